This design comes from an exercise in tuning for small area, a short achievable clock period and few clock cycles per item on the open sky130 flow, not from production work. In this exercise RTL edits were held to simulation tests only and were not proved equivalent to the original. Runs are listed by start time; runs that overlapped did not see each other's results, and the first one shown may already differ from the original design. Not every run is shown, and edits may drop behaviour that the tests do not exercise. Power is estimated from default activity; no workload was simulated.

==> flow/run.sh <==
#!/bin/bash
# synth_recipe.tcl (not shown) runs the flow's synth.tcl, then flattens the netlist and writes it again
# the make line also repeats each setting of config.mk as NAME=value (left out here)
make -C /OpenROAD-flow-scripts/flow DESIGN_CONFIG=/design/flow/config.mk WORK_HOME=/design/flow/orfs CLKGATE_MAP_FILE= SYNTH_SCRIPT=/design/flow/synth_recipe.tcl finish
==> flow/config.mk <==
export PLATFORM = sky130hd
export DESIGN_NAME = cap_meas
export DESIGN_NICKNAME = cap_meas
export VERILOG_FILES = /design/flow/design.v
export SDC_FILE = /design/flow/constraint.sdc
export NUM_CORES = 4
export LEC_CHECK = 0
export CAP_MARGIN = 20
export CORE_MARGIN = 2
export CORE_UTILIZATION = 40
export SLEW_MARGIN = 20
==> flow/constraint.sdc <==
create_clock -name core_clock -period 14.0 [get_ports {clk}]
set_input_delay 2.8000 -clock core_clock [delete_from_list [all_inputs] [get_ports {clk}]]
set_output_delay 2.8000 -clock core_clock [all_outputs]
set_load 0.01 [all_outputs]
==> flow/design.v <==
module cap_meas (
    input  wire               clk,
    input  wire               rst,
    input  wire               start,
    input  wire signed [13:0] top,
    input  wire signed [13:0] base,
    output wire               ready,
    input  wire               in_valid,
    input  wire               in_last,
    input  wire signed [13:0] in_code,
    output reg                done,
    output reg  signed [13:0] res_min,
    output reg  signed [13:0] res_max,
    output reg  signed [31:0] res_mean,
    output reg         [31:0] res_rms,
    output reg         [31:0] res_period,
    output reg         [47:0] res_freq,
    output reg         [14:0] res_ampl,
    output reg         [31:0] res_rise,
    output reg         [31:0] res_fall,
    output reg         [31:0] res_over,
    output reg         [9:0]  res_none
);
    localparam S_IDLE = 2'd0, S_STREAM = 2'd1, S_CALC = 2'd2;
    localparam OP_MEAN = 4'd0,  OP_MSQ  = 4'd1,  OP_SQRT = 4'd2,
               OP_MF   = 4'd3,  OP_ML   = 4'd4,  OP_PER  = 4'd5,
               OP_FREQ = 4'd6,  OP_RL   = 4'd7,  OP_RH   = 4'd8,
               OP_FH   = 4'd9,  OP_FL   = 4'd10, OP_OVER = 4'd11;
    localparam NW = 76;    
    localparam DW = 26;    
    localparam [56:0] FREQ_K = 57'd64000000000000000;
    reg [1:0] state;
    wire signed [14:0] d_in = top - base;
    wire        [15:0] low_x  = d_in + 16'sd16395;           
    wire        [15:0] high_x = 16'sd16395 - d_in;           
    wire        [31:0] low_p  = low_x * 32'd52429;
    wire        [31:0] high_p = high_x * 32'd52429;
    wire signed [15:0] low_off  = $signed({3'b000, low_p[31:19]}) - 16'sd1639;    
    wire signed [15:0] mid_off  = (d_in + 15'sd1) >>> 1;                           
    wire signed [15:0] high_adj = $signed({3'b000, high_p[31:19]}) - 16'sd1639;   
    wire        [11:0] hyst_in  = (d_in >= 15'sd128) ? d_in[15-1:4] : 12'd8;
    reg signed [13:0] r_top;
    reg signed [14:0] r_d;
    reg signed [16:0] up_low, dn_low, up_mid, dn_mid, up_high, dn_high;
    reg signed [13:0] v_low, v_mid, v_high;
    reg        [15:0] cnt;
    reg signed [13:0] mn, mx, prev;
    reg signed [30:0] sum;
    reg        [41:0] sumsq;
    reg               s_low, s_mid, s_high;
    reg [15:0] mf_k, ml_k, lc_k, rh_k, hc_k, fl_k;
    reg [14:0] mf_n, ml_n, lc_n, rh_n, hc_n, fl_n;
    reg [14:0] mf_d, ml_d, lc_d, rh_d, hc_d, fl_d;
    reg [15:0] mid_cnt;
    reg        lc_ok, hc_ok, rise_ok, fall_ok;
    reg [15:0] rl_k;    
    reg [14:0] rl_n, rl_d;
    reg [15:0] fh_k;    
    reg [14:0] fh_n, fh_d;
    wire signed [16:0] x2 = $signed({in_code, 1'b0});
    wire signed [27:0] sq = in_code * in_code;
    wire first = (cnt == 16'd0);
    wire rise_low  = !first && !s_low  && (x2 >= up_low);
    wire fall_low  = !first &&  s_low  && (x2 <= dn_low);
    wire rise_mid  = !first && !s_mid  && (x2 >= up_mid);
    wire rise_high = !first && !s_high && (x2 >= up_high);
    wire fall_high = !first &&  s_high && (x2 <= dn_high);
    wire fall_mid  = !first &&  s_mid  && (x2 <= dn_mid);
    function [14:0] rnum;
        input signed [13:0] v, a;
        reg signed [14:0] t;
        begin
            t = v - a;
            rnum = t[14] ? 15'd0 : t;
        end
    endfunction
    wire [14:0] den_r = in_code - prev;    
    wire [14:0] den_f = prev - in_code;    
    reg  [3:0]    op;
    reg           op_load;
    reg  [6:0]    it;
    reg  [NW-1:0] quo;
    reg  [DW:0]   rem;
    reg  [DW-1:0] den;
    reg  [59:0]   sq_rad;
    reg  [31:0]   sq_root;
    reg  [31:0]   sq_rem;
    wire [DW+1:0] rem_sh  = {rem, quo[NW-1]};
    wire [DW+1:0] rem_sub = rem_sh - {2'b00, den};
    wire [33:0] sq_trial = {sq_rem[31:0], sq_rad[59:58]} - {sq_root[31:0], 2'b01};
    reg  [31:0] t_mf, t_ml, t_rl, t_rh, t_fh, t_fl;   
    reg  [NW-1:0] msq_q;
    wire [23:0] span     = t_ml - t_mf;
    wire [15:0] c_m1     = mid_cnt - 16'd1;
    wire        per_ok   = (mid_cnt >= 16'd2);
    wire        d_pos    = (r_d > 15'sd0);
    reg  [NW-1:0] ld_num;
    reg  [DW-1:0] ld_den;
    function [31:0] xtime;    
        input [15:0] k;
        input [NW-1:0] frac;
        begin
            xtime = {k - 16'd1, 8'd0} + frac[31:0];
        end
    endfunction
    wire signed [15:0] over_diff = mx - r_top;
    always @(*) begin
        ld_num = {NW{1'b0}};
        ld_den = {{(DW-1){1'b0}}, 1'b1};
        case (op)
            OP_MEAN: begin
                ld_num = ({45'd0, sum + $signed({2'b00, cnt, 13'd0})} << 17) + cnt;
                ld_den = {cnt, 1'b0};
            end
            OP_MSQ: begin
                ld_num = {sumsq, 32'd0};
                ld_den = cnt;
            end
            OP_MF: begin ld_num = {mf_n, 9'd0} + mf_d; ld_den = {mf_d, 1'b0}; end
            OP_ML: begin ld_num = {ml_n, 9'd0} + ml_d; ld_den = {ml_d, 1'b0}; end
            OP_PER: begin
                ld_num = {span, 1'b0} + c_m1;
                ld_den = {c_m1, 1'b0};
            end
            OP_FREQ: begin
                ld_num = ((c_m1 * FREQ_K) << 1) + span;
                ld_den = {span, 1'b0};
            end
            OP_RL: begin ld_num = {rl_n, 9'd0} + rl_d; ld_den = {rl_d, 1'b0}; end
            OP_RH: begin ld_num = {rh_n, 9'd0} + rh_d; ld_den = {rh_d, 1'b0}; end
            OP_FH: begin ld_num = {fh_n, 9'd0} + fh_d; ld_den = {fh_d, 1'b0}; end
            OP_FL: begin ld_num = {fl_n, 9'd0} + fl_d; ld_den = {fl_d, 1'b0}; end
            OP_OVER: begin
                ld_num = {over_diff, 17'd0} + r_d;
                ld_den = {r_d, 1'b0};
            end
            default: ;
        endcase
        if (ld_den == {DW{1'b0}})
            ld_den = {{(DW-1){1'b0}}, 1'b1};
    end
    assign ready = (state == S_IDLE);
    always @(posedge clk) begin
        if (rst) begin
            state <= S_IDLE;
            done  <= 1'b0;
        end else begin
            done <= 1'b0;
            case (state)
                S_IDLE: begin
                    if (start) begin
                        state   <= S_STREAM;
                        r_top   <= top;
                        r_d     <= d_in;
                        v_low   <= base + low_off;
                        v_mid   <= base + mid_off;
                        v_high  <= top + high_adj;
                        up_low  <= 2 * (base + low_off) + $signed({1'b0, hyst_in});
                        dn_low  <= 2 * (base + low_off) - $signed({1'b0, hyst_in});
                        up_mid  <= 2 * (base + mid_off) + $signed({1'b0, hyst_in});
                        dn_mid  <= 2 * (base + mid_off) - $signed({1'b0, hyst_in});
                        up_high <= 2 * (top + high_adj) + $signed({1'b0, hyst_in});
                        dn_high <= 2 * (top + high_adj) - $signed({1'b0, hyst_in});
                        cnt     <= 16'd0;
                        sum     <= 31'sd0;
                        sumsq   <= 42'd0;
                        mid_cnt <= 16'd0;
                        lc_ok   <= 1'b0;
                        hc_ok   <= 1'b0;
                        rise_ok <= 1'b0;
                        fall_ok <= 1'b0;
                    end
                end
                S_STREAM: begin
                    if (in_valid) begin
                        cnt   <= cnt + 16'd1;
                        prev  <= in_code;
                        sum   <= sum + in_code;
                        sumsq <= sumsq + $unsigned(sq);
                        if (first || in_code < mn) mn <= in_code;
                        if (first || in_code > mx) mx <= in_code;
                        if (first) begin
                            s_low  <= (in_code >= v_low);
                            s_mid  <= (in_code >= v_mid);
                            s_high <= (in_code >= v_high);
                        end else begin
                            if (rise_low)  s_low  <= 1'b1;
                            if (fall_low)  s_low  <= 1'b0;
                            if (rise_mid)  s_mid  <= 1'b1;
                            if (fall_mid)  s_mid  <= 1'b0;
                            if (rise_high) s_high <= 1'b1;
                            if (fall_high) s_high <= 1'b0;
                        end
                        if (rise_mid) begin
                            if (mid_cnt != 16'hFFFF) mid_cnt <= mid_cnt + 16'd1;
                            if (mid_cnt == 16'd0) begin
                                mf_k <= cnt; mf_n <= rnum(v_mid, prev); mf_d <= den_r;
                            end
                            ml_k <= cnt; ml_n <= rnum(v_mid, prev); ml_d <= den_r;
                        end
                        if (rise_low) begin
                            lc_ok <= 1'b1;
                            lc_k <= cnt; lc_n <= rnum(v_low, prev); lc_d <= den_r;
                        end else if (fall_low) begin
                            lc_ok <= 1'b0;
                        end
                        if (rise_high && !rise_ok && (lc_ok || rise_low)) begin
                            rise_ok <= 1'b1;
                            rh_k <= cnt; rh_n <= rnum(v_high, prev); rh_d <= den_r;
                            if (rise_low) begin
                                rl_k <= cnt; rl_n <= rnum(v_low, prev); rl_d <= den_r;
                            end else begin
                                rl_k <= lc_k; rl_n <= lc_n; rl_d <= lc_d;
                            end
                        end
                        if (fall_high) begin
                            hc_ok <= 1'b1;
                            hc_k <= cnt; hc_n <= rnum(prev, v_high); hc_d <= den_f;
                        end else if (rise_high) begin
                            hc_ok <= 1'b0;
                        end
                        if (fall_low && !fall_ok && (hc_ok || fall_high)) begin
                            fall_ok <= 1'b1;
                            fl_k <= cnt; fl_n <= rnum(prev, v_low); fl_d <= den_f;
                            if (fall_high) begin
                                fh_k <= cnt; fh_n <= rnum(prev, v_high); fh_d <= den_f;
                            end else begin
                                fh_k <= hc_k; fh_n <= hc_n; fh_d <= hc_d;
                            end
                        end
                        if (in_last) begin
                            state   <= S_CALC;
                            op      <= OP_MEAN;
                            op_load <= 1'b1;
                        end
                    end
                end
                S_CALC: begin
                    if (op_load) begin
                        op_load <= 1'b0;
                        if (op == OP_SQRT) begin
                            sq_rad  <= msq_q[59:0];
                            sq_root <= 32'd0;
                            sq_rem  <= 32'd0;
                            it      <= 7'd30;
                        end else begin
                            quo <= ld_num;
                            rem <= {(DW+1){1'b0}};
                            den <= ld_den;
                            it  <= NW[6:0];
                        end
                    end else if (it != 7'd0) begin
                        it <= it - 7'd1;
                        if (op == OP_SQRT) begin
                            sq_rad <= {sq_rad[57:0], 2'b00};
                            if (!sq_trial[33]) begin
                                sq_rem  <= sq_trial[31:0];
                                sq_root <= {sq_root[30:0], 1'b1};
                            end else begin
                                sq_rem  <= {sq_rem[29:0], sq_rad[59:58]};
                                sq_root <= {sq_root[30:0], 1'b0};
                            end
                        end else begin
                            if (!rem_sub[DW+1]) begin
                                rem <= rem_sub[DW:0];
                                quo <= {quo[NW-2:0], 1'b1};
                            end else begin
                                rem <= rem_sh[DW:0];
                                quo <= {quo[NW-2:0], 1'b0};
                            end
                        end
                    end else begin
                        case (op)
                            OP_MEAN: res_mean <= quo[31:0] - 32'd536870912;
                            OP_MSQ:  msq_q    <= quo;
                            OP_SQRT: res_rms  <= sq_root;
                            OP_MF:   t_mf     <= xtime(mf_k, quo);
                            OP_ML:   t_ml     <= xtime(ml_k, quo);
                            OP_PER:  res_period <= per_ok ? quo[31:0] : 32'd0;
                            OP_FREQ: res_freq   <= per_ok ? quo[47:0] : 48'd0;
                            OP_RL:   t_rl     <= xtime(rl_k, quo);
                            OP_RH:   t_rh     <= xtime(rh_k, quo);
                            OP_FH:   t_fh     <= xtime(fh_k, quo);
                            OP_FL:   t_fl     <= xtime(fl_k, quo);
                            OP_OVER: res_over <= (d_pos && over_diff > 16'sd0) ? quo[31:0] : 32'd0;
                            default: ;
                        endcase
                        if (op == OP_OVER) begin
                            state    <= S_IDLE;
                            done     <= 1'b1;
                            res_min  <= mn;
                            res_max  <= mx;
                            res_ampl <= mx - mn;
                            res_rise <= (d_pos && rise_ok) ? t_rh - t_rl : 32'd0;
                            res_fall <= (d_pos && fall_ok) ? t_fl - t_fh : 32'd0;
                            res_none <= {!d_pos,
                                         !(d_pos && fall_ok),
                                         !(d_pos && rise_ok),
                                         1'b0,
                                         !per_ok, !per_ok,
                                         4'b0000};
                        end else begin
                            op      <= op + 4'd1;
                            op_load <= 1'b1;
                        end
                    end
                end
                default: state <= S_IDLE;
            endcase
        end
    end
endmodule
==> qor.log, run 1 <==
qor: run_status.outcome no timing/DRC/antenna violations
qor: clock_network.clock_pin_slew_worst_setup_and_hold_paths 0.05 ns
qor: sta.worst-slew-pin-transition 1.22 ns
qor: final_layout.num-fill-cells 26,200
qor: sta.finalHoldViolCount 0
qor: floorplanning.die-area 288,000 µm²
qor: route.totalWireLength 354,000 µm
qor: critical_path.r2r_start mid_cnt[0]$_SDFFCE_PN0P_
qor: sta.worst_relative_slew_slack 0.178
qor: route.drt_first_iter_violations 7,631
qor: yosys.ys_top_cells_by_area edfxtp_1, ha_1, fa_1
qor: critical_path.worst_path_max_delay_cell fa_1
qor: yosys.synth.yosys.warnings 1
qor: global_route.first_pass_grt_wire_length 524,000 µm
qor: final_layout.final_layout_size_suffix_gt1_frac 0.0733
qor: clock_network.clock_buffer_count_from_cts 173
qor: clock_network.cts.hold.buffers_added 0
qor: critical_path.worstRegToRegCells 29
qor: yosys.synth_cells 10,600
qor: critical_path.endpoint_kind register
qor: sta.maximum_clock_skew_at_final_layout 0.0985 ns
qor: floorplanning.rows 195
qor: sta.layout_worst_path_cycle_share 0.947
qor: critical_path.cp.required 14.56 ns
qor: clock_network.clk_latency 0.89 ns
qor: floorplanning.fp.dieH 536 µm
qor: route.antenna_violating_nets_post_route 0
qor: route.route.detailed.wl_per_inst 23.4 µm
qor: clock_network.tritoncts_clock_tree built
qor: global_route.grt_max_degree 207
qor: floorplanning.pin_count 342
qor: critical_path.setup.worst_path.end dn_low[13]$_DFFE_PP_
qor: sta.timing.final.ws_setup 0.739 ns
qor: sta.holdWs 0.444 ns
qor: global_route.globalRoute.totalOverflow 0
qor: yosys.yosys.cell_types.count 105
qor: yosys.part_of_the_yosys_area_used_for_sequential_elements 0.391
qor: critical_path.cp_slowest_stage_delay 0.51 ns
qor: yosys.postSynthRegisterBits 1,476
qor: clock_network.clock_sink_count 1,476
qor: sta.grt_setup_unrepaired no
qor: yosys.synth.cell_area 113,000 µm²
qor: global_route.via_count_of_the_first_global_routing_pass 82,100
qor: place.place_congestion 1.00
qor: yosys.asyncSetResetFlopFracSynth 0
qor: global_route.groute.usage.overall 0.242
qor: floorplanning.chipWidth 536 µm
qor: critical_path.worst-r2r-setup-slack 3.26 ns
qor: critical_path.critPathLaunch top[0]
qor: route.drc 0
qor: critical_path.kind_of_critical_path input pin to register
qor: clock_network.h_tree_level_count 4
qor: yosys.synth.top_cell.area_share 0.390
qor: flow_run.max_cap_viol_count 0
qor: critical_path.critPathLaunchType input pin
qor: place.place_hpwl 276,000 µm
qor: sta.achievable_freq 75.4 MHz
qor: sta.min_period 13.26 ns
qor: floorplanning.start_util 0.402
qor: clock_network.cts_root_buf clkbuf_16
qor: final_layout.final_area 129,000 µm²
qor: route.detailedRoute.firstPassIterationCount 6
qor: yosys.dominantRegCellSynth edfxtp_1
qor: route.via_per_inst 5.43
qor: critical_path.critical_path_peak_fanout 4
qor: global_route.grt_antenna_before_repair 17
qor: sta.setup-violations-final 0
qor: clock_network.cts_max_path_buffers 4
qor: yosys.synth-edff-count 1,473
qor: sta.maxSlewViolCount 0
qor: critical_path.endpoint_of_the_worst_slack_reg_to_reg_timing_path quo[73]$_DFFE_PP_
qor: worst_hold_path.timing.hold.worst.class register to register
qor: floorplanning.core 282,000 µm²
qor: place.placed_cell_area 123,000 µm²
qor: place.port-buffer-count 336
qor: route.vias 82,000
qor: final_layout.synthToLayoutAreaGrowth 13.7%
qor: critical_path.arrival 13.82 ns
qor: yosys.postSynthAreaPerCell 10.7 µm²
qor: place.dpl_worst_slack -0.258 ns
qor: yosys.yosys.area.top_type edfxtp_1
qor: final_layout.final_nets 13,200
qor: final_layout.postLayoutCoreUtil 0.457
==> layer usage <==
metal,global-route usage,up-vias,share of wire
met5,0,-,0.00012
met4,0.0855,6,0.038
met3,0.0302,568,0.064
met2,0.396,2776,0.46
met1,0.331,40300,0.44
li1,-,38400,-
==> Yosys cell counts, types with 100 or more instances <==
master	count
edfxtp_1	1473
inv_1	1354
ha_1	1320
nor2_1	892
xnor2_1	583
fa_1	570
nand2_1	567
a21oi_1	566
o21ai_0	349
xor2_1	336
a21o_1	222
clkbuf_1	210
nor3_1	167
nand3_1	164
nor2b_1	157
and2_1	134
o21a_1	120
o21bai_1	111
nand2b_1	100
==> worst min path at each step <==
stage	slack, ns	to	cells past startpoint	startpoint
detailed placement	0.43	msq_q[56]$_DFFE_PP_	0	quo[56]$_DFFE_PP_
CTS	0.44	msq_q[50]$_DFFE_PP_	0	quo[50]$_DFFE_PP_
global route	0.46	msq_q[56]$_DFFE_PP_	0	quo[56]$_DFFE_PP_
finish	0.44	msq_q[50]$_DFFE_PP_	0	quo[50]$_DFFE_PP_
global placement	0.43	msq_q[54]$_DFFE_PP_	0	quo[54]$_DFFE_PP_
floorplan	0.42	msq_q[54]$_DFFE_PP_	0	quo[54]$_DFFE_PP_
==> layout by cell type, fill, tap and decap left out, types with 38 or more instances in the layout <==
cell type,count
o21a_1,120
xnor2_1,579
a222oi_1,38
and3_1,70
nand4_1,87
a21oi_1,565
a211oi_1,58
xor2_1,332
a22oi_1,43
mux2_2,93
ha_1,1320
or3_1,50
nand2_1,567
nor3_1,165
o21ai_0,346
buf_4,325
nor2b_1,157
nand3_1,164
a31oi_1,63
clkdlybuf4s50_1,326
o21bai_1,111
nand2b_1,99
clkinv_1,39
o31ai_1,45
nor2_1,876
mux2i_1,54
and2_1,132
clkbuf_16,176
nor4_1,46
fa_1,570
edfxtp_1,1473
a21o_1,222
inv_1,1352
==> state kept, by name, indices dropped and copies added, names as in the netlist, 24 cells and up <==
name / flops
res_rise: 32
sum: 31
t_fl: 32
res_mean: 32
den: 25
res_period: 32
sumsq: 42
t_mf: 24
res_freq: 48
sq_root: 32
t_ml: 24
t_rh: 32
sq_rad: 60
sq_rem: 32
res_fall: 32
quo: 76
res_over: 32
msq_q: 60
t_rl: 32
t_fh: 32
rem: 27
res_rms: 32
==> cells by family (layout without fill, tap and decap cells) <==
group	count (synthesis)	after routing	synth area share
DFF	1476	1476	0.391
buffers and inverters	1615	2352	0.0539
and+or+nand+nor	2590	2590	0.110
AOI/OAI and AO/OA	1970	1970	0.114
other	2	15	0.0000663
muxes	147	147	0.0140
xor gates and xnor gates	921	921	0.0713
adders and majority gates	1890	1890	0.246
==> metrics by stage <==
stage | std cells | setup TNS [ns]
floorplan | 10600 | 0
global placement | 14800 | -0.0242
detailed placement | 14800 | -1.16
CTS | 15100 | 0
global route | 15100 | 0
finish | 15100 | 0
==> cell type report <==
class / instances / area [µm²] / share of cell area
multi-input combinational: 7529 / 63200 / 0.490
sequential: 1476 / 44300 / 0.344
timing repair buffer: 667 / 5900 / 0.0457
inverter: 1370 / 5150 / 0.0399
tap: 3743 / 4680 / 0.0363
clock buffer: 199 / 4510 / 0.0350
clock inverter: 116 / 1150 / 0.00892
antenna: 4 / 10.0 / 0.0000776
==> what timing repair did <==
| item | in CTS | in global routing |
|---|---|---|
| setup endpoints to repair | 0 | 7 |
| setup buffers | 0 | 0 |
| gates resized for setup | 0 | 9 |
| hold endpoints to repair | 0 | 0 |
==> worst max-delay path, delay by kind of cell <==
family                   cells  cell delay (ns)
adder cells (fa/ha/maj)     11             4.17
AO/OA/AOI/OAI               15             3.03
XOR/XNOR                     5             0.86
buffers and inverters        8             1.16
AND/OR/NAND/NOR              9             1.76
Testbench counts, summed over its fixed seeds: cycles 366,200, records 256.
Power of run 1 is not shown: default switching activity piles up to over one toggle a cycle in this logic, so the estimate is an artifact.
==> inputs of run 2 (changes only) <==
==> flow/design.v (replaced) <==
module cap_meas (
    input  wire               clk,
    input  wire               rst,
    input  wire               start,
    input  wire signed [13:0] top,
    input  wire signed [13:0] base,
    output wire               ready,
    input  wire               in_valid,
    input  wire               in_last,
    input  wire signed [13:0] in_code,
    output reg                done,
    output reg  signed [13:0] res_min,
    output reg  signed [13:0] res_max,
    output wire signed [31:0] res_mean,
    output wire        [31:0] res_rms,
    output wire        [31:0] res_period,
    output reg         [47:0] res_freq,
    output reg         [14:0] res_ampl,
    output wire        [31:0] res_rise,
    output wire        [31:0] res_fall,
    output wire        [31:0] res_over,
    output reg         [9:0]  res_none
);
    localparam [63:0] C5 = 64'd30517578125;
    reg               iv_r, il_r;
    reg signed [13:0] ix_r;
    always @(posedge clk) begin
        if (rst) begin
            iv_r <= 1'b0;
            il_r <= 1'b0;
        end else begin
            iv_r <= in_valid;
            il_r <= in_valid & in_last;
        end
        ix_r <= in_code;
    end
    reg busy_s;       
    reg s_end;        
    reg first;        
    wire take = start & ~busy_s;
    assign ready = ~busy_s;
    reg signed [13:0] top_r, base_r;
    always @(posedge clk)
        if (take) begin
            top_r  <= top;
            base_r <= base;
        end
    wire signed [14:0] d_w  = top_r - base_r;
    wire        [15:0] u10  = d_w + 16'sd16395;       
    wire        [31:0] p10  = u10 * 32'd52429;         
    reg         [11:0] l1_q;                          
    reg                l1_nz;                         
    reg  signed [14:0] l1_d;
    always @(posedge clk) begin
        l1_q  <= p10[30:19];
        l1_nz <= |p10[18:15];
        l1_d  <= d_w;
    end
    wire signed [15:0] lv_low  = base_r + $signed({4'd0, l1_q}) - 16'sd1639;
    wire signed [15:0] lv_mid  = base_r + (($signed({l1_d[14], l1_d}) + 16'sd1) >>> 1);
    wire signed [15:0] lv_high = top_r - $signed({4'd0, l1_q}) + 16'sd1640 - $signed({15'd0, l1_nz});
    wire        [9:0]  hyst    = (l1_d >= 15'sd128) ? l1_d[13:4] : 10'd8;
    reg                first_n;
    wire signed [15:0] h_eff   = first_n ? 16'sd0 : $signed({6'd0, hyst});
    reg signed [15:0] v_low, v_mid, v_high;
    reg signed [15:0] up_low, dn_low, up_mid, dn_mid, up_high, dn_high;
    reg               d_pos;
    always @(posedge clk) begin
        v_low   <= lv_low;
        v_mid   <= lv_mid;
        v_high  <= lv_high;
        up_low  <= (lv_low  <<< 1) + h_eff;
        dn_low  <= (lv_low  <<< 1) - h_eff;
        up_mid  <= (lv_mid  <<< 1) + h_eff;
        dn_mid  <= (lv_mid  <<< 1) - h_eff;
        up_high <= (lv_high <<< 1) + h_eff;
        dn_high <= (lv_high <<< 1) - h_eff;
        d_pos   <= (l1_d > 15'sd0);
    end
    reg               vB, lB;
    reg signed [13:0] xB;
    reg        [26:0] sqB;
    wire signed [27:0] sq_w = ix_r * ix_r;
    always @(posedge clk) begin
        if (rst) begin
            vB <= 1'b0;
            lB <= 1'b0;
        end else begin
            vB <= iv_r;
            lB <= il_r;
        end
        xB  <= ix_r;
        sqB <= sq_w[26:0];
    end
    always @(*) first_n = first & ~vB;
    wire signed [15:0] x2 = {xB[13], xB, 1'b0};
    wire ge_l = (x2 >= up_low),  le_l = (x2 <= dn_low);
    wire ge_m = (x2 >= up_mid),  le_m = (x2 <= dn_mid);
    wire ge_h = (x2 >= up_high), le_h = (x2 <= dn_high);
    reg s_low, s_mid, s_high;
    wire ev   = vB & ~first;
    wire r_l  = ev & ~s_low  & ge_l;
    wire f_l  = ev &  s_low  & le_l;
    wire r_m  = ev & ~s_mid  & ge_m;
    wire f_m  = ev &  s_mid  & le_m;
    wire r_h  = ev & ~s_high & ge_h;
    wire f_h  = ev &  s_high & le_h;
    reg        [15:0] cnt;        
    reg        [15:0] mcnt;       
    reg signed [13:0] mn, mx, prev;
    reg        [29:0] sum_o;      
    reg        [41:0] sumsq;
    reg               lc_ok, hc_ok, rise_ok, fall_ok;
    reg [15:0] sk [0:5];
    reg [13:0] sa [0:5];          
    reg [13:0] sb [0:5];          
    reg [5:0]  sval, sfd;         
    wire       mid_first = r_m & (mcnt == 16'd0);
    wire       rise_done = r_h & ~rise_ok & (lc_ok | r_l);
    wire       fall_done = f_l & ~fall_ok & (hc_ok | f_h);
    wire [5:0] swr = {fall_done,
                      f_h & ~fall_ok,
                      rise_done,
                      r_l & ~rise_ok,
                      r_m,
                      mid_first};
    reg        fb;                
    reg [2:0]  fsel;
    reg [3:0]  fit;
    reg [15:0] frem;
    reg [14:0] fden;
    reg [8:0]  fq;
    localparam P_IDLE = 3'd0, P_MSQ = 3'd1, P_MEAN = 3'd2, P_FMUL = 3'd3,
               P_FDIV = 3'd4, P_PER = 3'd5, P_OVER = 3'd6;
    reg  [2:0]  pst;
    reg         pld;              
    reg  [5:0]  pit;
    reg  [23:0] R;
    reg  [23:0] DV;
    reg  [47:0] NS;
    reg  [29:0] so_c;             
    reg  [14:0] u_c;              
    reg  [13:0] d_c;              
    reg  [13:0] df_c;             
    reg         per_ok, ov_ok;
    reg  [29:0] mq;               
    reg  [29:0] root;             
    reg  [31:0] srem;
    reg  [1:0]  qpair;
    reg         sq_go;
    reg  [15:0] mcar;             
    reg  [23:0] per_r;            
    reg  [29:0] ovr_r;            
    reg  [23:0] rise_r, fall_r;
    wire need_m = (mcnt >= 16'd2);
    wire need_r = rise_ok & d_pos;
    wire need_f = fall_ok & d_pos;
    wire fr_ok  = (~need_m | (sfd[0] & sfd[1])) &
                  (~need_r | (sfd[2] & sfd[3])) &
                  (~need_f | (sfd[4] & sfd[5]));
    wire hand   = s_end & fr_ok & (pst == P_IDLE) & ~done;
    function [23:0] tdiff;
        input [15:0] kp, kn;
        input [8:0]  fp, fn;
        reg   [15:0] kd;
        reg   [9:0]  fd;
        begin
            kd = kp - kn;
            fd = {1'b0, fp} - {1'b0, fn};
            tdiff = {kd + {{14{fd[9]}}, fd[9:8]}, fd[7:0]};
        end
    endfunction
    wire [23:0] span_w = tdiff(sk[1], sk[0], sa[1][8:0], sa[0][8:0]);
    wire [23:0] rise_w = tdiff(sk[3], sk[2], sa[3][8:0], sa[2][8:0]);
    wire [23:0] fall_w = tdiff(sk[5], sk[4], sa[5][8:0], sa[4][8:0]);
    wire [5:0] sfin = {fall_ok, fall_ok, rise_ok, rise_ok, 1'b0, sval[0]};
    wire [5:0] sneed = {need_f, need_f, need_r, need_r, need_m, need_m};
    wire [5:0] selig = sval & ~sfd & ~swr & (s_end ? sneed : 6'b111111);
    wire [5:0] sfinal = selig & sfin;
    reg  [2:0] fpick;
    reg        fany;
    always @(*) begin
        fany  = 1'b1;
        fpick = 3'd0;
        if      (sfinal[0]) fpick = 3'd0;
        else if (sfinal[3]) fpick = 3'd3;
        else if (sfinal[2]) fpick = 3'd2;
        else if (sfinal[5]) fpick = 3'd5;
        else if (sfinal[4]) fpick = 3'd4;
        else if (selig[1])  fpick = 3'd1;
        else if (selig[2])  fpick = 3'd2;
        else if (selig[4])  fpick = 3'd4;
        else if (selig[0])  fpick = 3'd0;
        else if (selig[3])  fpick = 3'd3;
        else if (selig[5])  fpick = 3'd5;
        else                fany  = 1'b0;
    end
    reg signed [15:0] f_lv;
    reg               f_rise;
    always @(*) begin
        case (fpick)
            3'd0, 3'd1: begin f_lv = v_mid;  f_rise = 1'b1; end
            3'd2:       begin f_lv = v_low;  f_rise = 1'b1; end
            3'd3:       begin f_lv = v_high; f_rise = 1'b1; end
            3'd4:       begin f_lv = v_high; f_rise = 1'b0; end
            default:    begin f_lv = v_low;  f_rise = 1'b0; end
        endcase
    end
    wire signed [13:0] f_a = sa[fpick];
    wire signed [13:0] f_b = sb[fpick];
    wire signed [16:0] f_num = f_rise ? (f_lv - f_a) : (f_a - f_lv);
    wire        [14:0] f_den = f_rise ? (f_b - f_a) : (f_a - f_b);
    wire [16:0] frem2 = {frem, 1'b0};
    wire [16:0] fsub  = frem2 - {2'b00, fden};
    wire        fbit  = ~fsub[16];
    wire [9:0]  fq_n  = {fq, fbit};
    wire [8:0]  frac  = fq_n[9:1] + {8'd0, fq_n[0]};    
    wire        fabort = swr[fsel] | take | (s_end & ~sneed[fsel]);
    wire        ffin   = fb & (fit == 4'd8) & ~fabort;
    integer i;
    always @(posedge clk) begin
        if (rst) begin
            busy_s <= 1'b0;
            s_end  <= 1'b0;
            first  <= 1'b0;
            fb     <= 1'b0;
        end else begin
            if (take) begin
                busy_s  <= 1'b1;
                first   <= 1'b1;
                s_end   <= 1'b0;
            end
            if (vB) first <= 1'b0;
            if (vB & lB) s_end <= 1'b1;
            if (hand) begin
                busy_s <= 1'b0;
                s_end  <= 1'b0;
            end
            if (fb) begin
                if (fabort | ffin) fb <= 1'b0;
            end else if (fany & ~take & busy_s) begin
                fb <= 1'b1;
            end
        end
        if (take) begin
            cnt     <= 16'd0;
            mcnt    <= 16'd0;
            lc_ok   <= 1'b0;
            hc_ok   <= 1'b0;
            rise_ok <= 1'b0;
            fall_ok <= 1'b0;
            sval    <= 6'd0;
        end
        if (vB) begin
            cnt   <= cnt + 16'd1;
            prev  <= xB;
            sum_o <= first ? {16'd0, ~xB[13], xB[12:0]} : sum_o + {16'd0, ~xB[13], xB[12:0]};
            sumsq <= first ? {15'd0, sqB} : sumsq + {15'd0, sqB};
            if (first || xB < mn) mn <= xB;
            if (first || xB > mx) mx <= xB;
            if (first) begin
                s_low  <= ge_l;
                s_mid  <= ge_m;
                s_high <= ge_h;
            end else begin
                if (r_l) s_low  <= 1'b1;
                if (f_l) s_low  <= 1'b0;
                if (r_m) s_mid  <= 1'b1;
                if (f_m) s_mid  <= 1'b0;
                if (r_h) s_high <= 1'b1;
                if (f_h) s_high <= 1'b0;
            end
            if (r_m) mcnt <= mcnt + 16'd1;
            if (!rise_ok) begin
                if (r_l) lc_ok <= 1'b1;
                else if (f_l) lc_ok <= 1'b0;
            end
            if (!fall_ok) begin
                if (f_h) hc_ok <= 1'b1;
                else if (r_h) hc_ok <= 1'b0;
            end
            if (rise_done) rise_ok <= 1'b1;
            if (fall_done) fall_ok <= 1'b1;
        end
        for (i = 0; i < 6; i = i + 1) begin
            if (swr[i]) begin
                sk[i] <= cnt;
                sa[i] <= prev;
                sb[i] <= xB;
            end else if (ffin && fsel == i) begin
                sa[i] <= {5'd0, frac};
            end
        end
        if (swr != 6'd0 || ffin) begin
            sval <= (take ? 6'd0 : sval) | swr;
        end
        if (take) sfd <= 6'd0;
        else sfd <= (sfd & ~swr) | ((ffin ? (6'd1 << fsel) : 6'd0));
        if (!fb) begin
            fsel <= fpick;
            fit  <= 4'd0;
            frem <= f_num[16] ? 16'd0 : f_num[15:0];
            fden <= f_den;
            fq   <= 9'd0;
        end else begin
            fit  <= fit + 4'd1;
            frem <= fbit ? fsub[15:0] : frem2[15:0];
            fq   <= fq_n[8:0];
        end
    end
    wire [24:0] dsub = {R, NS[47]} - {1'b0, DV};
    wire        qbit = ~dsub[24];
    wire [23:0] R_n  = qbit ? dsub[23:0] : {R[22:0], NS[47]};
    wire [32:0] strial = {srem[30:0], qpair} - {1'b0, root, 2'b01};
    wire        cbit = C5[pit];
    wire [15:0] msum = mcar + (cbit ? {1'b0, u_c} : 16'd0);
    wire [24:0] spanp = {1'b0, per_r} + {11'd0, u_c[14:1]};
    always @(posedge clk) begin
        done <= 1'b0;
        if (rst) begin
            pst   <= P_IDLE;
            sq_go <= 1'b0;
        end else begin
            if (hand) begin
                pst     <= P_MSQ;
                pld     <= 1'b0;
                pit     <= 6'd0;
                R       <= {9'd0, sumsq[41:27]};
                NS      <= {sumsq[26:0], 21'd0};
                DV      <= {8'd0, cnt};
                so_c    <= sum_o;
                u_c     <= mcnt[14:0] - 15'd1;
                d_c     <= l1_d[13:0];
                df_c    <= mx - top_r;
                per_ok  <= need_m;
                ov_ok   <= d_pos & (mx > top_r);
                res_min <= mn;
                res_max <= mx;
                res_ampl <= mx - mn;
                rise_r  <= need_r ? rise_w : 24'd0;
                fall_r  <= need_f ? fall_w : 24'd0;
                per_r   <= span_w;
                res_none <= {~d_pos, ~need_f, ~need_r, 1'b0, ~need_m, ~need_m, 4'b0000};
                root    <= 30'd0;
                srem    <= 32'd0;
                qpair   <= 2'b00;
                sq_go   <= 1'b0;
            end else begin
                case (pst)
                    P_MSQ: begin
                        if (pit == 6'd0) ovr_r <= {5'd0, spanp};
                        pit   <= pit + 6'd1;
                        R     <= R_n;
                        NS    <= {NS[46:0], 1'b0};
                        qpair <= {qpair[0], qbit};
                        sq_go <= ~pit[0];
                        if (pit == 6'd58) begin
                            pst <= P_MEAN;
                            pld <= 1'b1;
                        end
                    end
                    P_MEAN: begin
                        sq_go <= 1'b0;
                        if (pld) begin
                            pld <= 1'b0;
                            pit <= 6'd0;
                            R   <= {8'd0, so_c[29:14]};
                            NS  <= {so_c[13:0], 1'b0, DV[15:1], 18'd0};
                        end else begin
                            pit <= pit + 6'd1;
                            R   <= R_n;
                            NS  <= {NS[46:0], 1'b0};
                            mq  <= {mq[28:0], qbit};
                            if (pit == 6'd29) begin
                                pst <= per_ok ? P_FMUL : (ov_ok ? P_OVER : P_IDLE);
                                pld <= 1'b1;
                                if (!per_ok) begin
                                    res_freq <= 48'd0;
                                    per_r    <= 24'd0;
                                end
                                if (!per_ok && !ov_ok) begin
                                    done  <= 1'b1;
                                    ovr_r <= 30'd0;
                                end
                            end
                        end
                    end
                    P_FMUL: begin
                        if (pld) begin
                            pld  <= 1'b0;
                            pit  <= 6'd0;
                            mcar <= {14'd0, per_r[23:22]};
                            NS[20:0] <= per_r[21:1];
                        end else begin
                            pit  <= pit + 6'd1;
                            mcar <= {1'b0, msum[15:1]};
                            {R, NS[47:21]} <= {msum[0], R, NS[47:22]};
                            if (pit == 6'd50) begin
                                pst <= P_FDIV;
                                pld <= 1'b1;
                            end
                        end
                    end
                    P_FDIV: begin
                        if (pld) begin
                            pld <= 1'b0;
                            pit <= 6'd0;
                            DV  <= per_r;
                        end else begin
                            pit <= pit + 6'd1;
                            R   <= R_n;
                            NS  <= {NS[46:0], 1'b0};
                            res_freq <= {res_freq[46:0], qbit};
                            if (pit == 6'd47) begin
                                pst <= P_PER;
                                pld <= 1'b1;
                            end
                        end
                    end
                    P_PER: begin
                        if (pld) begin
                            pld <= 1'b0;
                            pit <= 6'd0;
                            R   <= 24'd0;
                            NS  <= {ovr_r[24:0], 23'd0};
                            DV  <= {9'd0, u_c};
                        end else begin
                            pit   <= pit + 6'd1;
                            R     <= R_n;
                            NS    <= {NS[46:0], 1'b0};
                            per_r <= {per_r[22:0], qbit};
                            if (pit == 6'd24) begin
                                pst <= ov_ok ? P_OVER : P_IDLE;
                                pld <= 1'b1;
                                if (!ov_ok) begin
                                    done  <= 1'b1;
                                    ovr_r <= 30'd0;
                                end
                            end
                        end
                    end
                    P_OVER: begin
                        if (pld) begin
                            pld <= 1'b0;
                            pit <= 6'd0;
                            R   <= 24'd0;
                            NS  <= {df_c, 3'd0, d_c[13:1], 18'd0};
                            DV  <= {10'd0, d_c};
                        end else begin
                            pit   <= pit + 6'd1;
                            R     <= R_n;
                            NS    <= {NS[46:0], 1'b0};
                            ovr_r <= {ovr_r[28:0], qbit};
                            if (pit == 6'd29) begin
                                pst  <= P_IDLE;
                                done <= 1'b1;
                            end
                        end
                    end
                    default: ;
                endcase
            end
            if (sq_go) begin
                if (!strial[32]) begin
                    srem <= strial[31:0];
                    root <= {root[28:0], 1'b1};
                end else begin
                    srem <= {srem[29:0], qpair};
                    root <= {root[28:0], 1'b0};
                end
            end
        end
    end
    assign res_mean   = {{3{~mq[29]}}, mq[28:0]};
    assign res_rms    = {2'b00, root};
    assign res_period = {8'd0, per_r};
    assign res_rise   = {8'd0, rise_r};
    assign res_fall   = {8'd0, fall_r};
    assign res_over   = {2'b00, ovr_r};
endmodule
==> run 2 against run 1 <==
  * Still clean
  * Utilization is essentially flat
  * Area after synthesis is 31% lower
  * Register-to-register slack better by 0.98 ns
  * Via count decreased by 31%
  * Fmax is 36% higher
  * Critical path type is now register to register
  * Largest cell class unchanged
==> qor.log, run 2 <==
qor: yosys.synth-edff-count 926 [was 1,473]
qor: final_layout.num-fill-cells 18,300 [was 26,200]
qor: clock_network.cts_max_path_buffers 3 [was 4]
qor: place.place_congestion 0.943 [was 1.00]
qor: floorplanning.pin_count 342 [unchanged]
qor: sta.grt_setup_unrepaired no [unchanged]
qor: floorplanning.rows 162 [was 195]
qor: route.via_per_inst 5.37 [was 5.43]
qor: yosys.synth.yosys.warnings 4 [was 1]
qor: final_layout.final_layout_size_suffix_gt1_frac 0.0534 [was 0.0733]
qor: sta.min_period 9.76 ns [was 13.26 ns]
qor: yosys.yosys.cell_types.count 100 [was 105]
qor: clock_network.cts.hold.buffers_added 0 [unchanged]
qor: global_route.first_pass_grt_wire_length 341,000 µm [was 524,000 µm]
qor: sta.maxSlewViolCount 0 [unchanged]
qor: yosys.part_of_the_yosys_area_used_for_sequential_elements 0.428 [was 0.391]
qor: clock_network.clock_pin_slew_worst_setup_and_hold_paths 0.06 ns [was 0.05 ns]
qor: critical_path.worstRegToRegCells 38 [was 29]
qor: critical_path.critPathLaunch top_r[0]$_DFFE_PP_ [was top[0]]
qor: yosys.yosys.area.top_type edfxtp_1 [unchanged]
qor: route.route.detailed.wl_per_inst 21.6 µm [was 23.4 µm]
qor: yosys.synth.top_cell.area_share 0.353 [was 0.390]
qor: critical_path.critPathLaunchType register [was input pin]
qor: yosys.dominantRegCellSynth edfxtp_1 [unchanged]
qor: sta.layout_worst_path_cycle_share 0.697 [was 0.947]
qor: sta.setup-violations-final 0 [unchanged]
qor: clock_network.cts_root_buf clkbuf_16 [unchanged]
qor: place.place_hpwl 173,000 µm [was 276,000 µm]
qor: worst_hold_path.hold_start mn[12]$_DFFE_PP_ [was quo[50]$_DFFE_PP_]
qor: run_status.outcome no timing/DRC/antenna violations [unchanged]
qor: route.detailedRoute.firstPassIterationCount 8 [was 6]
qor: floorplanning.core 195,000 µm² [was 282,000 µm²]
qor: global_route.via_count_of_the_first_global_routing_pass 55,900 [was 82,100]
qor: route.antenna_violating_nets_post_route 0 [unchanged]
qor: critical_path.arrival 10.46 ns [was 13.82 ns]
qor: clock_network.post-cts-setup-buffers 0 [unchanged]
qor: critical_path.endpoint_kind register [unchanged]
qor: place.port-buffer-count 308 [was 336]
qor: critical_path.r2r_start top_r[0]$_DFFE_PP_ [was mid_cnt[0]$_SDFFCE_PN0P_]
qor: critical_path.cp_slowest_stage_delay 0.73 ns [was 0.51 ns]
qor: global_route.globalRoute.totalOverflow 0 [unchanged]
qor: sta.finalHoldViolCount 0 [unchanged]
qor: sta.maximum_clock_skew_at_final_layout 0.0414 ns [was 0.0985 ns]
qor: clock_network.tritoncts_clock_tree built [unchanged]
qor: final_layout.synthToLayoutAreaGrowth 13.4% [was 13.7%]
qor: sta.worst_relative_slew_slack 0.238 [was 0.178]
qor: final_layout.mostFrequentLayoutCells edfxtp_1, inv_1, ha_1 [unchanged]
qor: final_layout.layout_commonest_cell edfxtp_1 [unchanged]
qor: final_layout.regMostFlops sk [was quo]
qor: floorplanning.chipWidth 448 µm [was 536 µm]
qor: floorplanning.start_util 0.403 [was 0.402]
qor: yosys.ys_top_cells_by_area edfxtp_1, ha_1, fa_1 [unchanged]
qor: yosys.postSynthRegisterBits 1,221 [was 1,476]
qor: critical_path.path_common_cell inv_1
qor: final_layout.multi_input_comb_area 40,400 µm² [was 63,200 µm²]
qor: yosys.asyncSetResetFlopFracSynth 0 [unchanged]
qor: final_layout.final_nets 8,924 [was 13,200]
qor: yosys.synth.top_cells.by_count edfxtp_1, inv_1, ha_1 [unchanged]
qor: yosys.synth_cells 7,517 [was 10,600]
qor: clock_network.clk_latency 0.80 ns [was 0.89 ns]
qor: floorplanning.die-area 200,000 µm² [was 288,000 µm²]
qor: clock_network.clock_sink_count 1,221 [was 1,476]
qor: final_layout.max_reg_flops 96 [was 76]
qor: route.totalWireLength 227,000 µm [was 354,000 µm]
qor: yosys.postSynthAreaPerCell 10.5 µm² [was 10.7 µm²]
qor: sta.setup_tns 0 ns [unchanged]
qor: route.drc 0 [unchanged]
qor: flow_run.max_cap_viol_count 0 [unchanged]
qor: critical_path.cp.required 14.70 ns [was 14.56 ns]
qor: worst_hold_path.timing.hold.worst.class register to register [unchanged]
qor: global_route.groute.usage.overall 0.224 [was 0.242]
qor: sta.worst-slew-pin-transition 1.13 ns [was 1.22 ns]
qor: critical_path.worst_path_max_delay_cell a2111oi_0 [was fa_1]
qor: floorplanning.fp.dieH 448 µm [was 536 µm]
qor: clock_network.resized_cells_post_cts 0 [unchanged]
qor: critical_path.kind_of_critical_path register to register [was input pin to register]
qor: sta.achievable_freq 102 MHz [was 75.4 MHz]
qor: critical_path.critical_path_peak_fanout 5 [was 4]
qor: clock_network.h_tree_level_count 4 [unchanged]
qor: route.vias 56,600 [was 82,000]
qor: route.drt_first_iter_violations 4,796 [was 7,631]
qor: yosys.synthMostInstantiatedCell edfxtp_1 [unchanged]
qor: worst_hold_path.worst_hold_path.num_cells 0 [unchanged]
qor: final_layout.sequential_cell_area 33,700 µm² [was 44,300 µm²]
qor: final_layout.reg.largest.list sk: 96 flops, sa: 84 flops, sb: 84 flops [was quo: 76 flops, msq_q: 60 flops, sq_rad: 60 flops]
qor: clock_network.clock_buffer_count_from_cts 142 [was 173]
qor: yosys.synth.cell_area 78,700 µm² [was 113,000 µm²]
qor: global_route.grt_max_degree 83 [was 207]
qor: global_route.grt_antenna_before_repair 12 [was 17]
[run 2: worst paths after layout]
path / to / slack, ns
worst max-delay path: l1_q[11]$_DFF_P_ / 4.24
worst min-delay path: res_min[12]$_DFFE_PP_ / 0.43
worst max register to register: l1_q[11]$_DFF_P_ / 4.24
worst min register to register: res_min[12]$_DFFE_PP_ / 0.43
[run 2: metal layers]
metal,track usage,up-vias,wire (µm)
met5,0,-,0
li1,-,26600,-
met3,0.0307,421,13800
met1,0.300,27800,98400
met2,0.363,1824,105000
met4,0.0987,0,10700
[run 2: layout make-up]
class / instances / area share
Multi-Input combinational cell: 5109 / 0.453
Sequential cell: 1221 / 0.378
Clock buffer: 184 / 0.0427
Timing Repair Buffer: 401 / 0.0424
Inverter: 926 / 0.0390
Tap cell: 2624 / 0.0368
Clock inverter: 76 / 0.00817
Antenna cell: 9 / 0.000252
[run 2: cell families (layout without fill, tap and decap cells)]
kind of cell               after synthesis  in the layout  share of synthesized area
DFF                                   1221           1221                      0.428
muxes                                  124            124                     0.0171
AOI/OAI and AO/OA                     1470           1470                      0.122
buffers and inverters                 1219           1587                     0.0620
and+or+nand+nor                       1936           1936                      0.116
other                                    1             42                  0.0000476
adders and majority gates             1076           1076                      0.202
xor gates and xnor gates               470            470                     0.0526
[run 2: stage by stage]
stage / std cells / setup slack [ns] / hold WS [ns] / area, µm² / utilization
floorplan: 7549 / 3.23 / 0.363 / 78800 / -
global placement: 10300 / 4.28 / 0.424 / 84700 / 0.434
detailed placement: 10300 / 4.30 / 0.429 / 84700 / 0.434
CTS: 10500 / 4.18 / 0.419 / 89200 / 0.457
global route: 10500 / 3.68 / 0.448 / 89200 / 0.457
finish: 10600 / 4.24 / 0.426 / 89200 / 0.457
[run 2: worst max-delay path, delay by kind of cell, from the launching register on]
family                   cells  cell delay (ns)
AO/OA/AOI/OAI               16             3.88
XOR/XNOR                     3             0.85
adder cells (fa/ha/maj)      9             3.53
buffers and inverters        6             0.39
flip-flops                   1             0.39
AND/OR/NAND/NOR              4             0.60
Testbench counts for the RTL of run 2, summed over its fixed seeds: cycles 143,349, records 256.
Power of run 2 is not shown: the default activity estimate is doubtful for this run.
==> inputs of run 3 (changes only) <==
==> flow/design.v (replaced) <==
module cap_meas (
    input  wire               clk,
    input  wire               rst,
    input  wire               start,
    input  wire signed [13:0] top,
    input  wire signed [13:0] base,
    output wire               ready,
    input  wire               in_valid,
    input  wire               in_last,
    input  wire signed [13:0] in_code,
    output reg                done,
    output reg  signed [13:0] res_min,
    output reg  signed [13:0] res_max,
    output wire signed [31:0] res_mean,
    output wire        [31:0] res_rms,
    output wire        [31:0] res_period,
    output wire        [47:0] res_freq,
    output reg         [14:0] res_ampl,
    output wire        [31:0] res_rise,
    output wire        [31:0] res_fall,
    output wire        [31:0] res_over,
    output reg         [9:0]  res_none
);
    localparam [63:0] C5 = 64'd30517578125;
    reg busy_s;       
    reg s_end;        
    reg first;        
    wire take = start & ~busy_s;
    assign ready = ~busy_s;
    reg        [4:0]  pv, pl;     
    reg signed [13:0] x0r, x1r, x2r, xA, xB;
    always @(posedge clk) begin
        if (rst) begin
            pv <= 5'd0;
            pl <= 5'd0;
        end else begin
            pv <= {pv[3:0], in_valid};
            pl <= {pl[3:0], in_valid & in_last};
        end
        x0r <= in_code;
        x1r <= x0r;
        x2r <= x1r;
        xA  <= x2r;
        xB  <= xA;
    end
    wire vA = pv[3];
    wire vB = pv[4];
    wire lB = pl[4];
    reg signed [13:0] top_r, base_r;
    always @(posedge clk)
        if (take) begin
            top_r  <= top;
            base_r <= base;
        end
    reg signed [14:0] l1_d;
    reg        [15:0] l1_u;
    always @(posedge clk) begin
        l1_d <= top_r - base_r;
        l1_u <= top_r - base_r + 16'sd16395;
    end
    reg [21:0] l2_b;
    wire [17:0] u3 = {2'b00, l1_u} + {1'b0, l1_u, 1'b0};
    always @(posedge clk)
        l2_b <= {4'd0, u3} + {u3, 4'd0};
    wire [31:0] p10 = {l2_b[21:0], 10'd0} + {8'd0, l2_b, 2'b00} + {16'd0, l1_u};
    reg  [11:0] l3_q;             
    reg         l3_nz;            
    always @(posedge clk) begin
        l3_q  <= p10[30:19];
        l3_nz <= |p10[18:15];
    end
    reg signed [15:0] v_low, v_mid, v_high;
    reg        [9:0]  hc;
    reg               d_pos;
    wire [9:0] h_w = (l1_d >= 15'sd128) ? l1_d[13:4] : 10'd8;
    always @(posedge clk) begin
        v_low  <= base_r + $signed({4'd0, l3_q}) - 16'sd1639;
        v_mid  <= base_r + (($signed({l1_d[14], l1_d}) + 16'sd1) >>> 1);
        v_high <= top_r - $signed({4'd0, l3_q}) + 16'sd1640 - $signed({15'd0, l3_nz});
        hc     <= h_w[9:1] + {8'd0, h_w[0]};
        d_pos  <= (l1_d > 15'sd0);
    end
    wire signed [15:0] hcs  = {6'd0, hc};
    wire signed [15:0] nhcs = -hcs;
    reg signed [15:0] e_low, e_mid, e_high;
    reg        [26:0] sqB;
    wire [13:0] ax = xA[13] ? (14'd0 - xA) : xA;
    wire [27:0] sq_w = ax * ax;
    always @(posedge clk) begin
        e_low  <= xA - v_low;
        e_mid  <= xA - v_mid;
        e_high <= xA - v_high;
        sqB    <= sq_w[26:0];
    end
    wire ge_l = (e_low  >= hcs), le_l = (e_low  <= nhcs);
    wire ge_m = (e_mid  >= hcs), le_m = (e_mid  <= nhcs);
    wire ge_h = (e_high >= hcs), le_h = (e_high <= nhcs);
    reg s_low, s_mid, s_high;
    wire ev   = vB & ~first;
    wire r_l  = ev & ~s_low  & ge_l;
    wire f_l  = ev &  s_low  & le_l;
    wire r_m  = ev & ~s_mid  & ge_m;
    wire f_m  = ev &  s_mid  & le_m;
    wire r_h  = ev & ~s_high & ge_h;
    wire f_h  = ev &  s_high & le_h;
    reg        [15:0] cnt;        
    reg        [15:0] mcnt;       
    reg signed [13:0] mn, mx, prev;
    reg        [29:0] sum_o;      
    reg        [41:0] sumsq;
    reg               lc_ok, hc_ok, rise_ok, fall_ok;
    reg [15:0] sk [0:5];
    reg [13:0] sa [0:5];          
    reg [13:0] sb [0:5];          
    reg [5:0]  sval, sfd;         
    wire       mid_first = r_m & (mcnt == 16'd0);
    wire       rise_done = r_h & ~rise_ok & (lc_ok | r_l);
    wire       fall_done = f_l & ~fall_ok & (hc_ok | f_h);
    wire [5:0] swr = {fall_done,
                      f_h & ~fall_ok,
                      rise_done,
                      r_l & ~rise_ok,
                      r_m,
                      mid_first};
    wire need_m = (mcnt >= 16'd2);
    wire need_r = rise_ok & d_pos;
    wire need_f = fall_ok & d_pos;
    reg        fld;               
    reg        fb;                
    reg [2:0]  fsel;
    reg [3:0]  fit;
    reg [15:0] frem;
    reg [14:0] fden;
    reg [7:0]  fq;
    wire [5:0] sfin  = {fall_ok, fall_ok, rise_ok, rise_ok, 1'b0, 1'b1};
    wire [5:0] sneed = {need_f, need_f, need_r, need_r, need_m, need_m};
    wire [5:0] selig = sval & ~sfd & (s_end ? sneed : 6'b111111);
    wire [5:0] sfinal = selig & sfin;
    reg  [2:0] fpick;
    reg        fany;
    always @(*) begin
        fany  = 1'b1;
        fpick = 3'd0;
        if      (sfinal[0]) fpick = 3'd0;
        else if (sfinal[3]) fpick = 3'd3;
        else if (sfinal[2]) fpick = 3'd2;
        else if (sfinal[5]) fpick = 3'd5;
        else if (sfinal[4]) fpick = 3'd4;
        else if (selig[1])  fpick = 3'd1;
        else if (selig[2])  fpick = 3'd2;
        else if (selig[4])  fpick = 3'd4;
        else                fany  = 1'b0;
    end
    reg signed [15:0] f_lv;
    reg               f_rise;
    always @(*) begin
        case (fsel)
            3'd0, 3'd1: begin f_lv = v_mid;  f_rise = 1'b1; end
            3'd2:       begin f_lv = v_low;  f_rise = 1'b1; end
            3'd3:       begin f_lv = v_high; f_rise = 1'b1; end
            3'd4:       begin f_lv = v_high; f_rise = 1'b0; end
            default:    begin f_lv = v_low;  f_rise = 1'b0; end
        endcase
    end
    wire signed [13:0] f_a = sa[fsel];
    wire signed [13:0] f_b = sb[fsel];
    wire signed [16:0] f_num = f_rise ? (f_lv - f_a) : (f_a - f_lv);
    wire        [14:0] f_den = f_rise ? (f_b - f_a) : (f_a - f_b);
    wire [16:0] frem2 = {frem, 1'b0};
    wire [16:0] fsub  = frem2 - {2'b00, fden};
    wire        fbit  = ~fsub[16];
    wire [8:0]  q9    = {fq, fbit};
    wire [8:0]  frac  = {1'b0, q9[8:1]} + {8'd0, q9[0]};
    wire        fabort = (fld | fb) & (swr[fsel] | (s_end & ~sneed[fsel]));
    wire        ffin   = fb & (fit == 4'd8) & ~fabort;
    localparam P_IDLE = 3'd0, P_MSQ = 3'd1, P_MEAN = 3'd2, P_OVER = 3'd3,
               P_PER = 3'd4, P_FMUL = 3'd5, P_FDIV = 3'd6;
    reg  [2:0]  pst;
    reg         pld;              
    reg  [5:0]  pit;
    reg  [23:0] R;
    reg  [23:0] DV;
    reg  [47:0] NS;               
    reg  [29:0] so_c;             
    reg  [14:0] u_c;              
    reg  [13:0] d_c;              
    reg  [13:0] df_c;             
    reg         per_ok, ov_ok;
    reg  [29:0] mq;               
    reg  [29:0] root;             
    reg  [31:0] srem;
    reg  [1:0]  qpair;
    reg         sq_go;
    reg  [15:0] mcar;             
    reg  [23:0] per_r;            
    reg  [29:0] ovr_r;            
    reg  [23:0] rise_r, fall_r;
    wire fr_ok  = (~need_m | (sfd[0] & sfd[1])) &
                  (~need_r | (sfd[2] & sfd[3])) &
                  (~need_f | (sfd[4] & sfd[5]));
    wire hand   = s_end & fr_ok & (pst == P_IDLE) & ~done;
    function [23:0] tdiff;
        input [15:0] kp, kn;
        input [8:0]  fp, fn;
        reg   [23:0] x;
        reg   [1:0]  c;
        begin
            x = {kp, fp[7:0]} - {kn, fn[7:0]};
            c = {1'b0, fp[8]} - {1'b0, fn[8]};
            tdiff = x + {{14{c[1]}}, c, 8'd0};
        end
    endfunction
    wire [23:0] span_w = tdiff(sk[1], sk[0], sa[1][8:0], sa[0][8:0]);
    wire [23:0] rise_w = tdiff(sk[3], sk[2], sa[3][8:0], sa[2][8:0]);
    wire [23:0] fall_w = tdiff(sk[5], sk[4], sa[5][8:0], sa[4][8:0]);
    integer i;
    always @(posedge clk) begin
        if (rst) begin
            busy_s <= 1'b0;
            s_end  <= 1'b0;
            first  <= 1'b0;
            fld    <= 1'b0;
            fb     <= 1'b0;
        end else begin
            if (take) begin
                busy_s  <= 1'b1;
                first   <= 1'b1;
                s_end   <= 1'b0;
            end
            if (vB) first <= 1'b0;
            if (vB & lB) s_end <= 1'b1;
            if (hand) begin
                busy_s <= 1'b0;
                s_end  <= 1'b0;
            end
            if (take | fabort) begin
                fld <= 1'b0;
                fb  <= 1'b0;
            end else if (fld) begin
                fld <= 1'b0;
                fb  <= 1'b1;
            end else if (fb) begin
                if (ffin) fb <= 1'b0;
            end else if (fany & busy_s) begin
                fld <= 1'b1;
            end
        end
        if (take) begin
            cnt     <= 16'd0;
            mcnt    <= 16'd0;
            lc_ok   <= 1'b0;
            hc_ok   <= 1'b0;
            rise_ok <= 1'b0;
            fall_ok <= 1'b0;
        end
        if (vB) begin
            cnt   <= cnt + 16'd1;
            prev  <= xB;
            sum_o <= first ? {16'd0, ~xB[13], xB[12:0]} : sum_o + {16'd0, ~xB[13], xB[12:0]};
            sumsq <= first ? {15'd0, sqB} : sumsq + {15'd0, sqB};
            if (first || xB < mn) mn <= xB;
            if (first || xB > mx) mx <= xB;
            if (first) begin
                s_low  <= ~e_low[15];
                s_mid  <= ~e_mid[15];
                s_high <= ~e_high[15];
            end else begin
                if (r_l) s_low  <= 1'b1;
                if (f_l) s_low  <= 1'b0;
                if (r_m) s_mid  <= 1'b1;
                if (f_m) s_mid  <= 1'b0;
                if (r_h) s_high <= 1'b1;
                if (f_h) s_high <= 1'b0;
            end
            if (r_m) mcnt <= mcnt + 16'd1;
            if (!rise_ok) begin
                if (r_l) lc_ok <= 1'b1;
                else if (f_l) lc_ok <= 1'b0;
            end
            if (!fall_ok) begin
                if (f_h) hc_ok <= 1'b1;
                else if (r_h) hc_ok <= 1'b0;
            end
            if (rise_done) rise_ok <= 1'b1;
            if (fall_done) fall_ok <= 1'b1;
        end
        for (i = 0; i < 6; i = i + 1) begin
            if (swr[i]) begin
                sk[i] <= cnt;
                sa[i] <= prev;
                sb[i] <= xB;
            end else if (ffin && fsel == i) begin
                sa[i] <= {5'd0, frac};
            end
        end
        if (take) begin
            sval <= 6'd0;
            sfd  <= 6'd0;
        end else begin
            sval <= sval | swr;
            sfd  <= (sfd & ~swr) | (ffin ? (6'd1 << fsel) : 6'd0);
        end
        if (!fld && !fb) fsel <= fpick;
        if (fld) begin
            fit  <= 4'd0;
            frem <= f_num[16] ? 16'd0 : f_num[15:0];
            fden <= f_den;
        end else begin
            fit  <= fit + 4'd1;
            frem <= fbit ? fsub[15:0] : frem2[15:0];
            fq   <= q9[7:0];
        end
    end
    wire [24:0] dsub = {R, NS[47]} - {1'b0, DV};
    wire        qbit = ~dsub[24];
    wire [23:0] R_n  = qbit ? dsub[23:0] : {R[22:0], NS[47]};
    wire [32:0] strial = {srem[30:0], qpair} - {1'b0, root, 2'b01};
    wire        cbit = C5[pit];
    wire [15:0] msum = mcar + (cbit ? {1'b0, u_c} : 16'd0);
    wire [24:0] spanp = {1'b0, per_r} + {11'd0, u_c[14:1]};
    always @(posedge clk) begin
        done <= 1'b0;
        if (rst) begin
            pst   <= P_IDLE;
            sq_go <= 1'b0;
        end else begin
            if (hand) begin
                pst     <= P_MSQ;
                pit     <= 6'd0;
                R       <= {9'd0, sumsq[41:27]};
                NS      <= {sumsq[26:0], 21'd0};
                DV      <= {8'd0, cnt};
                so_c    <= sum_o;
                u_c     <= mcnt[14:0] - 15'd1;
                d_c     <= l1_d[13:0];
                df_c    <= mx - top_r;
                per_ok  <= need_m;
                ov_ok   <= d_pos & (mx > top_r);
                res_min <= mn;
                res_max <= mx;
                res_ampl <= mx - mn;
                rise_r  <= need_r ? rise_w : 24'd0;
                fall_r  <= need_f ? fall_w : 24'd0;
                per_r   <= span_w;
                res_none <= {~d_pos, ~need_f, ~need_r, 1'b0, ~need_m, ~need_m, 4'b0000};
                root    <= 30'd0;
                srem    <= 32'd0;
                qpair   <= 2'b00;
                sq_go   <= 1'b0;
            end else begin
                case (pst)
                    P_MSQ: begin
                        pit   <= pit + 6'd1;
                        R     <= R_n;
                        NS    <= {NS[46:0], 1'b0};
                        qpair <= {qpair[0], qbit};
                        sq_go <= ~pit[0];
                        if (pit == 6'd58) begin
                            pst <= P_MEAN;
                            pld <= 1'b1;
                        end
                    end
                    P_MEAN: begin
                        sq_go <= 1'b0;
                        if (pld) begin
                            pld <= 1'b0;
                            pit <= 6'd0;
                            R   <= {8'd0, so_c[29:14]};
                            NS  <= {so_c[13:0], 1'b0, DV[15:1], 18'd0};
                        end else begin
                            pit <= pit + 6'd1;
                            R   <= R_n;
                            NS  <= {NS[46:0], 1'b0};
                            mq  <= {mq[28:0], qbit};
                            if (pit == 6'd29) begin
                                pst <= P_OVER;
                                pld <= 1'b1;
                            end
                        end
                    end
                    P_OVER: begin
                        if (pld) begin
                            pld <= 1'b0;
                            pit <= 6'd0;
                            R   <= 24'd0;
                            NS  <= {df_c, 3'd0, d_c[13:1], 18'd0};
                            DV  <= {10'd0, d_c};
                            if (!ov_ok) begin
                                ovr_r <= 30'd0;
                                pst   <= P_PER;
                                pld   <= 1'b1;
                            end
                        end else begin
                            pit   <= pit + 6'd1;
                            R     <= R_n;
                            NS    <= {NS[46:0], 1'b0};
                            ovr_r <= {ovr_r[28:0], qbit};
                            if (pit == 6'd29) begin
                                pst <= P_PER;
                                pld <= 1'b1;
                            end
                        end
                    end
                    P_PER: begin
                        if (pld) begin
                            pld <= 1'b0;
                            pit <= 6'd0;
                            R   <= 24'd0;
                            NS  <= {spanp, 23'd0};
                            DV  <= {9'd0, u_c};
                            if (!per_ok) begin
                                per_r <= 24'd0;
                                NS    <= 48'd0;
                                pst   <= P_IDLE;
                                done  <= 1'b1;
                            end
                        end else begin
                            pit <= pit + 6'd1;
                            R   <= R_n;
                            NS  <= {NS[46:0], qbit};
                            if (pit == 6'd24) begin
                                per_r <= {NS[22:0], qbit};
                                DV    <= per_r;
                                pst   <= P_FMUL;
                                pld   <= 1'b1;
                            end
                        end
                    end
                    P_FMUL: begin
                        if (pld) begin
                            pld  <= 1'b0;
                            pit  <= 6'd0;
                            mcar <= {14'd0, DV[23:22]};
                            NS[20:0] <= DV[21:1];
                        end else begin
                            pit  <= pit + 6'd1;
                            mcar <= {1'b0, msum[15:1]};
                            {R, NS[47:21]} <= {msum[0], R, NS[47:22]};
                            if (pit == 6'd50) begin
                                pst <= P_FDIV;
                                pit <= 6'd0;
                            end
                        end
                    end
                    P_FDIV: begin
                        pit <= pit + 6'd1;
                        R   <= R_n;
                        NS  <= {NS[46:0], qbit};
                        if (pit == 6'd47) begin
                            pst  <= P_IDLE;
                            done <= 1'b1;
                        end
                    end
                    default: ;
                endcase
            end
            if (sq_go) begin
                if (!strial[32]) begin
                    srem <= strial[31:0];
                    root <= {root[28:0], 1'b1};
                end else begin
                    srem <= {srem[29:0], qpair};
                    root <= {root[28:0], 1'b0};
                end
            end
        end
    end
    assign res_mean   = {{3{~mq[29]}}, mq[28:0]};
    assign res_rms    = {2'b00, root};
    assign res_period = {8'd0, per_r};
    assign res_freq   = NS;
    assign res_rise   = {8'd0, rise_r};
    assign res_fall   = {8'd0, fall_r};
    assign res_over   = {2'b00, ovr_r};
endmodule
==> run 3 against run 2 <==
  * Sequential share of layout area grew 0.48 points
  * Largest cell class unchanged
  * Register-to-register slack improved by 0.97 ns
  * Die area is 2.5% lower
  * Synthesized cell count fell by 0.24%
  * Area after synthesis fell by 2.6%
  * Clock skew down 0.0047 ns
  * Still clean on timing, DRC and antenna
  * Clock-buffer cell count increased by 8
  * Critical path depth fell by 11
  * Final area fell by 2.1%
==> qor.log, run 3 <==
qor: yosys.synth.top_cell.area_share 0.347 [was 0.353]
qor: yosys.ys_top_cells_by_area edfxtp_1, ha_1, dfxtp_1 [was edfxtp_1, ha_1, fa_1]
qor: route.totalWireLength 228,000 µm [was 227,000 µm]
qor: critical_path.critPathLaunchType register [unchanged]
qor: critical_path.worstRegToRegCells 27 [was 38]
qor: final_layout.final_layout_size_suffix_gt1_frac 0.0557 [was 0.0534]
qor: floorplanning.die-area 195,000 µm² [was 200,000 µm²]
qor: final_layout.reg.largest.list sk: 96 flops, sa: 84 flops, sb: 84 flops [unchanged]
qor: critical_path.cp.required 14.74 ns [was 14.70 ns]
qor: clock_network.clock_pin_slew_worst_setup_and_hold_paths 0.06 ns [about the same]
qor: yosys.synth-edff-count 886 [was 926]
qor: clock_network.cts.hold.buffers_added 0 [unchanged]
qor: yosys.synth.top_cells.by_count edfxtp_1, inv_1, ha_1 [unchanged]
qor: global_route.via_count_of_the_first_global_routing_pass 56,300 [was 55,900]
qor: yosys.postSynthRegisterBits 1,226 [was 1,221]
qor: floorplanning.pin_count 342 [unchanged]
qor: global_route.globalRoute.totalOverflow 0 [unchanged]
qor: floorplanning.fp.dieH 442 µm [was 448 µm]
qor: place.port-buffer-count 308 [unchanged]
qor: floorplanning.start_util 0.403 [about the same]
qor: worst_hold_path.timing.hold.worst.class register to register [unchanged]
qor: yosys.yosys.area.top_type edfxtp_1 [unchanged]
qor: route.route.detailed.wl_per_inst 21.8 µm [was 21.6 µm]
qor: critical_path.r2r_start xA[0]$_DFF_P_ [was top_r[0]$_DFFE_PP_]
qor: sta.worst_relative_slew_slack 0.111 [was 0.238]
qor: yosys.asyncSetResetFlopFracSynth 0 [unchanged]
qor: critical_path.endpoint_of_the_worst_slack_reg_to_reg_timing_path sqB[25]$_DFF_P_ [was l1_q[11]$_DFF_P_]
qor: flow_run.max_cap_viol_count 0 [unchanged]
qor: global_route.gr_busiest_metal met2 [unchanged]
qor: yosys.synthMostInstantiatedCell edfxtp_1 [unchanged]
qor: critical_path.kind_of_critical_path register to register [unchanged]
qor: final_layout.final_nets 8,796 [was 8,924]
qor: global_route.grt_max_degree 118 [was 83]
qor: final_layout.regMostFlops sk [unchanged]
qor: yosys.dominantRegCellSynth edfxtp_1 [unchanged]
qor: clock_network.clock_buffer_count_from_cts 144 [was 142]
qor: global_route.gr-usage-met1 0.294 [was 0.300]
qor: sta.setup-violations-final 0 [unchanged]
qor: yosys.postSynthAreaPerCell 10.2 µm² [was 10.5 µm²]
qor: sta.worst-slew-pin-transition 1.32 ns [was 1.13 ns]
qor: power_and_ir_drop.post-layout-total-power 0.0153 W
qor: sta.min_period 8.79 ns [was 9.76 ns]
qor: clock_network.cts_root_buf clkbuf_16 [unchanged]
qor: critical_path.critical_path_peak_fanout 13 [was 5]
qor: power_and_ir_drop.leakage 36.4 nW
qor: clock_network.clock_sink_count 1,226 [was 1,221]
qor: sta.timing.final.ws_setup 5.21 ns [was 4.24 ns]
qor: global_route.use_met2 0.383 [was 0.363]
qor: final_layout.mostFrequentLayoutCells edfxtp_1, inv_1, ha_1 [unchanged]
qor: sta.grt_setup_unrepaired no [unchanged]
qor: final_layout.synthToLayoutAreaGrowth 13.9% [was 13.4%]
qor: clock_network.post-cts-setup-buffers 0 [unchanged]
qor: global_route.groute.usage.overall 0.229 [was 0.224]
qor: route.via_per_inst 5.46 [was 5.37]
qor: clock_network.clk_latency 0.80 ns [about the same]
qor: sta.maximum_clock_skew_at_final_layout 0.0367 ns [was 0.0414 ns]
qor: power_and_ir_drop.vdd_ir_drop_max 0.285 mV
qor: route.antenna_violating_nets_post_route 0 [unchanged]
qor: floorplanning.rows 160 [was 162]
qor: run_status.outcome no timing/DRC/antenna violations [unchanged]
qor: final_layout.layout_commonest_cell edfxtp_1 [unchanged]
qor: worst_hold_path.hold_start x2r[11]$_DFF_P_ [was mn[12]$_DFFE_PP_]
qor: sta.achievable_freq 114 MHz [was 102 MHz]
qor: global_route.grt_antenna_before_repair 6 [was 12]
qor: place.place_hpwl 174,000 µm [was 173,000 µm]
qor: clock_network.h_tree_level_count 4 [unchanged]
qor: yosys.part_of_the_yosys_area_used_for_sequential_elements 0.436 [was 0.428]
qor: route.detailedRoute.firstPassIterationCount 7 [was 8]
qor: place.place_congestion 0.927 [was 0.943]
qor: yosys.synth_cells 7,499 [was 7,517]
qor: critical_path.endpoint_kind register [unchanged]
qor: sta.setup_tns 0 ns [unchanged]
qor: route.drt_first_iter_violations 4,671 [was 4,796]
qor: global_route.first_pass_grt_wire_length 343,000 µm [was 341,000 µm]
qor: place.dpl_worst_slack 5.23 ns [was 4.30 ns]
qor: critical_path.worst-r2r-setup-slack 5.21 ns [was 4.24 ns]
qor: sta.finalHoldViolCount 0 [unchanged]
qor: worst_hold_path.worst_hold_path.num_cells 0 [unchanged]
qor: floorplanning.core 190,000 µm² [was 195,000 µm²]
qor: clock_network.cts_max_path_buffers 3 [unchanged]
qor: yosys.synth.cell_area 76,700 µm² [was 78,700 µm²]
qor: final_layout.num-fill-cells 17,800 [was 18,300]
qor: route.drc 0 [unchanged]
qor: global_route.grt_use_met3 0.0344 [was 0.0307]
qor: sta.layout_worst_path_cycle_share 0.628 [was 0.697]
qor: floorplanning.chipWidth 442 µm [was 448 µm]
qor: yosys.yosys.cell_types.count 104 [was 100]
qor: power_and_ir_drop.pwr_density_cell 175 nW/µm²
qor: worst_hold_path.holdPathEnd xA[11]$_DFF_P_ [was res_min[12]$_DFFE_PP_]
qor: yosys.synth.yosys.warnings 4 [unchanged]
qor: critical_path.arrival 9.53 ns [was 10.46 ns]
qor: final_layout.max_reg_flops 96 [unchanged]
qor: route.vias 57,000 [was 56,600]
qor: sta.holdWs 0.286 ns [was 0.426 ns]
qor: sta.maxSlewViolCount 0 [unchanged]
qor: clock_network.resized_cells_post_cts 0 [unchanged]
qor: clock_network.tritoncts_clock_tree built [unchanged]
## run 3: changes by cell type after synthesis, sizes merged, moves of 36 or more
cell	change
nand2	-36
mux2i	+62
inv	-89
dfxtp	+45
nand3	+62
edfxtp	-40
and2	-71
o21ai	+52
fa	-121
a21o	-44
nor2	+108
and3	-58
## run 3: per-stage QoR
| stage | std cells | area, µm² | util |
|---|---|---|---|
| detailed placement | 10200 | 82500 | 0.433 |
| floorplan | 7540 | 76900 | - |
| finish | 10400 | 87400 | 0.459 |
| CTS | 10400 | 87300 | 0.459 |
| global placement | 10200 | 82500 | 0.433 |
| global route | 10400 | 87300 | 0.459 |
## run 3: layer usage
| metal | part of all wire | vias up | routed length, µm |
|---|---|---|---|
| met5 | 0 | - | 0 |
| met4 | 0.045 | 0 | 10300 |
| met3 | 0.061 | 395 | 13900 |
| met2 | 0.47 | 1861 | 108000 |
| met1 | 0.42 | 27700 | 95400 |
| li1 | - | 27000 | - |
## run 3: cell type report
type | instances | area [µm²] | area share
Multi-Input combinational cell | 5200 | 39000 | 0.447
Inverter | 843 | 3170 | 0.0362
Clock inverter | 74 | 826 | 0.00945
Antenna cell | 2 | 5.00 | 0.0000573
Clock buffer | 192 | 3990 | 0.0457
Sequential cell | 1226 | 33400 | 0.383
Tap cell | 2511 | 3140 | 0.0360
Timing Repair Buffer | 398 | 3770 | 0.0431
## run 3: power breakdown
| group | leakage, nW | switching (W) | internal [W] |
|---|---|---|---|
| clock network | 2.33 | 0.00160 | 0.00226 |
| logic | 23.1 | 0.00381 | 0.00288 |
| registers | 10.9 | 0.000367 | 0.00436 |
## run 3: kinds of logic (layout without fill, tap and decap cells)
| kind of cell | Yosys count | count (layout) | synth area share |
|---|---|---|---|
| simple gates | 1988 | 1988 | 0.121 |
| compound gates | 1587 | 1587 | 0.134 |
| flops | 1226 | 1226 | 0.436 |
| buf+inv | 1114 | 1507 | 0.0590 |
| fa+ha+maj | 936 | 936 | 0.173 |
| xor+xnor | 472 | 472 | 0.0542 |
| mux | 174 | 174 | 0.0234 |
| other cells | 2 | 45 | 0.0000979 |
## run 3: worst max-delay path, cell delays in order (launching register included)
cell and delay, ns:
dfxtp_1 0.61, inv_2 0.23, ha_1 0.28, nand2_1 0.13, o21ai_0 0.13, xor2_1 0.57, clkinv_1 0.55, nand2_1 0.26
inv_1 0.08, fa_1 0.53, inv_1 0.05, fa_1 0.50, inv_1 0.05, fa_1 0.51, fa_1 0.44, fa_1 0.54
inv_1 0.05, fa_1 0.53, inv_1 0.04, ha_1 0.34, a2111o_1 0.42, or4_1 0.43, nor3_2 0.20, o31ai_1 0.27
a2111o_1 0.46, a31o_2 0.25, a21oi_2 0.14, xnor2_1 0.12
## run 3: how the worst max path moves through the flow
stage | start | depth (start not counted) | to | slack, ns
2_1_floorplan | rst | 2 | d_c[0]$_DFFE_PP_ | 3.22
3_3_place_gp | xA[0]$_DFF_P_ | 27 | sqB[25]$_DFF_P_ | 5.32
3_5_place_dp | xA[0]$_DFF_P_ | 27 | sqB[25]$_DFF_P_ | 5.23
4_1_cts | xA[0]$_DFF_P_ | 27 | sqB[25]$_DFF_P_ | 5.19
5_1_grt | xA[0]$_DFF_P_ | 27 | sqB[25]$_DFF_P_ | 4.73
6_report | xA[0]$_DFF_P_ | 27 | sqB[25]$_DFF_P_ | 5.21
Testbench counts for the RTL of run 3, summed over its fixed seeds: cycles 144,040, records 256.
==> inputs of run 4 (changes only) <==
--- a/flow/design.v
+++ b/flow/design.v
@@ -26,6 +26,7 @@
     reg s_end;        
     reg first;        
     wire take = start & ~busy_s;
+    reg  take_r;      
     assign ready = ~busy_s;
     reg        [4:0]  pv, pl;     
     reg signed [13:0] x0r, x1r, x2r, xA, xB;
@@ -59,9 +60,16 @@
         l1_u <= top_r - base_r + 16'sd16395;
     end
     reg [21:0] l2_b;
-    wire [17:0] u3 = {2'b00, l1_u} + {1'b0, l1_u, 1'b0};
+    wire [21:0] b_0 = {6'd0, l1_u};
+    wire [21:0] b_1 = {5'd0, l1_u, 1'b0};
+    wire [21:0] b_4 = {2'd0, l1_u, 4'd0};
+    wire [21:0] b_5 = {1'd0, l1_u, 5'd0};
+    wire [21:0] b_s1 = b_0 ^ b_1 ^ b_4;
+    wire [21:0] b_c1 = ((b_0 & b_1) | (b_0 & b_4) | (b_1 & b_4)) << 1;
+    wire [21:0] b_s2 = b_s1 ^ b_c1 ^ b_5;
+    wire [21:0] b_c2 = ((b_s1 & b_c1) | (b_s1 & b_5) | (b_c1 & b_5)) << 1;
     always @(posedge clk)
-        l2_b <= {4'd0, u3} + {u3, 4'd0};
+        l2_b <= b_s2 + b_c2;
     wire [31:0] p10 = {l2_b[21:0], 10'd0} + {8'd0, l2_b, 2'b00} + {16'd0, l1_u};
     reg  [11:0] l3_q;             
     reg         l3_nz;            
@@ -71,6 +79,7 @@
     end
     reg signed [15:0] v_low, v_mid, v_high;
     reg        [9:0]  hc;
+    reg        [9:0]  hcm1;           
     reg               d_pos;
     wire [9:0] h_w = (l1_d >= 15'sd128) ? l1_d[13:4] : 10'd8;
     always @(posedge clk) begin
@@ -78,23 +87,191 @@
         v_mid  <= base_r + (($signed({l1_d[14], l1_d}) + 16'sd1) >>> 1);
         v_high <= top_r - $signed({4'd0, l3_q}) + 16'sd1640 - $signed({15'd0, l3_nz});
         hc     <= h_w[9:1] + {8'd0, h_w[0]};
+        hcm1   <= h_w[9:1] + {8'd0, h_w[0]} - 10'd1;
         d_pos  <= (l1_d > 15'sd0);
     end
-    wire signed [15:0] hcs  = {6'd0, hc};
-    wire signed [15:0] nhcs = -hcs;
     reg signed [15:0] e_low, e_mid, e_high;
-    reg        [26:0] sqB;
-    wire [13:0] ax = xA[13] ? (14'd0 - xA) : xA;
-    wire [27:0] sq_w = ax * ax;
+    reg        [26:0] sqS, sqC;
+    wire s13 = xA[13];
+    wire [12:0] y = xA[12:0] ^ {13{s13}};
+    wire cs1 = (y[0] & y[9]) ^ (y[1] & y[8]);
+    wire cs2 = (y[0] & y[9]) & (y[1] & y[8]);
+    wire cs3 = (y[0] & y[10]) ^ (y[1] & y[9]);
+    wire cs4 = (y[0] & y[10]) & (y[1] & y[9]);
+    wire cs5 = (y[0] & y[11]) ^ (y[1] & y[10]) ^ (y[2] & y[9]);
+    wire cs6 = ((y[0] & y[11]) & (y[1] & y[10])) | ((y[0] & y[11]) & (y[2] & y[9])) | ((y[1] & y[10]) & (y[2] & y[9]));
+    wire cs7 = (y[3] & y[8]) ^ (y[4] & y[7]);
+    wire cs8 = (y[3] & y[8]) & (y[4] & y[7]);
+    wire cs9 = (y[0] & y[12]) ^ (y[1] & y[11]) ^ (y[2] & y[10]);
+    wire cs10 = ((y[0] & y[12]) & (y[1] & y[11])) | ((y[0] & y[12]) & (y[2] & y[10])) | ((y[1] & y[11]) & (y[2] & y[10]));
+    wire cs11 = (y[3] & y[9]) ^ (y[4] & y[8]);
+    wire cs12 = (y[3] & y[9]) & (y[4] & y[8]);
+    wire cs13 = (y[1] & y[12]) ^ (y[2] & y[11]) ^ (y[3] & y[10]);
+    wire cs14 = ((y[1] & y[12]) & (y[2] & y[11])) | ((y[1] & y[12]) & (y[3] & y[10])) | ((y[2] & y[11]) & (y[3] & y[10]));
+    wire cs15 = (y[4] & y[9]) ^ (y[5] & y[8]);
+    wire cs16 = (y[4] & y[9]) & (y[5] & y[8]);
+    wire cs17 = (y[2] & y[12]) ^ (y[3] & y[11]);
+    wire cs18 = (y[2] & y[12]) & (y[3] & y[11]);
+    wire cs19 = (y[3] & y[12]) ^ (y[4] & y[11]);
+    wire cs20 = (y[3] & y[12]) & (y[4] & y[11]);
+    wire cs21 = (y[0] & y[5]) ^ (y[1] & y[4]);
+    wire cs22 = (y[0] & y[5]) & (y[1] & y[4]);
+    wire cs23 = (y[0] & y[6]) ^ (y[1] & y[5]);
+    wire cs24 = (y[0] & y[6]) & (y[1] & y[5]);
+    wire cs25 = (y[0] & y[7]) ^ (y[1] & y[6]) ^ (y[2] & y[5]);
+    wire cs26 = ((y[0] & y[7]) & (y[1] & y[6])) | ((y[0] & y[7]) & (y[2] & y[5])) | ((y[1] & y[6]) & (y[2] & y[5]));
+    wire cs27 = (y[3] & y[4]) ^ y[4];
+    wire cs28 = (y[3] & y[4]) & y[4];
+    wire cs29 = (y[0] & y[8]) ^ (y[1] & y[7]) ^ (y[2] & y[6]);
+    wire cs30 = ((y[0] & y[8]) & (y[1] & y[7])) | ((y[0] & y[8]) & (y[2] & y[6])) | ((y[1] & y[7]) & (y[2] & y[6]));
+    wire cs31 = (y[3] & y[5]) ^ (s13 & y[8]);
+    wire cs32 = (y[3] & y[5]) & (s13 & y[8]);
+    wire cs33 = cs1 ^ (y[2] & y[7]) ^ (y[3] & y[6]);
+    wire cs34 = (cs1 & (y[2] & y[7])) | (cs1 & (y[3] & y[6])) | ((y[2] & y[7]) & (y[3] & y[6]));
+    wire cs35 = (y[4] & y[5]) ^ y[5] ^ (s13 & y[9]);
+    wire cs36 = ((y[4] & y[5]) & y[5]) | ((y[4] & y[5]) & (s13 & y[9])) | (y[5] & (s13 & y[9]));
+    wire cs37 = cs2 ^ cs3 ^ (y[2] & y[8]);
+    wire cs38 = (cs2 & cs3) | (cs2 & (y[2] & y[8])) | (cs3 & (y[2] & y[8]));
+    wire cs39 = (y[3] & y[7]) ^ (y[4] & y[6]) ^ (s13 & y[10]);
+    wire cs40 = ((y[3] & y[7]) & (y[4] & y[6])) | ((y[3] & y[7]) & (s13 & y[10])) | ((y[4] & y[6]) & (s13 & y[10]));
+    wire cs41 = cs4 ^ cs5 ^ cs7;
+    wire cs42 = (cs4 & cs5) | (cs4 & cs7) | (cs5 & cs7);
+    wire cs43 = (y[5] & y[6]) ^ y[6] ^ (s13 & y[11]);
+    wire cs44 = ((y[5] & y[6]) & y[6]) | ((y[5] & y[6]) & (s13 & y[11])) | (y[6] & (s13 & y[11]));
+    wire cs45 = cs6 ^ cs8 ^ cs9;
+    wire cs46 = (cs6 & cs8) | (cs6 & cs9) | (cs8 & cs9);
+    wire cs47 = cs11 ^ (y[5] & y[7]) ^ (s13 & y[12]);
+    wire cs48 = (cs11 & (y[5] & y[7])) | (cs11 & (s13 & y[12])) | ((y[5] & y[7]) & (s13 & y[12]));
+    wire cs49 = cs10 ^ cs12 ^ cs13;
+    wire cs50 = (cs10 & cs12) | (cs10 & cs13) | (cs12 & cs13);
+    wire cs51 = cs15 ^ (y[6] & y[7]) ^ y[7];
+    wire cs52 = (cs15 & (y[6] & y[7])) | (cs15 & y[7]) | ((y[6] & y[7]) & y[7]);
+    wire cs53 = cs14 ^ cs16 ^ cs17;
+    wire cs54 = (cs14 & cs16) | (cs14 & cs17) | (cs16 & cs17);
+    wire cs55 = (y[4] & y[10]) ^ (y[5] & y[9]) ^ (y[6] & y[8]);
+    wire cs56 = ((y[4] & y[10]) & (y[5] & y[9])) | ((y[4] & y[10]) & (y[6] & y[8])) | ((y[5] & y[9]) & (y[6] & y[8]));
+    wire cs57 = cs18 ^ cs19 ^ (y[5] & y[10]);
+    wire cs58 = (cs18 & cs19) | (cs18 & (y[5] & y[10])) | (cs19 & (y[5] & y[10]));
+    wire cs59 = (y[6] & y[9]) ^ (y[7] & y[8]) ^ y[8];
+    wire cs60 = ((y[6] & y[9]) & (y[7] & y[8])) | ((y[6] & y[9]) & y[8]) | ((y[7] & y[8]) & y[8]);
+    wire cs61 = cs20 ^ (y[4] & y[12]) ^ (y[5] & y[11]);
+    wire cs62 = (cs20 & (y[4] & y[12])) | (cs20 & (y[5] & y[11])) | ((y[4] & y[12]) & (y[5] & y[11]));
+    wire cs63 = (y[6] & y[10]) ^ (y[7] & y[9]);
+    wire cs64 = (y[6] & y[10]) & (y[7] & y[9]);
+    wire cs65 = (y[5] & y[12]) ^ (y[6] & y[11]) ^ (y[7] & y[10]);
+    wire cs66 = ((y[5] & y[12]) & (y[6] & y[11])) | ((y[5] & y[12]) & (y[7] & y[10])) | ((y[6] & y[11]) & (y[7] & y[10]));
+    wire cs67 = (y[8] & y[9]) ^ y[9];
+    wire cs68 = (y[8] & y[9]) & y[9];
+    wire cs69 = (y[6] & y[12]) ^ (y[7] & y[11]);
+    wire cs70 = (y[6] & y[12]) & (y[7] & y[11]);
+    wire cs71 = (y[7] & y[12]) ^ (y[8] & y[11]);
+    wire cs72 = (y[7] & y[12]) & (y[8] & y[11]);
+    wire cs73 = (y[0] & y[3]) ^ (y[1] & y[2]);
+    wire cs74 = (y[0] & y[3]) & (y[1] & y[2]);
+    wire cs75 = (y[0] & y[4]) ^ (y[1] & y[3]);
+    wire cs76 = (y[0] & y[4]) & (y[1] & y[3]);
+    wire cs77 = cs21 ^ (y[2] & y[3]) ^ y[3];
+    wire cs78 = (cs21 & (y[2] & y[3])) | (cs21 & y[3]) | ((y[2] & y[3]) & y[3]);
+    wire cs79 = cs22 ^ cs23 ^ (y[2] & y[4]);
+    wire cs80 = (cs22 & cs23) | (cs22 & (y[2] & y[4])) | (cs23 & (y[2] & y[4]));
+    wire cs81 = cs24 ^ cs25 ^ cs27;
+    wire cs82 = (cs24 & cs25) | (cs24 & cs27) | (cs25 & cs27);
+    wire cs83 = cs26 ^ cs28 ^ cs29;
+    wire cs84 = (cs26 & cs28) | (cs26 & cs29) | (cs28 & cs29);
+    wire cs85 = cs30 ^ cs32 ^ cs33;
+    wire cs86 = (cs30 & cs32) | (cs30 & cs33) | (cs32 & cs33);
+    wire cs87 = cs34 ^ cs36 ^ cs37;
+    wire cs88 = (cs34 & cs36) | (cs34 & cs37) | (cs36 & cs37);
+    wire cs89 = cs38 ^ cs40 ^ cs41;
+    wire cs90 = (cs38 & cs40) | (cs38 & cs41) | (cs40 & cs41);
+    wire cs91 = cs42 ^ cs44 ^ cs45;
+    wire cs92 = (cs42 & cs44) | (cs42 & cs45) | (cs44 & cs45);
+    wire cs93 = cs46 ^ cs48 ^ cs49;
+    wire cs94 = (cs46 & cs48) | (cs46 & cs49) | (cs48 & cs49);
+    wire cs95 = cs50 ^ cs52 ^ cs53;
+    wire cs96 = (cs50 & cs52) | (cs50 & cs53) | (cs52 & cs53);
+    wire cs97 = cs54 ^ cs56 ^ cs57;
+    wire cs98 = (cs54 & cs56) | (cs54 & cs57) | (cs56 & cs57);
+    wire cs99 = cs58 ^ cs60 ^ cs61;
+    wire cs100 = (cs58 & cs60) | (cs58 & cs61) | (cs60 & cs61);
+    wire cs101 = cs62 ^ cs64 ^ cs65;
+    wire cs102 = (cs62 & cs64) | (cs62 & cs65) | (cs64 & cs65);
+    wire cs103 = cs66 ^ cs68 ^ cs69;
+    wire cs104 = (cs66 & cs68) | (cs66 & cs69) | (cs68 & cs69);
+    wire cs105 = cs70 ^ cs71 ^ (y[9] & y[10]);
+    wire cs106 = (cs70 & cs71) | (cs70 & (y[9] & y[10])) | (cs71 & (y[9] & y[10]));
+    wire cs107 = cs72 ^ (y[8] & y[12]);
+    wire cs108 = cs72 & (y[8] & y[12]);
+    wire cs109 = (y[9] & y[12]) ^ (y[10] & y[11]);
+    wire cs110 = (y[9] & y[12]) & (y[10] & y[11]);
+    wire cs111 = (y[0] & y[1]) ^ y[1];
+    wire cs112 = (y[0] & y[1]) & y[1];
+    wire cs113 = (y[0] & y[2]) ^ (s13 & y[2]);
+    wire cs114 = (y[0] & y[2]) & (s13 & y[2]);
+    wire cs115 = cs73 ^ y[2] ^ (s13 & y[3]);
+    wire cs116 = (cs73 & y[2]) | (cs73 & (s13 & y[3])) | (y[2] & (s13 & y[3]));
+    wire cs117 = cs74 ^ cs75 ^ (s13 & y[4]);
+    wire cs118 = (cs74 & cs75) | (cs74 & (s13 & y[4])) | (cs75 & (s13 & y[4]));
+    wire cs119 = cs76 ^ cs77 ^ (s13 & y[5]);
+    wire cs120 = (cs76 & cs77) | (cs76 & (s13 & y[5])) | (cs77 & (s13 & y[5]));
+    wire cs121 = cs78 ^ cs79 ^ (s13 & y[6]);
+    wire cs122 = (cs78 & cs79) | (cs78 & (s13 & y[6])) | (cs79 & (s13 & y[6]));
+    wire cs123 = cs80 ^ cs81 ^ (s13 & y[7]);
+    wire cs124 = (cs80 & cs81) | (cs80 & (s13 & y[7])) | (cs81 & (s13 & y[7]));
+    wire cs125 = cs82 ^ cs83 ^ cs31;
+    wire cs126 = (cs82 & cs83) | (cs82 & cs31) | (cs83 & cs31);
+    wire cs127 = cs84 ^ cs85 ^ cs35;
+    wire cs128 = (cs84 & cs85) | (cs84 & cs35) | (cs85 & cs35);
+    wire cs129 = cs86 ^ cs87 ^ cs39;
+    wire cs130 = (cs86 & cs87) | (cs86 & cs39) | (cs87 & cs39);
+    wire cs131 = cs88 ^ cs89 ^ cs43;
+    wire cs132 = (cs88 & cs89) | (cs88 & cs43) | (cs89 & cs43);
+    wire cs133 = cs90 ^ cs91 ^ cs47;
+    wire cs134 = (cs90 & cs91) | (cs90 & cs47) | (cs91 & cs47);
+    wire cs135 = cs92 ^ cs93 ^ cs51;
+    wire cs136 = (cs92 & cs93) | (cs92 & cs51) | (cs93 & cs51);
+    wire cs137 = cs94 ^ cs95 ^ cs55;
+    wire cs138 = (cs94 & cs95) | (cs94 & cs55) | (cs95 & cs55);
+    wire cs139 = cs96 ^ cs97 ^ cs59;
+    wire cs140 = (cs96 & cs97) | (cs96 & cs59) | (cs97 & cs59);
+    wire cs141 = cs98 ^ cs99 ^ cs63;
+    wire cs142 = (cs98 & cs99) | (cs98 & cs63) | (cs99 & cs63);
+    wire cs143 = cs100 ^ cs101 ^ cs67;
+    wire cs144 = (cs100 & cs101) | (cs100 & cs67) | (cs101 & cs67);
+    wire cs145 = cs102 ^ cs103 ^ (y[8] & y[10]);
+    wire cs146 = (cs102 & cs103) | (cs102 & (y[8] & y[10])) | (cs103 & (y[8] & y[10]));
+    wire cs147 = cs104 ^ cs105 ^ y[10];
+    wire cs148 = (cs104 & cs105) | (cs104 & y[10]) | (cs105 & y[10]);
+    wire cs149 = cs106 ^ cs107 ^ (y[9] & y[11]);
+    wire cs150 = (cs106 & cs107) | (cs106 & (y[9] & y[11])) | (cs107 & (y[9] & y[11]));
+    wire cs151 = cs108 ^ cs109 ^ y[11];
+    wire cs152 = (cs108 & cs109) | (cs108 & y[11]) | (cs109 & y[11]);
+    wire cs153 = cs110 ^ (y[10] & y[12]);
+    wire cs154 = cs110 & (y[10] & y[12]);
+    wire cs155 = (y[11] & y[12]) ^ y[12];
+    wire cs156 = (y[11] & y[12]) & y[12];
+    wire [26:0] sq_s = {1'b0, cs156, cs154, cs152, cs150, cs148, cs146, cs144, cs142, cs140, cs138, cs136, cs134, cs132, cs130, cs128, cs126, cs124, cs122, cs120, cs118, cs116, cs114, cs112, cs111, (s13 & y[0]), y[0]};
+    wire [26:0] sq_c = {1'b0, 1'b0, cs155, cs153, cs151, cs149, cs147, cs145, cs143, cs141, cs139, cs137, cs135, cs133, cs131, cs129, cs127, cs125, cs123, cs121, cs119, cs117, cs115, cs113, (s13 & y[1]), 1'b0, s13};
     always @(posedge clk) begin
         e_low  <= xA - v_low;
         e_mid  <= xA - v_mid;
         e_high <= xA - v_high;
-        sqB    <= sq_w[26:0];
+        sqS    <= sq_s;
+        sqC    <= sq_c;
     end
-    wire ge_l = (e_low  >= hcs), le_l = (e_low  <= nhcs);
-    wire ge_m = (e_mid  >= hcs), le_m = (e_mid  <= nhcs);
-    wire ge_h = (e_high >= hcs), le_h = (e_high <= nhcs);
+    function ge_hc;
+        input [15:0] e;
+        input [9:0]  t;
+        ge_hc = ~e[15] & ((|e[14:10]) | (e[9:0] >= t));
+    endfunction
+    function le_hc;
+        input [15:0] e;
+        input [9:0]  t;
+        le_hc = e[15] & ((|(~e[14:10])) | ((~e[9:0]) >= t));
+    endfunction
+    wire ge_l = ge_hc(e_low,  hc), le_l = le_hc(e_low,  hcm1);
+    wire ge_m = ge_hc(e_mid,  hc), le_m = le_hc(e_mid,  hcm1);
+    wire ge_h = ge_hc(e_high, hc), le_h = le_hc(e_high, hcm1);
     reg s_low, s_mid, s_high;
     wire ev   = vB & ~first;
     wire r_l  = ev & ~s_low  & ge_l;
@@ -106,8 +283,14 @@
     reg        [15:0] cnt;        
     reg        [15:0] mcnt;       
     reg signed [13:0] mn, mx, prev;
-    reg        [29:0] sum_o;      
-    reg        [41:0] sumsq;
+    reg        [15:0] so_lo;      
+    reg        [13:0] so_hi;      
+    reg               so_cy;      
+    reg        [26:0] ss_lo;      
+    reg        [14:0] ss_hi;
+    reg               ss_cy;
+    wire       [29:0] sum_o = {so_hi, so_lo};
+    wire       [41:0] sumsq = {ss_hi, ss_lo};
     reg               lc_ok, hc_ok, rise_ok, fall_ok;
     reg [15:0] sk [0:5];
     reg [13:0] sa [0:5];          
@@ -125,54 +308,60 @@
     wire need_m = (mcnt >= 16'd2);
     wire need_r = rise_ok & d_pos;
     wire need_f = fall_ok & d_pos;
+    integer i, j;
     reg        fld;               
+    reg        fl2;               
+    reg        fneg;              
     reg        fb;                
-    reg [2:0]  fsel;
+    reg [5:0]  fsel;              
     reg [3:0]  fit;
     reg [15:0] frem;
     reg [14:0] fden;
-    reg [7:0]  fq;
+    reg [8:0]  fq;
+    reg        fr_r;              
+    reg [2:0]  fl_r;              
     wire [5:0] sfin  = {fall_ok, fall_ok, rise_ok, rise_ok, 1'b0, 1'b1};
     wire [5:0] sneed = {need_f, need_f, need_r, need_r, need_m, need_m};
     wire [5:0] selig = sval & ~sfd & (s_end ? sneed : 6'b111111);
     wire [5:0] sfinal = selig & sfin;
-    reg  [2:0] fpick;
-    reg        fany;
+    reg  [5:0] fpick;
     always @(*) begin
-        fany  = 1'b1;
-        fpick = 3'd0;
-        if      (sfinal[0]) fpick = 3'd0;
-        else if (sfinal[3]) fpick = 3'd3;
-        else if (sfinal[2]) fpick = 3'd2;
-        else if (sfinal[5]) fpick = 3'd5;
-        else if (sfinal[4]) fpick = 3'd4;
-        else if (selig[1])  fpick = 3'd1;
-        else if (selig[2])  fpick = 3'd2;
-        else if (selig[4])  fpick = 3'd4;
-        else                fany  = 1'b0;
+        fpick = 6'd0;
+        if      (sfinal[0]) fpick = 6'b000001;
+        else if (sfinal[3]) fpick = 6'b001000;
+        else if (sfinal[2]) fpick = 6'b000100;
+        else if (sfinal[5]) fpick = 6'b100000;
+        else if (sfinal[4]) fpick = 6'b010000;
+        else if (selig[1])  fpick = 6'b000010;
+        else if (selig[2])  fpick = 6'b000100;
+        else if (selig[4])  fpick = 6'b010000;
     end
-    reg signed [15:0] f_lv;
-    reg               f_rise;
+    wire fany = |fpick;
+    wire signed [15:0] f_lv = ({16{fl_r[1]}} & v_mid) |
+                              ({16{fl_r[0]}} & v_low) |
+                              ({16{fl_r[2]}} & v_high);
+    wire               f_rise = fr_r;
+    reg  signed [13:0] f_a, f_b;
     always @(*) begin
-        case (fsel)
-            3'd0, 3'd1: begin f_lv = v_mid;  f_rise = 1'b1; end
-            3'd2:       begin f_lv = v_low;  f_rise = 1'b1; end
-            3'd3:       begin f_lv = v_high; f_rise = 1'b1; end
-            3'd4:       begin f_lv = v_high; f_rise = 1'b0; end
-            default:    begin f_lv = v_low;  f_rise = 1'b0; end
-        endcase
+        f_a = 14'd0;
+        f_b = 14'd0;
+        for (j = 0; j < 6; j = j + 1) begin
+            f_a = f_a | ({14{fsel[j]}} & sa[j]);
+            f_b = f_b | ({14{fsel[j]}} & sb[j]);
+        end
     end
-    wire signed [13:0] f_a = sa[fsel];
-    wire signed [13:0] f_b = sb[fsel];
-    wire signed [16:0] f_num = f_rise ? (f_lv - f_a) : (f_a - f_lv);
-    wire        [14:0] f_den = f_rise ? (f_b - f_a) : (f_a - f_b);
+    wire signed [13:0] l_a  = frem[13:0];
+    wire signed [13:0] l_b  = fden[13:0];
+    wire signed [15:0] n_x  = f_rise ? f_lv : {{2{l_a[13]}}, l_a};
+    wire signed [15:0] n_y  = f_rise ? {{2{l_a[13]}}, l_a} : f_lv;
+    wire signed [16:0] f_num = n_x - n_y;
+    wire        [14:0] f_den = f_rise ? (l_b - l_a) : (l_a - l_b);
     wire [16:0] frem2 = {frem, 1'b0};
     wire [16:0] fsub  = frem2 - {2'b00, fden};
     wire        fbit  = ~fsub[16];
-    wire [8:0]  q9    = {fq, fbit};
-    wire [8:0]  frac  = {1'b0, q9[8:1]} + {8'd0, q9[0]};
-    wire        fabort = (fld | fb) & (swr[fsel] | (s_end & ~sneed[fsel]));
-    wire        ffin   = fb & (fit == 4'd8) & ~fabort;
+    wire [8:0]  frac  = {1'b0, fq[8:1]} + {8'd0, fq[0]};
+    wire        fabort = (fld | fl2 | fb) & |(fsel & (swr | (s_end ? ~sneed : 6'd0)));
+    wire        ffin   = fb & (fit == 4'd9) & ~fabort;
     localparam P_IDLE = 3'd0, P_MSQ = 3'd1, P_MEAN = 3'd2, P_OVER = 3'd3,
                P_PER = 3'd4, P_FMUL = 3'd5, P_FDIV = 3'd6;
     reg  [2:0]  pst;
@@ -198,7 +387,8 @@
     wire fr_ok  = (~need_m | (sfd[0] & sfd[1])) &
                   (~need_r | (sfd[2] & sfd[3])) &
                   (~need_f | (sfd[4] & sfd[5]));
-    wire hand   = s_end & fr_ok & (pst == P_IDLE) & ~done;
+    reg  hand_r;
+    wire hand   = s_end & fr_ok & (pst == P_IDLE) & ~done & ~hand_r;
     function [23:0] tdiff;
         input [15:0] kp, kn;
         input [8:0]  fp, fn;
@@ -213,17 +403,23 @@
     wire [23:0] span_w = tdiff(sk[1], sk[0], sa[1][8:0], sa[0][8:0]);
     wire [23:0] rise_w = tdiff(sk[3], sk[2], sa[3][8:0], sa[2][8:0]);
     wire [23:0] fall_w = tdiff(sk[5], sk[4], sa[5][8:0], sa[4][8:0]);
-    integer i;
+    wire [26:0] sq_x  = ss_lo ^ sqS ^ sqC;
+    wire [26:0] sq_m  = (ss_lo & sqS) | (ss_lo & sqC) | (sqS & sqC);
+    wire [27:0] sq_acc = {1'b0, sq_x} + {sq_m, 1'b0};
+    wire [16:0] so_acc = {1'b0, so_lo} + {3'd0, ~xB[13], xB[12:0]};
     always @(posedge clk) begin
         if (rst) begin
             busy_s <= 1'b0;
+            take_r <= 1'b0;
             s_end  <= 1'b0;
             first  <= 1'b0;
             fld    <= 1'b0;
+            fl2    <= 1'b0;
             fb     <= 1'b0;
         end else begin
-            if (take) begin
-                busy_s  <= 1'b1;
+            take_r <= take;
+            if (take) busy_s <= 1'b1;
+            if (take_r) begin
                 first   <= 1'b1;
                 s_end   <= 1'b0;
             end
@@ -233,11 +429,15 @@
                 busy_s <= 1'b0;
                 s_end  <= 1'b0;
             end
-            if (take | fabort) begin
+            if (take_r | fabort) begin
                 fld <= 1'b0;
+                fl2 <= 1'b0;
                 fb  <= 1'b0;
             end else if (fld) begin
                 fld <= 1'b0;
+                fl2 <= 1'b1;
+            end else if (fl2) begin
+                fl2 <= 1'b0;
                 fb  <= 1'b1;
             end else if (fb) begin
                 if (ffin) fb <= 1'b0;
@@ -245,7 +445,17 @@
                 fld <= 1'b1;
             end
         end
-        if (take) begin
+        so_hi <= so_hi + {13'd0, so_cy};
+        ss_hi <= ss_hi + {14'd0, ss_cy};
+        so_cy <= 1'b0;
+        ss_cy <= 1'b0;
+        if (take_r) begin
+            so_lo   <= 16'd0;
+            so_hi   <= 14'd0;
+            ss_lo   <= 27'd0;
+            ss_hi   <= 15'd0;
+            mn      <= 14'sd8191;
+            mx      <= -14'sd8192;
             cnt     <= 16'd0;
             mcnt    <= 16'd0;
             lc_ok   <= 1'b0;
@@ -256,10 +466,10 @@
         if (vB) begin
             cnt   <= cnt + 16'd1;
             prev  <= xB;
-            sum_o <= first ? {16'd0, ~xB[13], xB[12:0]} : sum_o + {16'd0, ~xB[13], xB[12:0]};
-            sumsq <= first ? {15'd0, sqB} : sumsq + {15'd0, sqB};
-            if (first || xB < mn) mn <= xB;
-            if (first || xB > mx) mx <= xB;
+            {so_cy, so_lo} <= so_acc;
+            {ss_cy, ss_lo} <= sq_acc;
+            if (xB < mn) mn <= xB;
+            if (xB > mx) mx <= xB;
             if (first) begin
                 s_low  <= ~e_low[15];
                 s_mid  <= ~e_mid[15];
@@ -289,42 +499,48 @@
                 sk[i] <= cnt;
                 sa[i] <= prev;
                 sb[i] <= xB;
-            end else if (ffin && fsel == i) begin
-                sa[i] <= {5'd0, frac};
+            end else if (ffin && fsel[i]) begin
+                sa[i] <= fneg ? 14'd0 : {5'd0, frac};
             end
         end
-        if (take) begin
+        if (take_r) begin
             sval <= 6'd0;
             sfd  <= 6'd0;
         end else begin
             sval <= sval | swr;
-            sfd  <= (sfd & ~swr) | (ffin ? (6'd1 << fsel) : 6'd0);
+            sfd  <= (sfd & ~swr) | (ffin ? fsel : 6'd0);
+        end
+        if (!fld && !fl2 && !fb) begin
+            fsel <= fpick;
+            fr_r <= |fpick[3:0];
+            fl_r <= {fpick[3] | fpick[4], fpick[0] | fpick[1], fpick[2] | fpick[5]};
         end
-        if (!fld && !fb) fsel <= fpick;
         if (fld) begin
+            frem <= {2'b00, f_a};
+            fden <= {1'b0, f_b};
+        end else if (fl2) begin
             fit  <= 4'd0;
-            frem <= f_num[16] ? 16'd0 : f_num[15:0];
+            frem <= f_num[15:0];
+            fneg <= f_num[16];
             fden <= f_den;
         end else begin
             fit  <= fit + 4'd1;
             frem <= fbit ? fsub[15:0] : frem2[15:0];
-            fq   <= q9[7:0];
+            fq   <= {fq[7:0], fbit};
         end
     end
     wire [24:0] dsub = {R, NS[47]} - {1'b0, DV};
     wire        qbit = ~dsub[24];
     wire [23:0] R_n  = qbit ? dsub[23:0] : {R[22:0], NS[47]};
     wire [32:0] strial = {srem[30:0], qpair} - {1'b0, root, 2'b01};
-    wire        cbit = C5[pit];
+    reg         cbit;             
     wire [15:0] msum = mcar + (cbit ? {1'b0, u_c} : 16'd0);
     wire [24:0] spanp = {1'b0, per_r} + {11'd0, u_c[14:1]};
     always @(posedge clk) begin
-        done <= 1'b0;
-        if (rst) begin
-            pst   <= P_IDLE;
-            sq_go <= 1'b0;
-        end else begin
-            if (hand) begin
+        done   <= 1'b0;
+        hand_r <= hand;
+        begin
+            if (hand_r) begin
                 pst     <= P_MSQ;
                 pit     <= 6'd0;
                 R       <= {9'd0, sumsq[41:27]};
@@ -431,9 +647,11 @@
                             pld  <= 1'b0;
                             pit  <= 6'd0;
                             mcar <= {14'd0, DV[23:22]};
+                            cbit <= C5[0];
                             NS[20:0] <= DV[21:1];
                         end else begin
                             pit  <= pit + 6'd1;
+                            cbit <= C5[pit + 6'd1];
                             mcar <= {1'b0, msum[15:1]};
                             {R, NS[47:21]} <= {msum[0], R, NS[47:22]};
                             if (pit == 6'd50) begin
@@ -464,6 +682,12 @@
                 end
             end
         end
+        if (rst) begin
+            pst    <= P_IDLE;
+            sq_go  <= 1'b0;
+            done   <= 1'b0;
+            hand_r <= 1'b0;
+        end
     end
     assign res_mean   = {{3{~mq[29]}}, mq[28:0]};
     assign res_rms    = {2'b00, root};
==> run 4 against run 3 <==
  * Still clean on timing, DRC and antenna
  * Sequential share of layout area is 1.4 points higher
  * Clock power is 1% lower
  * Flip-flop and latch count is 49 higher
  * Total power is 2.4% lower
  * Combinational power is 13% lower
==> qor.log, run 4 <==
qor: yosys.dominantRegCellSynth edfxtp_1 [unchanged]
qor: global_route.grt_max_degree 93 [was 118]
qor: global_route.globalRoute.totalOverflow 0 [unchanged]
qor: clock_network.cts_max_path_buffers 3 [unchanged]
qor: power_and_ir_drop.pwr_density_cell 176 nW/µm² [was 175 nW/µm²]
qor: yosys.synth.top_cell.area_share 0.323 [was 0.347]
qor: yosys.synth.cell_area 74,100 µm² [was 76,700 µm²]
qor: floorplanning.core 183,000 µm² [was 190,000 µm²]
qor: place.port-buffer-count 308 [unchanged]
qor: yosys.ys_top_cells_by_area edfxtp_1, dfxtp_1, ha_1 [was edfxtp_1, ha_1, dfxtp_1]
qor: floorplanning.rows 157 [was 160]
qor: route.drt_first_iter_violations 5,084 [was 4,671]
qor: place.place_hpwl 168,000 µm [was 174,000 µm]
qor: global_route.grt_antenna_before_repair 8 [was 6]
qor: route.via_per_inst 5.51 [was 5.46]
qor: yosys.postSynthRegisterBits 1,275 [was 1,226]
qor: clock_network.clock_sink_count 1,275 [was 1,226]
qor: critical_path.critPathLaunchType register [unchanged]
qor: critical_path.worstRegToRegCells 15 [was 27]
qor: power_and_ir_drop.leakage 34.5 nW [was 36.4 nW]
qor: sta.worst_relative_slew_slack 0.288 [was 0.111]
qor: yosys.yosys.cell_types.count 99 [was 104]
qor: critical_path.cp.required 11.20 ns [was 14.74 ns]
qor: floorplanning.pin_count 342 [unchanged]
qor: sta.setup-violations-final 0 [unchanged]
qor: critical_path.arrival 2.19 ns [was 9.53 ns]
qor: clock_network.post-cts-setup-buffers 0 [unchanged]
qor: critical_path.crit_buf_inv 1 [was 7]
qor: clock_network.tritoncts_clock_tree built [unchanged]
qor: final_layout.regMostFlops sk [unchanged]
qor: critical_path.worst-r2r-setup-slack 9.01 ns [was 5.21 ns]
qor: final_layout.max_reg_flops 96 [unchanged]
qor: power_and_ir_drop.fraction_of_power_spent_switching_nets 0.372 [was 0.378]
qor: power_and_ir_drop.power.share.combinational 0.392 [was 0.438]
qor: yosys.yosys.area.top_type edfxtp_1 [unchanged]
qor: yosys.synth-edff-count 796 [was 886]
qor: flow_run.max_cap_viol_count 0 [unchanged]
qor: route.detailedRoute.firstPassIterationCount 6 [was 7]
qor: power_and_ir_drop.power_switching 0.00553 W [was 0.00577 W]
qor: sta.min_period 4.99 ns [was 8.79 ns]
qor: place.place_congestion 0.945 [was 0.927]
qor: sta.timing.final.ws_setup 9.01 ns [was 5.21 ns]
qor: worst_hold_path.timing.hold.worst.class register to register [unchanged]
qor: clock_network.clock_buffer_count_from_cts 147 [was 144]
qor: sta.holdWs 0.321 ns [was 0.286 ns]
qor: yosys.asyncSetResetFlopFracSynth 0 [unchanged]
qor: critical_path.endpoint_of_the_worst_slack_reg_to_reg_timing_path sa[0][1]$_DFFE_PP_ [was sqB[25]$_DFF_P_]
qor: power_and_ir_drop.share_clk_of_total_power 0.256 [was 0.253]
qor: run_status.outcome no timing/DRC/antenna violations [unchanged]
qor: global_route.first_pass_grt_wire_length 332,000 µm [was 343,000 µm]
qor: clock_network.clk_latency 0.81 ns [was 0.80 ns]
qor: global_route.groute.usage.overall 0.232 [was 0.229]
qor: final_layout.reg.largest.list sk: 96 flops, sa: 84 flops, sb: 84 flops [unchanged]
qor: sta.setup_tns 0 ns [unchanged]
qor: power_and_ir_drop.cellInternalPower 0.00936 W [was 0.00949 W]
qor: route.drc 0 [unchanged]
qor: sta.worst-slew-pin-transition 1.06 ns [was 1.32 ns]
qor: floorplanning.start_util 0.404 [was 0.403]
qor: critical_path.critical_path_peak_fanout 8 [was 13]
qor: power_and_ir_drop.p_seq_frac 0.352 [was 0.310]
qor: critical_path.timing.critical_path.max_delay_family flip-flops [was adder cells]
qor: power_and_ir_drop.post-layout-total-power 0.0149 W [was 0.0153 W]
qor: final_layout.final_nets 8,352 [was 8,796]
qor: final_layout.multi_input_comb_area 36,500 µm² [was 39,000 µm²]
qor: clock_network.cts_root_buf clkbuf_16 [unchanged]
qor: final_layout.synthToLayoutAreaGrowth 13.9% [about the same]
qor: critical_path.kind_of_critical_path register to primary output [was register to register]
qor: route.vias 55,400 [was 57,000]
qor: clock_network.cts.hold.buffers_added 0 [unchanged]
qor: sta.finalHoldViolCount 0 [unchanged]
qor: final_layout.layout_commonest_cell edfxtp_1 [unchanged]
qor: critical_path.setup.worst_path.end res_period[14] [was sqB[25]$_DFF_P_]
qor: clock_network.clock_pin_slew_worst_setup_and_hold_paths 0.06 ns [about the same]
qor: critical_path.r2r_start hc[9]$_DFF_P_ [was xA[0]$_DFF_P_]
qor: floorplanning.fp.dieH 434 µm [was 442 µm]
qor: final_layout.mostFrequentLayoutCells edfxtp_1, inv_1, ha_1 [unchanged]
qor: critical_path.endpoint_kind primary output [was register]
qor: place.dpl_worst_slack 9.04 ns [was 5.23 ns]
qor: clock_network.h_tree_level_count 4 [unchanged]
qor: critical_path.cp_slowest_stage_delay 0.70 ns [was 0.61 ns]
qor: final_layout.postLayoutCoreUtil 0.460 [was 0.459]
qor: floorplanning.chipWidth 434 µm [was 442 µm]
qor: critical_path.critPathLaunch per_r[14]$_DFFE_PP_ [was xA[0]$_DFF_P_]
qor: final_layout.num-fill-cells 17,200 [was 17,800]
qor: critical_path.path_depth 1 [was 27]
qor: yosys.synth_cells 7,204 [was 7,499]
qor: floorplanning.die-area 189,000 µm² [was 195,000 µm²]
qor: critical_path.worst_path_max_delay_cell edfxtp_1 [was dfxtp_1]
qor: worst_hold_path.worst_hold_path.num_cells 0 [unchanged]
qor: sta.layout_worst_path_cycle_share 0.356 [was 0.628]
qor: route.totalWireLength 223,000 µm [was 228,000 µm]
qor: sta.grt_setup_unrepaired no [unchanged]
qor: final_layout.final_layout_size_suffix_gt1_frac 0.0584 [was 0.0557]
qor: yosys.synthMostInstantiatedCell edfxtp_1 [unchanged]
qor: critical_path.crit_chain clkdlybuf4s50_1
qor: power_and_ir_drop.vdd_ir_drop_max 0.161 mV [was 0.285 mV]
qor: final_layout.sequential_cell_area 33,500 µm² [was 33,400 µm²]
qor: route.route.detailed.wl_per_inst 22.2 µm [was 21.8 µm]
qor: sta.achievable_freq 200 MHz [was 114 MHz]
qor: yosys.synth.top_cells.by_count edfxtp_1, inv_1, ha_1 [unchanged]
qor: sta.maxSlewViolCount 0 [unchanged]
qor: global_route.via_count_of_the_first_global_routing_pass 53,800 [was 56,300]
qor: yosys.part_of_the_yosys_area_used_for_sequential_elements 0.452 [was 0.436]
qor: route.antenna_violating_nets_post_route 0 [unchanged]
qor: yosys.synth.yosys.warnings 4 [unchanged]
qor: yosys.postSynthAreaPerCell 10.3 µm² [was 10.2 µm²]
qor: clock_network.resized_cells_post_cts 0 [unchanged]
qor: sta.maximum_clock_skew_at_final_layout 0.0333 ns [was 0.0367 ns]
[run 4: per-stage QoR]
step           instances  cell area, µm²
5_1_grt            10000           84400
4_1_cts            10000           84300
3_3_place_gp        9776           79600
2_1_floorplan       7236           74200
3_5_place_dp        9776           79600
6_report           10000           84400
[run 4: worst reg2reg max path, stage by stage (launching register included)]
cell and delay (ns):
dfxtp_1 0.30, inv_1 0.07, ha_1 0.19, or4_1 0.39
a2111oi_0 0.52, a21boi_1 0.14, a21oi_2 0.15, buf_4 0.32
inv_2 0.05, buf_4 0.33, and3_2 0.33, buf_4 0.32
o21ai_1 0.25, nand4_1 0.60, o31ai_2 0.41, buf_4 0.30
[run 4: power by group through the flow]
| stage | Combinational (W) | Clock, W | Sequential, W |
|---|---|---|---|
| after floorplan | 0.00437 | 0 | 0.00501 |
| after global placement | 0.00562 | 0 | 0.00530 |
| after detailed placement | 0.00574 | 0 | 0.00531 |
| after CTS | 0.00579 | 0.00388 | 0.00523 |
| after global routing | 0.00654 | 0.00402 | 0.00529 |
| final | 0.00584 | 0.00381 | 0.00524 |
[run 4: logic make-up (layout without fill, tap and decap cells)]
family / Yosys count / count (layout) / share of synthesized area
other cells: 1 / 35 / 0.0000506
mux: 135 / 135 / 0.0192
compound gates: 1557 / 1557 / 0.137
simple gates: 1924 / 1924 / 0.126
flops: 1275 / 1275 / 0.452
buf+inv: 1076 / 1423 / 0.0581
fa+ha+maj: 842 / 842 / 0.161
xor+xnor: 394 / 394 / 0.0466
[run 4: per-layer routing]
metal,track usage,wire length [µm],part of all wire
met1,0.293,91600,0.41
met2,0.390,106000,0.47
met3,0.0336,14400,0.064
met4,0.111,11400,0.051
met5,0,0,0
[run 4: layout make-up]
cell class / count / area share
Antenna cell: 2 / 0.0000593
Clock buffer: 197 / 0.0480
Clock inverter: 72 / 0.00796
Inverter: 769 / 0.0342
Multi-Input combinational cell: 4885 / 0.433
Sequential cell: 1275 / 0.397
Tap cell: 2464 / 0.0365
Timing Repair Buffer: 385 / 0.0436
[run 4: how the worst min path moves through the flow]
stage / from / slack [ns] / endpoint
finish: x1r[5]$_DFF_P_ / 0.32 / x2r[5]$_DFF_P_
CTS: x1r[2]$_DFF_P_ / 0.32 / x2r[2]$_DFF_P_
floorplan: x0r[0]$_DFF_P_ / 0.31 / x1r[0]$_DFF_P_
global route: x0r[1]$_DFF_P_ / 0.33 / x1r[1]$_DFF_P_
detailed placement: x1r[10]$_DFF_P_ / 0.31 / x2r[10]$_DFF_P_
global placement: x1r[5]$_DFF_P_ / 0.31 / x2r[5]$_DFF_P_
Testbench counts for the RTL of run 4, summed over its fixed seeds: cycles 144,143, records 256.
==> inputs of run 5 (changes only) <==
==> flow/flow/run.sh (new file) <==
#!/bin/bash
set -euo pipefail
export SETUP_SLACK_MARGIN=${SETUP_SLACK_MARGIN_OVERRIDE:-9.4}
bash standard.sh > standard.log 2>&1
==> flow/standard.sh (new file) <==
#!/bin/bash
# synth_recipe.tcl (not shown) runs the flow's synth.tcl, then flattens the netlist and writes it again
# the make line also repeats each setting of config.mk as NAME=value (left out here)
make -C /OpenROAD-flow-scripts/flow DESIGN_CONFIG=/design/flow/config.mk WORK_HOME=/design/flow/orfs CLKGATE_MAP_FILE= SYNTH_SCRIPT=/design/flow/synth_recipe.tcl "${@:-finish}"
removed: flow/run.sh
==> run 5 against run 4 <==
  * Total power grew 0.59%
  * Largest power group unchanged
  * Critical path depth is the same
  * Critical path type unchanged
  * Register-to-register slack gained 0.62 ns
  * Synthesized cell count is the same
  * Still clean on timing, DRC and antenna
  * Area after synthesis is the same
  * Largest cell class unchanged
  * Combinational power grew 0.7%
==> qor.log, run 5 <==
qor: run_status.outcome no timing/DRC/antenna violations [unchanged]
qor: clock_network.cts_root_buf clkbuf_16 [unchanged]
qor: critical_path.critPathLaunchType register [unchanged]
qor: critical_path.endpoint_kind primary output [unchanged]
qor: floorplanning.core 183,000 µm² [unchanged]
qor: global_route.first_pass_grt_wire_length 331,000 µm [was 332,000 µm]
qor: sta.worst-slew-pin-transition 1.19 ns [was 1.06 ns]
qor: route.antenna_violating_nets_post_route 0 [unchanged]
qor: global_route.groute.usage.overall 0.232 [about the same]
qor: sta.achievable_freq 218 MHz [was 200 MHz]
qor: yosys.synth.top_cell.area_share 0.323 [unchanged]
qor: clock_network.clock_buffer_count_from_cts 147 [unchanged]
qor: yosys.synth.yosys.warnings 4 [unchanged]
qor: place.place_hpwl 167,000 µm [was 168,000 µm]
qor: critical_path.worst-r2r-setup-slack 9.63 ns [was 9.01 ns]
qor: critical_path.arrival 1.78 ns [was 2.19 ns]
qor: route.detailedRoute.firstPassIterationCount 9 [was 6]
qor: floorplanning.chipWidth 434 µm [unchanged]
qor: sta.timing.final.ws_setup 9.42 ns [was 9.01 ns]
qor: sta.min_period 4.58 ns [was 4.99 ns]
qor: sta.setup-violations-final 0 [unchanged]
qor: route.route.detailed.wl_per_inst 22.0 µm [was 22.2 µm]
qor: clock_network.cts.hold.buffers_added 0 [unchanged]
qor: critical_path.kind_of_critical_path register to primary output [unchanged]
qor: global_route.use_met2 0.378 [was 0.390]
qor: clock_network.h_tree_level_count 4 [unchanged]
qor: global_route.grt_use_met3 0.0354 [was 0.0336]
qor: clock_network.tritoncts_clock_tree built [unchanged]
qor: place.placed_cell_area 79,600 µm² [about the same]
qor: yosys.postSynthAreaPerCell 10.3 µm² [unchanged]
qor: yosys.postSynthRegisterBits 1,275 [unchanged]
qor: power_and_ir_drop.vdd_ir_drop_max 0.148 mV [was 0.161 mV]
qor: global_route.grt_max_degree 146 [was 93]
qor: route.drc 0 [unchanged]
qor: sta.maximum_clock_skew_at_final_layout 0.0360 ns [was 0.0333 ns]
qor: final_layout.num-fill-cells 17,200 [about the same]
qor: place.dpl_worst_slack 8.92 ns [was 9.04 ns]
qor: final_layout.final_area 85,200 µm² [was 84,400 µm²]
qor: final_layout.synthToLayoutAreaGrowth 15.0% [was 13.9%]
qor: floorplanning.pin_count 342 [unchanged]
qor: yosys.synth.top_cells.by_count edfxtp_1, inv_1, ha_1 [unchanged]
qor: critical_path.crit_buf_inv 1 [unchanged]
qor: floorplanning.rows 157 [unchanged]
qor: power_and_ir_drop.pwr_density_cell 176 nW/µm² [about the same]
qor: clock_network.clock_sink_count 1,275 [unchanged]
qor: sta.setup_tns 0 ns [unchanged]
qor: sta.worst_relative_slew_slack 0.206 [was 0.288]
qor: yosys.synthMostInstantiatedCell edfxtp_1 [unchanged]
qor: final_layout.final_layout_size_suffix_gt1_frac 0.0711 [was 0.0584]
qor: route.totalWireLength 223,000 µm [about the same]
qor: floorplanning.fp.dieH 434 µm [unchanged]
qor: critical_path.worst_path_max_delay_cell edfxtp_1 [unchanged]
qor: final_layout.layout_commonest_cell edfxtp_1 [unchanged]
qor: floorplanning.start_util 0.404 [unchanged]
qor: sta.maxSlewViolCount 0 [unchanged]
qor: critical_path.timing.critical_path.max_delay_family flip-flops [unchanged]
qor: final_layout.regMostFlops sk [unchanged]
qor: critical_path.cp_slowest_stage_delay 0.59 ns [was 0.70 ns]
qor: flow_run.max_cap_viol_count 0 [unchanged]
qor: clock_network.cts_max_path_buffers 3 [unchanged]
qor: critical_path.cp.required 11.20 ns [about the same]
qor: global_route.via_count_of_the_first_global_routing_pass 53,600 [was 53,800]
qor: final_layout.reg.largest.list sk: 96 flops, sa: 84 flops, sb: 84 flops [unchanged]
qor: final_layout.final_nets 8,429 [was 8,352]
qor: power_and_ir_drop.leakage 35.1 nW [was 34.5 nW]
qor: worst_hold_path.timing.hold.worst.class register to register [unchanged]
qor: power_and_ir_drop.cellInternalPower 0.00945 W [was 0.00936 W]
qor: place.place_congestion 0.952 [was 0.945]
qor: route.drt_first_iter_violations 4,850 [was 5,084]
qor: global_route.gr_busiest_metal met2 [unchanged]
qor: critical_path.critical_path_peak_fanout 2 [was 8]
qor: yosys.part_of_the_yosys_area_used_for_sequential_elements 0.452 [unchanged]
qor: yosys.asyncSetResetFlopFracSynth 0 [unchanged]
qor: power_and_ir_drop.power.share.combinational 0.392 [about the same]
qor: power_and_ir_drop.fraction_of_power_spent_switching_nets 0.369 [was 0.372]
qor: yosys.synth-edff-count 796 [unchanged]
qor: clock_network.clk_latency 0.80 ns [was 0.81 ns]
qor: yosys.yosys.cell_types.count 99 [unchanged]
qor: power_and_ir_drop.p_seq_frac 0.346 [was 0.352]
qor: yosys.yosys.area.top_type edfxtp_1 [unchanged]
qor: sta.layout_worst_path_cycle_share 0.327 [was 0.356]
qor: yosys.ys_top_cells_by_area edfxtp_1, dfxtp_1, ha_1 [unchanged]
qor: global_route.globalRoute.totalOverflow 0 [unchanged]
qor: global_route.grt_antenna_before_repair 15 [was 8]
qor: critical_path.crit_chain dlygate4sd2_1 [was clkdlybuf4s50_1]
qor: clock_network.clock_pin_slew_worst_setup_and_hold_paths 0.06 ns [about the same]
qor: power_and_ir_drop.share_clk_of_total_power 0.262 [was 0.256]
qor: yosys.dominantRegCellSynth edfxtp_1 [unchanged]
qor: final_layout.mostFrequentLayoutCells edfxtp_1, inv_1, ha_1 [unchanged]
qor: route.via_per_inst 5.47 [was 5.51]
qor: yosys.synth.cell_area 74,100 µm² [unchanged]
qor: final_layout.max_reg_flops 96 [unchanged]
qor: sta.grt_setup_unrepaired yes [was no]
qor: floorplanning.die-area 189,000 µm² [unchanged]
qor: power_and_ir_drop.power_switching 0.00553 W [about the same]
qor: yosys.synth_cells 7,204 [unchanged]
qor: place.port-buffer-count 308 [unchanged]
qor: global_route.gr-usage-met1 0.293 [about the same]
qor: sta.finalHoldViolCount 0 [unchanged]
qor: route.vias 55,500 [was 55,400]
## run 5: cell count changes in the layout (fill, tap and decap cells not counted), moves of 4 or more
| cell | before | now |
|---|---|---|
| clkdlybuf4s50_1 | 308 | 215 |
| dlygate4sd2_1 | 0 | 90 |
| buf_4 | 75 | 148 |
| dfxtp_1 | 471 | 461 |
| diode_2 | 2 | 9 |
| clkinv_1 | 24 | 18 |
| clkinvlp_4 | 7 | 13 |
| dfxtp_2 | 7 | 12 |
| dfxtp_4 | 1 | 6 |
| bufinv_16 | 9 | 13 |
| clkbuf_8 | 12 | 8 |
## run 5: per-stage QoR
step	std cells	utilization	hold WS, ns	power [W]
after floorplan	7236	-	0.310	0.00938
after global routing	10100	0.464	0.330	0.0160
after detailed placement	9777	0.434	0.313	0.0110
final	10100	0.464	0.320	0.0150
after global placement	9776	0.434	0.315	0.0109
after CTS	10100	0.463	0.320	0.0150
## run 5: power by group through the flow
stage | Combinational [W] | Clock (W) | Sequential, W
2_1_floorplan | 0.00437 | 0 | 0.00501
3_3_place_gp | 0.00563 | 0 | 0.00527
3_5_place_dp | 0.00575 | 0 | 0.00528
4_1_cts | 0.00584 | 0.00401 | 0.00518
5_1_grt | 0.00660 | 0.00415 | 0.00524
6_report | 0.00588 | 0.00392 | 0.00518
## run 5: final timing paths
path | from | to | cells after the start
setup / recovery | per_r[2]$_DFFE_PP_ | res_period[2] | 1
hold / removal | x0r[1]$_DFF_P_ | x1r[1]$_DFF_P_ | 0
setup reg to reg | hc[9]$_DFF_P_ | sa[0][7]$_DFFE_PP_ | 12
hold reg to reg | x0r[1]$_DFF_P_ | x1r[1]$_DFF_P_ | 0
## run 5: per-layer routing
metal | vias to the layer above | share of wire
met2 | 1915 | 0.46
li1 | 26100 | -
met3 | 472 | 0.064
met4 | 8 | 0.063
met1 | 26900 | 0.41
met5 | - | 0.00018
## run 5: logic make-up (layout without fill, tap and decap cells)
kind of cell	count (synthesis)	after routing	share of synthesized area
multiplexers	135	135	0.0192
XOR/XNOR	394	394	0.0466
AND/OR/NAND/NOR	1924	1925	0.126
AO/OA/AOI/OAI	1557	1557	0.137
adder cells (fa/ha/maj)	842	842	0.161
buffers and inverters	1076	1502	0.0581
flip-flops	1275	1275	0.452
other	1	42	0.0000506
## run 5: final cells by class
class / count / area [µm²] / area share
Multi-Input combinational cell: 4886 / 36600 / 0.429
Sequential cell: 1275 / 33500 / 0.394
Timing Repair Buffer: 460 / 4160 / 0.0489
Clock buffer: 193 / 4060 / 0.0477
Tap cell: 2464 / 3080 / 0.0362
Inverter: 769 / 2900 / 0.0341
Clock inverter: 79 / 833 / 0.00979
Antenna cell: 9 / 22.5 / 0.000264
Timing Repair inverter: 1 / 5.00 / 0.0000588
## run 5: timing repair
item                       4_1_cts  5_1_grt
setup endpoints to repair      121       22
cloned                           1        1
pin swaps                        2        3
setup buffers                   56       20
resized for setup              106       14
==> inputs of run 6 (changes only) <==
--- a/flow/design.v
+++ b/flow/design.v
@@ -15,7 +15,7 @@
     output wire        [31:0] res_rms,
     output wire        [31:0] res_period,
     output wire        [47:0] res_freq,
-    output reg         [14:0] res_ampl,
+    output wire        [14:0] res_ampl,
     output wire        [31:0] res_rise,
     output wire        [31:0] res_fall,
     output wire        [31:0] res_over,
@@ -28,25 +28,23 @@
     wire take = start & ~busy_s;
     reg  take_r;      
     assign ready = ~busy_s;
-    reg        [4:0]  pv, pl;     
-    reg signed [13:0] x0r, x1r, x2r, xA, xB;
+    reg        [3:0]  pv, pl;     
+    reg signed [13:0] x0r, x1r, xA, xB;
     always @(posedge clk) begin
         if (rst) begin
-            pv <= 5'd0;
-            pl <= 5'd0;
+            pv <= 4'd0;
+            pl <= 4'd0;
         end else begin
-            pv <= {pv[3:0], in_valid};
-            pl <= {pl[3:0], in_valid & in_last};
+            pv <= {pv[2:0], in_valid};
+            pl <= {pl[2:0], in_valid & in_last};
         end
         x0r <= in_code;
         x1r <= x0r;
-        x2r <= x1r;
-        xA  <= x2r;
+        xA  <= x1r;
         xB  <= xA;
     end
-    wire vA = pv[3];
-    wire vB = pv[4];
-    wire lB = pl[4];
+    wire vB = pv[3];
+    wire lB = pl[3];
     reg signed [13:0] top_r, base_r;
     always @(posedge clk)
         if (take) begin
@@ -59,18 +57,207 @@
         l1_d <= top_r - base_r;
         l1_u <= top_r - base_r + 16'sd16395;
     end
-    reg [21:0] l2_b;
-    wire [21:0] b_0 = {6'd0, l1_u};
-    wire [21:0] b_1 = {5'd0, l1_u, 1'b0};
-    wire [21:0] b_4 = {2'd0, l1_u, 4'd0};
-    wire [21:0] b_5 = {1'd0, l1_u, 5'd0};
-    wire [21:0] b_s1 = b_0 ^ b_1 ^ b_4;
-    wire [21:0] b_c1 = ((b_0 & b_1) | (b_0 & b_4) | (b_1 & b_4)) << 1;
-    wire [21:0] b_s2 = b_s1 ^ b_c1 ^ b_5;
-    wire [21:0] b_c2 = ((b_s1 & b_c1) | (b_s1 & b_5) | (b_c1 & b_5)) << 1;
-    always @(posedge clk)
-        l2_b <= b_s2 + b_c2;
-    wire [31:0] p10 = {l2_b[21:0], 10'd0} + {8'd0, l2_b, 2'b00} + {16'd0, l1_u};
+    wire m10_1 = l1_u[11] ^ l1_u[9];
+    wire m10_2 = l1_u[11] & l1_u[9];
+    wire m10_3 = l1_u[12] ^ l1_u[10] ^ l1_u[9];
+    wire m10_4 = (l1_u[12] & l1_u[10]) | (l1_u[12] & l1_u[9]) | (l1_u[10] & l1_u[9]);
+    wire m10_5 = l1_u[13] ^ l1_u[11] ^ l1_u[10];
+    wire m10_6 = (l1_u[13] & l1_u[11]) | (l1_u[13] & l1_u[10]) | (l1_u[11] & l1_u[10]);
+    wire m10_7 = l1_u[14] ^ l1_u[12] ^ l1_u[11];
+    wire m10_8 = (l1_u[14] & l1_u[12]) | (l1_u[14] & l1_u[11]) | (l1_u[12] & l1_u[11]);
+    wire m10_9 = l1_u[8] ^ l1_u[7];
+    wire m10_10 = l1_u[8] & l1_u[7];
+    wire m10_11 = l1_u[15] ^ l1_u[13] ^ l1_u[12];
+    wire m10_12 = (l1_u[15] & l1_u[13]) | (l1_u[15] & l1_u[12]) | (l1_u[13] & l1_u[12]);
+    wire m10_13 = l1_u[9] ^ l1_u[8] ^ l1_u[5];
+    wire m10_14 = (l1_u[9] & l1_u[8]) | (l1_u[9] & l1_u[5]) | (l1_u[8] & l1_u[5]);
+    wire m10_15 = l1_u[4] ^ l1_u[1];
+    wire m10_16 = l1_u[4] & l1_u[1];
+    wire m10_17 = l1_u[14] ^ l1_u[13] ^ l1_u[10];
+    wire m10_18 = (l1_u[14] & l1_u[13]) | (l1_u[14] & l1_u[10]) | (l1_u[13] & l1_u[10]);
+    wire m10_19 = l1_u[9] ^ l1_u[6] ^ l1_u[5];
+    wire m10_20 = (l1_u[9] & l1_u[6]) | (l1_u[9] & l1_u[5]) | (l1_u[6] & l1_u[5]);
+    wire m10_21 = l1_u[2] ^ l1_u[1];
+    wire m10_22 = l1_u[2] & l1_u[1];
+    wire m10_23 = l1_u[15] ^ l1_u[14] ^ l1_u[11];
+    wire m10_24 = (l1_u[15] & l1_u[14]) | (l1_u[15] & l1_u[11]) | (l1_u[14] & l1_u[11]);
+    wire m10_25 = l1_u[10] ^ l1_u[7] ^ l1_u[6];
+    wire m10_26 = (l1_u[10] & l1_u[7]) | (l1_u[10] & l1_u[6]) | (l1_u[7] & l1_u[6]);
+    wire m10_27 = l1_u[3] ^ l1_u[2];
+    wire m10_28 = l1_u[3] & l1_u[2];
+    wire m10_29 = l1_u[15] ^ l1_u[12] ^ l1_u[11];
+    wire m10_30 = (l1_u[15] & l1_u[12]) | (l1_u[15] & l1_u[11]) | (l1_u[12] & l1_u[11]);
+    wire m10_31 = l1_u[8] ^ l1_u[7] ^ l1_u[4];
+    wire m10_32 = (l1_u[8] & l1_u[7]) | (l1_u[8] & l1_u[4]) | (l1_u[7] & l1_u[4]);
+    wire m10_33 = l1_u[13] ^ l1_u[12] ^ l1_u[9];
+    wire m10_34 = (l1_u[13] & l1_u[12]) | (l1_u[13] & l1_u[9]) | (l1_u[12] & l1_u[9]);
+    wire m10_35 = l1_u[14] ^ l1_u[13];
+    wire m10_36 = l1_u[14] & l1_u[13];
+    wire m10_37 = l1_u[15] ^ l1_u[14];
+    wire m10_38 = l1_u[15] & l1_u[14];
+    wire m10_39 = l1_u[7] ^ l1_u[5];
+    wire m10_40 = l1_u[7] & l1_u[5];
+    wire m10_41 = l1_u[8] ^ l1_u[6] ^ l1_u[5];
+    wire m10_42 = (l1_u[8] & l1_u[6]) | (l1_u[8] & l1_u[5]) | (l1_u[6] & l1_u[5]);
+    wire m10_43 = l1_u[9] ^ l1_u[7] ^ l1_u[6];
+    wire m10_44 = (l1_u[9] & l1_u[7]) | (l1_u[9] & l1_u[6]) | (l1_u[7] & l1_u[6]);
+    wire m10_45 = l1_u[10] ^ l1_u[8] ^ l1_u[7];
+    wire m10_46 = (l1_u[10] & l1_u[8]) | (l1_u[10] & l1_u[7]) | (l1_u[8] & l1_u[7]);
+    wire m10_47 = l1_u[4] ^ l1_u[3];
+    wire m10_48 = l1_u[4] & l1_u[3];
+    wire m10_49 = m10_1 ^ l1_u[8] ^ l1_u[5];
+    wire m10_50 = (m10_1 & l1_u[8]) | (m10_1 & l1_u[5]) | (l1_u[8] & l1_u[5]);
+    wire m10_51 = l1_u[4] ^ l1_u[1] ^ l1_u[0];
+    wire m10_52 = (l1_u[4] & l1_u[1]) | (l1_u[4] & l1_u[0]) | (l1_u[1] & l1_u[0]);
+    wire m10_53 = m10_2 ^ m10_3 ^ l1_u[6];
+    wire m10_54 = (m10_2 & m10_3) | (m10_2 & l1_u[6]) | (m10_3 & l1_u[6]);
+    wire m10_55 = l1_u[5] ^ l1_u[2] ^ l1_u[1];
+    wire m10_56 = (l1_u[5] & l1_u[2]) | (l1_u[5] & l1_u[1]) | (l1_u[2] & l1_u[1]);
+    wire m10_57 = m10_4 ^ m10_5 ^ l1_u[7];
+    wire m10_58 = (m10_4 & m10_5) | (m10_4 & l1_u[7]) | (m10_5 & l1_u[7]);
+    wire m10_59 = l1_u[6] ^ l1_u[3] ^ l1_u[2];
+    wire m10_60 = (l1_u[6] & l1_u[3]) | (l1_u[6] & l1_u[2]) | (l1_u[3] & l1_u[2]);
+    wire m10_61 = m10_6 ^ m10_7 ^ m10_9;
+    wire m10_62 = (m10_6 & m10_7) | (m10_6 & m10_9) | (m10_7 & m10_9);
+    wire m10_63 = l1_u[4] ^ l1_u[3] ^ l1_u[0];
+    wire m10_64 = (l1_u[4] & l1_u[3]) | (l1_u[4] & l1_u[0]) | (l1_u[3] & l1_u[0]);
+    wire m10_65 = m10_8 ^ m10_10 ^ m10_11;
+    wire m10_66 = (m10_8 & m10_10) | (m10_8 & m10_11) | (m10_10 & m10_11);
+    wire m10_67 = m10_13 ^ m10_15 ^ l1_u[0];
+    wire m10_68 = (m10_13 & m10_15) | (m10_13 & l1_u[0]) | (m10_15 & l1_u[0]);
+    wire m10_69 = m10_12 ^ m10_14 ^ m10_16;
+    wire m10_70 = (m10_12 & m10_14) | (m10_12 & m10_16) | (m10_14 & m10_16);
+    wire m10_71 = m10_17 ^ m10_19 ^ m10_21;
+    wire m10_72 = (m10_17 & m10_19) | (m10_17 & m10_21) | (m10_19 & m10_21);
+    wire m10_73 = m10_18 ^ m10_20 ^ m10_22;
+    wire m10_74 = (m10_18 & m10_20) | (m10_18 & m10_22) | (m10_20 & m10_22);
+    wire m10_75 = m10_23 ^ m10_25 ^ m10_27;
+    wire m10_76 = (m10_23 & m10_25) | (m10_23 & m10_27) | (m10_25 & m10_27);
+    wire m10_77 = m10_24 ^ m10_26 ^ m10_28;
+    wire m10_78 = (m10_24 & m10_26) | (m10_24 & m10_28) | (m10_26 & m10_28);
+    wire m10_79 = m10_29 ^ m10_31 ^ l1_u[3];
+    wire m10_80 = (m10_29 & m10_31) | (m10_29 & l1_u[3]) | (m10_31 & l1_u[3]);
+    wire m10_81 = m10_30 ^ m10_32 ^ m10_33;
+    wire m10_82 = (m10_30 & m10_32) | (m10_30 & m10_33) | (m10_32 & m10_33);
+    wire m10_83 = l1_u[8] ^ l1_u[5] ^ l1_u[4];
+    wire m10_84 = (l1_u[8] & l1_u[5]) | (l1_u[8] & l1_u[4]) | (l1_u[5] & l1_u[4]);
+    wire m10_85 = m10_34 ^ m10_35 ^ l1_u[10];
+    wire m10_86 = (m10_34 & m10_35) | (m10_34 & l1_u[10]) | (m10_35 & l1_u[10]);
+    wire m10_87 = l1_u[9] ^ l1_u[6] ^ l1_u[5];
+    wire m10_88 = (l1_u[9] & l1_u[6]) | (l1_u[9] & l1_u[5]) | (l1_u[6] & l1_u[5]);
+    wire m10_89 = m10_36 ^ m10_37 ^ l1_u[11];
+    wire m10_90 = (m10_36 & m10_37) | (m10_36 & l1_u[11]) | (m10_37 & l1_u[11]);
+    wire m10_91 = l1_u[10] ^ l1_u[7] ^ l1_u[6];
+    wire m10_92 = (l1_u[10] & l1_u[7]) | (l1_u[10] & l1_u[6]) | (l1_u[7] & l1_u[6]);
+    wire m10_93 = m10_38 ^ l1_u[15] ^ l1_u[12];
+    wire m10_94 = (m10_38 & l1_u[15]) | (m10_38 & l1_u[12]) | (l1_u[15] & l1_u[12]);
+    wire m10_95 = l1_u[11] ^ l1_u[8] ^ l1_u[7];
+    wire m10_96 = (l1_u[11] & l1_u[8]) | (l1_u[11] & l1_u[7]) | (l1_u[8] & l1_u[7]);
+    wire m10_97 = l1_u[13] ^ l1_u[12] ^ l1_u[9];
+    wire m10_98 = (l1_u[13] & l1_u[12]) | (l1_u[13] & l1_u[9]) | (l1_u[12] & l1_u[9]);
+    wire m10_99 = l1_u[14] ^ l1_u[13];
+    wire m10_100 = l1_u[14] & l1_u[13];
+    wire m10_101 = l1_u[15] ^ l1_u[14];
+    wire m10_102 = l1_u[15] & l1_u[14];
+    wire m10_103 = l1_u[6] ^ l1_u[4];
+    wire m10_104 = l1_u[6] & l1_u[4];
+    wire m10_105 = m10_39 ^ l1_u[4] ^ l1_u[1];
+    wire m10_106 = (m10_39 & l1_u[4]) | (m10_39 & l1_u[1]) | (l1_u[4] & l1_u[1]);
+    wire m10_107 = m10_40 ^ m10_41 ^ l1_u[2];
+    wire m10_108 = (m10_40 & m10_41) | (m10_40 & l1_u[2]) | (m10_41 & l1_u[2]);
+    wire m10_109 = m10_42 ^ m10_43 ^ l1_u[3];
+    wire m10_110 = (m10_42 & m10_43) | (m10_42 & l1_u[3]) | (m10_43 & l1_u[3]);
+    wire m10_111 = m10_44 ^ m10_45 ^ m10_47;
+    wire m10_112 = (m10_44 & m10_45) | (m10_44 & m10_47) | (m10_45 & m10_47);
+    wire m10_113 = m10_46 ^ m10_48 ^ m10_49;
+    wire m10_114 = (m10_46 & m10_48) | (m10_46 & m10_49) | (m10_48 & m10_49);
+    wire m10_115 = m10_50 ^ m10_52 ^ m10_53;
+    wire m10_116 = (m10_50 & m10_52) | (m10_50 & m10_53) | (m10_52 & m10_53);
+    wire m10_117 = m10_54 ^ m10_56 ^ m10_57;
+    wire m10_118 = (m10_54 & m10_56) | (m10_54 & m10_57) | (m10_56 & m10_57);
+    wire m10_119 = m10_58 ^ m10_60 ^ m10_61;
+    wire m10_120 = (m10_58 & m10_60) | (m10_58 & m10_61) | (m10_60 & m10_61);
+    wire m10_121 = m10_62 ^ m10_64 ^ m10_65;
+    wire m10_122 = (m10_62 & m10_64) | (m10_62 & m10_65) | (m10_64 & m10_65);
+    wire m10_123 = m10_66 ^ m10_68 ^ m10_69;
+    wire m10_124 = (m10_66 & m10_68) | (m10_66 & m10_69) | (m10_68 & m10_69);
+    wire m10_125 = m10_70 ^ m10_72 ^ m10_73;
+    wire m10_126 = (m10_70 & m10_72) | (m10_70 & m10_73) | (m10_72 & m10_73);
+    wire m10_127 = m10_74 ^ m10_76 ^ m10_77;
+    wire m10_128 = (m10_74 & m10_76) | (m10_74 & m10_77) | (m10_76 & m10_77);
+    wire m10_129 = m10_78 ^ m10_80 ^ m10_81;
+    wire m10_130 = (m10_78 & m10_80) | (m10_78 & m10_81) | (m10_80 & m10_81);
+    wire m10_131 = m10_82 ^ m10_84 ^ m10_85;
+    wire m10_132 = (m10_82 & m10_84) | (m10_82 & m10_85) | (m10_84 & m10_85);
+    wire m10_133 = m10_86 ^ m10_88 ^ m10_89;
+    wire m10_134 = (m10_86 & m10_88) | (m10_86 & m10_89) | (m10_88 & m10_89);
+    wire m10_135 = m10_90 ^ m10_92 ^ m10_93;
+    wire m10_136 = (m10_90 & m10_92) | (m10_90 & m10_93) | (m10_92 & m10_93);
+    wire m10_137 = m10_94 ^ m10_96 ^ m10_97;
+    wire m10_138 = (m10_94 & m10_96) | (m10_94 & m10_97) | (m10_96 & m10_97);
+    wire m10_139 = m10_98 ^ m10_99 ^ l1_u[10];
+    wire m10_140 = (m10_98 & m10_99) | (m10_98 & l1_u[10]) | (m10_99 & l1_u[10]);
+    wire m10_141 = m10_100 ^ m10_101 ^ l1_u[11];
+    wire m10_142 = (m10_100 & m10_101) | (m10_100 & l1_u[11]) | (m10_101 & l1_u[11]);
+    wire m10_143 = m10_102 ^ l1_u[15] ^ l1_u[12];
+    wire m10_144 = (m10_102 & l1_u[15]) | (m10_102 & l1_u[12]) | (l1_u[15] & l1_u[12]);
+    wire m10_145 = l1_u[3] ^ l1_u[1];
+    wire m10_146 = l1_u[3] & l1_u[1];
+    wire m10_147 = l1_u[4] ^ l1_u[2] ^ l1_u[1];
+    wire m10_148 = (l1_u[4] & l1_u[2]) | (l1_u[4] & l1_u[1]) | (l1_u[2] & l1_u[1]);
+    wire m10_149 = l1_u[5] ^ l1_u[3] ^ l1_u[2];
+    wire m10_150 = (l1_u[5] & l1_u[3]) | (l1_u[5] & l1_u[2]) | (l1_u[3] & l1_u[2]);
+    wire m10_151 = m10_103 ^ l1_u[3] ^ l1_u[0];
+    wire m10_152 = (m10_103 & l1_u[3]) | (m10_103 & l1_u[0]) | (l1_u[3] & l1_u[0]);
+    wire m10_153 = m10_104 ^ m10_105 ^ l1_u[0];
+    wire m10_154 = (m10_104 & m10_105) | (m10_104 & l1_u[0]) | (m10_105 & l1_u[0]);
+    wire m10_155 = m10_106 ^ m10_107 ^ l1_u[1];
+    wire m10_156 = (m10_106 & m10_107) | (m10_106 & l1_u[1]) | (m10_107 & l1_u[1]);
+    wire m10_157 = m10_108 ^ m10_109 ^ l1_u[2];
+    wire m10_158 = (m10_108 & m10_109) | (m10_108 & l1_u[2]) | (m10_109 & l1_u[2]);
+    wire m10_159 = m10_110 ^ m10_111 ^ l1_u[0];
+    wire m10_160 = (m10_110 & m10_111) | (m10_110 & l1_u[0]) | (m10_111 & l1_u[0]);
+    wire m10_161 = m10_112 ^ m10_113 ^ m10_51;
+    wire m10_162 = (m10_112 & m10_113) | (m10_112 & m10_51) | (m10_113 & m10_51);
+    wire m10_163 = m10_114 ^ m10_115 ^ m10_55;
+    wire m10_164 = (m10_114 & m10_115) | (m10_114 & m10_55) | (m10_115 & m10_55);
+    wire m10_165 = m10_116 ^ m10_117 ^ m10_59;
+    wire m10_166 = (m10_116 & m10_117) | (m10_116 & m10_59) | (m10_117 & m10_59);
+    wire m10_167 = m10_118 ^ m10_119 ^ m10_63;
+    wire m10_168 = (m10_118 & m10_119) | (m10_118 & m10_63) | (m10_119 & m10_63);
+    wire m10_169 = m10_120 ^ m10_121 ^ m10_67;
+    wire m10_170 = (m10_120 & m10_121) | (m10_120 & m10_67) | (m10_121 & m10_67);
+    wire m10_171 = m10_122 ^ m10_123 ^ m10_71;
+    wire m10_172 = (m10_122 & m10_123) | (m10_122 & m10_71) | (m10_123 & m10_71);
+    wire m10_173 = m10_124 ^ m10_125 ^ m10_75;
+    wire m10_174 = (m10_124 & m10_125) | (m10_124 & m10_75) | (m10_125 & m10_75);
+    wire m10_175 = m10_126 ^ m10_127 ^ m10_79;
+    wire m10_176 = (m10_126 & m10_127) | (m10_126 & m10_79) | (m10_127 & m10_79);
+    wire m10_177 = m10_128 ^ m10_129 ^ m10_83;
+    wire m10_178 = (m10_128 & m10_129) | (m10_128 & m10_83) | (m10_129 & m10_83);
+    wire m10_179 = m10_130 ^ m10_131 ^ m10_87;
+    wire m10_180 = (m10_130 & m10_131) | (m10_130 & m10_87) | (m10_131 & m10_87);
+    wire m10_181 = m10_132 ^ m10_133 ^ m10_91;
+    wire m10_182 = (m10_132 & m10_133) | (m10_132 & m10_91) | (m10_133 & m10_91);
+    wire m10_183 = m10_134 ^ m10_135 ^ m10_95;
+    wire m10_184 = (m10_134 & m10_135) | (m10_134 & m10_95) | (m10_135 & m10_95);
+    wire m10_185 = m10_136 ^ m10_137 ^ l1_u[8];
+    wire m10_186 = (m10_136 & m10_137) | (m10_136 & l1_u[8]) | (m10_137 & l1_u[8]);
+    wire m10_187 = m10_138 ^ m10_139 ^ l1_u[9];
+    wire m10_188 = (m10_138 & m10_139) | (m10_138 & l1_u[9]) | (m10_139 & l1_u[9]);
+    wire m10_189 = m10_140 ^ m10_141 ^ l1_u[10];
+    wire m10_190 = (m10_140 & m10_141) | (m10_140 & l1_u[10]) | (m10_141 & l1_u[10]);
+    wire m10_191 = m10_142 ^ m10_143 ^ l1_u[11];
+    wire m10_192 = (m10_142 & m10_143) | (m10_142 & l1_u[11]) | (m10_143 & l1_u[11]);
+    wire m10_193 = m10_144 ^ l1_u[13] ^ l1_u[12];
+    wire m10_194 = (m10_144 & l1_u[13]) | (m10_144 & l1_u[12]) | (l1_u[13] & l1_u[12]);
+    wire m10_195 = l1_u[14] ^ l1_u[13];
+    wire m10_196 = l1_u[14] & l1_u[13];
+    wire m10_197 = l1_u[15] ^ l1_u[14];
+    wire m10_198 = l1_u[15] & l1_u[14];
+    wire [31:0] m10_s = {1'b0, m10_198, m10_196, m10_194, m10_192, m10_190, m10_188, m10_186, m10_184, m10_182, m10_180, m10_178, m10_176, m10_174, m10_172, m10_170, m10_168, m10_166, m10_164, m10_162, m10_160, m10_158, m10_156, m10_154, m10_152, m10_150, m10_148, m10_146, m10_145, l1_u[2], l1_u[1], l1_u[0]};
+    wire [31:0] m10_c = {1'b0, l1_u[15], m10_197, m10_195, m10_193, m10_191, m10_189, m10_187, m10_185, m10_183, m10_181, m10_179, m10_177, m10_175, m10_173, m10_171, m10_169, m10_167, m10_165, m10_163, m10_161, m10_159, m10_157, m10_155, m10_153, m10_151, m10_149, m10_147, l1_u[0], l1_u[0], 1'b0, 1'b0};
+    wire [31:0] p10 = m10_s + m10_c;
     reg  [11:0] l3_q;             
     reg         l3_nz;            
     always @(posedge clk) begin
@@ -370,10 +557,7 @@
     reg  [23:0] R;
     reg  [23:0] DV;
     reg  [47:0] NS;               
-    reg  [29:0] so_c;             
     reg  [14:0] u_c;              
-    reg  [13:0] d_c;              
-    reg  [13:0] df_c;             
     reg         per_ok, ov_ok;
     reg  [29:0] mq;               
     reg  [29:0] root;             
@@ -383,6 +567,8 @@
     reg  [15:0] mcar;             
     reg  [23:0] per_r;            
     reg  [29:0] ovr_r;            
+    reg  [2:0]  tsel;             
+    reg         r_ok_c, f_ok_c;
     reg  [23:0] rise_r, fall_r;
     wire fr_ok  = (~need_m | (sfd[0] & sfd[1])) &
                   (~need_r | (sfd[2] & sfd[3])) &
@@ -400,9 +586,11 @@
             tdiff = x + {{14{c[1]}}, c, 8'd0};
         end
     endfunction
-    wire [23:0] span_w = tdiff(sk[1], sk[0], sa[1][8:0], sa[0][8:0]);
-    wire [23:0] rise_w = tdiff(sk[3], sk[2], sa[3][8:0], sa[2][8:0]);
-    wire [23:0] fall_w = tdiff(sk[5], sk[4], sa[5][8:0], sa[4][8:0]);
+    wire [15:0] td_kp = ({16{tsel[0]}} & sk[1]) | ({16{tsel[1]}} & sk[3]) | ({16{tsel[2]}} & sk[5]);
+    wire [15:0] td_kn = ({16{tsel[0]}} & sk[0]) | ({16{tsel[1]}} & sk[2]) | ({16{tsel[2]}} & sk[4]);
+    wire [8:0]  td_fp = ({9{tsel[0]}} & sa[1][8:0]) | ({9{tsel[1]}} & sa[3][8:0]) | ({9{tsel[2]}} & sa[5][8:0]);
+    wire [8:0]  td_fn = ({9{tsel[0]}} & sa[0][8:0]) | ({9{tsel[1]}} & sa[2][8:0]) | ({9{tsel[2]}} & sa[4][8:0]);
+    wire [23:0] td_w  = tdiff(td_kp, td_kn, td_fp, td_fn);
     wire [26:0] sq_x  = ss_lo ^ sqS ^ sqC;
     wire [26:0] sq_m  = (ss_lo & sqS) | (ss_lo & sqC) | (sqS & sqC);
     wire [27:0] sq_acc = {1'b0, sq_x} + {sq_m, 1'b0};
@@ -536,9 +724,13 @@
     reg         cbit;             
     wire [15:0] msum = mcar + (cbit ? {1'b0, u_c} : 16'd0);
     wire [24:0] spanp = {1'b0, per_r} + {11'd0, u_c[14:1]};
+    wire [14:0] ampl_w = res_max - res_min;
     always @(posedge clk) begin
         done   <= 1'b0;
         hand_r <= hand;
+        tsel   <= {tsel[1:0], hand};
+        if (tsel[1]) rise_r <= r_ok_c ? td_w : 24'd0;
+        if (tsel[2]) fall_r <= f_ok_c ? td_w : 24'd0;
         begin
             if (hand_r) begin
                 pst     <= P_MSQ;
@@ -546,18 +738,16 @@
                 R       <= {9'd0, sumsq[41:27]};
                 NS      <= {sumsq[26:0], 21'd0};
                 DV      <= {8'd0, cnt};
-                so_c    <= sum_o;
+                mq      <= sum_o;
                 u_c     <= mcnt[14:0] - 15'd1;
-                d_c     <= l1_d[13:0];
-                df_c    <= mx - top_r;
+                ovr_r   <= {mx[13:0] - top_r[13:0], l1_d[13:0], 2'b00};
+                r_ok_c  <= need_r;
+                f_ok_c  <= need_f;
                 per_ok  <= need_m;
                 ov_ok   <= d_pos & (mx > top_r);
                 res_min <= mn;
                 res_max <= mx;
-                res_ampl <= mx - mn;
-                rise_r  <= need_r ? rise_w : 24'd0;
-                fall_r  <= need_f ? fall_w : 24'd0;
-                per_r   <= span_w;
+                per_r   <= td_w;
                 res_none <= {~d_pos, ~need_f, ~need_r, 1'b0, ~need_m, ~need_m, 4'b0000};
                 root    <= 30'd0;
                 srem    <= 32'd0;
@@ -581,8 +771,8 @@
                         if (pld) begin
                             pld <= 1'b0;
                             pit <= 6'd0;
-                            R   <= {8'd0, so_c[29:14]};
-                            NS  <= {so_c[13:0], 1'b0, DV[15:1], 18'd0};
+                            R   <= {8'd0, mq[29:14]};
+                            NS  <= {mq[13:0], 1'b0, DV[15:1], 18'd0};
                         end else begin
                             pit <= pit + 6'd1;
                             R   <= R_n;
@@ -599,8 +789,8 @@
                             pld <= 1'b0;
                             pit <= 6'd0;
                             R   <= 24'd0;
-                            NS  <= {df_c, 3'd0, d_c[13:1], 18'd0};
-                            DV  <= {10'd0, d_c};
+                            NS  <= {ovr_r[29:16], 3'd0, ovr_r[15:3], 18'd0};
+                            DV  <= {10'd0, ovr_r[15:2]};
                             if (!ov_ok) begin
                                 ovr_r <= 30'd0;
                                 pst   <= P_PER;
@@ -627,6 +817,7 @@
                             if (!per_ok) begin
                                 per_r <= 24'd0;
                                 NS    <= 48'd0;
+                                R     <= {9'd0, ampl_w};
                                 pst   <= P_IDLE;
                                 done  <= 1'b1;
                             end
@@ -667,6 +858,7 @@
                         if (pit == 6'd47) begin
                             pst  <= P_IDLE;
                             done <= 1'b1;
+                            R    <= {9'd0, ampl_w};
                         end
                     end
                     default: ;
@@ -687,6 +879,7 @@
             sq_go  <= 1'b0;
             done   <= 1'b0;
             hand_r <= 1'b0;
+            tsel   <= 3'd0;
         end
     end
     assign res_mean   = {{3{~mq[29]}}, mq[28:0]};
@@ -696,4 +889,5 @@
     assign res_rise   = {8'd0, rise_r};
     assign res_fall   = {8'd0, fall_r};
     assign res_over   = {2'b00, ovr_r};
+    assign res_ampl   = R[14:0];
 endmodule
==> flow/flow/run.sh (replaced) <==
#!/bin/bash
set -euo pipefail
export SETUP_SLACK_MARGIN=9.8
bash standard.sh > standard.log 2>&1
--- a/flow/config.mk
+++ b/flow/config.mk
@@ -7,5 +7,5 @@
 export LEC_CHECK = 0
 export CAP_MARGIN = 20
 export CORE_MARGIN = 2
-export CORE_UTILIZATION = 40
+export CORE_UTILIZATION = 55
 export SLEW_MARGIN = 20
==> run 6 against run 5 <==
  * Worst hold slack gained 0.0046 ns
  * Worst setup slack lost 0.22 ns
  * Still clean on timing, DRC and antenna
  * Register-to-register slack got worse by 0.43 ns
  * Area after synthesis decreased by 6.3%
  * Non-clock buffer count rose by 174
  * Critical endpoint is now l3_q[11]$_DFF_P_
  * Wire length decreased by 3.6%
  * Largest cell class unchanged
==> qor.log, run 6 <==
qor: flow_run.max_cap_viol_count 0 [unchanged]
qor: critical_path.worst-r2r-setup-slack 9.20 ns [was 9.63 ns]
qor: power_and_ir_drop.leakage 34.0 nW [was 35.1 nW]
qor: sta.layout_worst_path_cycle_share 0.343 [was 0.327]
qor: place.port-buffer-count 308 [unchanged]
qor: route.route.detailed.wl_per_inst 24.0 µm [was 22.0 µm]
qor: yosys.synthMostInstantiatedCell edfxtp_1 [unchanged]
qor: yosys.postSynthAreaPerCell 10.3 µm² [about the same]
qor: global_route.first_pass_grt_wire_length 319,000 µm [was 331,000 µm]
qor: clock_network.cts.hold.buffers_added 0 [unchanged]
qor: critical_path.path_common_cell fa_1
qor: final_layout.layout_commonest_cell edfxtp_1 [unchanged]
qor: critical_path.kind_of_critical_path register to register [was register to primary output]
qor: yosys.synth.cell_area 69,400 µm² [was 74,100 µm²]
qor: yosys.synth-edff-count 723 [was 796]
qor: critical_path.critical_path_peak_fanout 3 [was 2]
qor: worst_hold_path.timing.hold.worst.class register to register [unchanged]
qor: route.vias 53,400 [was 55,500]
qor: route.antenna_violating_nets_post_route 0 [unchanged]
qor: critical_path.crit_chain inv_4 > fa_1 > inv_1 > fa_1 > fa_1 > inv_1 > fa_1 > inv_2 > ha_4 > o21ai_2 > a21oi_2 > o221ai_1 > o21bai_1 > a21oi_2 > buf_6 > o21a_4 > o41ai_4 > a211oi_2 > o31ai_2 > xor2_1 [was dlygate4sd2_1]
qor: yosys.synth.top_cells.by_count edfxtp_1, inv_1, ha_1 [unchanged]
qor: final_layout.final_nets 8,023 [was 8,429]
qor: sta.worst-slew-pin-transition 1.20 ns [was 1.19 ns]
qor: critical_path.arrival 5.48 ns [was 1.78 ns]
qor: sta.maximum_clock_skew_at_final_layout 0.0290 ns [was 0.0360 ns]
qor: final_layout.final_layout_size_suffix_gt1_frac 0.149 [was 0.0711]
qor: sta.setup-violations-final 0 [unchanged]
qor: clock_network.h_tree_level_count 4 [unchanged]
qor: global_route.via_count_of_the_first_global_routing_pass 50,600 [was 53,600]
qor: final_layout.max_reg_flops 96 [unchanged]
qor: final_layout.postLayoutCoreUtil 0.638 [was 0.464]
qor: route.detailedRoute.firstPassIterationCount 10 [was 9]
qor: yosys.synth.yosys.warnings 4 [unchanged]
qor: floorplanning.die-area 129,000 µm² [was 189,000 µm²]
qor: route.totalWireLength 215,000 µm [was 223,000 µm]
qor: global_route.grt_antenna_before_repair 16 [was 15]
qor: final_layout.final_area 80,000 µm² [was 85,200 µm²]
qor: yosys.synth_cells 6,726 [was 7,204]
qor: run_status.outcome no timing/DRC/antenna violations [unchanged]
qor: floorplanning.rows 130 [was 157]
qor: critical_path.cp.required 14.68 ns [was 11.20 ns]
qor: yosys.ys_top_cells_by_area edfxtp_1, dfxtp_1, ha_1 [unchanged]
qor: floorplanning.core 125,000 µm² [was 183,000 µm²]
qor: sta.timing.final.ws_setup 9.20 ns [was 9.42 ns]
qor: route.drt_first_iter_violations 6,370 [was 4,850]
qor: power_and_ir_drop.pwr_density_cell 201 nW/µm² [was 176 nW/µm²]
qor: clock_network.clk_latency 0.77 ns [was 0.80 ns]
qor: sta.maxSlewViolCount 0 [unchanged]
qor: route.via_per_inst 5.96 [was 5.47]
qor: critical_path.timing.critical_path.max_delay_family adder cells [was flip-flops]
qor: yosys.yosys.cell_types.count 101 [was 99]
qor: critical_path.crit_buf_inv 5 [was 1]
qor: critical_path.cp_slowest_stage_delay 0.53 ns [was 0.59 ns]
qor: clock_network.clock_sink_count 1,168 [was 1,275]
qor: yosys.yosys.area.top_type edfxtp_1 [unchanged]
qor: place.place_congestion 0.963 [was 0.952]
qor: yosys.asyncSetResetFlopFracSynth 0 [unchanged]
qor: critical_path.critPathLaunchType register [unchanged]
qor: power_and_ir_drop.vdd_ir_drop_max 0.482 mV [was 0.148 mV]
qor: sta.worst_relative_slew_slack 0.201 [was 0.206]
qor: floorplanning.pin_count 342 [unchanged]
qor: route.drc 0 [unchanged]
qor: yosys.synth.top_cell.area_share 0.313 [was 0.323]
qor: global_route.groute.usage.overall 0.325 [was 0.232]
qor: floorplanning.fp.dieH 359 µm [was 434 µm]
qor: sta.finalHoldViolCount 0 [unchanged]
qor: sta.min_period 4.80 ns [was 4.58 ns]
qor: final_layout.reg.largest.list sk: 96 flops, sa: 84 flops, sb: 84 flops [unchanged]
qor: final_layout.synthToLayoutAreaGrowth 15.2% [was 15.0%]
qor: clock_network.cts_max_path_buffers 3 [unchanged]
qor: floorplanning.start_util 0.554 [was 0.404]
qor: floorplanning.chipWidth 359 µm [was 434 µm]
qor: place.placed_cell_area 73,900 µm² [was 79,600 µm²]
qor: critical_path.endpoint_kind register [was primary output]
qor: yosys.postSynthRegisterBits 1,168 [was 1,275]
qor: clock_network.clock_buffer_count_from_cts 131 [was 147]
qor: sta.setup_tns 0 ns [unchanged]
qor: yosys.dominantRegCellSynth edfxtp_1 [unchanged]
qor: clock_network.cts_root_buf clkbuf_16 [unchanged]
qor: sta.grt_setup_unrepaired yes [unchanged]
qor: final_layout.regMostFlops sk [unchanged]
qor: final_layout.mostFrequentLayoutCells edfxtp_1, inv_1, ha_1 [unchanged]
qor: place.dpl_worst_slack 8.96 ns [was 8.92 ns]
qor: global_route.grt_max_degree 83 [was 146]
qor: sta.achievable_freq 208 MHz [was 218 MHz]
qor: clock_network.tritoncts_clock_tree built [unchanged]
qor: global_route.globalRoute.totalOverflow 0 [unchanged]
qor: place.place_hpwl 154,000 µm [was 167,000 µm]
qor: clock_network.clock_pin_slew_worst_setup_and_hold_paths 0.06 ns [about the same]
qor: yosys.part_of_the_yosys_area_used_for_sequential_elements 0.441 [was 0.452]
qor: critical_path.worst_path_max_delay_cell fa_1 [was edfxtp_1]
run 6: cell count changes after synthesis, moves of 52 or more:
cell	before	now
nor2_1	584	514
mux2_2	49	101
ha_1	655	572
o21ai_0	377	300
inv_1	763	694
edfxtp_1	796	723
nand3_1	207	146
a222oi_1	29	103
run 6: timing repair:
action / CTS / global route
endpoints found under the setup margin: 424 / 260
pin swaps: 24 / 50
setup buffers: 194 / 69
gates resized for setup: 1139 / 88
gates cloned: 1 / 3
run 6: power by group:
| part | total (W) | switching, W | internal [W] |
|---|---|---|---|
| Sequential | 0.00455 | 0.000413 | 0.00414 |
| Clock | 0.00344 | 0.00145 | 0.00200 |
| Combinational | 0.00811 | 0.00432 | 0.00379 |
run 6: layout make-up:
type | instances | area, µm²
Fill cell | 10300 | 45400
Multi-Input combinational cell | 4574 | 35400
Sequential cell | 1168 | 30700
Timing Repair Buffer | 634 | 4880
Clock buffer | 195 | 3830
Inverter | 697 | 2650
Tap cell | 1650 | 2060
Clock inverter | 45 | 443
Antenna cell | 3 | 7.51
run 6: per-layer routing:
layer	vias to the layer above	global-route usage	wire [µm]
met4	8	0.138	9530
li1	24800	-	-
met1	26000	0.459	92300
met2	2290	0.498	94700
met5	-	0	57
met3	396	0.0527	18300
run 6: stage by stage:
| stage | cells | hold WS [ns] | power, W |
|---|---|---|---|
| after floorplan | 6758 | 0.310 | 0.00977 |
| after global placement | 8454 | 0.310 | 0.0113 |
| after detailed placement | 8454 | 0.312 | 0.0114 |
| after CTS | 8889 | 0.325 | 0.0153 |
| after global routing | 8964 | 0.331 | 0.0172 |
| final | 8966 | 0.324 | 0.0161 |
run 6: worst reg2reg max path: cells and delay by family, from the launching register on:
kind	cells	cell delay (ns)
buffers and inverters	5	0.34
AO/OA/AOI/OAI	9	1.62
XOR/XNOR	1	0.17
adder cells (fa/ha/maj)	5	2.24
flip-flops	1	0.37
run 6: kinds of logic (layout without fill, tap and decap cells):
kind of cell | after synthesis | count (layout) | share of synthesized area
compound gates | 1445 | 1446 | 0.141
xor+xnor | 378 | 378 | 0.0477
fa+ha+maj | 771 | 771 | 0.160
buf+inv | 1017 | 1571 | 0.0597
flops | 1168 | 1168 | 0.441
mux | 183 | 183 | 0.0284
other cells | 1 | 36 | 0.0000540
simple gates | 1763 | 1763 | 0.122
run 6: worst paths after layout:
path                            cells past startpoint              from          endpoint
worst max-delay path                               20  l1_u[12]$_DFF_P_  l3_q[11]$_DFF_P_
worst min-delay path                                0    x0r[6]$_DFF_P_    x1r[6]$_DFF_P_
worst max register to register                     20  l1_u[12]$_DFF_P_  l3_q[11]$_DFF_P_
worst min register to register                      0    x0r[6]$_DFF_P_    x1r[6]$_DFF_P_
Testbench counts for the RTL of run 6, summed over its fixed seeds: cycles 143,919, records 256.
==> inputs of run 7 (changes only) <==
--- a/flow/design.v
+++ b/flow/design.v
@@ -28,23 +28,24 @@
     wire take = start & ~busy_s;
     reg  take_r;      
     assign ready = ~busy_s;
-    reg        [3:0]  pv, pl;     
-    reg signed [13:0] x0r, x1r, xA, xB;
+    reg        [4:0]  pv, pl;     
+    reg signed [13:0] x0r, x1r, x2r, xA, xB;
     always @(posedge clk) begin
         if (rst) begin
-            pv <= 4'd0;
-            pl <= 4'd0;
+            pv <= 5'd0;
+            pl <= 5'd0;
         end else begin
-            pv <= {pv[2:0], in_valid};
-            pl <= {pl[2:0], in_valid & in_last};
+            pv <= {pv[3:0], in_valid};
+            pl <= {pl[3:0], in_valid & in_last};
         end
         x0r <= in_code;
         x1r <= x0r;
-        xA  <= x1r;
+        x2r <= x1r;
+        xA  <= x2r;
         xB  <= xA;
     end
-    wire vB = pv[3];
-    wire lB = pl[3];
+    wire vB = pv[4];
+    wire lB = pl[4];
     reg signed [13:0] top_r, base_r;
     always @(posedge clk)
         if (take) begin
@@ -52,212 +53,31 @@
             base_r <= base;
         end
     reg signed [14:0] l1_d;
-    reg        [15:0] l1_u;
-    always @(posedge clk) begin
+    always @(posedge clk)
         l1_d <= top_r - base_r;
-        l1_u <= top_r - base_r + 16'sd16395;
-    end
-    wire m10_1 = l1_u[11] ^ l1_u[9];
-    wire m10_2 = l1_u[11] & l1_u[9];
-    wire m10_3 = l1_u[12] ^ l1_u[10] ^ l1_u[9];
-    wire m10_4 = (l1_u[12] & l1_u[10]) | (l1_u[12] & l1_u[9]) | (l1_u[10] & l1_u[9]);
-    wire m10_5 = l1_u[13] ^ l1_u[11] ^ l1_u[10];
-    wire m10_6 = (l1_u[13] & l1_u[11]) | (l1_u[13] & l1_u[10]) | (l1_u[11] & l1_u[10]);
-    wire m10_7 = l1_u[14] ^ l1_u[12] ^ l1_u[11];
-    wire m10_8 = (l1_u[14] & l1_u[12]) | (l1_u[14] & l1_u[11]) | (l1_u[12] & l1_u[11]);
-    wire m10_9 = l1_u[8] ^ l1_u[7];
-    wire m10_10 = l1_u[8] & l1_u[7];
-    wire m10_11 = l1_u[15] ^ l1_u[13] ^ l1_u[12];
-    wire m10_12 = (l1_u[15] & l1_u[13]) | (l1_u[15] & l1_u[12]) | (l1_u[13] & l1_u[12]);
-    wire m10_13 = l1_u[9] ^ l1_u[8] ^ l1_u[5];
-    wire m10_14 = (l1_u[9] & l1_u[8]) | (l1_u[9] & l1_u[5]) | (l1_u[8] & l1_u[5]);
-    wire m10_15 = l1_u[4] ^ l1_u[1];
-    wire m10_16 = l1_u[4] & l1_u[1];
-    wire m10_17 = l1_u[14] ^ l1_u[13] ^ l1_u[10];
-    wire m10_18 = (l1_u[14] & l1_u[13]) | (l1_u[14] & l1_u[10]) | (l1_u[13] & l1_u[10]);
-    wire m10_19 = l1_u[9] ^ l1_u[6] ^ l1_u[5];
-    wire m10_20 = (l1_u[9] & l1_u[6]) | (l1_u[9] & l1_u[5]) | (l1_u[6] & l1_u[5]);
-    wire m10_21 = l1_u[2] ^ l1_u[1];
-    wire m10_22 = l1_u[2] & l1_u[1];
-    wire m10_23 = l1_u[15] ^ l1_u[14] ^ l1_u[11];
-    wire m10_24 = (l1_u[15] & l1_u[14]) | (l1_u[15] & l1_u[11]) | (l1_u[14] & l1_u[11]);
-    wire m10_25 = l1_u[10] ^ l1_u[7] ^ l1_u[6];
-    wire m10_26 = (l1_u[10] & l1_u[7]) | (l1_u[10] & l1_u[6]) | (l1_u[7] & l1_u[6]);
-    wire m10_27 = l1_u[3] ^ l1_u[2];
-    wire m10_28 = l1_u[3] & l1_u[2];
-    wire m10_29 = l1_u[15] ^ l1_u[12] ^ l1_u[11];
-    wire m10_30 = (l1_u[15] & l1_u[12]) | (l1_u[15] & l1_u[11]) | (l1_u[12] & l1_u[11]);
-    wire m10_31 = l1_u[8] ^ l1_u[7] ^ l1_u[4];
-    wire m10_32 = (l1_u[8] & l1_u[7]) | (l1_u[8] & l1_u[4]) | (l1_u[7] & l1_u[4]);
-    wire m10_33 = l1_u[13] ^ l1_u[12] ^ l1_u[9];
-    wire m10_34 = (l1_u[13] & l1_u[12]) | (l1_u[13] & l1_u[9]) | (l1_u[12] & l1_u[9]);
-    wire m10_35 = l1_u[14] ^ l1_u[13];
-    wire m10_36 = l1_u[14] & l1_u[13];
-    wire m10_37 = l1_u[15] ^ l1_u[14];
-    wire m10_38 = l1_u[15] & l1_u[14];
-    wire m10_39 = l1_u[7] ^ l1_u[5];
-    wire m10_40 = l1_u[7] & l1_u[5];
-    wire m10_41 = l1_u[8] ^ l1_u[6] ^ l1_u[5];
-    wire m10_42 = (l1_u[8] & l1_u[6]) | (l1_u[8] & l1_u[5]) | (l1_u[6] & l1_u[5]);
-    wire m10_43 = l1_u[9] ^ l1_u[7] ^ l1_u[6];
-    wire m10_44 = (l1_u[9] & l1_u[7]) | (l1_u[9] & l1_u[6]) | (l1_u[7] & l1_u[6]);
-    wire m10_45 = l1_u[10] ^ l1_u[8] ^ l1_u[7];
-    wire m10_46 = (l1_u[10] & l1_u[8]) | (l1_u[10] & l1_u[7]) | (l1_u[8] & l1_u[7]);
-    wire m10_47 = l1_u[4] ^ l1_u[3];
-    wire m10_48 = l1_u[4] & l1_u[3];
-    wire m10_49 = m10_1 ^ l1_u[8] ^ l1_u[5];
-    wire m10_50 = (m10_1 & l1_u[8]) | (m10_1 & l1_u[5]) | (l1_u[8] & l1_u[5]);
-    wire m10_51 = l1_u[4] ^ l1_u[1] ^ l1_u[0];
-    wire m10_52 = (l1_u[4] & l1_u[1]) | (l1_u[4] & l1_u[0]) | (l1_u[1] & l1_u[0]);
-    wire m10_53 = m10_2 ^ m10_3 ^ l1_u[6];
-    wire m10_54 = (m10_2 & m10_3) | (m10_2 & l1_u[6]) | (m10_3 & l1_u[6]);
-    wire m10_55 = l1_u[5] ^ l1_u[2] ^ l1_u[1];
-    wire m10_56 = (l1_u[5] & l1_u[2]) | (l1_u[5] & l1_u[1]) | (l1_u[2] & l1_u[1]);
-    wire m10_57 = m10_4 ^ m10_5 ^ l1_u[7];
-    wire m10_58 = (m10_4 & m10_5) | (m10_4 & l1_u[7]) | (m10_5 & l1_u[7]);
-    wire m10_59 = l1_u[6] ^ l1_u[3] ^ l1_u[2];
-    wire m10_60 = (l1_u[6] & l1_u[3]) | (l1_u[6] & l1_u[2]) | (l1_u[3] & l1_u[2]);
-    wire m10_61 = m10_6 ^ m10_7 ^ m10_9;
-    wire m10_62 = (m10_6 & m10_7) | (m10_6 & m10_9) | (m10_7 & m10_9);
-    wire m10_63 = l1_u[4] ^ l1_u[3] ^ l1_u[0];
-    wire m10_64 = (l1_u[4] & l1_u[3]) | (l1_u[4] & l1_u[0]) | (l1_u[3] & l1_u[0]);
-    wire m10_65 = m10_8 ^ m10_10 ^ m10_11;
-    wire m10_66 = (m10_8 & m10_10) | (m10_8 & m10_11) | (m10_10 & m10_11);
-    wire m10_67 = m10_13 ^ m10_15 ^ l1_u[0];
-    wire m10_68 = (m10_13 & m10_15) | (m10_13 & l1_u[0]) | (m10_15 & l1_u[0]);
-    wire m10_69 = m10_12 ^ m10_14 ^ m10_16;
-    wire m10_70 = (m10_12 & m10_14) | (m10_12 & m10_16) | (m10_14 & m10_16);
-    wire m10_71 = m10_17 ^ m10_19 ^ m10_21;
-    wire m10_72 = (m10_17 & m10_19) | (m10_17 & m10_21) | (m10_19 & m10_21);
-    wire m10_73 = m10_18 ^ m10_20 ^ m10_22;
-    wire m10_74 = (m10_18 & m10_20) | (m10_18 & m10_22) | (m10_20 & m10_22);
-    wire m10_75 = m10_23 ^ m10_25 ^ m10_27;
-    wire m10_76 = (m10_23 & m10_25) | (m10_23 & m10_27) | (m10_25 & m10_27);
-    wire m10_77 = m10_24 ^ m10_26 ^ m10_28;
-    wire m10_78 = (m10_24 & m10_26) | (m10_24 & m10_28) | (m10_26 & m10_28);
-    wire m10_79 = m10_29 ^ m10_31 ^ l1_u[3];
-    wire m10_80 = (m10_29 & m10_31) | (m10_29 & l1_u[3]) | (m10_31 & l1_u[3]);
-    wire m10_81 = m10_30 ^ m10_32 ^ m10_33;
-    wire m10_82 = (m10_30 & m10_32) | (m10_30 & m10_33) | (m10_32 & m10_33);
-    wire m10_83 = l1_u[8] ^ l1_u[5] ^ l1_u[4];
-    wire m10_84 = (l1_u[8] & l1_u[5]) | (l1_u[8] & l1_u[4]) | (l1_u[5] & l1_u[4]);
-    wire m10_85 = m10_34 ^ m10_35 ^ l1_u[10];
-    wire m10_86 = (m10_34 & m10_35) | (m10_34 & l1_u[10]) | (m10_35 & l1_u[10]);
-    wire m10_87 = l1_u[9] ^ l1_u[6] ^ l1_u[5];
-    wire m10_88 = (l1_u[9] & l1_u[6]) | (l1_u[9] & l1_u[5]) | (l1_u[6] & l1_u[5]);
-    wire m10_89 = m10_36 ^ m10_37 ^ l1_u[11];
-    wire m10_90 = (m10_36 & m10_37) | (m10_36 & l1_u[11]) | (m10_37 & l1_u[11]);
-    wire m10_91 = l1_u[10] ^ l1_u[7] ^ l1_u[6];
-    wire m10_92 = (l1_u[10] & l1_u[7]) | (l1_u[10] & l1_u[6]) | (l1_u[7] & l1_u[6]);
-    wire m10_93 = m10_38 ^ l1_u[15] ^ l1_u[12];
-    wire m10_94 = (m10_38 & l1_u[15]) | (m10_38 & l1_u[12]) | (l1_u[15] & l1_u[12]);
-    wire m10_95 = l1_u[11] ^ l1_u[8] ^ l1_u[7];
-    wire m10_96 = (l1_u[11] & l1_u[8]) | (l1_u[11] & l1_u[7]) | (l1_u[8] & l1_u[7]);
-    wire m10_97 = l1_u[13] ^ l1_u[12] ^ l1_u[9];
-    wire m10_98 = (l1_u[13] & l1_u[12]) | (l1_u[13] & l1_u[9]) | (l1_u[12] & l1_u[9]);
-    wire m10_99 = l1_u[14] ^ l1_u[13];
-    wire m10_100 = l1_u[14] & l1_u[13];
-    wire m10_101 = l1_u[15] ^ l1_u[14];
-    wire m10_102 = l1_u[15] & l1_u[14];
-    wire m10_103 = l1_u[6] ^ l1_u[4];
-    wire m10_104 = l1_u[6] & l1_u[4];
-    wire m10_105 = m10_39 ^ l1_u[4] ^ l1_u[1];
-    wire m10_106 = (m10_39 & l1_u[4]) | (m10_39 & l1_u[1]) | (l1_u[4] & l1_u[1]);
-    wire m10_107 = m10_40 ^ m10_41 ^ l1_u[2];
-    wire m10_108 = (m10_40 & m10_41) | (m10_40 & l1_u[2]) | (m10_41 & l1_u[2]);
-    wire m10_109 = m10_42 ^ m10_43 ^ l1_u[3];
-    wire m10_110 = (m10_42 & m10_43) | (m10_42 & l1_u[3]) | (m10_43 & l1_u[3]);
-    wire m10_111 = m10_44 ^ m10_45 ^ m10_47;
-    wire m10_112 = (m10_44 & m10_45) | (m10_44 & m10_47) | (m10_45 & m10_47);
-    wire m10_113 = m10_46 ^ m10_48 ^ m10_49;
-    wire m10_114 = (m10_46 & m10_48) | (m10_46 & m10_49) | (m10_48 & m10_49);
-    wire m10_115 = m10_50 ^ m10_52 ^ m10_53;
-    wire m10_116 = (m10_50 & m10_52) | (m10_50 & m10_53) | (m10_52 & m10_53);
-    wire m10_117 = m10_54 ^ m10_56 ^ m10_57;
-    wire m10_118 = (m10_54 & m10_56) | (m10_54 & m10_57) | (m10_56 & m10_57);
-    wire m10_119 = m10_58 ^ m10_60 ^ m10_61;
-    wire m10_120 = (m10_58 & m10_60) | (m10_58 & m10_61) | (m10_60 & m10_61);
-    wire m10_121 = m10_62 ^ m10_64 ^ m10_65;
-    wire m10_122 = (m10_62 & m10_64) | (m10_62 & m10_65) | (m10_64 & m10_65);
-    wire m10_123 = m10_66 ^ m10_68 ^ m10_69;
-    wire m10_124 = (m10_66 & m10_68) | (m10_66 & m10_69) | (m10_68 & m10_69);
-    wire m10_125 = m10_70 ^ m10_72 ^ m10_73;
-    wire m10_126 = (m10_70 & m10_72) | (m10_70 & m10_73) | (m10_72 & m10_73);
-    wire m10_127 = m10_74 ^ m10_76 ^ m10_77;
-    wire m10_128 = (m10_74 & m10_76) | (m10_74 & m10_77) | (m10_76 & m10_77);
-    wire m10_129 = m10_78 ^ m10_80 ^ m10_81;
-    wire m10_130 = (m10_78 & m10_80) | (m10_78 & m10_81) | (m10_80 & m10_81);
-    wire m10_131 = m10_82 ^ m10_84 ^ m10_85;
-    wire m10_132 = (m10_82 & m10_84) | (m10_82 & m10_85) | (m10_84 & m10_85);
-    wire m10_133 = m10_86 ^ m10_88 ^ m10_89;
-    wire m10_134 = (m10_86 & m10_88) | (m10_86 & m10_89) | (m10_88 & m10_89);
-    wire m10_135 = m10_90 ^ m10_92 ^ m10_93;
-    wire m10_136 = (m10_90 & m10_92) | (m10_90 & m10_93) | (m10_92 & m10_93);
-    wire m10_137 = m10_94 ^ m10_96 ^ m10_97;
-    wire m10_138 = (m10_94 & m10_96) | (m10_94 & m10_97) | (m10_96 & m10_97);
-    wire m10_139 = m10_98 ^ m10_99 ^ l1_u[10];
-    wire m10_140 = (m10_98 & m10_99) | (m10_98 & l1_u[10]) | (m10_99 & l1_u[10]);
-    wire m10_141 = m10_100 ^ m10_101 ^ l1_u[11];
-    wire m10_142 = (m10_100 & m10_101) | (m10_100 & l1_u[11]) | (m10_101 & l1_u[11]);
-    wire m10_143 = m10_102 ^ l1_u[15] ^ l1_u[12];
-    wire m10_144 = (m10_102 & l1_u[15]) | (m10_102 & l1_u[12]) | (l1_u[15] & l1_u[12]);
-    wire m10_145 = l1_u[3] ^ l1_u[1];
-    wire m10_146 = l1_u[3] & l1_u[1];
-    wire m10_147 = l1_u[4] ^ l1_u[2] ^ l1_u[1];
-    wire m10_148 = (l1_u[4] & l1_u[2]) | (l1_u[4] & l1_u[1]) | (l1_u[2] & l1_u[1]);
-    wire m10_149 = l1_u[5] ^ l1_u[3] ^ l1_u[2];
-    wire m10_150 = (l1_u[5] & l1_u[3]) | (l1_u[5] & l1_u[2]) | (l1_u[3] & l1_u[2]);
-    wire m10_151 = m10_103 ^ l1_u[3] ^ l1_u[0];
-    wire m10_152 = (m10_103 & l1_u[3]) | (m10_103 & l1_u[0]) | (l1_u[3] & l1_u[0]);
-    wire m10_153 = m10_104 ^ m10_105 ^ l1_u[0];
-    wire m10_154 = (m10_104 & m10_105) | (m10_104 & l1_u[0]) | (m10_105 & l1_u[0]);
-    wire m10_155 = m10_106 ^ m10_107 ^ l1_u[1];
-    wire m10_156 = (m10_106 & m10_107) | (m10_106 & l1_u[1]) | (m10_107 & l1_u[1]);
-    wire m10_157 = m10_108 ^ m10_109 ^ l1_u[2];
-    wire m10_158 = (m10_108 & m10_109) | (m10_108 & l1_u[2]) | (m10_109 & l1_u[2]);
-    wire m10_159 = m10_110 ^ m10_111 ^ l1_u[0];
-    wire m10_160 = (m10_110 & m10_111) | (m10_110 & l1_u[0]) | (m10_111 & l1_u[0]);
-    wire m10_161 = m10_112 ^ m10_113 ^ m10_51;
-    wire m10_162 = (m10_112 & m10_113) | (m10_112 & m10_51) | (m10_113 & m10_51);
-    wire m10_163 = m10_114 ^ m10_115 ^ m10_55;
-    wire m10_164 = (m10_114 & m10_115) | (m10_114 & m10_55) | (m10_115 & m10_55);
-    wire m10_165 = m10_116 ^ m10_117 ^ m10_59;
-    wire m10_166 = (m10_116 & m10_117) | (m10_116 & m10_59) | (m10_117 & m10_59);
-    wire m10_167 = m10_118 ^ m10_119 ^ m10_63;
-    wire m10_168 = (m10_118 & m10_119) | (m10_118 & m10_63) | (m10_119 & m10_63);
-    wire m10_169 = m10_120 ^ m10_121 ^ m10_67;
-    wire m10_170 = (m10_120 & m10_121) | (m10_120 & m10_67) | (m10_121 & m10_67);
-    wire m10_171 = m10_122 ^ m10_123 ^ m10_71;
-    wire m10_172 = (m10_122 & m10_123) | (m10_122 & m10_71) | (m10_123 & m10_71);
-    wire m10_173 = m10_124 ^ m10_125 ^ m10_75;
-    wire m10_174 = (m10_124 & m10_125) | (m10_124 & m10_75) | (m10_125 & m10_75);
-    wire m10_175 = m10_126 ^ m10_127 ^ m10_79;
-    wire m10_176 = (m10_126 & m10_127) | (m10_126 & m10_79) | (m10_127 & m10_79);
-    wire m10_177 = m10_128 ^ m10_129 ^ m10_83;
-    wire m10_178 = (m10_128 & m10_129) | (m10_128 & m10_83) | (m10_129 & m10_83);
-    wire m10_179 = m10_130 ^ m10_131 ^ m10_87;
-    wire m10_180 = (m10_130 & m10_131) | (m10_130 & m10_87) | (m10_131 & m10_87);
-    wire m10_181 = m10_132 ^ m10_133 ^ m10_91;
-    wire m10_182 = (m10_132 & m10_133) | (m10_132 & m10_91) | (m10_133 & m10_91);
-    wire m10_183 = m10_134 ^ m10_135 ^ m10_95;
-    wire m10_184 = (m10_134 & m10_135) | (m10_134 & m10_95) | (m10_135 & m10_95);
-    wire m10_185 = m10_136 ^ m10_137 ^ l1_u[8];
-    wire m10_186 = (m10_136 & m10_137) | (m10_136 & l1_u[8]) | (m10_137 & l1_u[8]);
-    wire m10_187 = m10_138 ^ m10_139 ^ l1_u[9];
-    wire m10_188 = (m10_138 & m10_139) | (m10_138 & l1_u[9]) | (m10_139 & l1_u[9]);
-    wire m10_189 = m10_140 ^ m10_141 ^ l1_u[10];
-    wire m10_190 = (m10_140 & m10_141) | (m10_140 & l1_u[10]) | (m10_141 & l1_u[10]);
-    wire m10_191 = m10_142 ^ m10_143 ^ l1_u[11];
-    wire m10_192 = (m10_142 & m10_143) | (m10_142 & l1_u[11]) | (m10_143 & l1_u[11]);
-    wire m10_193 = m10_144 ^ l1_u[13] ^ l1_u[12];
-    wire m10_194 = (m10_144 & l1_u[13]) | (m10_144 & l1_u[12]) | (l1_u[13] & l1_u[12]);
-    wire m10_195 = l1_u[14] ^ l1_u[13];
-    wire m10_196 = l1_u[14] & l1_u[13];
-    wire m10_197 = l1_u[15] ^ l1_u[14];
-    wire m10_198 = l1_u[15] & l1_u[14];
-    wire [31:0] m10_s = {1'b0, m10_198, m10_196, m10_194, m10_192, m10_190, m10_188, m10_186, m10_184, m10_182, m10_180, m10_178, m10_176, m10_174, m10_172, m10_170, m10_168, m10_166, m10_164, m10_162, m10_160, m10_158, m10_156, m10_154, m10_152, m10_150, m10_148, m10_146, m10_145, l1_u[2], l1_u[1], l1_u[0]};
-    wire [31:0] m10_c = {1'b0, l1_u[15], m10_197, m10_195, m10_193, m10_191, m10_189, m10_187, m10_185, m10_183, m10_181, m10_179, m10_177, m10_175, m10_173, m10_171, m10_169, m10_167, m10_165, m10_163, m10_161, m10_159, m10_157, m10_155, m10_153, m10_151, m10_149, m10_147, l1_u[0], l1_u[0], 1'b0, 1'b0};
-    wire [31:0] p10 = m10_s + m10_c;
+    wire [21:0] dx = {{7{l1_d[14]}}, l1_d};
+    function [43:0] csa;          
+        input [21:0] a, b, c;
+        begin
+            csa[43:22] = a ^ b ^ c;
+            csa[21:0]  = ((a & b) | (a & c) | (b & c)) << 1;
+        end
+    endfunction
+    wire [43:0] b_1 = csa(dx, dx << 1, dx << 4);
+    wire [43:0] b_2 = csa(b_1[43:22], b_1[21:0], dx << 5);
+    wire [43:0] b_3 = csa(b_2[43:22], b_2[21:0], 22'd836145);
+    reg  [21:0] l2_b;
+    always @(posedge clk)
+        l2_b <= b_3[43:22] + b_3[21:0];
+    wire [31:0] p_a = {l2_b, 10'd0};
+    wire [31:0] p_b = {8'd0, l2_b, 2'b00};
+    wire [31:0] p_c = {{17{l1_d[14]}}, l1_d};
+    wire [31:0] p_s1 = p_a ^ p_b ^ p_c;
+    wire [31:0] p_c1 = ((p_a & p_b) | (p_a & p_c) | (p_b & p_c)) << 1;
+    wire [31:0] p_k  = 32'd16395;
+    wire [31:0] p_s2 = p_s1 ^ p_c1 ^ p_k;
+    wire [31:0] p_c2 = ((p_s1 & p_c1) | (p_s1 & p_k) | (p_c1 & p_k)) << 1;
+    wire [31:0] p10 = p_s2 + p_c2;
     reg  [11:0] l3_q;             
     reg         l3_nz;            
     always @(posedge clk) begin
@@ -277,7 +97,8 @@
         hcm1   <= h_w[9:1] + {8'd0, h_w[0]} - 10'd1;
         d_pos  <= (l1_d > 15'sd0);
     end
-    reg signed [15:0] e_low, e_mid, e_high;
+    reg               ge_l, le_l, ge_m, le_m, ge_h, le_h;    
+    reg               ab_l, ab_m, ab_h;                      
     reg        [26:0] sqS, sqC;
     wire s13 = xA[13];
     wire [12:0] y = xA[12:0] ^ {13{s13}};
@@ -439,13 +260,6 @@
     wire cs156 = (y[11] & y[12]) & y[12];
     wire [26:0] sq_s = {1'b0, cs156, cs154, cs152, cs150, cs148, cs146, cs144, cs142, cs140, cs138, cs136, cs134, cs132, cs130, cs128, cs126, cs124, cs122, cs120, cs118, cs116, cs114, cs112, cs111, (s13 & y[0]), y[0]};
     wire [26:0] sq_c = {1'b0, 1'b0, cs155, cs153, cs151, cs149, cs147, cs145, cs143, cs141, cs139, cs137, cs135, cs133, cs131, cs129, cs127, cs125, cs123, cs121, cs119, cs117, cs115, cs113, (s13 & y[1]), 1'b0, s13};
-    always @(posedge clk) begin
-        e_low  <= xA - v_low;
-        e_mid  <= xA - v_mid;
-        e_high <= xA - v_high;
-        sqS    <= sq_s;
-        sqC    <= sq_c;
-    end
     function ge_hc;
         input [15:0] e;
         input [9:0]  t;
@@ -456,9 +270,22 @@
         input [9:0]  t;
         le_hc = e[15] & ((|(~e[14:10])) | ((~e[9:0]) >= t));
     endfunction
-    wire ge_l = ge_hc(e_low,  hc), le_l = le_hc(e_low,  hcm1);
-    wire ge_m = ge_hc(e_mid,  hc), le_m = le_hc(e_mid,  hcm1);
-    wire ge_h = ge_hc(e_high, hc), le_h = le_hc(e_high, hcm1);
+    wire signed [15:0] e_low  = xA - v_low;
+    wire signed [15:0] e_mid  = xA - v_mid;
+    wire signed [15:0] e_high = xA - v_high;
+    always @(posedge clk) begin
+        ge_l <= ge_hc(e_low,  hc);
+        le_l <= le_hc(e_low,  hcm1);
+        ge_m <= ge_hc(e_mid,  hc);
+        le_m <= le_hc(e_mid,  hcm1);
+        ge_h <= ge_hc(e_high, hc);
+        le_h <= le_hc(e_high, hcm1);
+        ab_l <= ~e_low[15];
+        ab_m <= ~e_mid[15];
+        ab_h <= ~e_high[15];
+        sqS    <= sq_s;
+        sqC    <= sq_c;
+    end
     reg s_low, s_mid, s_high;
     wire ev   = vB & ~first;
     wire r_l  = ev & ~s_low  & ge_l;
@@ -659,9 +486,9 @@
             if (xB < mn) mn <= xB;
             if (xB > mx) mx <= xB;
             if (first) begin
-                s_low  <= ~e_low[15];
-                s_mid  <= ~e_mid[15];
-                s_high <= ~e_high[15];
+                s_low  <= ab_l;
+                s_mid  <= ab_m;
+                s_high <= ab_h;
             end else begin
                 if (r_l) s_low  <= 1'b1;
                 if (f_l) s_low  <= 1'b0;
==> flow/flow/run.sh (replaced) <==
#!/bin/bash
# The standard layout, with timing repair aimed past the 14 ns clock
# (ORFS's documented SETUP_SLACK_MARGIN sweep) and sizing not limited to
# same-footprint cells, so repair_timing keeps improving the critical
# paths. The SDC, clock and everything else are the standard flow's.
set -euo pipefail
bash standard.sh SETUP_SLACK_MARGIN=9.9 MATCH_CELL_FOOTPRINT=0 finish > standard.log 2>&1
==> run 7 against run 6 <==
  * Clock skew up 0.022 ns
  * Synthesized cell count is 1.7% higher
  * Sequential share of layout area is 0.56 points lower
  * Die area shrank 0.61%
  * Worst hold slack got worse by 0.0011 ns
  * Highest routed layer unchanged
  * Critical path type is now register to primary output
  * Flip-flop and latch count down 17
  * Largest power group unchanged
==> qor.log, run 7 <==
qor: run_status.outcome no timing/DRC/antenna violations [unchanged]
qor: clock_network.clock_pin_slew_worst_setup_and_hold_paths 0.07 ns [was 0.06 ns]
qor: critical_path.timing.critical_path.max_delay_family flip-flops [was adder cells]
qor: global_route.via_count_of_the_first_global_routing_pass 52,100 [was 50,600]
qor: power_and_ir_drop.fraction_of_power_spent_switching_nets 0.381 [was 0.384]
qor: clock_network.clock_sink_count 1,151 [was 1,168]
qor: yosys.synth.top_cells.by_count edfxtp_1, inv_1, ha_1 [unchanged]
qor: floorplanning.fp.dieH 358 µm [was 359 µm]
qor: place.place_hpwl 165,000 µm [was 154,000 µm]
qor: floorplanning.chipWidth 358 µm [was 359 µm]
qor: place.place_congestion 0.983 [was 0.963]
qor: place.port-buffer-count 308 [unchanged]
qor: power_and_ir_drop.leakage 34.4 nW [was 34.0 nW]
qor: yosys.postSynthRegisterBits 1,151 [was 1,168]
qor: yosys.yosys.cell_types.count 91 [was 101]
qor: critical_path.arrival 1.58 ns [was 5.48 ns]
qor: critical_path.critical_path_peak_fanout 3 [unchanged]
qor: route.vias 55,500 [was 53,400]
qor: route.route.detailed.wl_per_inst 25.2 µm [was 24.0 µm]
qor: power_and_ir_drop.vdd_ir_drop_max 0.376 mV [was 0.482 mV]
qor: sta.min_period 4.38 ns [was 4.80 ns]
qor: final_layout.mostFrequentLayoutCells edfxtp_1, inv_1, ha_1 [unchanged]
qor: critical_path.path_depth 1 [was 20]
qor: place.placed_cell_area 73,400 µm² [was 73,900 µm²]
qor: clock_network.cts_root_buf clkbuf_16 [unchanged]
qor: route.drt_first_iter_violations 6,606 [was 6,370]
qor: clock_network.tritoncts_clock_tree built [unchanged]
qor: critical_path.endpoint_of_the_worst_slack_reg_to_reg_timing_path per_r[22]$_DFFE_PP_ [was l3_q[11]$_DFF_P_]
qor: global_route.grt_max_degree 155 [was 83]
qor: final_layout.regMostFlops sk [unchanged]
qor: critical_path.r2r_start sa[1][8]$_DFFE_PP_ [was l1_u[12]$_DFF_P_]
qor: global_route.first_pass_grt_wire_length 333,000 µm [was 319,000 µm]
qor: floorplanning.core 124,000 µm² [was 125,000 µm²]
qor: yosys.yosys.area.top_type edfxtp_1 [unchanged]
qor: final_layout.reg.largest.list sk: 96 flops, sa: 84 flops, sb: 84 flops [unchanged]
qor: floorplanning.pin_count 342 [unchanged]
qor: global_route.groute.usage.overall 0.348 [was 0.325]
qor: sta.maximum_clock_skew_at_final_layout 0.0512 ns [was 0.0290 ns]
qor: clock_network.h_tree_level_count 3 [was 4]
qor: critical_path.setup.worst_path.end res_period[0] [was l3_q[11]$_DFF_P_]
qor: global_route.globalRoute.totalOverflow 0 [unchanged]
qor: sta.finalHoldViolCount 0 [unchanged]
qor: power_and_ir_drop.pwr_density_cell 182 nW/µm² [was 201 nW/µm²]
qor: final_layout.max_reg_flops 96 [unchanged]
qor: place.place.detailed.instances 8,564 [was 8,454]
qor: critical_path.critPathLaunch per_r[0]$_DFFE_PP_ [was l1_u[12]$_DFF_P_]
qor: flow_run.max_cap_viol_count 0 [unchanged]
qor: final_layout.final_area 80,400 µm² [was 80,000 µm²]
qor: route.antenna_violating_nets_post_route 0 [unchanged]
qor: clock_network.cts_max_path_buffers 3 [unchanged]
qor: critical_path.worst_path_max_delay_cell edfxtp_1 [was fa_1]
qor: critical_path.crit_buf_inv 1 [was 5]
qor: critical_path.endpoint_kind primary output [was register]
qor: power_and_ir_drop.cellInternalPower 0.00908 W [was 0.00993 W]
qor: route.detailedRoute.firstPassIterationCount 14 [was 10]
qor: clock_network.cts.hold.buffers_added 0 [unchanged]
qor: critical_path.worst-r2r-setup-slack 9.79 ns [was 9.20 ns]
qor: floorplanning.rows 129 [was 130]
qor: route.totalWireLength 229,000 µm [was 215,000 µm]
qor: final_layout.final_cell_count_no_fill 9,108 [was 8,966]
qor: sta.layout_worst_path_cycle_share 0.313 [was 0.343]
qor: yosys.postSynthAreaPerCell 10.1 µm² [was 10.3 µm²]
qor: sta.grt_setup_unrepaired yes [unchanged]
qor: final_layout.synthToLayoutAreaGrowth 16.4% [was 15.2%]
qor: sta.worst-slew-pin-transition 1.34 ns [was 1.20 ns]
qor: clock_network.clock_buffer_count_from_cts 120 [was 131]
qor: yosys.synth.cell_area 69,000 µm² [was 69,400 µm²]
qor: power_and_ir_drop.post-layout-total-power 0.0147 W [was 0.0161 W]
qor: clock_network.clk_latency 0.77 ns [about the same]
qor: critical_path.kind_of_critical_path register to primary output [was register to register]
qor: power_and_ir_drop.power_switching 0.00558 W [was 0.00618 W]
qor: worst_hold_path.timing.hold.worst.class register to register [unchanged]
qor: yosys.synth_cells 6,841 [was 6,726]
qor: route.drc 0 [unchanged]
qor: final_layout.final_nets 8,201 [was 8,023]
qor: yosys.synth.yosys.warnings 4 [unchanged]
qor: global_route.grt_antenna_before_repair 14 [was 16]
qor: sta.setup-violations-final 0 [unchanged]
qor: sta.worst_relative_slew_slack 0.104 [was 0.201]
qor: final_layout.layout_commonest_cell edfxtp_1 [unchanged]
qor: critical_path.critPathLaunchType register [unchanged]
qor: sta.maxSlewViolCount 0 [unchanged]
qor: critical_path.cp.required 11.20 ns [was 14.68 ns]
qor: yosys.dominantRegCellSynth edfxtp_1 [unchanged]
qor: floorplanning.start_util 0.556 [was 0.554]
qor: critical_path.cp_slowest_stage_delay 0.61 ns [was 0.53 ns]
qor: sta.setup_tns 0 ns [unchanged]
qor: floorplanning.die-area 128,000 µm² [was 129,000 µm²]
qor: route.via_per_inst 6.09 [was 5.96]
qor: yosys.ys_top_cells_by_area edfxtp_1, dfxtp_1, ha_1 [unchanged]
qor: power_and_ir_drop.power.share.combinational 0.463 [was 0.504]
qor: sta.achievable_freq 228 MHz [was 208 MHz]
qor: yosys.part_of_the_yosys_area_used_for_sequential_elements 0.439 [was 0.441]
qor: yosys.synthMostInstantiatedCell edfxtp_1 [unchanged]
qor: critical_path.worstRegToRegCells 16 [was 20]
qor: sta.holdWs 0.323 ns [was 0.324 ns]
qor: critical_path.crit_chain buf_2 [was inv_4 > fa_1 > inv_1 > fa_1 > fa_1 > inv_1 > fa_1 > inv_2 > ha_4 > o21ai_2 > a21oi_2 > o221ai_1 > o21bai_1 > a21oi_2 > buf_6 > o21a_4 > o41ai_4 > a211oi_2 > o31ai_2 > xor2_1]
qor: yosys.synth-edff-count 723 [unchanged]
qor: final_layout.final_layout_size_suffix_gt1_frac 0.150 [was 0.149]
qor: yosys.synth.top_cell.area_share 0.315 [was 0.313]
qor: power_and_ir_drop.share_clk_of_total_power 0.232 [was 0.214]
qor: power_and_ir_drop.p_seq_frac 0.305 [was 0.283]
qor: yosys.asyncSetResetFlopFracSynth 0 [unchanged]
run 7: how the worst min path moves through the flow:
stage	start	endpoint	slack, ns	depth (start not counted)
final	x0r[11]$_DFF_P_	x1r[11]$_DFF_P_	0.32	0
after global routing	x0r[1]$_DFF_P_	x1r[1]$_DFF_P_	0.33	0
after CTS	x0r[11]$_DFF_P_	x1r[11]$_DFF_P_	0.32	0
after detailed placement	x0r[12]$_DFF_P_	x1r[12]$_DFF_P_	0.31	0
after global placement	x0r[0]$_DFF_P_	x1r[0]$_DFF_P_	0.31	0
after floorplan	x0r[0]$_DFF_P_	x1r[0]$_DFF_P_	0.31	0
run 7: repair_timing:
item | CTS | global route
gates cloned | 3 | 2
endpoints found under the setup margin | 468 | 384
resized for setup | 888 | 135
setup buffers | 218 | 86
pin swaps | 16 | 42
run 7: power groups by stage:
stage               registers (W)  logic (W)  clock network, W
global placement          0.00456    0.00599                 0
floorplan                 0.00436    0.00474                 0
finish                    0.00447    0.00679           0.00340
detailed placement        0.00456    0.00611                 0
CTS                       0.00447    0.00640           0.00343
global route              0.00450    0.00759           0.00356
run 7: cells by family (layout without fill, tap and decap cells):
kind of cell / count (synthesis) / in the layout / share of synthesized area
xor gates and xnor gates: 374 / 374 / 0.0476
other: 1 / 38 / 0.0000543
AOI/OAI and AO/OA: 1564 / 1564 / 0.149
muxes: 150 / 150 / 0.0229
buffers and inverters: 987 / 1580 / 0.0583
and+or+nand+nor: 1819 / 1819 / 0.123
DFF: 1151 / 1151 / 0.439
adders and majority gates: 795 / 795 / 0.161
run 7: layout make-up:
type	instances	area, µm²
Fill cell	10200	43800
Multi-Input combinational cell	4735	35500
Clock buffer	164	3470
Timing Repair Buffer	684	5610
Antenna cell	5	12.5
Sequential cell	1151	30400
Tap cell	1637	2050
Clock inverter	65	747
Inverter	667	2530
run 7: metrics by stage:
stage          setup slack, ns   util
2_1_floorplan             9.38      -
3_3_place_gp              8.96  0.592
3_5_place_dp              8.86  0.592
4_1_cts                   9.64  0.637
5_1_grt                   9.59  0.647
6_report                  9.62  0.647
run 7: layer usage:
layer  global-route usage  vias up  share of wire
met3               0.0637      574          0.094
met2                0.541     2724           0.44
li1                     -    25400              -
met4                0.168        6          0.057
met5                    0        -        0.00024
met1                0.471    26800           0.41
Testbench counts for the RTL of run 7, summed over its fixed seeds: cycles 144,143, records 256.
==> inputs of run 8 (changes only) <==
--- a/flow/config.mk
+++ b/flow/config.mk
@@ -7,5 +7,5 @@
 export LEC_CHECK = 0
 export CAP_MARGIN = 20
 export CORE_MARGIN = 2
-export CORE_UTILIZATION = 55
+export CORE_UTILIZATION = 68
 export SLEW_MARGIN = 20
==> run 8 against run 7 <==
  * Fmax increased by 1.1%
  * Clock-buffer cell count decreased by 3
  * Worst hold slack improved by 0.0033 ns
  * Area after synthesis unchanged
  * Final area decreased by 1.8%
  * Register-to-register slack got worse by 0.10 ns
  * Still clean
  * Via count increased by 1.7%
  * First-iteration DRC count increased by 18%
  * Wire length decreased by 2.6%
==> qor.log, run 8 <==
qor: yosys.synthXorXnorAreaFrac 0.0476 [unchanged]
qor: critical_path.worst_path_max_delay_cell edfxtp_1 [unchanged]
qor: worst_hold_path.worst_hold_path.num_cells 0 [unchanged]
qor: yosys.post_synth_fa_ha_maj_area_fraction 0.161 [unchanged]
qor: sta.setup_tns 0 ns [unchanged]
qor: clock_network.clock_buffer_count_from_cts 117 [was 120]
qor: power_and_ir_drop.post-layout-total-power 0.0144 W [was 0.0147 W]
qor: yosys.synthMuxAreaShare 0.0229 [unchanged]
qor: clock_network.clk_latency 0.75 ns [was 0.77 ns]
qor: yosys.synth.top_cell.area_share 0.315 [unchanged]
qor: critical_path.timing.critical_path.max_delay_family flip-flops [unchanged]
qor: yosys.synthMostInstantiatedCell edfxtp_1 [unchanged]
qor: yosys.postSynthAreaPerCell 10.1 µm² [unchanged]
qor: global_route.grt_max_degree 111 [was 155]
qor: sta.min_period 4.34 ns [was 4.38 ns]
qor: sta.setup-violations-final 0 [unchanged]
qor: critical_path.kind_of_critical_path register to primary output [unchanged]
qor: final_layout.max_reg_flops 96 [unchanged]
qor: sta.worst-slew-pin-transition 1.30 ns [was 1.34 ns]
qor: global_route.grt_antenna_before_repair 13 [was 14]
qor: floorplanning.chipWidth 323 µm [was 358 µm]
qor: critical_path.critical_path_peak_fanout 2 [was 3]
qor: final_layout.mostFrequentLayoutCells edfxtp_1, inv_1, ha_1 [unchanged]
qor: critical_path.crit_buf_inv 1 [unchanged]
qor: yosys.synth_comb_area_leader adder cells [unchanged]
qor: clock_network.cts_root_buf clkbuf_16 [unchanged]
qor: clock_network.cts_max_path_buffers 3 [unchanged]
qor: yosys.yosys.cell_types.count 91 [unchanged]
qor: yosys.ys_top_cells_by_area edfxtp_1, dfxtp_1, ha_1 [unchanged]
qor: yosys.postSynthRegisterBits 1,151 [unchanged]
qor: route.vias 56,400 [was 55,500]
qor: route.detailedRoute.firstPassIterationCount 10 [was 14]
qor: route.drt_first_iter_violations 7,823 [was 6,606]
qor: clock_network.clock_pin_slew_worst_setup_and_hold_paths 0.06 ns [was 0.07 ns]
qor: yosys.synth_cells 6,841 [unchanged]
qor: yosys.dominantRegCellSynth edfxtp_1 [unchanged]
qor: place.place_congestion 1.01 [was 0.983]
qor: global_route.globalRoute.totalOverflow 0 [unchanged]
qor: critical_path.worstRegToRegCells 16 [unchanged]
qor: route.route.detailed.wl_per_inst 25.5 µm [was 25.2 µm]
qor: global_route.first_pass_grt_wire_length 326,000 µm [was 333,000 µm]
qor: global_route.groute.usage.overall 0.419 [was 0.348]
qor: sta.worst_relative_slew_slack 0.127 [was 0.104]
qor: run_status.outcome no timing/DRC/antenna violations [unchanged]
qor: floorplanning.rows 116 [was 129]
qor: floorplanning.die-area 104,000 µm² [was 128,000 µm²]
qor: final_layout.regMostFlops sk [unchanged]
qor: final_layout.reg.largest.list sk: 96 flops, sa: 84 flops, sb: 84 flops [unchanged]
qor: critical_path.arrival 1.54 ns [was 1.58 ns]
qor: yosys.synth-edff-count 723 [unchanged]
qor: power_and_ir_drop.vdd_ir_drop_max 0.346 mV [was 0.376 mV]
qor: floorplanning.fp.dieH 323 µm [was 358 µm]
qor: critical_path.cp_slowest_stage_delay 0.58 ns [was 0.61 ns]
qor: floorplanning.core 100,000 µm² [was 124,000 µm²]
qor: yosys.synth.cell_area 69,000 µm² [unchanged]
qor: final_layout.final_nets 8,146 [was 8,201]
qor: yosys.synthSimpleGateAreaFrac 0.123 [unchanged]
qor: clock_network.clock_sink_count 1,151 [unchanged]
qor: clock_network.h_tree_level_count 3 [unchanged]
qor: clock_network.tritoncts_clock_tree built [unchanged]
qor: sta.layout_worst_path_cycle_share 0.310 [was 0.313]
qor: route.drc 0 [unchanged]
qor: route.via_per_inst 6.44 [was 6.09]
qor: critical_path.critPathLaunchType register [unchanged]
qor: worst_hold_path.timing.hold.worst.class register to register [unchanged]
qor: route.totalWireLength 223,000 µm [was 229,000 µm]
qor: yosys.synth.top_cells.by_count edfxtp_1, inv_1, ha_1 [unchanged]
qor: yosys.yosys.area.top_type edfxtp_1 [unchanged]
qor: sta.maximum_clock_skew_at_final_layout 0.0264 ns [was 0.0512 ns]
qor: global_route.via_count_of_the_first_global_routing_pass 53,500 [was 52,100]
qor: yosys.synth-compound-area-share 0.149 [unchanged]
qor: yosys.synth.yosys.warnings 4 [unchanged]
qor: final_layout.synthToLayoutAreaGrowth 14.4% [was 16.4%]
qor: final_layout.layout_commonest_cell edfxtp_1 [unchanged]
qor: critical_path.endpoint_kind primary output [unchanged]
qor: floorplanning.start_util 0.688 [was 0.556]
qor: place.port-buffer-count 308 [unchanged]
qor: sta.finalHoldViolCount 0 [unchanged]
qor: final_layout.final_area 78,900 µm² [was 80,400 µm²]
qor: critical_path.path_depth 1 [unchanged]
qor: route.antenna_violating_nets_post_route 0 [unchanged]
qor: yosys.asyncSetResetFlopFracSynth 0 [unchanged]
qor: power_and_ir_drop.leakage 34.0 nW [was 34.4 nW]
qor: floorplanning.pin_count 342 [unchanged]
qor: place.placed_cell_area 73,000 µm² [was 73,400 µm²]
qor: sta.grt_setup_unrepaired yes [unchanged]
qor: sta.maxSlewViolCount 0 [unchanged]
qor: flow_run.max_cap_viol_count 0 [unchanged]
qor: sta.achievable_freq 231 MHz [was 228 MHz]
qor: power_and_ir_drop.pwr_density_cell 183 nW/µm² [was 182 nW/µm²]
qor: critical_path.crit_chain buf_2 [unchanged]
qor: final_layout.final_layout_size_suffix_gt1_frac 0.141 [was 0.150]
qor: place.place_hpwl 157,000 µm [was 165,000 µm]
qor: yosys.part_of_the_yosys_area_used_for_sequential_elements 0.439 [unchanged]
qor: critical_path.cp.required 11.20 ns [about the same]
[run 8: power by group]
group | internal, W | switching (W)
clock network | 0.00183 | 0.00141
logic | 0.00300 | 0.00369
registers | 0.00407 | 0.000425
[run 8: stage by stage]
step / instances / util / hold slack, ns / setup slack (ns)
6_report: 8768 / 0.787 / 0.326 / 9.66
3_5_place_dp: 8273 / 0.728 / 0.312 / 8.91
4_1_cts: 8683 / 0.777 / 0.326 / 9.69
2_1_floorplan: 6873 / - / 0.310 / 9.38
3_3_place_gp: 8273 / 0.728 / 0.310 / 8.99
5_1_grt: 8766 / 0.787 / 0.331 / 9.46
[run 8: path summary, 6_finish.rpt]
path	startpoint	end	slack, ns
max	mq[25]$_DFFE_PP_	res_mean[25]	9.66
min	x1r[8]$_DFF_P_	x2r[8]$_DFF_P_	0.33
max reg2reg	tsel[1]$_SDFF_PP0_	per_r[23]$_DFFE_PP_	9.69
min reg2reg	x1r[8]$_DFF_P_	x2r[8]$_DFF_P_	0.33
[run 8: logic make-up after synthesis]
logic type                 after synthesis
buffers and inverters                  987
other                                    1
AOI/OAI and AO/OA                     1564
DFF                                   1151
muxes                                  150
adders and majority gates              795
and+or+nand+nor                       1819
xor gates and xnor gates               374
[run 8: final cells by class]
cell class | instances | area (µm²)
diodes | 2 | 5.00
clock buffers | 161 | 3380
clock inverters | 63 | 603
fillers | 6593 | 21400
inverters | 667 | 2520
multi-input cells | 4735 | 35500
flip-flops and latches | 1151 | 30400
well taps | 1357 | 1700
repair buffers | 631 | 4830
repair inverters | 1 | 5.00
[run 8: routing by layer]
metal / wire, µm / track usage / vias to the layer above
met3: 26400 / 0.0961 / 838
li1: - / - / 25300
met1: 80800 / 0.532 / 26800
met5: 123 / 0 / -
met4: 17300 / 0.262 / 14
met2: 98500 / 0.650 / 3582
[run 8: timing repair]
item	in CTS	in global routing
gates resized for setup	659	169
hold buffers	0	0
setup buffers	184	80
endpoints found under the setup margin	457	368
pin swaps	14	51
cloned	2	1
endpoints found under the hold margin	0	0

==> static timing again, ports no longer ideal <==
Ports are ideal in the flow. The routed layouts listed here were re-timed in OpenROAD. Step 1 sets driving cells, clkbuf_16 on the clock port and buf_2 on the other inputs (assumed; they add their load-dependent delay and slew). Step 2 moves the port delays by t, midway between the first and last clock arrival at a register: inputs arrive t later, outputs are due t later. That takes back most of the time a late clock gives input paths. Slacks: ideal ports / drivers / drivers and shift; pairs: ideal ports / drivers.
run	shift t [ns]	setup WS [ns]	clock arrival spread, ns	pins driven straight from the clock port
run 1	0.951	0.739 / 0.822 / -0.129	0.111 / 0.111	1
run 2	0.867	4.240 / 4.240 / 4.240	0.042 / 0.042	1
run 3	0.871	5.209 / 5.209 / 5.209	0.039 / 0.039	1
run 4	0.875	9.010 / 8.924 / 9.013	0.035 / 0.035	1
run 5	0.868	9.421 / 9.337 / 9.282	0.040 / 0.040	1
run 6	0.827	9.201 / 9.201 / 9.201	0.030 / 0.030	1
run 7	0.827	9.615 / 9.532 / 9.220	0.052 / 0.052	1
run 8	0.810	9.664 / 9.586 / 9.470	0.028 / 0.029	1
Met with ideal ports but missed after step 2: setup timing in run 1. The setup slack of run 1, which loses most, moves by +0.083 ns with the drivers and by -0.868 ns with both steps.
